From an optimization exercise on the open Yosys and OpenROAD flow, aimed at small area, a short achievable clock period and few clock cycles; shortcuts taken in it are not production practice.
RTL that was checked went through simulation tests only; none was proved equivalent to the original.
The runs stand in the order in which they began. Some may have run side by side, so a run need not build on the results above it, and the first need not be the original design.
Not every run is shown, and edits may drop behaviour that the tests do not exercise.
Function not checked in runs 2 to 5, 8, 10, 11 and 13: the RTL went through the layout flow alone.

<file path="flow/run.sh">
#!/bin/bash
# synth_recipe.tcl (not shown) runs the flow's synth.tcl, then flattens the netlist and writes it again
# the make line also repeats each setting of config.mk as NAME=value (left out here)
make -C /OpenROAD-flow-scripts/flow DESIGN_CONFIG=/design/flow/config.mk WORK_HOME=/design/flow/orfs CLKGATE_MAP_FILE= SYNTH_SCRIPT=/design/flow/synth_recipe.tcl finish
</file>
<file path="flow/config.mk">
export PLATFORM = sky130hd
export DESIGN_NAME = fh_tdiv
export DESIGN_NICKNAME = fh_tdiv
export VERILOG_FILES = /design/flow/design.v
export SDC_FILE = /design/flow/constraint.sdc
export NUM_CORES = 4
export LEC_CHECK = 0
export CAP_MARGIN = 20
export CORE_MARGIN = 2
export CORE_UTILIZATION = 40
export SLEW_MARGIN = 20
</file>
<file path="flow/constraint.sdc">
create_clock -name core_clock -period 22.0 [get_ports {clk}]
set_input_delay 4.4000 -clock core_clock [delete_from_list [all_inputs] [get_ports {clk}]]
set_output_delay 4.4000 -clock core_clock [all_outputs]
set_load 0.01 [all_outputs]
</file>
<file path="flow/design.v">
module fh_tdiv (
    input  wire               clk,
    input  wire               rst,
    input  wire               start,
    input  wire signed [19:0] e,
    input  wire signed [31:0] f,
    input  wire               e_sat,
    input  wire               f_sat,
    input  wire [39:0]        per,
    input  wire [2:0]         sh3,
    input  wire [3:0]         sh4,
    input  wire [1:0]         dec_phase,
    input  wire signed [16:0] tgt,
    input  wire signed [15:0] toff,
    input  wire [19:0]        tmin,
    output wire               ready,
    output reg                done,
    output reg  signed [15:0] t,
    output reg                lowq
);
    localparam NW = 89;    
    localparam DW = 63;    
    localparam S_IDLE = 2'd0;
    localparam S_DIV  = 2'd1;
    localparam S_FIN  = 2'd2;
    reg [1:0] state;
    assign ready = (state == S_IDLE);
    wire        no_div = ($signed({e[19], e}) <= $signed({1'b0, tmin})) || e_sat || f_sat;
    wire        f_neg  = f[31];
    wire [31:0] f_abs  = f_neg ? (~f + 32'd1) : f;
    wire [71:0]   fp     = f_abs * per;                        
    wire [NW-1:0] num2   = {{(NW-87){1'b0}}, fp, 15'd0} >> (15 - sh4);    
    wire [DW-1:0] den    = {{(DW-19){1'b0}}, e[18:0]} << (36 + sh3);     
    wire [NW-1:0] n_init = (num2 << 1) + {{(NW-DW){1'b0}}, den};
    wire [DW-1:0] d_init = den << 1;
    wire [41:0]        pp      = dec_phase * per;
    wire [16:0]        p_off   = (pp + 42'd33554432) >> 26;
    wire signed [16:0] tgt_h   = (tgt[16] ? (tgt + 17'sd1) : tgt) >>> 1;
    wire signed [19:0] off_sum = $signed({3'b000, p_off}) + tgt_h + toff;
    reg [NW-1:0]        n_reg;     
    reg [DW:0]          rem;
    reg [NW-1:0]        q;
    reg [DW-1:0]        d_reg;
    reg [6:0]           count;
    reg                 neg;
    reg                 skip;
    reg signed [19:0]   off_reg;
    wire [DW:0]   rem_sh  = {rem[DW-1:0], n_reg[NW-1]};
    wire          fits    = rem_sh >= {1'b0, d_reg};
    wire [DW:0]   rem_nx  = fits ? (rem_sh - {1'b0, d_reg}) : rem_sh;
    wire signed [NW+1:0] t_of  = skip ? {(NW+2){1'b0}} :
                                 neg  ? -$signed({2'b00, q}) : $signed({2'b00, q});
    wire signed [NW+1:0] t_sum = t_of + off_reg;
    wire                 t_hi  = t_sum > 32767;
    wire                 t_lo  = t_sum < -32768;
    always @(posedge clk) begin
        if (rst) begin
            state   <= S_IDLE;
            done    <= 1'b0;
            t       <= 16'sd0;
            lowq    <= 1'b0;
            n_reg   <= {NW{1'b0}};
            rem     <= {(DW+1){1'b0}};
            q       <= {NW{1'b0}};
            d_reg   <= {DW{1'b0}};
            count   <= 7'd0;
            neg     <= 1'b0;
            skip    <= 1'b0;
            off_reg <= 20'sd0;
        end else begin
            done <= 1'b0;
            case (state)
                S_IDLE: begin
                    if (start) begin
                        n_reg   <= n_init;
                        d_reg   <= d_init;
                        rem     <= {(DW+1){1'b0}};
                        q       <= {NW{1'b0}};
                        count   <= 7'd0;
                        neg     <= f_neg;
                        skip    <= no_div;
                        off_reg <= off_sum;
                        state   <= S_DIV;
                    end
                end
                S_DIV: begin
                    rem   <= rem_nx;
                    q     <= {q[NW-2:0], fits};
                    n_reg <= {n_reg[NW-2:0], 1'b0};
                    count <= count + 7'd1;
                    if (count == NW - 1)
                        state <= S_FIN;
                end
                default: begin
                    t     <= t_hi ? 16'sd32767 : t_lo ? -16'sd32768 : t_sum[15:0];
                    lowq  <= skip | t_hi | t_lo;
                    done  <= 1'b1;
                    state <= S_IDLE;
                end
            endcase
        end
    end
endmodule
</file>
==> results of run 1 <==
critical path, delay by kind of cell:
family,cells,cell delay [ps]
buffers and inverters,7,1260
XOR/XNOR,1,150
AO/OA/AOI/OAI,11,4140
adder cells (fa/ha/maj),10,4940
AND/OR/NAND/NOR,16,5430
multiplexers,1,140
stage by stage:
step                area (um2)  cells  util (%)
CTS                      79730  11580     43.00
global placement         78520  11510     42.35
detailed placement       78520  11510     42.35
global route             79730  11580     43.00
finish                   79730  11580     43.00
floorplan                74730   9318         -
metal layers:
| metal | wire length, um | GRT usage, % | vias up |
|---|---|---|---|
| li1 | - | - | 29820 |
| met1 | 102600 | 33.46 | 32600 |
| met2 | 114100 | 42.75 | 2081 |
| met3 | 14180 | 3.074 | 436 |
| met4 | 11210 | 10.10 | 0 |
| met5 | 0 | 0 | - |
worst paths after layout:
check	from	to	slack [ps]	depth (start not counted)
worst max-delay path	f[2]	n_reg[84]$_SDFFE_PP0P_	1940	46
worst min-delay path	n_reg[74]$_SDFFE_PP0P_	n_reg[74]$_SDFFE_PP0P_	440	2
worst max register to register	q[0]$_SDFFE_PP0P_	t[5]$_SDFFE_PP0P_	12630	27
worst min register to register	n_reg[74]$_SDFFE_PP0P_	n_reg[74]$_SDFFE_PP0P_	440	2
cells in the mapped netlist (85+ instances only):
master / number / area share (%)
inv_1: 1423 / 7.1
nand2_1: 1368 / 6.9
fa_1: 1156 / 31
ha_1: 542 / 9.1
nor2_1: 528 / 2.7
clkbuf_1: 517 / 2.6
and2_1: 457 / 3.8
a21oi_1: 413 / 2.8
dfxtp_1: 318 / 8.5
o21ai_0: 312 / 2.1
xnor2_1: 163 / 1.9
mux2i_1: 161 / 2.2
xor2_1: 160 / 1.9
nor3_1: 151 / 1.0
a21o_1: 131 / 1.3
nand3_1: 110 / 0.74
a22o_1: 109 / 1.3
nand4_1: 99 / 0.83
a211oi_1: 85 / 0.85
cell type report:
type	count	area share, %
multi-input combinational	7001	76.68
sequential	318	7.989
inverter	1426	6.713
tap	2480	3.892
timing repair buffer	285	3.200
clock buffer	55	1.412
clock inverter	11	0.1004
antenna	4	0.01255
logic make-up (layout without fill, tap and decap cells):
kind of cell,after synthesis,count (layout),share of synthesized area [%]
and+or+nand+nor,3113,3113,19.65
buffers and inverters,1999,1777,10.07
other,1,10,0.005019
adders and majority gates,1698,1698,40.05
AOI/OAI and AO/OA,1649,1649,14.85
xor gates and xnor gates,323,323,3.787
muxes,212,212,3.061
DFF,318,318,8.521
==> run notes, run 1 <==
- Status: timing/DRC/antenna clean
- Drt wl/cell: 20.90 um
- Post-synth ARST share: 0%
- DRC: 0
- Placement row count: 158
- Fillers: ~19k
- Iteration-0 DRC Markers: 4860
- Hold Buf Count CTS: 0
- Post CTS Setup Buffer Count: 0
- Root Driver: clkbuf_16
- Largest register FFs: 89
- WP data required: 22440 ps
- H-tree depth: 2
- Max Root-Sink Buffers: 3
- CP max-delay cell: or4_1
- Min Hold Slack: 440.1 ps
- CTS tree: built
- Final GP Congestion: 0.9544
- #FFs+latches synth: 318
- Post-layout net count: between 10k and 15k
- Synthesis warning total: 1
- Max incr delay on CP: ~760 ps
- Top Ports: between 150 and 200
- Initial core utilization: 40.29%
- Post-synth EDFFs: 0
- Predominant post-synthesis flop cell: dfxtp_1
- Setup CP Type: in -> reg
- RSZ-0062 raised after global routing: no
- Seq/Total Area, Yosys: 8.521%
- Vias in the first global route: 66.64k
- Total GRT Usage: 25.52%
- Initial antenna violation count: 6
- Setup TNS: 0 ps
- Commonest non-fill, non-tap cells in the layout: 1420 x inv_1, 1367 x nand2_1, 1156 x fa_1, 542 x ha_1, 524 x nor2_1
- Period minus WS final: between 20000 and 25000 ps
- # setup viols final: 0
- Worst-Margin Slew: 1145 ps
- # resized after CTS: 0
- Largest net degree at the start of global routing: 92
- Final Hold Vio Count: 0
- CP max FO: 40
- Fmax: 49.85 MHz
- Most common cell after layout, fill and taps aside: inv_1
- Mapped Area: around 75000 um2
- CP arrival: ~21000 ps
- Rel. slew slack: 22.47%
- Count of input and output buffers: approximately 180
- DRT antenna net count: 0
- Die Span X: 436.2 um
- Core area: ~190000 um2
- Clock Pin Slew Worst Setup and Hold Paths: 60 ps
- Synthesis-to-finish area growth: 6.721%
- Die span in y: 436.2 um
- Max-Cap Viols: 0
- Full die area: between 150000 and 200000 um2
- Global route overflow: 0
- Cell repeated most along the worst path: fa_1
- Final setup margin: 1940 ps
- First-pass GRT wire length: 387.1 mm
- Post-placement setup slack: between 1500 and 2000 ps
- Avg Cell Area, Syn: 8.022 um2
- Post-synthesis cell type count: 100
- Drt first pass iters: 8
- Via count: 64.93k
- Min-Delay Path Class: reg -> reg
- CP Capture Type: flip-flop
- CTS Buf Count: 37
- Post-DP HPWL: 185.0 mm
- Post-Syn Instances: 9313
- Share of post-route cells with drive strength above 1: 3.771%
- Clk Latency, worst-skew pair: 580 ps
- Max-slew violations: 0
- Clock Skews: 35.72 ps
- Total clock sinks: 318
- Vias per cell: 5.607
- Multi-input logic area: approximately 61000 um2
- Setup crit start kind: input port
- Storage cell area: 6370 um2
- Drt total wl: 242.1 mm
- Final worst path period share: 91.18%
Testbench counts, summed over its fixed seeds: cycles 109,208.
Power of run 1 is left out: the tool's default activity adds up to more than one toggle a clock period on the data nets, which glitch-free logic cannot reach.
==> run 2: changes to the inputs <==
==> flow/design.v (replaced) <==
module fh_tdiv (
    input  wire               clk,
    input  wire               rst,
    input  wire               start,
    input  wire signed [19:0] e,
    input  wire signed [31:0] f,
    input  wire               e_sat,
    input  wire               f_sat,
    input  wire [39:0]        per,
    input  wire [2:0]         sh3,
    input  wire [3:0]         sh4,
    input  wire [1:0]         dec_phase,
    input  wire signed [16:0] tgt,
    input  wire signed [15:0] toff,
    input  wire [19:0]        tmin,
    output wire               ready,
    output reg                done,
    output reg  signed [15:0] t,
    output reg                lowq
);
    localparam S_IDLE = 3'd0;
    localparam S_PRE  = 3'd1;
    localparam S_MUL  = 3'd2;
    localparam S_DIV  = 3'd3;
    localparam S_FIN  = 3'd4;
    reg [2:0]  state;
    reg [2:0]  cnt;
    assign ready = (state == S_IDLE);
    wire idle = (state == S_IDLE);
    wire pre  = (state == S_PRE);
    wire mul  = (state == S_MUL);
    wire dv   = (state == S_DIV);
    wire fin  = (state == S_FIN);
    reg [39:0]  x;        
    reg [39:0]  acc;      
    reg [39:0]  p_r;      
    reg [18:0]  e_r;      
    reg [2:0]   h_r;      
    reg [3:0]   s_r;      
    reg [1:0]   ph_r;     
    reg [16:0]  tgt_r;
    reg [15:0]  toff_r;
    reg [16:0]  u_r;      
    reg [2:0]   n_r;      
    reg         neg;
    reg         nodiv;
    reg         ovf;
    wire acc_ge_e = (|acc[39:19]) || (acc[18:0] >= e_r);
    wire [7:0]  digit = pre ? {6'd0, ph_r} : (cnt < 3'd5 ? x[7:0] : 8'd0);
    wire [39:0] acc_in = pre ? 40'd0 : acc;
    wire [47:0] msum = acc_in
                     + (digit[0] ? {8'd0, p_r}       : 48'd0)
                     + (digit[1] ? {7'd0, p_r, 1'b0} : 48'd0)
                     + (digit[2] ? {6'd0, p_r, 2'b0} : 48'd0)
                     + (digit[3] ? {5'd0, p_r, 3'b0} : 48'd0)
                     + (digit[4] ? {4'd0, p_r, 4'b0} : 48'd0)
                     + (digit[5] ? {3'd0, p_r, 5'b0} : 48'd0)
                     + (digit[6] ? {2'd0, p_r, 6'b0} : 48'd0)
                     + (digit[7] ? {1'd0, p_r, 7'b0} : 48'd0);
    wire [6:0]  v     = 7'd61 + {4'd0, h_r} - {3'd0, s_r};    
    wire [2:0]  b     = 3'd7 - v[2:0];
    wire        f_neg = x[31];
    wire [30:0] f_mag = x[30:0] ^ {31{f_neg}};                
    wire [37:0] x_sh  = ({7'd0, f_mag} << b) | ({38{f_neg}} & ~({38{1'b1}} << b));
    function [19:0] dstep;    
        input [18:0] r;
        input        a;
        input [18:0] d;
        reg   [20:0] df;
        begin
            df    = {1'b0, r, a} - {2'b0, d};
            dstep = df[20] ? {1'b0, r[17:0], a} : {1'b1, df[18:0]};
        end
    endfunction
    wire [19:0] st1 = dstep(acc[18:0], x[39], e_r);
    wire [19:0] st2 = dstep(st1[18:0], x[38], e_r);
    wire [19:0] st3 = dstep(st2[18:0], x[37], e_r);
    wire        qf0   = st1[19];
    wire [17:0] m     = x[17:0];
    wire        sgn   = neg & ~nodiv;
    wire [19:0] mx    = nodiv ? 20'd0 : (neg ? ~{2'b00, m} : {2'b00, m});
    wire [19:0] base  = {4'd0, u_r[16:1]} + {{4{tgt_r[16]}}, tgt_r[16:1]}
                      + {{4{toff_r[15]}}, toff_r} + mx
                      + {19'd0, u_r[0]} + {19'd0, tgt_r[16] & tgt_r[0]};
    wire [19:0] base1 = base + 20'd1;
    wire        cin   = ~nodiv & (neg ^ qf0);
    wire [19:0] sum   = cin ? base1 : base;
    wire        s_hi  = ~sum[19] & (|sum[18:15]);
    wire        s_lo  =  sum[19] & ~(&sum[18:15]);
    always @(posedge clk) begin
        if (rst) begin
            state <= S_IDLE;
            done  <= 1'b0;
        end else begin
            done <= 1'b0;
            case (state)
                S_IDLE: if (start) state <= S_PRE;
                S_PRE: begin
                    cnt <= 3'd0;
                    if (nodiv | acc_ge_e) state <= S_FIN;
                    else                  state <= S_MUL;
                end
                S_MUL: begin
                    cnt <= cnt + 3'd1;
                    if (cnt == n_r) begin
                        cnt   <= 3'd0;
                        state <= S_DIV;
                    end
                end
                S_DIV: begin
                    cnt <= cnt + 3'd1;
                    if (cnt == 3'd5) state <= S_FIN;
                end
                default: begin
                    done  <= 1'b1;
                    state <= S_IDLE;
                end
            endcase
        end
    end
    always @(posedge clk) begin
        case (state)
            S_IDLE: begin
                x      <= {8'd0, f};
                acc    <= {20'd0, tmin};
                p_r    <= per;
                e_r    <= e[18:0];
                h_r    <= sh3;
                s_r    <= sh4;
                ph_r   <= dec_phase;
                tgt_r  <= tgt;
                toff_r <= toff;
                nodiv  <= e[19] | e_sat | f_sat;
            end
            S_PRE: begin
                x      <= {2'd0, x_sh};
                acc    <= f_neg ? p_r : 40'd0;
                neg    <= f_neg;
                u_r    <= msum[41:25];
                n_r    <= v[5:3] - 3'd1;
                nodiv  <= nodiv | acc_ge_e;
            end
            S_MUL: begin
                x      <= {msum[7:0], x[39:8]};
                acc    <= msum[47:8];
            end
            S_DIV: begin
                if (cnt == 3'd0) ovf <= acc_ge_e;
                x      <= {x[36:0], st1[19], st2[19], st3[19]};
                acc    <= {21'd0, st3[18:0]};
            end
            default: begin
                if (ovf & ~nodiv) begin
                    t    <= neg ? -16'sd32768 : 16'sd32767;
                    lowq <= 1'b1;
                end else begin
                    t    <= s_hi ? 16'sd32767 : s_lo ? -16'sd32768 : sum[15:0];
                    lowq <= nodiv | s_hi | s_lo;
                end
            end
        endcase
    end
endmodule
==> run notes, run 2 <==
- Drt wl/cell: between 20 and 25 um
- Drt total wl: roughly 84 mm
- Final GP Congestion: 0.9303
- Iteration-0 DRC Markers: 1980
- R2R Path Start: e_r[0]$_DFFE_PP_
- # setup viols final: 0
- Die span in y: 269.2 um
- CTS Buf Count: 31
- Period minus WS final: 9476 ps
- Clock Pin Slew Worst Setup and Hold Paths: 60 ps
- Post-synthesis cell type count: 95
- Crit path launch: e_r[0]$_DFFE_PP_
- DRT antenna net count: 0
- CP max FO: 21
- Drt first pass iters: 6
- CP max-delay cell: a311oi_1
- Mapped Area: around 28000 um2
- Hold Path Depth: 2
- Max-slew violations: 0
- Root Driver: clkbuf_16
- CP Capture Type: flip-flop
- Predominant post-synthesis flop cell: edfxtp_1
- # resized after CTS: 0
- Most frequent cell after synthesis: nand2_1
- Final worst path period share: around 43%
- Share of post-route cells with drive strength above 1: 6.144%
- Final Hold Vio Count: 0
- RR Endpoint: acc[8]$_DFFE_PN_
- Total clock sinks: roughly 230
- Largest cells by area after synthesis: edfxtp_1 24%, fa_1 21%, ha_1 9.2%
- Rel. slew slack: 26.76%
- Post-synth ARST share: 0%
- Synthesis-to-finish area growth: 12.69%
- Vias in the first global route: 23.04k
- Internal reg-to-reg setup slack: ~13000 ps
- Max incr delay on CP: 520 ps
- Post-Syn Instances: ~2.9k
- Hold Buf Count CTS: 0
- Post-synth top area cell: edfxtp_1
- Post-layout net count: 3630
- Vias per cell: 5.641
- Setup crit start kind: flip-flop
- Setup TNS: 0 ps
- Synthesis warning total: 1
- Worst hold endpoint: acc[0]$_DFFE_PN_
- Fin util: 45.43%
- Setup CP Type: reg -> reg
- WP data required: 22320 ps
- Via count: 22.21k
- Commonest cells in the netlist: 324 x nand2_1, 312 x inv_1, 293 x fa_1
- Status: timing/DRC/antenna clean
- Initial core utilization: 40.32%
- Core area: 69790 um2
- Largest net degree at the start of global routing: 86
- Post CTS Setup Buffer Count: 0
- Fmax: 105.5 MHz
- Count of input and output buffers: 177
- CP arrival: 9790 ps
- Full die area: 72480 um2
- Min-Delay Path Class: reg -> reg
- Seq/Total Area, Yosys: 24.19%
- Commonest non-fill, non-tap cells in the layout: 323 x nand2_1, 312 x inv_1, 293 x fa_1, 224 x edfxtp_1, 207 x ha_1
- H-tree depth: 1
- Clock Skews: 20.23 ps
- HP Start: x[37]$_DFFE_PN_
- Post-DP HPWL: 63.89 mm
- Max Root-Sink Buffers: 3
- Die Span X: ~270 um
- RSZ-0062 raised after global routing: no
- Initial antenna violation count: 7
- #FFs+latches synth: 228
- Most common cell after layout, fill and taps aside: nand2_1
- Total GRT Usage: ~23%
- Max-Cap Viols: 0
- Avg Cell Area, Syn: a little under 10 um2
- Global route overflow: 0
- Placement row count: 97
- First-pass GRT wire length: between 100 and 150 mm
- Reg2Reg Depth: 31
- Top Ports: 178
- Post-synth EDFFs: 224
- DRC: 0
- Cell repeated most along the worst path: a21oi_1
- Worst-Margin Slew: approximately 1100 ps
- Clk Latency, worst-skew pair: ~620 ps
- CTS tree: built
- Fillers: roughly 6.5k
- Top cell type's share of synthesized area: between 20% and 30%
[run 2: stage by stage]
step | hold slack (ps) | instance area (um2) | cells | setup WS (ps)
6_report | 620.1 | 31710 | 3937 | 12520
5_1_grt | 654.4 | 31710 | 3937 | 11990
4_1_cts | 618.5 | 31690 | 3935 | 12670
3_5_place_dp | 605.0 | 30650 | 3877 | 12710
3_3_place_gp | 605.9 | 30620 | 3876 | 12990
2_1_floorplan | 424.4 | 28140 | 2900 | 9522
[run 2: worst max-delay path, delay by kind of cell (launching register included)]
kind | cells | cell delay (ps)
AOI/OAI and AO/OA | 20 | 5460
adders and majority gates | 4 | 1450
buffers and inverters | 3 | 820
DFF | 1 | 450
muxes | 2 | 660
and+or+nand+nor | 2 | 310
[run 2: cells by family (layout without fill, tap and decap cells)]
family	after synthesis	in the layout	synth area share [%]
simple gates	784	784	13.36
buf+inv	480	575	6.613
fa+ha+maj	501	501	30.10
flops	228	228	24.19
other cells	0	2	0
xor+xnor	187	187	5.821
compound gates	594	594	14.14
mux	126	126	5.772
[run 2: per-layer routing]
layer | global-route usage (%) | vias to the layer above | part of all wire (%)
met5 | 0 | - | 0.043
met4 | 8.850 | 6 | 3.9
met3 | 3.669 | 174 | 7.5
met2 | 37.13 | 838 | 46
met1 | 30.96 | 11060 | 42
li1 | - | 10130 | -
[run 2: final cells by class]
type,instances,area [um2],area share (%)
multi-input combinational,2192,19510,61.54
sequential,228,6810,21.48
timing repair buffer,201,1972,6.219
inverter,316,1189,3.749
tap,940,1176,3.710
clock buffer,39,805.8,2.541
clock inverter,19,235.2,0.7419
antenna,2,5.005,0.01579
[run 2: worst max-delay path by stage]
stage,end,cells after the start
6_report,acc[8]$_DFFE_PN_,31
4_1_cts,acc[14]$_DFFE_PN_,31
2_1_floorplan,ready,4
3_3_place_gp,acc[5]$_DFFE_PN_,32
5_1_grt,acc[14]$_DFFE_PN_,31
3_5_place_dp,acc[14]$_DFFE_PN_,31
Power of run 2 is not shown: the default activity estimate is doubtful for this run.
==> run 3: changes to the inputs <==
==> flow/design.v (replaced) <==
module fh_tdiv (
    input  wire               clk,
    input  wire               rst,
    input  wire               start,
    input  wire signed [19:0] e,
    input  wire signed [31:0] f,
    input  wire               e_sat,
    input  wire               f_sat,
    input  wire [39:0]        per,
    input  wire [2:0]         sh3,
    input  wire [3:0]         sh4,
    input  wire [1:0]         dec_phase,
    input  wire signed [16:0] tgt,
    input  wire signed [15:0] toff,
    input  wire [19:0]        tmin,
    output reg                ready,
    output reg                done,
    output reg  signed [15:0] t,
    output reg                lowq
);
    reg        s_mul, s_div, s_fin;
    reg [2:0]  cnt;
    wire       last = (cnt == 3'd4);
    reg [39:0]  x;        
    reg [39:0]  acc;      
    reg [39:0]  p_r;      
    reg [18:0]  e_r;      
    reg [20:0]  e3_r;     
    reg [1:0]   ph_r;     
    reg [16:0]  tgt_r;
    reg [15:0]  toff_r;
    reg [19:0]  off_r;    
    reg [1:0]   m_r;
    reg         neg;
    reg         nodiv;
    reg         ovf_hi;   
    reg         ovf_r;    
    wire [6:0]  v     = 7'd62 + {4'd0, sh3} - {3'd0, sh4};    
    wire [2:0]  b     = 3'd7 - v[2:0];
    wire        f_neg = f[31];
    wire [30:0] f_mag = f[30:0] ^ {31{f_neg}};                
    wire [37:0] x_sh  = ({7'd0, f_mag} << b) | ({38{f_neg}} & ~({38{1'b1}} << b));
    wire        no_d  = e[19] | e_sat | f_sat;
    wire [7:0]  digit = x[7:0];
    wire [47:0] msum = {8'd0, acc}
                     + (digit[0] ? {8'd0, p_r}       : 48'd0)
                     + (digit[1] ? {7'd0, p_r, 1'b0} : 48'd0)
                     + (digit[2] ? {6'd0, p_r, 2'b0} : 48'd0)
                     + (digit[3] ? {5'd0, p_r, 3'b0} : 48'd0)
                     + (digit[4] ? {4'd0, p_r, 4'b0} : 48'd0)
                     + (digit[5] ? {3'd0, p_r, 5'b0} : 48'd0)
                     + (digit[6] ? {2'd0, p_r, 6'b0} : 48'd0)
                     + (digit[7] ? {1'd0, p_r, 7'b0} : 48'd0);
    reg  [18:0] r0;
    reg  [19:0] abits;
    reg         hi_nz;
    always @(*) begin
        case (m_r)
            2'd0: begin r0 = msum[26:8];  abits = {msum[7:0], x[39:28]}; hi_nz = |msum[47:27]; end
            2'd1: begin r0 = msum[34:16]; abits = {msum[15:0], x[39:36]}; hi_nz = |msum[47:35]; end
            2'd2: begin r0 = msum[42:24]; abits = msum[23:4];            hi_nz = |msum[47:43]; end
            default: begin r0 = {3'd0, msum[47:32]}; abits = msum[31:12]; hi_nz = 1'b0; end
        endcase
    end
    function [20:0] r4step;    
        input [18:0] r;
        input [1:0]  a;
        input [18:0] d;
        input [20:0] d3;
        reg   [21:0] w, d1, d2, dd3;
        begin
            w   = {1'b0, r, a};
            d1  = w - {3'b0, d};
            d2  = w - {2'b0, d, 1'b0};
            dd3 = w - {1'b0, d3};
            if (!dd3[21])     r4step = {2'd3, dd3[18:0]};
            else if (!d2[21]) r4step = {2'd2, d2[18:0]};
            else if (!d1[21]) r4step = {2'd1, d1[18:0]};
            else              r4step = {2'd0, w[18:0]};
        end
    endfunction
    wire [18:0] rem = acc[18:0];
    wire [20:0] st1 = r4step(rem,       x[39:38], e_r, e3_r);
    wire [20:0] st2 = r4step(st1[18:0], x[37:36], e_r, e3_r);
    wire [41:0] pp    = (ph_r[0] ? {2'd0, p_r} : 42'd0) + (ph_r[1] ? {1'd0, p_r, 1'b0} : 42'd0)
                      + 42'h2000000;
    wire [19:0] off   = {4'd0, pp[41:26]} + {{4{tgt_r[16]}}, tgt_r[16:1]}
                      + {{4{toff_r[15]}}, toff_r} + {19'd0, tgt_r[16] & tgt_r[0]};
    wire        le_min = ({2'b0, e_r} <= e3_r);
    wire        first  = s_mul & (cnt == 3'd0);
    wire [17:0] m     = x[18:1];
    wire        ovf   = ~nodiv & (ovf_r | x[19]);
    wire [19:0] mx    = nodiv ? 20'd0 : (neg ? ~{2'b00, m} : {2'b00, m});
    wire        cin   = ~nodiv & (neg ^ x[0]);
    wire [19:0] sum   = off_r + mx + {19'd0, cin};
    wire        s_hi  = ~sum[19] & (|sum[18:15]);
    wire        s_lo  =  sum[19] & ~(&sum[18:15]);
    always @(posedge clk) begin
        if (rst) begin
            ready <= 1'b1;
            s_mul <= 1'b0;
            s_div <= 1'b0;
            s_fin <= 1'b0;
            done  <= 1'b0;
        end else begin
            done <= s_fin;
            if (ready) begin
                if (start) begin
                    ready <= 1'b0;
                    s_mul <= 1'b1;
                end
            end
            if (first & (nodiv | le_min)) begin
                s_mul <= 1'b0;
                s_fin <= 1'b1;
            end
            if (s_mul & last) begin
                s_mul <= 1'b0;
                s_div <= 1'b1;
            end
            if (s_div & last) begin
                s_div <= 1'b0;
                s_fin <= 1'b1;
            end
            if (s_fin) begin
                s_fin <= 1'b0;
                ready <= 1'b1;
            end
        end
    end
    always @(posedge clk) begin
        if (ready | last) cnt <= 3'd0;
        else              cnt <= cnt + 3'd1;
    end
    always @(posedge clk) begin
        if (ready) begin
            x   <= {2'd0, x_sh};
            acc <= f_neg ? per : 40'd0;
        end else if (s_mul) begin
            if (last) begin
                x   <= {abits, msum[7:0], x[39:28]};
                acc <= {msum[47:27], r0};
            end else begin
                x   <= {msum[7:0], x[39:8]};
                acc <= msum[47:8];
            end
        end else begin
            x   <= {x[35:0], st1[20:19], st2[20:19]};
            acc <= {acc[39:19], st2[18:0]};
        end
    end
    always @(posedge clk) begin
        if (ready) begin
            p_r    <= per;
            e_r    <= e[18:0];
            e3_r   <= {1'b0, tmin};
            ph_r   <= dec_phase;
            tgt_r  <= tgt;
            toff_r <= toff;
            m_r    <= v[4:3] - 2'd1;
            neg    <= f_neg;
            nodiv  <= no_d;
        end
        if (first) begin
            e3_r  <= {2'd0, e_r} + {1'd0, e_r, 1'b0};
            off_r <= off;
            nodiv <= nodiv | le_min;
        end
        if (s_mul & last)
            ovf_hi <= hi_nz;
        if (s_div & (cnt == 3'd0))
            ovf_r <= ovf_hi | (rem >= e_r);
    end
    always @(posedge clk) begin
        if (ovf) begin
            t    <= neg ? -16'sd32768 : 16'sd32767;
            lowq <= 1'b1;
        end else begin
            t    <= s_hi ? 16'sd32767 : s_lo ? -16'sd32768 : sum[15:0];
            lowq <= nodiv | s_hi | s_lo;
        end
    end
endmodule
==> run notes, run 3 <==
- Final setup margin: 14460 ps
- CP max-delay cell: fa_1
- Non-filler cells, final: 5264
- Post-Syn Instances: between 3k and 4k
- DRC: 0
- Status: timing/DRC/antenna clean
- Internal reg-to-reg setup slack: roughly 14000 ps
- Initial core utilization: about two fifths
- CTS Buf Count: 34
- Min-Delay Path Class: reg -> reg
- Multiplexer share of the synthesized area: 3.242%
- CP Capture Type: flip-flop
- Via count: 29.39k
- Clock Skews: ~38 ps
- Post CTS Setup Buffer Count: 0
- # resized after CTS: 0
- Post-synthesis cell type count: between 90 and 100
- CP arrival: 7820 ps
- Worst-Margin Slew: 1148 ps
- First-pass GRT wire length: about 170 mm
- Cell repeated most along the worst path: a21oi_1
- Post-synth top area cell: fa_1
- Commonest non-fill, non-tap cells in the layout: 495 x inv_1, 360 x ha_1, 323 x nand2_1, 318 x and2_1, 297 x fa_1
- Top cell type's share of synthesized area: 17.12%
- Setup TNS: 0 ps
- # setup viols final: 0
- Drt total wl: 112.6 mm
- Post-placement cell count: 5201
- Post-synthesis compound-gate area fraction: 18.30%
- Final GP Congestion: 0.9760
- Placement row count: approximately 110
- Setup CP Type: reg -> reg
- Share of post-route cells with drive strength above 1: 3.773%
- Commonest cells in the netlist: 495 x inv_1, 362 x ha_1, 323 x nand2_1
- Die Span X: about 300 um
- Fmax: around 130 MHz
- Full die area: 89220 um2
- CP max FO: 39
- Setup crit start kind: flip-flop
- #FFs+latches synth: between 200 and 250
- Clk Latency, worst-skew pair: slightly below 600 ps
- Simple-gate share of the synthesized area: between 15 and 20%
- Synthesis warning total: 1
- Die span in y: 298.7 um
- WP data required: 22280 ps
- Vias per cell: 5.583
- Post-layout net count: ~4.9k
- Mapped Area: 34740 um2
- Iteration-0 DRC Markers: 2162
- Synthesis-to-finish area growth: 11.75%
- Max-slew violations: 0
- DRT antenna net count: 0
- Seq/Total Area, Yosys: approximately a fifth
- Drt wl/cell: 21.40 um
- Largest net degree at the start of global routing: 74
- Most common cell after layout, fill and taps aside: inv_1
- Period minus WS final: 7544 ps
- Adder-cell area share of the yosys netlist: 30.16%
- Most frequent cell after synthesis: inv_1
- Global route overflow: 0
- Post-synth ARST share: 0%
- Avg Cell Area, Syn: ~8.7 um2
- Root Driver: clkbuf_16
- Count of input and output buffers: between 150 and 200
- Final Hold Vio Count: 0
- Total clock sinks: 246
- Initial antenna violation count: 2
- Largest cells by area after synthesis: fa_1 17%, edfxtp_1 14%, ha_1 13%
- Drt first pass iters: 5
- Largest family of logic cells by synthesized area: adder cells
- Max Root-Sink Buffers: 3
- RSZ-0062 raised after global routing: no
- Rel. slew slack: 23.18%
- Total GRT Usage: between 20% and 30%
- Max incr delay on CP: 530 ps
- Post-placement setup slack: ~14000 ps
- Hold Buf Count CTS: 0
- Post-synth EDFFs: 162
- Post-DP HPWL: 88.99 mm
- CTS tree: built
- H-tree depth: 2
- Clock Pin Slew Worst Setup and Hold Paths: 60 ps
- Final worst path period share: roughly 34%
- XOR/XNOR share of the synthesized area: 6.174%
- Core area: roughly 86000 um2
- Predominant post-synthesis flop cell: edfxtp_1
- Top Ports: around 180
- Vias in the first global route: 29.49k
- Max-Cap Viols: 0
## run 3: cells by family (layout without fill, tap and decap cells)
logic type,after synthesis,in the layout
AND/OR/NAND/NOR,1122,1122
AO/OA/AOI/OAI,950,950
XOR/XNOR,244,244
flip-flops,246,246
buffers and inverters,645,778
multiplexers,109,109
adder cells (fa/ha/maj),659,659
other,0,1
## run 3: layout make-up
class | count | area [um2]
flip-flops and latches | 246 | 6554
clock inverters | 15 | 207.7
multi-input cells | 3084 | 25740
inverters | 497 | 1866
fillers | 8432 | 47530
well taps | 1155 | 1445
repair buffers | 219 | 2082
clock buffers | 47 | 919.6
diodes | 1 | 2.502
## run 3: worst paths after layout
| path | from | end | cells after the start |
|---|---|---|---|
| hold / removal | cnt[0]$_SDFF_PP0_ | cnt[0]$_SDFF_PP0_ | 1 |
| setup / recovery | ph_r[1]$_DFFE_PP_ | off_r[17]$_DFFE_PP_ | 31 |
| setup reg to reg | ph_r[1]$_DFFE_PP_ | off_r[17]$_DFFE_PP_ | 31 |
| hold reg to reg | cnt[0]$_SDFF_PP0_ | cnt[0]$_SDFF_PP0_ | 1 |
## run 3: through the flow
step	util (%)	hold slack, ps	area [um2]
2_1_floorplan	-	423.9	34740
3_3_place_gp	43.65	446.0	37690
3_5_place_dp	43.65	448.7	37690
4_1_cts	44.95	457.4	38810
5_1_grt	44.95	472.3	38810
6_report	44.95	464.6	38820
## run 3: critical path: cells and delay by family (launching register included)
| family | cells | cell delay [ps] |
|---|---|---|
| DFF | 1 | 370 |
| adders and majority gates | 4 | 1300 |
| xor gates and xnor gates | 2 | 520 |
| and+or+nand+nor | 5 | 860 |
| buffers and inverters | 2 | 330 |
| AOI/OAI and AO/OA | 18 | 3840 |
## run 3: routing by layer
layer	part of all wire, %	global-route usage (%)	vias to the layer above
li1	-	-	13900
met3	5.7	2.886	188
met5	0.0098	0	-
met2	48	42.66	922
met1	44	33.20	14370
met4	3.2	8.083	2
Power of run 3 is left out: the tool's default activity adds up to more than one toggle a clock period on the data nets, which glitch-free logic cannot reach.
==> run 4: changes to the inputs <==
--- a/flow/design.v
+++ b/flow/design.v
@@ -24,3 +24,3 @@
     reg [39:0]  x;        
-    reg [39:0]  acc;      
+    reg [41:0]  acc;      
     reg [39:0]  p_r;      
@@ -43,12 +43,19 @@
     wire        no_d  = e[19] | e_sat | f_sat;
-    wire [7:0]  digit = x[7:0];
-    wire [47:0] msum = {8'd0, acc}
-                     + (digit[0] ? {8'd0, p_r}       : 48'd0)
-                     + (digit[1] ? {7'd0, p_r, 1'b0} : 48'd0)
-                     + (digit[2] ? {6'd0, p_r, 2'b0} : 48'd0)
-                     + (digit[3] ? {5'd0, p_r, 3'b0} : 48'd0)
-                     + (digit[4] ? {4'd0, p_r, 4'b0} : 48'd0)
-                     + (digit[5] ? {3'd0, p_r, 5'b0} : 48'd0)
-                     + (digit[6] ? {2'd0, p_r, 6'b0} : 48'd0)
-                     + (digit[7] ? {1'd0, p_r, 7'b0} : 48'd0);
+    reg         xl;       
+    wire [8:0]  dg = {x[7:0], xl};
+    reg  [40:0] r [0:3];
+    reg  [3:0]  ng;
+    integer     i;
+    always @(*) begin
+        for (i = 0; i < 4; i = i + 1) begin
+            ng[i] = dg[2*i+2] & ~(dg[2*i+1] & dg[2*i]);
+            r[i]  = ((dg[2*i+1] ^ dg[2*i]) ? {1'b0, p_r} :
+                     ((dg[2*i+2] ^ dg[2*i+1]) ? {p_r, 1'b0} : 41'd0)) ^ {41{ng[i]}};
+        end
+    end
+    wire [50:0] msum = {10'd0, acc[40:0]} + {9'd0, ~acc[41], 41'd0}
+                     + {10'd0, r[0]} + {8'd0, r[1], 2'd0} + {6'd0, r[2], 4'd0} + {4'd0, r[3], 6'd0}
+                     + {44'd0, ng[3], 1'b0, ng[2], 1'b0, ng[1], 1'b0, ng[0]}
+                     + {3'd0, ~ng[3], 1'b0, ~ng[2], 1'b0, ~ng[1], 1'b0, ~ng[0], 41'd0}
+                     + {10'b1110101010, 41'd0};
     reg  [18:0] r0;
@@ -137,3 +144,4 @@
             x   <= {2'd0, x_sh};
-            acc <= f_neg ? per : 40'd0;
+            acc <= f_neg ? {2'd0, per} : 42'd0;
+            xl  <= 1'b0;
         end else if (s_mul) begin
@@ -141,6 +149,7 @@
                 x   <= {abits, msum[7:0], x[39:28]};
-                acc <= {msum[47:27], r0};
+                acc <= {msum[49:27], r0};
             end else begin
                 x   <= {msum[7:0], x[39:8]};
-                acc <= msum[47:8];
+                acc <= msum[49:8];
+                xl  <= x[7];
             end
@@ -148,3 +157,3 @@
             x   <= {x[35:0], st1[20:19], st2[20:19]};
-            acc <= {acc[39:19], st2[18:0]};
+            acc <= {acc[41:19], st2[18:0]};
         end
==> flow/flow/run.sh (new file) <==
#!/bin/bash
# The standard layout, with repair_timing asked for setup slack of at least
# 16 ns against the design's clock (same SDC), so that it sizes and buffers
# the critical paths instead of stopping at the 22 ns constraint.
set -euo pipefail
bash standard.sh SETUP_SLACK_MARGIN=16 finish > standard_flow.log 2>&1
==> flow/standard.sh (new file) <==
#!/bin/bash
# synth_recipe.tcl (not shown) runs the flow's synth.tcl, then flattens the netlist and writes it again
# the make line also repeats each setting of config.mk as NAME=value (left out here)
make -C /OpenROAD-flow-scripts/flow DESIGN_CONFIG=/design/flow/config.mk WORK_HOME=/design/flow/orfs CLKGATE_MAP_FILE= SYNTH_SCRIPT=/design/flow/synth_recipe.tcl "${@:-finish}"
removed: flow/run.sh
==> run notes, run 4 <==
- Rel. slew slack: 35.03%
- Largest net degree at the start of global routing: 61
- Total clock sinks: about 250
- Mapped Area: roughly 33000 um2
- Final GP Congestion: roughly 0.96
- Post-placement cell count: 4965
- # setup viols final: 0
- Drt total wl: about 120 mm
- Worst-Margin Slew: 972.2 ps
- Commonest non-fill, non-tap cells in the layout: 371 x inv_1, 321 x ha_1, 273 x nand2_1, 192 x xnor2_1, 192 x a21oi_1
- Internal reg-to-reg setup slack: 15630 ps
- DRT antenna net count: 0
- Initial antenna violation count: 3
- Global route overflow: 0
- #FFs+latches synth: 249
- Largest register FFs: 42
- Full die area: roughly 85000 um2
- Reg2Reg Depth: 29
- Die Span X: 291.2 um
- Post-synth ARST share: 0%
- Max-Cap Viols: 0
- Post-layout net count: around 5k
- Crit path launch: x[0]$_DFF_P_
- Predominant post-synthesis flop cell: edfxtp_1
- Clock Skews: 24.28 ps
- Most frequent cell after synthesis: inv_1
- CP Capture Point: ovf_hi$_DFFE_PP_
- Synthesis warning total: 2
- Status: timing/DRC/antenna clean
- First-pass GRT wire length: 179.9 mm
- Hold Path Depth: 2
- Seq/Total Area, Yosys: 20.08%
- Fin util: a little over half
- Cell repeated most along the worst path: buf_4
- Via count: 31.10k
- Avg Cell Area, Syn: 8.506 um2
- Post-synth EDFFs: 164
- Share of post-route cells with drive strength above 1: 19.65%
- CTS Buf Count: 35
- R2R Path Start: x[0]$_DFF_P_
- Core area: 81850 um2
- Clk Latency, worst-skew pair: 570 ps
- Period minus WS final: 6374 ps
- Vias in the first global route: about 30k
- Max Root-Sink Buffers: 3
- Drt wl/cell: 23.41 um
- Initial core utilization: between 40% and 50%
- CP arrival: about 6700 ps
- RSZ-0062 raised after global routing: yes
- Post-synth top area cell: ha_1
- Setup CP Type: reg -> reg
- Post-DP HPWL: between 80 and 90 mm
- Min-Delay Path Class: reg -> reg
- Iteration-0 DRC Markers: 2846
- Clock Pin Slew Worst Setup and Hold Paths: 60 ps
- Root Driver: clkbuf_16
- Commonest cells in the netlist: 406 x inv_1, 401 x ha_1, 281 x nand2_1
- Total GRT Usage: 27.24%
- Placement row count: about 110
- Final worst path period share: 28.97%
- Top cell type's share of synthesized area: 15.21%
- Non-filler cells, final: 5245
- WP data required: 22330 ps
- Synthesis-to-finish area growth: 29.03%
- Max-slew violations: 0
- Max incr delay on CP: 530 ps
- Largest cells by area after synthesis: ha_1 15%, edfxtp_1 15%, fa_1 9.0%
- Drt first pass iters: 8
- CP max-delay cell: fa_1
- H-tree depth: 2
- Hold Buf Count CTS: 0
- Count of input and output buffers: ~180
- Largest reg by FF count: acc
- Post-Syn Instances: 3879
- Most common cell after layout, fill and taps aside: inv_1
- Top Ports: 178
- Post-synthesis cell type count: 80
- CTS tree: built
- RR Endpoint: ovf_hi$_DFFE_PP_
- Setup TNS: 0 ps
- Min Hold Slack: 469.9 ps
- Fillers: 7438
- Setup crit start kind: flip-flop
- CP max FO: 5
- Final Hold Vio Count: 0
- Die span in y: around 290 um
- DRC: 0
- Fmax: 156.9 MHz
- CP Capture Type: flip-flop
- Vias per cell: 5.929
==> run 4: critical path, delay by kind of cell, from the launching register on <==
family,cells,cell delay [ps]
and+or+nand+nor,4,480
DFF,1,360
buffers and inverters,10,1400
adders and majority gates,5,2030
xor gates and xnor gates,2,380
AOI/OAI and AO/OA,8,1500
==> run 4: layout make-up <==
| type | count | area (um2) | area share, % |
|---|---|---|---|
| flip-flops and latches | 249 | 6674 | 15.68 |
| repair buffers | 436 | 4820 | 11.32 |
| clock inverters | 13 | 81.33 | 0.1910 |
| repair inverters | 1 | 8.758 | 0.02057 |
| multi-input cells | 3016 | 27030 | 63.51 |
| diodes | 1 | 2.502 | 0.005878 |
| inverters | 409 | 1585 | 3.724 |
| well taps | 1070 | 1339 | 3.145 |
| clock buffers | 50 | 1025 | 2.407 |
==> run 4: worst min path at each step <==
stage	start	endpoint
floorplan	s_fin$_SDFF_PP0_	ready$_SDFF_PP1_
finish	s_fin$_SDFF_PP0_	ready$_SDFF_PP1_
global route	cnt[0]$_SDFF_PP0_	cnt[0]$_SDFF_PP0_
global placement	xl$_SDFFE_PP0P_	xl$_SDFFE_PP0P_
detailed placement	s_fin$_SDFF_PP0_	ready$_SDFF_PP1_
CTS	cnt[0]$_SDFF_PP0_	cnt[0]$_SDFF_PP0_
==> run 4: metal layers <==
metal	GRT usage, %	vias to the layer above	part of all wire, %
met1	35.58	15080	41
met2	44.21	1372	45
li1	-	14290	-
met4	11.61	4	5.5
met5	0	-	0.019
met3	4.833	351	8.6
==> run 4: cell families (layout without fill, tap and decap cells) <==
kind of cell               after synthesis  count (layout)  share of synthesized area (%)
adders and majority gates              549             549                          24.19
muxes                                  100             100                          3.603
and+or+nand+nor                        882             882                          12.58
DFF                                    249             249                          20.08
xor gates and xnor gates               412             412                          10.94
other                                    0               1                              0
AOI/OAI and AO/OA                     1073            1073                          21.55
buffers and inverters                  614             909                          7.058
==> run 4: repair_timing <==
| action | 4_1_cts | 5_1_grt |
|---|---|---|
| gates cloned | 26 | 9 |
| resized for setup | 396 | 295 |
| pin swaps | 161 | 163 |
| setup buffers | 100 | 81 |
| endpoints found under the setup margin | 95 | 68 |
==> run 4: per-stage QoR <==
step / setup slack (ps) / area, um2
after floorplan: 15760 / 33290
after global placement: 14640 / 35800
after detailed placement: 14520 / 35800
after CTS: 15850 / 40320
after global routing: 15420 / 42570
final: 15630 / 42570
Power of run 4 is left out for the same reason.
==> run 5: changes to the inputs <==
--- a/flow/design.v
+++ b/flow/design.v
@@ -24,3 +24,3 @@
     reg [39:0]  x;        
-    reg [41:0]  acc;      
+    reg [39:0]  acc;      
     reg [39:0]  p_r;      
@@ -43,19 +43,12 @@
     wire        no_d  = e[19] | e_sat | f_sat;
-    reg         xl;       
-    wire [8:0]  dg = {x[7:0], xl};
-    reg  [40:0] r [0:3];
-    reg  [3:0]  ng;
-    integer     i;
-    always @(*) begin
-        for (i = 0; i < 4; i = i + 1) begin
-            ng[i] = dg[2*i+2] & ~(dg[2*i+1] & dg[2*i]);
-            r[i]  = ((dg[2*i+1] ^ dg[2*i]) ? {1'b0, p_r} :
-                     ((dg[2*i+2] ^ dg[2*i+1]) ? {p_r, 1'b0} : 41'd0)) ^ {41{ng[i]}};
-        end
-    end
-    wire [50:0] msum = {10'd0, acc[40:0]} + {9'd0, ~acc[41], 41'd0}
-                     + {10'd0, r[0]} + {8'd0, r[1], 2'd0} + {6'd0, r[2], 4'd0} + {4'd0, r[3], 6'd0}
-                     + {44'd0, ng[3], 1'b0, ng[2], 1'b0, ng[1], 1'b0, ng[0]}
-                     + {3'd0, ~ng[3], 1'b0, ~ng[2], 1'b0, ~ng[1], 1'b0, ~ng[0], 41'd0}
-                     + {10'b1110101010, 41'd0};
+    wire [7:0]  digit = x[7:0];
+    wire [47:0] msum = {8'd0, acc}
+                     + (digit[0] ? {8'd0, p_r}       : 48'd0)
+                     + (digit[1] ? {7'd0, p_r, 1'b0} : 48'd0)
+                     + (digit[2] ? {6'd0, p_r, 2'b0} : 48'd0)
+                     + (digit[3] ? {5'd0, p_r, 3'b0} : 48'd0)
+                     + (digit[4] ? {4'd0, p_r, 4'b0} : 48'd0)
+                     + (digit[5] ? {3'd0, p_r, 5'b0} : 48'd0)
+                     + (digit[6] ? {2'd0, p_r, 6'b0} : 48'd0)
+                     + (digit[7] ? {1'd0, p_r, 7'b0} : 48'd0);
     reg  [18:0] r0;
@@ -144,4 +137,3 @@
             x   <= {2'd0, x_sh};
-            acc <= f_neg ? {2'd0, per} : 42'd0;
-            xl  <= 1'b0;
+            acc <= f_neg ? per : 40'd0;
         end else if (s_mul) begin
@@ -149,7 +141,6 @@
                 x   <= {abits, msum[7:0], x[39:28]};
-                acc <= {msum[49:27], r0};
+                acc <= {msum[47:27], r0};
             end else begin
                 x   <= {msum[7:0], x[39:8]};
-                acc <= msum[49:8];
-                xl  <= x[7];
+                acc <= msum[47:8];
             end
@@ -157,3 +148,3 @@
             x   <= {x[35:0], st1[20:19], st2[20:19]};
-            acc <= {acc[41:19], st2[18:0]};
+            acc <= {acc[39:19], st2[18:0]};
         end
==> run notes, run 5 <==
- Root Driver: clkbuf_16
- Count of input and output buffers: 177
- Share of post-route cells with drive strength above 1: 16.65%
- Max-slew violations: 0
- Most frequent cell after synthesis: inv_1
- Crit path launch: ph_r[0]$_DFFE_PP_
- Final GP Congestion: 0.9778
- Full die area: 89220 um2
- Final Hold Vio Count: 0
- CP max FO: 10
- Max incr delay on CP: between 500 and 600 ps
- RSZ-0062 raised after global routing: yes
- WP data required: 22340 ps
- #FFs+latches synth: 246
- Post-synth EDFFs: 162
- Setup TNS: 0 ps
- Crit path max-delay family: compound AO/OA/AOI/OAI gates
- Drt wl/cell: 23.39 um
- Post-synth top area cell: fa_1
- Post-synth ARST share: 0%
- Reg2Reg Depth: 30
- Total clock sinks: ~250
- Die Span X: 298.7 um
- Post-Syn Instances: 3975
- Via count: approximately 32k
- Die span in y: 298.7 um
- Final worst path period share: 29.68%
- Clock Skews: 33.07 ps
- Total GRT Usage: 27.10%
- Setup CP Type: reg -> reg
- CTS Buf Count: 36
- Top Ports: 178
- CP Capture Type: flip-flop
- # setup viols final: 0
- Core area: approximately 86000 um2
- R2R Path Start: ph_r[0]$_DFFE_PP_
- Largest cells by area after synthesis: fa_1 17%, edfxtp_1 14%, ha_1 13%
- Initial core utilization: between 40% and 50%
- Clock Pin Slew Worst Setup and Hold Paths: around 60 ps
- Predominant post-synthesis flop cell: edfxtp_1
- Synthesis warning total: 1
- Bufs and invs on worst path: 4
- CP arrival: 6870 ps
- CTS tree: built
- Max Root-Sink Buffers: 3
- Min Hold Slack: 475.2 ps
- DRC: 0
- Min-Delay Path Class: reg -> reg
- Drt first pass iters: 6
- Avg Cell Area, Syn: 8.739 um2
- Worst-Margin Slew: 1090 ps
- Fillers: 8060
- Hold Path Depth: 1
- Post-DP HPWL: 89.91 mm
- Clk Latency, worst-skew pair: 600 ps
- Post-layout net count: 5144
- Cell depth of the worst setup path: 30
- Vias per cell: between 5 and 6
- Drt total wl: 128.9 mm
- Iteration-0 DRC Markers: approximately 2.6k
- Global route overflow: 0
- Cell repeated most along the worst path: o21ai_2
- HP Start: s_fin$_SDFF_PP0_
- Commonest non-fill, non-tap cells in the layout: 462 x inv_1, 316 x nand2_1, 311 x and2_1, 311 x ha_1, 292 x fa_1
- Period minus WS final: between 6000 and 7000 ps
- First-pass GRT wire length: 186.4 mm
- Status: timing/DRC/antenna clean
- Top cell type's share of synthesized area: between 10% and 20%
- Rel. slew slack: 26.86%
- Synthesis-to-finish area growth: 25.75%
- Most common cell after layout, fill and taps aside: inv_1
- Setup crit start kind: flip-flop
- Largest net degree at the start of global routing: 71
- Commonest cells in the netlist: 495 x inv_1, 362 x ha_1, 323 x nand2_1
- H-tree depth: 2
- DRT antenna net count: 0
- Max-Cap Viols: 0
- CP max-delay cell: fa_1
- Seq/Total Area, Yosys: 18.85%
- Post-synthesis cell type count: 94
- Fmax: about 150 MHz
- Hold Buf Count CTS: 0
- Mapped Area: 34740 um2
- Placement row count: ~110
- Initial antenna violation count: 11
- Vias in the first global route: 31.24k
## run 5: final timing paths
path / end / slack [ps]
worst min-delay path: done$_SDFF_PP0_ / 480
worst min register to register: done$_SDFF_PP0_ / 480
worst max register to register: off_r[18]$_DFFE_PP_ / 15470
worst max-delay path: off_r[18]$_DFFE_PP_ / 15470
## run 5: worst reg2reg max path: cells and delay by family (launching register included)
family / cells / cell delay (ps)
XOR/XNOR: 1 / 80
buffers and inverters: 4 / 690
AND/OR/NAND/NOR: 3 / 370
adder cells (fa/ha/maj): 4 / 1360
flip-flops: 1 / 440
AO/OA/AOI/OAI: 17 / 3050
multiplexers: 1 / 300
## run 5: cells by family (layout without fill, tap and decap cells)
group | count (synthesis) | after routing | synth area share (%)
AND/OR/NAND/NOR | 1122 | 1124 | 16.20
AO/OA/AOI/OAI | 950 | 953 | 18.30
adder cells (fa/ha/maj) | 659 | 659 | 30.16
buffers and inverters | 645 | 1019 | 7.078
flip-flops | 246 | 246 | 18.85
XOR/XNOR | 244 | 244 | 6.174
multiplexers | 109 | 109 | 3.242
other | 0 | 3 | 0
## run 5: final cells by class
cell class                      instances  area, um2  share of cell area [%]
Antenna cell                            3      7.507                 0.01719
Clock buffer                           44      950.9                   2.177
Clock inverter                         22      276.5                  0.6330
Inverter                              497       1926                   4.408
Multi-Input combinational cell       3089      27720                   63.45
Sequential cell                       246       6613                   15.14
Tap cell                             1155       1445                   3.308
Timing Repair Buffer                  454       4713                   10.79
Timing Repair inverter                  2      32.53                 0.07447
## run 5: stage by stage
stage	setup WS [ps]	util, %	instance area, um2	cells
floorplan	15930	-	34960	3975
global placement	14430	43.75	37770	5200
detailed placement	14410	43.75	37770	5200
CTS	15480	47.65	41150	5378
global route	15280	50.59	43680	5511
finish	15470	50.59	43680	5512
## run 5: what timing repair did
| item | CTS | global route |
|---|---|---|
| gates resized for setup | 226 | 286 |
| pin swaps | 69 | 143 |
| setup buffers | 96 | 112 |
| setup endpoints to repair | 89 | 68 |
| gates cloned | 16 | 19 |
| hold endpoints to repair | 0 | 0 |
## run 5: routing by layer
| metal | global-route usage, % | vias to the layer above | routed length, um |
|---|---|---|---|
| li1 | - | 14410 | - |
| met1 | 33.70 | 15610 | 51470 |
| met2 | 46.47 | 1156 | 60880 |
| met3 | 3.657 | 368 | 8304 |
| met4 | 12.87 | 8 | 8221 |
| met5 | 0.1058 | - | 56 |
Power of run 5 is left out for the same reason.
==> run 6: changes to the inputs <==
--- a/flow/design.v
+++ b/flow/design.v
@@ -22,5 +22,6 @@
     reg [2:0]  cnt;
-    wire       last = (cnt == 3'd4);
+    wire       last_m = (cnt != 3'd0) & (cnt == jl);
+    wire       last_d = (cnt == (skip ? 3'd3 : 3'd4));
     reg [39:0]  x;        
-    reg [39:0]  acc;      
+    reg [41:0]  acc;      
     reg [39:0]  p_r;      
@@ -29,6 +30,8 @@
     reg [1:0]   ph_r;     
-    reg [16:0]  tgt_r;
-    reg [15:0]  toff_r;
-    reg [19:0]  off_r;    
+    reg [16:0]  tgt_r;    
+    reg [17:0]  toff_r;   
     reg [1:0]   m_r;
+    reg [2:0]   jl;       
+    reg [2:0]   ts;       
+    reg         skip;     
     reg         neg;
@@ -43,12 +46,19 @@
     wire        no_d  = e[19] | e_sat | f_sat;
-    wire [7:0]  digit = x[7:0];
-    wire [47:0] msum = {8'd0, acc}
-                     + (digit[0] ? {8'd0, p_r}       : 48'd0)
-                     + (digit[1] ? {7'd0, p_r, 1'b0} : 48'd0)
-                     + (digit[2] ? {6'd0, p_r, 2'b0} : 48'd0)
-                     + (digit[3] ? {5'd0, p_r, 3'b0} : 48'd0)
-                     + (digit[4] ? {4'd0, p_r, 4'b0} : 48'd0)
-                     + (digit[5] ? {3'd0, p_r, 5'b0} : 48'd0)
-                     + (digit[6] ? {2'd0, p_r, 6'b0} : 48'd0)
-                     + (digit[7] ? {1'd0, p_r, 7'b0} : 48'd0);
+    reg         xl;       
+    wire [8:0]  dg = {x[7:0], xl};
+    reg  [40:0] r [0:3];
+    reg  [3:0]  ng;
+    integer     i;
+    always @(*) begin
+        for (i = 0; i < 4; i = i + 1) begin
+            ng[i] = dg[2*i+2] & ~(dg[2*i+1] & dg[2*i]);
+            r[i]  = ((dg[2*i+1] ^ dg[2*i]) ? {1'b0, p_r} :
+                     ((dg[2*i+2] ^ dg[2*i+1]) ? {p_r, 1'b0} : 41'd0)) ^ {41{ng[i]}};
+        end
+    end
+    wire [50:0] msum = {10'd0, acc[40:0]} + {9'd0, ~acc[41], 41'd0}
+                     + {10'd0, r[0]} + {8'd0, r[1], 2'd0} + {6'd0, r[2], 4'd0} + {4'd0, r[3], 6'd0}
+                     + {44'd0, ng[3], 1'b0, ng[2], 1'b0, ng[1], 1'b0, ng[0]}
+                     + {3'd0, ~ng[3], 1'b0, ~ng[2], 1'b0, ~ng[1], 1'b0, ~ng[0], 41'd0}
+                     + {10'b1110101010, 41'd0};
     reg  [18:0] r0;
@@ -57,9 +67,27 @@
     always @(*) begin
-        case (m_r)
-            2'd0: begin r0 = msum[26:8];  abits = {msum[7:0], x[39:28]}; hi_nz = |msum[47:27]; end
-            2'd1: begin r0 = msum[34:16]; abits = {msum[15:0], x[39:36]}; hi_nz = |msum[47:35]; end
-            2'd2: begin r0 = msum[42:24]; abits = msum[23:4];            hi_nz = |msum[47:43]; end
-            default: begin r0 = {3'd0, msum[47:32]}; abits = msum[31:12]; hi_nz = 1'b0; end
+        case (ts)
+            3'd0: begin r0 = msum[26:8];  abits = {msum[7:0], x[39:28]};  hi_nz = |msum[50:27]; end
+            3'd1: begin r0 = msum[34:16]; abits = {msum[15:0], x[39:36]}; hi_nz = |msum[50:35]; end
+            3'd2: begin r0 = msum[42:24]; abits = msum[23:4];             hi_nz = |msum[50:43]; end
+            3'd3: begin r0 = msum[50:32]; abits = msum[31:12];            hi_nz = 1'b0; end
+            3'd4: begin r0 = {8'd0, msum[50:40]}; abits = msum[39:20];    hi_nz = 1'b0; end
+            3'd5: begin r0 = {16'd0, msum[50:48]}; abits = msum[47:28];   hi_nz = 1'b0; end
+            default: begin r0 = 19'd0; abits = {5'd0, msum[50:36]};       hi_nz = 1'b0; end
         endcase
     end
+    function [5:0] bitlen;
+        input [39:0] v;
+        integer k;
+        begin
+            bitlen = 6'd0;
+            for (k = 0; k < 40; k = k + 1)
+                if (v[k]) bitlen = k + 1;
+        end
+    endfunction
+    wire [5:0]  bl_x  = bitlen(x);
+    wire [5:0]  bl_p  = bitlen(p_r);
+    wire [5:0]  bl_e  = bitlen({21'd0, e_r});
+    wire [2:0]  nb    = bl_x[5:3] + 3'd1;                   
+    wire [2:0]  j_m1  = (nb < 3'd2) ? 3'd1 : nb - 3'd1;
+    wire        sk    = {1'b0, bl_x} + {1'b0, bl_p} <= {2'd0, bl_e} + 7'd35 + {2'd0, m_r, 3'd0};
     function [20:0] r4step;    
@@ -84,13 +112,15 @@
     wire [20:0] st2 = r4step(st1[18:0], x[37:36], e_r, e3_r);
-    wire [41:0] pp    = (ph_r[0] ? {2'd0, p_r} : 42'd0) + (ph_r[1] ? {1'd0, p_r, 1'b0} : 42'd0)
-                      + 42'h2000000;
-    wire [19:0] off   = {4'd0, pp[41:26]} + {{4{tgt_r[16]}}, tgt_r[16:1]}
-                      + {{4{toff_r[15]}}, toff_r} + {19'd0, tgt_r[16] & tgt_r[0]};
+    wire [27:0] lo    = {2'd0, ph_r[0] ? p_r[25:0] : 26'd0} + {1'd0, ph_r[1] ? p_r[24:0] : 25'd0, 1'b0}
+                      + 28'h2000000;
+    wire [17:0] off   = {4'd0, ph_r[0] ? p_r[39:26] : 14'd0} + {3'd0, ph_r[1] ? p_r[39:25] : 15'd0}
+                      + {{2{toff_r[15]}}, toff_r[15:0]} + {{2{tgt_r[16]}}, tgt_r[16:1]}
+                      + {17'd0, tgt_r[16] & tgt_r[0]};
     wire        le_min = ({2'b0, e_r} <= e3_r);
     wire        first  = s_mul & (cnt == 3'd0);
+    wire        second = s_mul & (cnt == 3'd1);
     wire [17:0] m     = x[18:1];
     wire        ovf   = ~nodiv & (ovf_r | x[19]);
-    wire [19:0] mx    = nodiv ? 20'd0 : (neg ? ~{2'b00, m} : {2'b00, m});
+    wire [19:0] mx    = nodiv ? {18'd0, tgt_r[1:0]} : (neg ? ~{2'b00, m} : {2'b00, m});
     wire        cin   = ~nodiv & (neg ^ x[0]);
-    wire [19:0] sum   = off_r + mx + {19'd0, cin};
+    wire [19:0] sum   = {{2{toff_r[17]}}, toff_r} + mx + {19'd0, cin};
     wire        s_hi  = ~sum[19] & (|sum[18:15]);
@@ -116,3 +146,3 @@
             end
-            if (s_mul & last) begin
+            if (s_mul & last_m) begin
                 s_mul <= 1'b0;
@@ -120,3 +150,3 @@
             end
-            if (s_div & last) begin
+            if (s_div & last_d) begin
                 s_div <= 1'b0;
@@ -131,3 +161,3 @@
     always @(posedge clk) begin
-        if (ready | last) cnt <= 3'd0;
+        if (ready | (s_mul & last_m) | (s_div & last_d)) cnt <= 3'd0;
         else              cnt <= cnt + 3'd1;
@@ -137,10 +167,12 @@
             x   <= {2'd0, x_sh};
-            acc <= f_neg ? per : 40'd0;
+            acc <= f_neg ? {2'd0, per} : 42'd0;
+            xl  <= 1'b0;
         end else if (s_mul) begin
-            if (last) begin
-                x   <= {abits, msum[7:0], x[39:28]};
-                acc <= {msum[47:27], r0};
+            if (last_m) begin
+                x   <= skip ? {abits[15:0], 24'd0} : {abits, 20'd0};
+                acc <= {msum[49:27], skip ? {r0[14:0], abits[19:16]} : r0};
             end else begin
                 x   <= {msum[7:0], x[39:8]};
-                acc <= msum[47:8];
+                acc <= msum[49:8];
+                xl  <= x[7];
             end
@@ -148,3 +180,3 @@
             x   <= {x[35:0], st1[20:19], st2[20:19]};
-            acc <= {acc[39:19], st2[18:0]};
+            acc <= {acc[41:19], st2[18:0]};
         end
@@ -158,3 +190,3 @@
             tgt_r  <= tgt;
-            toff_r <= toff;
+            toff_r <= {{2{toff[15]}}, toff};
             m_r    <= v[4:3] - 2'd1;
@@ -164,7 +196,15 @@
         if (first) begin
-            e3_r  <= {2'd0, e_r} + {1'd0, e_r, 1'b0};
-            off_r <= off;
-            nodiv <= nodiv | le_min;
-        end
-        if (s_mul & last)
+            e3_r   <= {2'd0, e_r} + {1'd0, e_r, 1'b0};
+            toff_r <= off;
+            tgt_r[1:0] <= lo[27:26];
+            nodiv  <= nodiv | le_min;
+        end
+        if (second)
+            toff_r <= toff_r + {16'd0, tgt_r[1:0]};
+        if (first) begin
+            jl   <= j_m1;
+            ts   <= 3'd4 + {1'b0, m_r} - j_m1;
+            skip <= sk;
+        end
+        if (s_mul & last_m)
             ovf_hi <= hi_nz;
==> flow/run.sh (new file) <==
#!/bin/bash
# synth_recipe.tcl (not shown) runs the flow's synth.tcl, then flattens the netlist and writes it again
# the make line also repeats each setting of config.mk as NAME=value (left out here)
make -C /OpenROAD-flow-scripts/flow DESIGN_CONFIG=/design/flow/config.mk WORK_HOME=/design/flow/orfs CLKGATE_MAP_FILE= SYNTH_SCRIPT=/design/flow/synth_recipe.tcl finish
removed: flow/flow/run.sh
removed: flow/standard.sh
==> run notes, run 6 <==
- DRT antenna net count: 0
- Core area: 90150 um2
- Max-slew violations: 0
- Initial antenna violation count: 5
- Vias in the first global route: 32.95k
- Status: timing/DRC/antenna clean
- Post CTS Setup Buffer Count: 0
- Clk Latency, worst-skew pair: about 590 ps
- Max-Cap Viols: 0
- Min-Delay Path Class: reg -> reg
- # setup viols final: 0
- Full die area: slightly above 90000 um2
- Placed Area: 39140 um2
- Mapped Area: between 30000 and 40000 um2
- Setup CP Type: reg -> reg
- Fillers: 8980
- Setup crit start kind: flip-flop
- Diode count: 0
- Avg Cell Area, Syn: around 8.2 um2
- Post-DP HPWL: 109.0 mm
- CTS tree: built
- Drt wl/cell: 24.67 um
- Top cell type's share of synthesized area: between 10 and 15%
- Synthesis-to-finish area growth: 10.79%
- Worst-Margin Slew: between 1000 and 1500 ps
- Seq/Total Area, Yosys: 17.30%
- Largest register FFs: 42
- Count of input and output buffers: around 180
- Post-synth top area cell: ha_1
- Bufs and invs on worst path: 4
- Final GP Congestion: 0.9974
- Post-layout net count: 5161
- Top Ports: 178
- CP max FO: 41
- Iteration-0 DRC Markers: 3404
- Fin area: between 40000 and 50000 um2
- Largest cells by area after synthesis: ha_1 14%, edfxtp_1 13%, fa_1 8.4%
- Vias per cell: 6.117
- Drt first pass iters: 6
- Final worst path period share: 37.58%
- Non-filler cells, final: 5637
- #FFs+latches synth: 238
- Largest reg by FF count: acc
- Die span in y: 305.7 um
- WP data required: 22430 ps
- Via count: between 30k and 40k
- Fmax: 120.9 MHz
- Rel. slew slack: a little over a fifth
- Post-synth EDFFs: 153
- Max incr delay on CP: 1030 ps
- H-tree depth: 2
- Post-Syn Instances: around 4.4k
- RSZ-0062 raised after global routing: no
- Commonest cells in the netlist: 422 x inv_1, 414 x ha_1, 337 x a21oi_1
- Synthesis warning total: 2
- CP Cell Sequence: inv_1, ha_2, nor2_2, buf_4, a22oi_1, xnor2_1, fa_1, inv_1, fa_1, inv_1, fa_1, ha_1, nor2b_1, o31a_1, o2111a_1, o211a_1, o31ai_1, a211oi_1, o21ai_1, mux2i_1, o22ai_1, nor3_1, a211oi_1, o211ai_1
- Total GRT Usage: 29.18%
- Clock Skews: 28.67 ps
- Crit path max-delay family: compound AO/OA/AOI/OAI gates
- Max Root-Sink Buffers: 3
- DRC: 0
- Total clock sinks: 238
- First-pass GRT wire length: 210.0 mm
- Clock Pin Slew Worst Setup and Hold Paths: 60 ps
- Initial core utilization: slightly above 40%
- Most common cell after layout, fill and taps aside: inv_1
- Largest net degree at the start of global routing: 75
- Final Hold Vio Count: 0
- Die Span X: ~310 um
- CP arrival: 8700 ps
- Root Driver: clkbuf_16
- CTS Buf Count: 34
- Post-synth ARST share: 0%
- Setup TNS: 0 ps
- Most frequent cell after synthesis: inv_1
- Share of post-route cells with drive strength above 1: 5.089%
- CP Capture Type: flip-flop
- Commonest non-fill, non-tap cells in the layout: 421 x inv_1, 411 x ha_1, 337 x a21oi_1, 292 x nor2_1, 267 x nand2_1
- Post-placement cell count: 5576
- CP max-delay cell: ha_2
- Global route overflow: 0
- Placement row count: 110
- Hold Buf Count CTS: 0
- Predominant post-synthesis flop cell: edfxtp_1
- Drt total wl: 139.0 mm
- # resized after CTS: 0
- Period minus WS final: 8268 ps
- Post-synthesis cell type count: 106
## run 6: cell families (layout without fill, tap and decap cells)
| group | count (synthesis) | count (layout) | synth area share [%] |
|---|---|---|---|
| adder cells (fa/ha/maj) | 566 | 566 | 22.59 |
| AO/OA/AOI/OAI | 1358 | 1358 | 25.04 |
| XOR/XNOR | 440 | 440 | 10.59 |
| AND/OR/NAND/NOR | 1054 | 1054 | 14.00 |
| multiplexers | 85 | 85 | 3.464 |
| flip-flops | 238 | 238 | 17.30 |
| buffers and inverters | 676 | 720 | 7.032 |
## run 6: tightest hold or removal path, stage by stage, from the launching register on
cell     delay [ps]
dfxtp_1         310
nand2_1          60
a21oi_1          60
## run 6: path summary, 6_finish.rpt
| path | start | endpoint | slack, ps | cells past startpoint |
|---|---|---|---|---|
| worst min register to register | xl$_SDFFE_PP0P_ | xl$_SDFFE_PP0P_ | 480 | 2 |
| worst max register to register | x[1]$_DFF_P_ | acc[5]$_DFF_P_ | 13730 | 24 |
| worst max-delay path | x[1]$_DFF_P_ | acc[5]$_DFF_P_ | 13730 | 24 |
| worst min-delay path | xl$_SDFFE_PP0P_ | xl$_SDFFE_PP0P_ | 480 | 2 |
## run 6: final cells by class
type | instances | area, um2 | share of cell area (%)
multi-input cells | 3503 | 27600 | 68.42
flip-flops and latches | 238 | 6300 | 15.62
repair buffers | 228 | 2150 | 5.330
inverters | 431 | 1618 | 4.011
well taps | 1176 | 1471 | 3.648
clock buffers | 45 | 975.9 | 2.420
clock inverters | 16 | 221.5 | 0.5491
## run 6: per-stage QoR
stage / utilization (%) / hold slack [ps] / setup slack (ps)
after floorplan: - / 420.3 / 15170
after global placement: 43.41 / 453.8 / 13960
after detailed placement: 43.41 / 462.8 / 13920
after CTS: 44.74 / 471.0 / 13900
after global routing: 44.74 / 498.6 / 13390
final: 44.74 / 480.2 / 13730
## run 6: routing by layer
layer | track usage, % | vias to the layer above | share of wire [%]
met4 | 12.41 | 8 | 4.9
met2 | 44.03 | 1650 | 43
met5 | 0 | - | 0.036
li1 | - | 15910 | -
met1 | 40.78 | 16590 | 43
met3 | 5.241 | 319 | 9.1
Testbench counts for the RTL of run 6, summed over its fixed seeds: cycles 9,880.
Power of run 6 is left out for the same reason.
==> run 7: changes to the inputs <==
==> flow/flow/run.sh (new file) <==
#!/bin/bash
# The standard layout, with repair_timing asked for setup slack of at least
# 16 ns against the design's clock (same SDC), so that it sizes and buffers
# the critical path instead of stopping at the 22 ns constraint.
set -euo pipefail
bash standard.sh SETUP_SLACK_MARGIN=16 finish > standard_flow.log 2>&1
==> flow/standard.sh (new file) <==
#!/bin/bash
# synth_recipe.tcl (not shown) runs the flow's synth.tcl, then flattens the netlist and writes it again
# the make line also repeats each setting of config.mk as NAME=value (left out here)
make -C /OpenROAD-flow-scripts/flow DESIGN_CONFIG=/design/flow/config.mk WORK_HOME=/design/flow/orfs CLKGATE_MAP_FILE= SYNTH_SCRIPT=/design/flow/synth_recipe.tcl "${@:-finish}"
--- a/flow/config.mk
+++ b/flow/config.mk
@@ -11 +11,2 @@
 export SLEW_MARGIN = 20
+export TNS_END_PERCENT = 0
removed: flow/run.sh
==> run notes, run 7 <==
- Status: timing/DRC/antenna clean
- Worst-Margin Slew: 1152 ps
- Bufs and invs on worst path: 4
- Fin util: 47.85%
- Final Hold Vio Count: 0
- CTS tree: built
- Synthesis warning total: 2
- Max incr delay on CP: roughly 550 ps
- First-pass GRT wire length: 219.0 mm
- Avg Cell Area, Syn: around 8.2 um2
- Non-filler cells, final: 5755
- Mapped Area: ~36000 um2
- Setup crit start kind: flip-flop
- CP arrival: 6920 ps
- Largest register FFs: 42
- Final worst path period share: 29.23%
- Max Root-Sink Buffers: 3
- Initial core utilization: 40.38%
- Drt wl/cell: 25.46 um
- Largest cells by area after synthesis: ha_1 14%, edfxtp_1 13%, fa_1 8.4%
- Seq/Total Area, Yosys: around 17%
- Post-synthesis cell type count: around 110
- Fmax: between 150 and 200 MHz
- Clk Latency, worst-skew pair: 580 ps
- Setup CP Type: reg -> reg
- Vias in the first global route: 34.47k
- Via count: ~35k
- Post-Syn Instances: 4417
- DR WL met3: 15.36 mm
- RSZ-0062 raised after global routing: yes
- Top cell type's share of synthesized area: 14.23%
- # setup viols final: 0
- Rel. slew slack: 22.21%
- Min-Delay Path Class: reg -> reg
- Clock Skews: 29.41 ps
- CP Capture Type: flip-flop
- Synthesis-to-finish area growth: 18.49%
- Multi-input logic area: 28990 um2
- H-tree depth: 2
- Vias per cell: 6.159
- WP data required: approximately 22000 ps
- Max-slew violations: 0
- Predominant post-synthesis flop cell: edfxtp_1
- Total clock sinks: ~240
- DRT antenna net count: 0
- Crit path max-delay family: compound AO/OA/AOI/OAI gates
- Commonest cells in the netlist: 422 x inv_1, 414 x ha_1, 337 x a21oi_1
- Post-DP HPWL: 108.0 mm
- DR top layer: met5
- Fin area: approximately 43000 um2
- Metal2 WL: 63.01 mm
- Post-synth ARST share: 0%
- Post-synth top area cell: ha_1
- Fillers: 8634
- Largest reg by FF count: acc
- Root Driver: clkbuf_16
- Period minus WS final: 6431 ps
- Placement row count: 110
- Core area: 90150 um2
- Full die area: between 90000 and 100000 um2
- Die span in y: 305.7 um
- Share of post-route cells with drive strength above 1: 11.73%
- DRC: 0
- Iteration-0 DRC Markers: 3649
- Max-Cap Viols: 0
- Final GP Congestion: 1.044
- WL met1: 59.37 mm
- Drt first pass iters: 7
- Drt total wl: between 100 and 150 mm
- Commonest non-fill, non-tap cells in the layout: 411 x inv_1, 377 x ha_1, 318 x a21oi_1, 285 x nor2_1, 265 x nand2_1
- Post-synth EDFFs: 153
- Most common cell after layout, fill and taps aside: inv_1
- CTS Buf Count: 35
- Most frequent cell after synthesis: inv_1
- Largest net degree at the start of global routing: 75
- Setup TNS: 0 ps
- Placed Area: 39150 um2
- Count of input and output buffers: around 180
- Post-placement cell count: about 5.6k
- CP max FO: 20
- #FFs+latches synth: 238
- Global route overflow: 0
- Storage cell area: 6332 um2
- CP Cell Sequence: inv_1, ha_4, nor2_4, buf_12, a22oi_1, xnor2_1, fa_1, inv_1, fa_1, inv_1, fa_1, ha_4, nor2b_1, o31a_1, o2111a_2, o211a_4, nor2_2, o21bai_1, xnor2_2, mux2i_1, a2bb2oi_1, o21ai_0, a31oi_2, o221ai_1
- CP max-delay cell: fa_1
- Post-layout net count: 5277
- Top Ports: approximately 180
- Clock Pin Slew Worst Setup and Hold Paths: 60 ps
- Die Span X: 305.7 um
- Total GRT Usage: 30.69%
- Initial antenna violation count: 6
[run 7: cells by family (layout without fill, tap and decap cells)]
| kind of cell | after synthesis | after routing | share of synthesized area (%) |
|---|---|---|---|
| AOI/OAI and AO/OA | 1358 | 1359 | 25.04 |
| and+or+nand+nor | 1054 | 1056 | 14.00 |
| buffers and inverters | 676 | 834 | 7.032 |
| adders and majority gates | 566 | 566 | 22.59 |
| xor gates and xnor gates | 440 | 440 | 10.59 |
| DFF | 238 | 238 | 17.30 |
| muxes | 85 | 85 | 3.464 |
| other | 0 | 1 | 0 |
[run 7: final cells by class]
cell class	instances	share of cell area [%]
Clock buffer	44	2.257
Antenna cell	1	0.005801
Inverter	431	3.829
Sequential cell	238	14.68
Timing Repair Buffer	338	8.128
Tap cell	1176	3.411
Clock inverter	19	0.4496
Multi-Input combinational cell	3506	67.20
Timing Repair inverter	2	0.04061
[run 7: tightest hold or removal path: cells and delay by family, from the launching register on]
family             cells  cell delay (ps)
AOI/OAI and AO/OA      1               50
and+or+nand+nor        1               50
DFF                    1              330
[run 7: stage by stage]
stage	hold WS [ps]	setup WS, ps
5_1_grt	502.1	15430
3_3_place_gp	456.1	14240
2_1_floorplan	420.2	15530
6_report	478.2	15570
3_5_place_dp	462.7	14180
4_1_cts	478.8	15730
[run 7: worst paths after layout]
| path | end | startpoint | depth (start not counted) | slack, ps |
|---|---|---|---|---|
| setup / recovery | acc[3]$_DFF_P_ | x[2]$_DFF_P_ | 24 | 15570 |
| hold / removal | xl$_SDFFE_PP0P_ | xl$_SDFFE_PP0P_ | 2 | 480 |
| setup reg to reg | acc[3]$_DFF_P_ | x[2]$_DFF_P_ | 24 | 15570 |
| hold reg to reg | xl$_SDFFE_PP0P_ | xl$_SDFFE_PP0P_ | 2 | 480 |
[run 7: metal layers]
| metal | GRT usage (%) | vias to the layer above |
|---|---|---|
| met3 | 7.169 | 434 |
| met5 | 0 | - |
| met1 | 40.30 | 16890 |
| li1 | - | 16150 |
| met4 | 15.95 | 6 |
| met2 | 46.84 | 1973 |
[run 7: timing repair]
item	4_1_cts	5_1_grt
setup endpoints to repair	84	79
setup buffers	75	22
pin swaps	60	31
hold buffers	0	0
gates resized for setup	254	69
cloned	15	1
Power of run 7 is left out for the same reason.
==> run 8: changes to the inputs <==
--- a/flow/design.v
+++ b/flow/design.v
@@ -15,3 +15,3 @@
     input  wire [19:0]        tmin,
-    output reg                ready,
+    output wire               ready,
     output reg                done,
@@ -20,3 +20,4 @@
 );
-    reg        s_mul, s_div, s_fin;
+    reg        idle, rdy, s_mul, s_div, s_fin;
+    assign     ready = rdy;
     reg [2:0]  cnt;
@@ -38,3 +39,2 @@
     reg         nodiv;
-    reg         ovf_hi;   
     reg         ovf_r;    
@@ -68,9 +68,15 @@
         case (ts)
-            3'd0: begin r0 = msum[26:8];  abits = {msum[7:0], x[39:28]};  hi_nz = |msum[50:27]; end
-            3'd1: begin r0 = msum[34:16]; abits = {msum[15:0], x[39:36]}; hi_nz = |msum[50:35]; end
-            3'd2: begin r0 = msum[42:24]; abits = msum[23:4];             hi_nz = |msum[50:43]; end
-            3'd3: begin r0 = msum[50:32]; abits = msum[31:12];            hi_nz = 1'b0; end
-            3'd4: begin r0 = {8'd0, msum[50:40]}; abits = msum[39:20];    hi_nz = 1'b0; end
-            3'd5: begin r0 = {16'd0, msum[50:48]}; abits = msum[47:28];   hi_nz = 1'b0; end
-            default: begin r0 = 19'd0; abits = {5'd0, msum[50:36]};       hi_nz = 1'b0; end
+            3'd0: begin r0 = msum[26:8];  abits = {msum[7:0], x[39:28]};  end
+            3'd1: begin r0 = msum[34:16]; abits = {msum[15:0], x[39:36]}; end
+            3'd2: begin r0 = msum[42:24]; abits = msum[23:4];             end
+            3'd3: begin r0 = msum[50:32]; abits = msum[31:12];            end
+            3'd4: begin r0 = {8'd0, msum[50:40]}; abits = msum[39:20];    end
+            3'd5: begin r0 = {16'd0, msum[50:48]}; abits = msum[47:28];   end
+            default: begin r0 = 19'd0; abits = {5'd0, msum[50:36]};       end
+        endcase
+        case (ts)
+            3'd0:    hi_nz = |acc[41:19];
+            3'd1:    hi_nz = |acc[41:27];
+            3'd2:    hi_nz = |acc[41:35];
+            default: hi_nz = 1'b0;
         endcase
@@ -129,3 +135,4 @@
         if (rst) begin
-            ready <= 1'b1;
+            idle  <= 1'b1;
+            rdy   <= 1'b1;
             s_mul <= 1'b0;
@@ -136,5 +143,6 @@
             done <= s_fin;
-            if (ready) begin
+            rdy <= s_fin | (rdy & ~start);
+            if (idle) begin
                 if (start) begin
-                    ready <= 1'b0;
+                    idle  <= 1'b0;
                     s_mul <= 1'b1;
@@ -156,8 +164,8 @@
                 s_fin <= 1'b0;
-                ready <= 1'b1;
-            end
-        end
-    end
-    always @(posedge clk) begin
-        if (ready | (s_mul & last_m) | (s_div & last_d)) cnt <= 3'd0;
+                idle  <= 1'b1;
+            end
+        end
+    end
+    always @(posedge clk) begin
+        if (idle | (s_mul & last_m) | (s_div & last_d)) cnt <= 3'd0;
         else              cnt <= cnt + 3'd1;
@@ -165,6 +173,6 @@
     always @(posedge clk) begin
-        if (ready) begin
+        if (idle) begin
             x   <= {2'd0, x_sh};
-            acc <= f_neg ? {2'd0, per} : 42'd0;
-            xl  <= 1'b0;
+            acc <= 42'd0;
+            xl  <= f_neg;      
         end else if (s_mul) begin
@@ -184,3 +192,3 @@
     always @(posedge clk) begin
-        if (ready) begin
+        if (idle) begin
             p_r    <= per;
@@ -208,6 +216,4 @@
         end
-        if (s_mul & last_m)
-            ovf_hi <= hi_nz;
         if (s_div & (cnt == 3'd0))
-            ovf_r <= ovf_hi | (rem >= e_r);
+            ovf_r <= hi_nz | (rem >= e_r);
     end
==> flow/flow/run.sh (replaced) <==
#!/bin/bash
# The standard layout on the design's SDC, with two changes to how it is
# made: repair_timing is asked for setup slack of at least 16 ns, so that it
# sizes and buffers the critical paths instead of stopping at the 22 ns
# constraint, and every port still gets its buffer, but a plain buf_1 (which
# repair may size up) instead of the delay cell buffer_ports picks.
set -euo pipefail
bash standard.sh "BUFFER_PORTS_ARGS=-buffer_cell sky130_fd_sc_hd__buf_1" \
    SETUP_SLACK_MARGIN=16 finish > standard_flow.log 2>&1
==> run notes, run 8 <==
- Max-slew violations: 0
- Fin util: 46.55%
- Final worst path period share: 29.70%
- Max incr delay on CP: 560 ps
- Vias per cell: between 6 and 7
- CTS tree: built
- Top cell type's share of synthesized area: around 14%
- CP Capture Type: flip-flop
- Total clock sinks: 238
- Post-synthesis cell type count: between 90 and 100
- DRT antenna net count: 0
- H-tree depth: 1
- Fillers: a little under 9k
- Count of input and output buffers: about 180
- Post-layout net count: 5331
- Period minus WS final: 6534 ps
- # setup viols final: 0
- Most common cell after layout, fill and taps aside: inv_1
- CTS Buf Count: 31
- Initial core utilization: 40.47%
- Drt first pass iters: 9
- Largest net degree at the start of global routing: 69
- Most frequent cell after synthesis: inv_1
- Crit path max-delay family: compound AO/OA/AOI/OAI gates
- Post-Syn Instances: approximately 4.5k
- DRC: 0
- Clk Latency, worst-skew pair: approximately 660 ps
- Post-synth EDFFs: 130
- Commonest non-fill, non-tap cells in the layout: 418 x inv_1, 374 x ha_1, 319 x nor2_1, 270 x a21oi_1, 260 x xnor2_1
- First-pass GRT wire length: 208.5 mm
- RSZ-0062 raised after global routing: yes
- Placement row count: 110
- Rel. slew slack: ~26%
- Fmax: 153.0 MHz
- Post-synth top area cell: ha_1
- Simple-gate share of the synthesized area: about 14%
- Max Root-Sink Buffers: 3
- Largest family of logic cells by synthesized area: compound AO/OA/AOI/OAI gates
- Post-DP HPWL: about 100 mm
- Die Span X: 306.3 um
- Setup CP Type: reg -> reg
- Crit path launch: x[2]$_DFF_P_
- CP arrival: 7080 ps
- Core area: 90290 um2
- Largest cells by area after synthesis: ha_1 14%, edfxtp_1 11%, fa_1 8.3%
- Commonest cells in the netlist: 440 x inv_1, 415 x ha_1, 328 x nor2_1
- Hold Buf Count CTS: 0
- Hold Path Depth: 1
- Drt total wl: 139.7 mm
- Synthesis warning total: 2
- Post-synth ARST share: 0%
- Setup TNS: 0 ps
- Post-synthesis compound-gate area fraction: between 20% and 30%
- Root Driver: clkbuf_16
- Die span in y: around 310 um
- Share of post-route cells with drive strength above 1: ~11%
- XOR/XNOR share of the synthesized area: 10.21%
- Clock Skews: 37.57 ps
- Adder-cell area share of the yosys netlist: 22.54%
- Final Hold Vio Count: 0
- Initial antenna violation count: 3
- Largest reg by FF count: acc
- Min-Delay Path Class: reg -> reg
- Global route overflow: 0
- Mapped Area: around 37000 um2
- Worst-Margin Slew: 1106 ps
- Largest register FFs: 42
- Total GRT Usage: 28.81%
- Multiplexer share of the synthesized area: 4.804%
- Via count: 35.14k
- Predominant post-synthesis flop cell: edfxtp_1
- Drt wl/cell: 24.06 um
- Final GP Congestion: 0.9944
- WP data required: 22550 ps
- Full die area: 93790 um2
- Bufs and invs on worst path: 6
- Setup crit start kind: flip-flop
- Status: timing/DRC/antenna clean
- Avg Cell Area, Syn: 8.166 um2
- Diode count: 0
- Iteration-0 DRC Markers: 4106
- Synthesis-to-finish area growth: 15.02%
- #FFs+latches synth: 238
- Reg2Reg Depth: 26
- HP Start: s_fin$_SDFF_PP0_
- R2R Path Start: x[2]$_DFF_P_
- Clock Pin Slew Worst Setup and Hold Paths: 70 ps
- CP max-delay cell: xor2_1
- CP max FO: 20
- Max-Cap Viols: 0
- Seq/Total Area, Yosys: 16.60%
- Vias in the first global route: between 30k and 40k
- Cell depth of the worst setup path: 26
- Top Ports: about 180
run 8: worst register-to-register path, cell delays in order, from the launching register on:
cell and delay [ps]:
dfxtp_4 380, inv_2 60, ha_4 250, buf_12 130, nor2_4 250, buf_4 190, buf_16 160, a22oi_1 100
xnor2_1 200, fa_1 430, inv_1 110, fa_2 450, inv_1 70, ha_1 250, ha_1 300, a211oi_1 290
o21ai_0 170, a21oi_1 240, xor2_1 560, o32ai_1 300, o21ai_0 290, o31ai_1 110, a211o_1 270, a2111oi_4 370
mux2_2 240, o22ai_1 70, a21o_1 180
run 8: metrics by stage:
step / hold WS (ps) / worst slack, ps / instance area [um2] / std cells
2_1_floorplan: 428.7 / 15680 / 36630 / 4475
3_3_place_gp: 456.4 / 14410 / 38240 / 5639
3_5_place_dp: 454.1 / 14190 / 38240 / 5639
4_1_cts: 469.0 / 15620 / 41310 / 5770
5_1_grt: 479.3 / 15340 / 42030 / 5805
6_report: 467.3 / 15470 / 42030 / 5805
run 8: logic make-up (layout without fill, tap and decap cells):
logic type | count (synthesis) | after routing
DFF | 238 | 238
xor gates and xnor gates | 426 | 426
adders and majority gates | 567 | 567
buffers and inverters | 684 | 838
muxes | 143 | 143
AOI/OAI and AO/OA | 1331 | 1331
and+or+nand+nor | 1086 | 1086
run 8: worst paths after layout:
check                                    endpoint  slack [ps]
worst max register to register  acc[0]$_SDFF_PP0_       15470
worst min-delay path              done$_SDFF_PP0_         470
worst max-delay path            acc[0]$_SDFF_PP0_       15470
worst min register to register    done$_SDFF_PP0_         470
run 8: area by class of cell:
type / instances / area [um2] / share of cell area, %
tap: 1176 / 1471 / 3.501
timing repair buffer: 337 / 2421 / 5.760
multi-input combinational: 3553 / 29220 / 69.53
inverter: 444 / 1744 / 4.150
clock buffer: 38 / 865.8 / 2.060
clock inverter: 19 / 215.2 / 0.5120
sequential: 238 / 6091 / 14.49
run 8: timing repair:
action / 4_1_cts / 5_1_grt
gates cloned: 14 / 1
setup endpoints to repair: 82 / 75
resized for setup: 225 / 101
setup buffers: 60 / 34
pin swaps: 53 / 52
run 8: per-layer routing:
layer  vias up  share of wire [%]  global-route usage (%)
met1     16800                 41                   37.48
met5         -              0.019                       0
li1      16290                  -                       -
met2      1616                 44                   45.60
met4         4                6.4                   15.29
met3       426                7.8                   4.970
Power of run 8 is left out for the same reason.
==> run 9: changes to the inputs <==
--- a/flow/design.v
+++ b/flow/design.v
@@ -29,5 +29,4 @@
     reg [18:0]  e_r;      
-    reg [20:0]  e3_r;     
     reg [1:0]   ph_r;     
-    reg [16:0]  tgt_r;    
+    wire [16:0] tgt_r = {t, lowq};
     reg [17:0]  toff_r;   
@@ -45,3 +44,3 @@
     wire [37:0] x_sh  = ({7'd0, f_mag} << b) | ({38{f_neg}} & ~({38{1'b1}} << b));
-    wire        no_d  = e[19] | e_sat | f_sat;
+    wire        no_d  = e[19] | e_sat | f_sat | ({1'b0, e[18:0]} <= tmin);
     reg         xl;       
@@ -116,4 +115,4 @@
     wire [18:0] rem = acc[18:0];
-    wire [20:0] st1 = r4step(rem,       x[39:38], e_r, e3_r);
-    wire [20:0] st2 = r4step(st1[18:0], x[37:36], e_r, e3_r);
+    wire [20:0] st1 = r4step(rem,       x[39:38], e_r, p_r[20:0]);
+    wire [20:0] st2 = r4step(st1[18:0], x[37:36], e_r, p_r[20:0]);
     wire [27:0] lo    = {2'd0, ph_r[0] ? p_r[25:0] : 26'd0} + {1'd0, ph_r[1] ? p_r[24:0] : 25'd0, 1'b0}
@@ -123,3 +122,2 @@
                       + {17'd0, tgt_r[16] & tgt_r[0]};
-    wire        le_min = ({2'b0, e_r} <= e3_r);
     wire        first  = s_mul & (cnt == 3'd0);
@@ -128,3 +126,3 @@
     wire        ovf   = ~nodiv & (ovf_r | x[19]);
-    wire [19:0] mx    = nodiv ? {18'd0, tgt_r[1:0]} : (neg ? ~{2'b00, m} : {2'b00, m});
+    wire [19:0] mx    = nodiv ? {18'd0, ph_r} : (neg ? ~{2'b00, m} : {2'b00, m});
     wire        cin   = ~nodiv & (neg ^ x[0]);
@@ -150,3 +148,3 @@
             end
-            if (first & (nodiv | le_min)) begin
+            if (first & nodiv) begin
                 s_mul <= 1'b0;
@@ -192,2 +190,4 @@
     always @(posedge clk) begin
+        if (s_mul & last_m)
+            p_r[20:0] <= {2'd0, e_r} + {1'd0, e_r, 1'b0};
         if (idle) begin
@@ -195,5 +195,3 @@
             e_r    <= e[18:0];
-            e3_r   <= {1'b0, tmin};
             ph_r   <= dec_phase;
-            tgt_r  <= tgt;
             toff_r <= {{2{toff[15]}}, toff};
@@ -204,9 +202,7 @@
         if (first) begin
-            e3_r   <= {2'd0, e_r} + {1'd0, e_r, 1'b0};
             toff_r <= off;
-            tgt_r[1:0] <= lo[27:26];
-            nodiv  <= nodiv | le_min;
+            ph_r   <= lo[27:26];
         end
         if (second)
-            toff_r <= toff_r + {16'd0, tgt_r[1:0]};
+            toff_r <= toff_r + {16'd0, ph_r};
         if (first) begin
@@ -220,3 +216,6 @@
     always @(posedge clk) begin
-        if (ovf) begin
+        if (idle) begin
+            t    <= tgt[16:1];
+            lowq <= tgt[0];
+        end else if (ovf) begin
             t    <= neg ? -16'sd32768 : 16'sd32767;
==> run notes, run 9 <==
- Worst-Margin Slew: between 1000 and 1500 ps
- Min-Delay Path Class: reg -> reg
- Seq/Total Area, Yosys: 13.86%
- Die Span X: 302.0 um
- RSZ-0062 raised after global routing: yes
- Max incr delay on CP: 510 ps
- CP arrival: 6940 ps
- DRC: 0
- Avg Cell Area, Syn: 7.888 um2
- Drt first pass iters: 7
- Full die area: 91220 um2
- Die span in y: 302.0 um
- CP max FO: 5
- Drt wl/cell: about 24 um
- Status: timing/DRC/antenna clean
- Post-synth EDFFs: 92
- Clock Pin Slew Worst Setup and Hold Paths: 90 ps
- Setup TNS: 0 ps
- Total clock sinks: 200
- Initial antenna violation count: 2
- Mapped Area: ~36000 um2
- Final worst path period share: 29.95%
- First-pass GRT wire length: 212.7 mm
- Commonest non-fill, non-tap cells in the layout: 435 x inv_1, 378 x ha_1, 352 x nor2_1, 333 x a21oi_1, 267 x nand2_1
- Top cell type's share of synthesized area: 14.61%
- Post-synthesis cell type count: 106
- Setup CP Type: reg -> reg
- Most frequent cell after synthesis: inv_1
- Largest register FFs: 42
- Storage cell area: 4949 um2
- Synthesis warning total: 2
- Core area: 88240 um2
- Share of post-route cells with drive strength above 1: 11.37%
- Min Hold Slack: 458.0 ps
- DR top layer: met4
- WL met1: 60.04 mm
- Post-synth top area cell: ha_1
- Post-layout net count: 5364
- Post-synth ARST share: 0%
- Drt total wl: 141.6 mm
- # setup viols final: 0
- Final GP Congestion: 1.030
- H-tree depth: 4
- Synthesis-to-finish area growth: 14.92%
- Iteration-0 DRC Markers: 4031
- Largest reg by FF count: acc
- Vias in the first global route: 34.00k
- Rel. slew slack: roughly 27%
- Clock Skews: approximately 38 ps
- Total GRT Usage: about 31%
- Post-Syn Instances: 4504
- DR WL met3: 14.25 mm
- Placement row count: 109
- Top Ports: 178
- Initial core utilization: 40.26%
- Crit path max-delay family: compound AO/OA/AOI/OAI gates
- CP max-delay cell: fa_1
- Root Driver: clkbuf_16
- Multi-input logic area: 29300 um2
- Global route overflow: 0
- Commonest cells in the netlist: 446 x inv_1, 415 x ha_1, 363 x nor2_1
- Max-slew violations: 0
- #FFs+latches synth: 200
- Largest net degree at the start of global routing: 81
- Period minus WS final: around 6600 ps
- Bufs and invs on worst path: 8
- Vias per cell: 6.154
- Max-Cap Viols: 0
- CTS tree: built
- Predominant post-synthesis flop cell: dfxtp_1
- Largest cells by area after synthesis: ha_1 15%, fa_1 8.6%, edfxtp_1 7.8%
- Fillers: 8778
- Clk Latency, worst-skew pair: 530 ps
- DRT antenna net count: 0
- Setup crit start kind: flip-flop
- Most common cell after layout, fill and taps aside: inv_1
- Count of input and output buffers: 177
- Post-DP HPWL: 105.9 mm
- WP data required: 22350 ps
- Max Root-Sink Buffers: 2
- Final Hold Vio Count: 0
- CP Capture Type: flip-flop
- CTS Buf Count: 17
- Via count: approximately 36k
- Metal2 WL: ~61 mm
- Fmax: 151.8 MHz
[run 9: layout make-up]
| type | instances | area share, % |
|---|---|---|
| tap | 1165 | 3.570 |
| timing repair buffer | 367 | 6.824 |
| clock inverter | 13 | 0.3156 |
| multi-input combinational | 3600 | 71.76 |
| clock buffer | 19 | 1.109 |
| sequential | 200 | 12.12 |
| antenna | 4 | 0.02452 |
| inverter | 452 | 4.278 |
[run 9: logic make-up (layout without fill, tap and decap cells)]
kind of cell | after synthesis | count (layout) | share of synthesized area [%]
other cells | 0 | 4 | 0
buf+inv | 704 | 851 | 7.508
flops | 200 | 200 | 13.86
compound gates | 1343 | 1343 | 25.45
mux | 117 | 117 | 4.039
simple gates | 1149 | 1149 | 15.51
xor+xnor | 424 | 424 | 10.45
fa+ha+maj | 567 | 567 | 23.18
[run 9: metrics by stage]
stage	worst slack [ps]	utilization, %	cell area [um2]	instances
finish	15410	46.27	40830	5820
global route	15300	46.26	40820	5816
CTS	15640	45.68	40310	5788
detailed placement	14170	42.07	37120	5639
global placement	14170	42.07	37120	5639
floorplan	15790	-	35650	4504
[run 9: layer usage]
layer,vias up,track usage [%]
li1,16330,-
met1,17250,41.77
met2,1872,46.54
met3,360,6.471
met4,0,13.51
met5,-,0
[run 9: tightest hold or removal path, stage by stage (launching register included)]
cell,delay [ps]
dfxtp_1,320
inv_1,40
o21ai_0,60
[run 9: worst paths after layout]
| check | start | to | slack, ps | cells past startpoint |
|---|---|---|---|---|
| max | x[2]$_DFF_P_ | acc[1]$_SDFF_PP0_ | 15410 | 29 |
| min | rdy$_SDFF_PP1_ | rdy$_SDFF_PP1_ | 460 | 2 |
| max reg2reg | x[2]$_DFF_P_ | acc[1]$_SDFF_PP0_ | 15410 | 29 |
| min reg2reg | rdy$_SDFF_PP1_ | rdy$_SDFF_PP1_ | 460 | 2 |
[run 9: repair_timing]
| action | 4_1_cts | 5_1_grt |
|---|---|---|
| cloned | 17 | 1 |
| setup endpoints to repair | 80 | 72 |
| setup buffers | 100 | 27 |
| resized for setup | 256 | 55 |
| pin swaps | 100 | 53 |
| hold buffers | 0 | 0 |
Testbench counts for the RTL of run 9, summed over its fixed seeds: cycles 9,880.
Power of run 9 is left out for the same reason.
==> run 10: changes to the inputs <==
--- a/flow/design.v
+++ b/flow/design.v
@@ -62,15 +62,40 @@
                      + {10'b1110101010, 41'd0};
-    reg  [18:0] r0;
-    reg  [19:0] abits;
+    wire [82:0]  zz = {msum, x[39:8]};
+    wire [135:0] zx = {53'd0, zz};
+    wire         lm = s_mul & last_m;
+    wire         nm = s_mul & ~last_m;
+    wire         dv = ~idle & ~s_mul;
+    wire [6:0]   sa, sb;               
+    genvar       gk, gi;
+    generate
+        for (gk = 0; gk < 7; gk = gk + 1) begin : g_sel
+            assign sa[gk] = lm & ~skip & (ts == gk);
+            assign sb[gk] = lm &  skip & (ts == gk);
+        end
+    endgenerate
+    wire [39:0]  x_dv = {x[35:0], st1[20:19], st2[20:19]};
+    reg  [41:0]  acc_d;
+    reg  [39:0]  x_d;
+    integer      ia, ik;
+    always @(*) begin
+        for (ia = 0; ia < 42; ia = ia + 1) begin
+            if (ia < 19) begin
+                acc_d[ia] = (nm & zx[40 + ia]) | (dv & st2[ia]);
+                for (ik = 0; ik < 7; ik = ik + 1)
+                    acc_d[ia] = acc_d[ia] | (sa[ik] & zx[8*ik + 40 + ia]) | (sb[ik] & zx[8*ik + 36 + ia]);
+            end else
+                acc_d[ia] = ~idle & zx[40 + ia];
+        end
+        for (ia = 0; ia < 40; ia = ia + 1) begin
+            x_d[ia] = (nm & zx[ia]) | (dv & x_dv[ia]) | (idle & (ia < 38 ? x_sh[ia % 38] : 1'b0));
+            if (ia >= 20)
+                for (ik = 0; ik < 7; ik = ik + 1)
+                    x_d[ia] = x_d[ia] | (sa[ik] & zx[8*ik + ia]);
+            if (ia >= 24)
+                for (ik = 0; ik < 7; ik = ik + 1)
+                    x_d[ia] = x_d[ia] | (sb[ik] & zx[8*ik + ia - 4]);
+        end
+    end
     reg         hi_nz;
     always @(*) begin
-        case (ts)
-            3'd0: begin r0 = msum[26:8];  abits = {msum[7:0], x[39:28]};  end
-            3'd1: begin r0 = msum[34:16]; abits = {msum[15:0], x[39:36]}; end
-            3'd2: begin r0 = msum[42:24]; abits = msum[23:4];             end
-            3'd3: begin r0 = msum[50:32]; abits = msum[31:12];            end
-            3'd4: begin r0 = {8'd0, msum[50:40]}; abits = msum[39:20];    end
-            3'd5: begin r0 = {16'd0, msum[50:48]}; abits = msum[47:28];   end
-            default: begin r0 = 19'd0; abits = {5'd0, msum[50:36]};       end
-        endcase
         case (ts)
@@ -171,19 +196,8 @@
     always @(posedge clk) begin
-        if (idle) begin
-            x   <= {2'd0, x_sh};
-            acc <= 42'd0;
-            xl  <= f_neg;      
-        end else if (s_mul) begin
-            if (last_m) begin
-                x   <= skip ? {abits[15:0], 24'd0} : {abits, 20'd0};
-                acc <= {msum[49:27], skip ? {r0[14:0], abits[19:16]} : r0};
-            end else begin
-                x   <= {msum[7:0], x[39:8]};
-                acc <= msum[49:8];
-                xl  <= x[7];
-            end
-        end else begin
-            x   <= {x[35:0], st1[20:19], st2[20:19]};
-            acc <= {acc[41:19], st2[18:0]};
-        end
+        x   <= x_d;
+        acc <= acc_d;
+        if (idle)
+            xl <= f_neg;       
+        else if (nm)
+            xl <= x[7];
     end
==> run notes, run 10 <==
- Max incr delay on CP: 550 ps
- Drt wl/cell: 25.01 um
- Final GP Congestion: approximately 1.0
- Clock Pin Slew Worst Setup and Hold Paths: 80 ps
- Die span in y: 304.6 um
- CTS Buf Count: 17
- Post-DP HPWL: about 110 mm
- Final Hold Vio Count: 0
- Fmax: between 100 and 150 MHz
- Global route overflow: 0
- Total GRT Usage: between 30% and 40%
- Setup TNS: 0 ps
- Status: timing/DRC/antenna clean
- RSZ-0062 raised after global routing: yes
- Min-Delay Path Class: reg -> reg
- Largest reg by FF count: acc
- Placed Area: 37990 um2
- Post-Syn Instances: 4532
- Rel. slew slack: 18.35%
- Crit path max-delay family: compound AO/OA/AOI/OAI gates
- Hold Buf Count CTS: 0
- Commonest cells in the netlist: 424 x inv_1, 414 x ha_1, 304 x a21oi_1, 304 x nor2_1, 272 x nand2_1
- Root Driver: clkbuf_16
- Seq/Total Area, Yosys: a little over an eighth
- Fin area: 39900 um2
- Most frequent cell after synthesis: inv_1
- Iteration-0 DRC Markers: 3988
- Setup crit start kind: input port
- DRC: 0
- Max-Cap Viols: 0
- Predominant post-synthesis flop cell: dfxtp_1
- Synthesis warning total: 2
- Setup CP Type: in -> reg
- Full die area: 92750 um2
- Top Ports: around 180
- Final worst path period share: 31.73%
- Post-layout net count: approximately 5.3k
- Share of post-route cells with drive strength above 1: 8.945%
- Avg Cell Area, Syn: 7.973 um2
- CTS tree: built
- Synthesis-to-finish area growth: 10.43%
- Post-synthesis cell type count: between 100 and 150
- Core area: 89740 um2
- Most common cell after layout, fill and taps aside: inv_1
- Commonest non-fill, non-tap cells in the layout: 414 x inv_1, 391 x ha_1, 297 x a21oi_1, 293 x nor2_1, 269 x nand2_1
- Vias per cell: 6.295
- Clk Latency, worst-skew pair: roughly 550 ps
- Largest net degree at the start of global routing: 81
- Die Span X: 304.6 um
- CP Capture Type: flip-flop
- DRT antenna net count: 0
- Post-synth top area cell: ha_1
- Worst-Margin Slew: 1223 ps
- Count of input and output buffers: 177
- H-tree depth: 4
- Largest cells by area after synthesis: ha_1 14%, fa_1 8.4%, edfxtp_1 7.6%
- Vias in the first global route: 34.07k
- Min Hold Slack: roughly 470 ps
- CP max-delay cell: mux4_2
- Period minus WS final: between 6000 and 7000 ps
- Bufs and invs on worst path: 3
- #FFs+latches synth: 200
- Max-slew violations: 0
- Max Root-Sink Buffers: 2
- CP Cell Sequence: buf_8, inv_8, ha_4, inv_4, ha_4, mux4_2, xnor2_2, nor2_1, a221o_1, a221oi_2, o221ai_1, a221o_1, a21oi_1, o21ai_0, nor3_1, o211ai_1
- Largest register FFs: 42
- Initial core utilization: 40.27%
- CP arrival: 7370 ps
- Post-synth ARST share: 0%
- Top cell type's share of synthesized area: 14.34%
- WP data required: 22390 ps
- Drt first pass iters: 8
- # setup viols final: 0
- Initial antenna violation count: 4
- Via count: approximately 36k
- Drt total wl: 144.9 mm
- Post-synth EDFFs: 92
- Placement row count: 110
- Clock Skews: between 20 and 30 ps
- First-pass GRT wire length: 214.7 mm
- CP max FO: 7
- Mapped Area: 36130 um2
- Total clock sinks: 200
run 10: cell count changes in the layout (fill, tap and decap cells not counted), sizes merged, moves of 14 or more:
| cell | delta |
|---|---|
| inv | -28 |
| o221ai | +41 |
| a21o | -23 |
| nor3 | +24 |
| a222oi | +15 |
| nor3b | +14 |
| a21oi | -44 |
| nor2 | -61 |
| nand2b | +17 |
| o2111ai | +14 |
| a22oi | -21 |
| buf | -52 |
run 10: worst min-delay path, cell delays in order, from the launching register on:
cell     delay (ps)
dfxtp_1         320
inv_1            50
o21ai_0          60
run 10: path summary, 6_finish.rpt:
kind                   from             end  slack, ps  depth (start not counted)
max                  sh3[1]   x[34]$_DFF_P_      15020                         16
max reg2reg    x[1]$_DFF_P_  acc[4]$_DFF_P_      15060                         25
min reg2reg  rdy$_SDFF_PP1_  rdy$_SDFF_PP1_        470                          2
min          rdy$_SDFF_PP1_  rdy$_SDFF_PP1_        470                          2
run 10: cell type report:
type,count,area (um2)
Fill cell,9149,49840
Multi-Input combinational cell,3644,29360
Sequential cell,200,4935
Timing Repair Buffer,314,1886
Inverter,427,1644
Tap cell,1176,1471
Clock buffer,17,425.4
Clock inverter,15,172.7
Antenna cell,2,5.005
run 10: layer usage:
metal / GRT usage, % / vias to the layer above / wire length [um]
met4: 13.42 / 2 / 6995
li1: - / 16620 / -
met3: 6.335 / 398 / 14050
met5: 0 / - / 13
met2: 46.58 / 1832 / 63440
met1: 40.07 / 17630 / 60410
run 10: what timing repair did:
item	in CTS	in global routing
cloned	1	5
resized for setup	74	94
setup endpoints to repair	84	85
setup buffers	29	20
pin swaps	14	30
run 10: kinds of logic (layout without fill, tap and decap cells):
kind of cell,after synthesis,in the layout,synth area share (%)
xor+xnor,425,425,10.44
simple gates,1168,1168,15.86
flops,200,200,13.63
other cells,0,2,0
mux,94,94,3.130
compound gates,1389,1391,26.92
buf+inv,690,773,7.272
fa+ha+maj,566,566,22.76
run 10: metrics by stage:
stage	util, %	setup WS (ps)	cells
2_1_floorplan	-	14820	4532
3_3_place_gp	42.34	13480	5706
3_5_place_dp	42.34	13410	5706
4_1_cts	43.68	15050	5768
5_1_grt	44.46	14880	5793
6_report	44.46	15020	5795
Power of run 10 is left out for the same reason.
==> run 11: changes to the inputs <==
--- a/flow/design.v
+++ b/flow/design.v
@@ -89,3 +89,3 @@
         for (ia = 0; ia < 40; ia = ia + 1) begin
-            x_d[ia] = (nm & zx[ia]) | (dv & x_dv[ia]) | (idle & (ia < 38 ? x_sh[ia % 38] : 1'b0));
+            x_d[ia] = (nm & zx[ia]) | (dv & x_dv[ia]);
             if (ia >= 20)
@@ -196,3 +196,3 @@
     always @(posedge clk) begin
-        x   <= x_d;
+        x   <= idle ? {2'd0, x_sh} : x_d;
         acc <= acc_d;
--- a/flow/config.mk
+++ b/flow/config.mk
@@ -9,3 +9,3 @@
 export CORE_MARGIN = 2
-export CORE_UTILIZATION = 40
+export CORE_UTILIZATION = 70
 export SLEW_MARGIN = 20
==> run notes, run 11 <==
- H-tree depth: 4
- Seq/Total Area, Yosys: 13.84%
- Avg Cell Area, Syn: 7.936 um2
- Post-synth EDFFs: 92
- Max Root-Sink Buffers: 2
- Post-synth top area cell: ha_1
- Die span in y: 229.5 um
- Initial antenna violation count: 30
- Run Error: [ERROR GRT-0232] Routing congestion too high. Check the congestion heatmap in the GUI.
- GRT worst endpoint: acc[10]$_DFF_P_/D
- Initial core utilization: a little under three quarters
- Die Span X: 229.5 um
- Root Driver: clkbuf_16
- Post-placement cell count: between 5k and 6k
- Count of input and output buffers: between 150 and 200
- CTS Buf Count: 17
- Largest cells by area after synthesis: ha_1 15%, fa_1 8.6%, edfxtp_1 7.8%
- Post-synthesis cell type count: 112
- Post-DP HPWL: 104.6 mm
- Top Ports: ~180
- Predominant post-synthesis flop cell: dfxtp_1
- #FFs+latches synth: 200
- Largest net degree at the start of global routing: 99
- Synthesis warning total: 2
- Top cell type's share of synthesized area: 14.56%
- Post-Syn Instances: 4484
- Final GP Congestion: 1.133
- Halt Stage: 5_1_grt
- Hold Buf Count CTS: 0
- Most frequent cell after synthesis: ha_1
- Placement row count: 82
- Mapped Area: 35590 um2
- Global route overflow: between 50 and 60
- Status: aborted with a tool error
- Post-synth ARST share: 0%
- Total clock sinks: 200
- Placed Area: 36720 um2
- Total GRT Usage: 79.56%
- Worst endpoint type: sequential cell input
- Commonest cells in the netlist: 414 x ha_1, 389 x inv_1, 332 x a21oi_1
run 11: timing repair:
item	in CTS
setup buffers	68
pin swaps	35
gates resized for setup	190
gates cloned	13
setup endpoints to repair	82
run 11: cells by family after synthesis:
group	count (synthesis)	synth area share, %
buf+inv	645	7.018
simple gates	1193	16.44
xor+xnor	411	10.12
flops	200	13.84
fa+ha+maj	566	23.11
mux	83	2.869
compound gates	1386	26.61
run 11: per-layer routing:
metal / track usage (%) / GRT overflow
met1: 81.63 / 9
met2: 92.04 / 17
met3: 69.83 / 9
met4: 69.05 / 17
met5: 53.49 / 0
run 11: metrics by stage:
stage | setup slack, ps | util (%)
4_1_cts | 15830 | 78.35
2_1_floorplan | 15650 | -
3_3_place_gp | 14430 | 73.15
3_5_place_dp | 14250 | 73.20
run 11: worst min path at each step:
stage | startpoint | end | slack (ps) | depth (start not counted)
after CTS | rdy$_SDFF_PP1_ | rdy$_SDFF_PP1_ | 470 | 2
after detailed placement | s_fin$_SDFF_PP0_ | done$_SDFF_PP0_ | 460 | 1
after global placement | rdy$_SDFF_PP1_ | rdy$_SDFF_PP1_ | 440 | 2
after floorplan | s_fin$_SDFF_PP0_ | idle$_SDFF_PP1_ | 430 | 2
==> run 12: changes to the inputs <==
==> flow/design.v: back to that of run 9 <==
--- a/flow/config.mk
+++ b/flow/config.mk
@@ -9,4 +9,3 @@
 export CORE_MARGIN = 2
-export CORE_UTILIZATION = 70
+export CORE_UTILIZATION = 60
 export SLEW_MARGIN = 20
-export TNS_END_PERCENT = 0
==> run notes, run 12 <==
- Period minus WS final: 6958 ps
- Setup crit start kind: flip-flop
- Post-synth top area cell: ha_1
- Fmax: 143.7 MHz
- Fin util: 72.28%
- Die span in y: 247.3 um
- Drt wl/cell: 25.81 um
- Largest net degree at the start of global routing: 80
- Mapped Area: ~36000 um2
- Rel. slew slack: 22.71%
- Min-Delay Path Class: reg -> reg
- Vias per cell: approximately 6.7
- Largest register FFs: 42
- Drt total wl: 143.2 mm
- Total clock sinks: 200
- CTS tree: built
- Top Ports: approximately 180
- Post-synth ARST share: 0%
- Synthesis warning total: 2
- Commonest non-fill, non-tap cells in the layout: 425 x inv_1, 361 x ha_1, 346 x nor2_1, 310 x a21oi_1, 263 x nand2_1
- Worst-Margin Slew: ~1200 ps
- #FFs+latches synth: 200
- Setup TNS: 0 ps
- Final Hold Vio Count: 0
- First-pass GRT wire length: 208.9 mm
- Seq/Total Area, Yosys: 13.86%
- Max-slew violations: 0
- Post-DP HPWL: 100.8 mm
- Post-placement cell count: ~5.2k
- Vias in the first global route: 34.44k
- Final GP Congestion: 1.088
- Count of input and output buffers: about 180
- CTS Buf Count: 17
- Hold Buf Count CTS: 0
- Non-filler cells, final: 5550
- Full die area: 61180 um2
- DRT antenna net count: 0
- Root Driver: clkbuf_16
- Share of post-route cells with drive strength above 1: between 15 and 20%
- Max-Cap Viols: 0
- Clk Latency, worst-skew pair: 530 ps
- Predominant post-synthesis flop cell: dfxtp_1
- Top cell type's share of synthesized area: 14.61%
- Largest cells by area after synthesis: ha_1 15%, fa_1 8.6%, edfxtp_1 7.8%
- Core area: 58800 um2
- Post-layout net count: 5489
- CP max-delay cell: fa_1
- Iteration-0 DRC Markers: ~4.2k
- CP arrival: 7360 ps
- Min Hold Slack: 466.3 ps
- DRC: 0
- Commonest cells in the netlist: 446 x inv_1, 415 x ha_1, 363 x nor2_1
- Clock Skews: 18.92 ps
- Placement row count: 89
- Total GRT Usage: 45.03%
- Synthesis-to-finish area growth: 19.61%
- Max incr delay on CP: 580 ps
- Die Span X: 247.3 um
- Drt first pass iters: 8
- CP max FO: 8
- Clock Pin Slew Worst Setup and Hold Paths: 90 ps
- H-tree depth: 4
- Most frequent cell after synthesis: inv_1
- Setup CP Type: reg -> reg
- Status: timing/DRC/antenna clean
- Final worst path period share: 31.63%
- Post-synth EDFFs: roughly 90
- Initial antenna violation count: 4
- Fillers: 4748
- Global route overflow: 0
- Max Root-Sink Buffers: 2
- CP Capture Type: flip-flop
- Most common cell after layout, fill and taps aside: inv_1
- Via count: ~37k
- # setup viols final: 0
- WP data required: 22400 ps
- Initial core utilization: 60.43%
- Avg Cell Area, Syn: 7.888 um2
- Post-synthesis cell type count: ~110
- Largest reg by FF count: acc
- RSZ-0062 raised after global routing: yes
- Post-Syn Instances: 4504
[run 12: cell types whose count changed after synthesis, sizes merged, moves of 26 or more]
cell,previous run,this run
nand2,304,272
xor2,200,167
a221oi,63,32
nor2,308,365
inv,391,449
xnor2,211,257
a21o,82,108
[run 12: kinds of logic (layout without fill, tap and decap cells)]
kind of cell | Yosys count | count (layout) | share of synthesized area, %
compound gates | 1343 | 1343 | 25.45
xor+xnor | 424 | 424 | 10.45
fa+ha+maj | 567 | 567 | 23.18
buf+inv | 704 | 975 | 7.508
flops | 200 | 200 | 13.86
mux | 117 | 117 | 4.039
other cells | 0 | 1 | 0
simple gates | 1149 | 1150 | 15.51
[run 12: area by class of cell]
cell class,instances,area [um2],share of cell area (%)
multi-input cells,3601,30250,71.19
flip-flops and latches,200,4959,11.67
repair buffers,491,3925,9.236
inverters,452,1764,4.151
well taps,773,967.2,2.276
clock buffers,18,450.4,1.060
clock inverters,14,176.4,0.4151
diodes,1,2.502,0.005889
[run 12: layer usage]
metal	up-vias	wire length (um)	global-route usage, %	part of all wire, %
li1	16610	-	-	-
met1	17660	53940	57.87	38
met2	2388	60100	67.10	42
met3	645	18030	11.99	13
met4	4	11150	28.25	7.8
met5	-	23	0	0.016
[run 12: final timing paths]
path	startpoint	to	slack [ps]	depth (start not counted)
worst min register to register	rdy$_SDFF_PP1_	rdy$_SDFF_PP1_	470	2
worst min-delay path	rdy$_SDFF_PP1_	rdy$_SDFF_PP1_	470	2
worst max register to register	xl$_DFFE_PP_	acc[11]$_SDFF_PP0_	15040	28
worst max-delay path	xl$_DFFE_PP_	acc[11]$_SDFF_PP0_	15040	28
[run 12: per-stage QoR]
step	cell area (um2)	setup slack, ps
2_1_floorplan	35780	15790
3_3_place_gp	36640	14060
3_5_place_dp	36650	14030
4_1_cts	40630	15710
5_1_grt	42490	15030
6_report	42500	15040
[run 12: repair_timing]
action | CTS | global route
setup endpoints to repair | 81 | 57
resized for setup | 330 | 186
gates cloned | 18 | 2
pin swaps | 132 | 116
setup buffers | 146 | 110
[run 12: critical path, delay by kind of cell (launching register included)]
kind / cells / cell delay (ps)
and+or+nand+nor: 5 / 910
buffers and inverters: 8 / 1070
AOI/OAI and AO/OA: 8 / 1800
xor gates and xnor gates: 2 / 360
adders and majority gates: 5 / 2220
DFF: 1 / 430
Testbench counts for the RTL of run 12, summed over its fixed seeds: cycles 9,880.
Power of run 12 is left out for the same reason.
==> run 13: changes to the inputs <==
==> flow/design.v: back to that of run 11 <==
--- a/flow/config.mk
+++ b/flow/config.mk
@@ -11 +11,2 @@
 export SLEW_MARGIN = 20
+export TNS_END_PERCENT = 0
==> run notes, run 13 <==
- Final Hold Vio Count: 0
- Most used routing layer: met2
- Hold Buf Count CTS: 0
- Via count: 38.05k
- Met2 usage: between 60% and 70%
- Root Driver: clkbuf_16
- Initial antenna violation count: 6
- Setup crit start kind: flip-flop
- CP Capture Type: flip-flop
- Worst-Margin Slew: 1194 ps
- Global route overflow: 0
- Die span in y: 247.5 um
- H-tree depth: 4
- Vias in the first global route: roughly 35k
- Synthesis-to-finish area growth: 15.10%
- Min-Delay Path Class: reg -> reg
- Cell repeated most along the worst path: buf_12
- Setup CP Type: reg -> reg
- Full die area: 61270 um2
- Post-synth top area cell: ha_1
- Met1 Usage GRT: around three fifths
- Vias per cell: 7.014
- Predominant post-synthesis flop cell: dfxtp_1
- Status: timing/DRC/antenna clean
- CTS Buf Count: 17
- Placement row count: 89
- Total GRT Usage: 46.31%
- Largest net degree at the start of global routing: 94
- GRT met3 Usage: 16.33%
- Drt first pass iters: 10
- Non-filler cells, final: 5424
- Fin area: a little over 40000 um2
- Clock Pin Slew Worst Setup and Hold Paths: around 100 ps
- Commonest cells in the netlist: 414 x ha_1, 389 x inv_1, 332 x a21oi_1
- Post-placement cell count: 5261
- Final worst path period share: 29.19%
- Rel. slew slack: around a fifth
- Initial core utilization: 60.52%
- Drt wl/cell: 27.71 um
- Mapped Area: 35590 um2
- Post-DP HPWL: between 100 and 150 mm
- Post-synth EDFFs: 92
- Share of post-route cells with drive strength above 1: between 10% and 20%
- Fmax: between 150 and 200 MHz
- Iteration-0 DRC Markers: 5093
- Max incr delay on CP: roughly 520 ps
- DRC: 0
- Synthesis warning total: 2
- Count of input and output buffers: roughly 180
- Final GP Congestion: approximately 1.1
- RSZ-0062 raised after global routing: yes
- CTS tree: built
- Clk Latency, worst-skew pair: 520 ps
- Max-Cap Viols: 0
- Largest cells by area after synthesis: ha_1 15%, fa_1 8.6%, edfxtp_1 7.8%
- CP max FO: 9
- Post-synthesis cell type count: 112
- Clock Skews: 34.80 ps
- CP arrival: 6820 ps
- Post-synth ARST share: 0%
- Post-Syn Instances: 4484
- Top Ports: 178
- First-pass GRT wire length: 214.3 mm
- Die Span X: 247.5 um
- Crit path max-delay family: adder cells
- Max-slew violations: 0
- Max Root-Sink Buffers: 2
- Top cell type's share of synthesized area: between 10 and 15%
- Fin util: 69.66%
- Most frequent cell after synthesis: ha_1
- Core area: 58800 um2
- Post-layout net count: 5359
- #FFs+latches synth: 200
- Seq/Total Area, Yosys: 13.84%
- Largest register FFs: 42
- Drt total wl: 150.3 mm
- Placed Area: ~37000 um2
- WP data required: 22400 ps
- Commonest non-fill, non-tap cells in the layout: 375 x inv_1, 375 x ha_1, 313 x a21oi_1, 300 x nand2_1, 295 x nor2_1
- Total clock sinks: 200
- Avg Cell Area, Syn: 7.936 um2
- Largest reg by FF count: acc
- Setup TNS: 0 ps
- # setup viols final: 0
- CP max-delay cell: fa_1
- Bufs and invs on worst path: 10
- Period minus WS final: 6422 ps
- DRT antenna net count: 0
[run 13: cell count changes after synthesis, moves of 23 or more]
| cell | delta |
|---|---|
| o21ai_1 | -24 |
| xor2_1 | +33 |
| o21ai_0 | +34 |
| nand3_1 | +24 |
| a21o_1 | -27 |
| a221oi_1 | +32 |
| inv_1 | -57 |
| a22oi_1 | -23 |
| nand2_1 | +31 |
| xnor2_1 | -46 |
| nor2_1 | -57 |
[run 13: worst paths after layout]
kind	end	slack [ps]	from	cells past startpoint
setup / recovery	acc[15]$_DFF_P_	15580	x[2]$_DFF_P_	28
hold / removal	rdy$_SDFF_PP1_	460	rdy$_SDFF_PP1_	2
setup reg to reg	acc[15]$_DFF_P_	15580	x[2]$_DFF_P_	28
hold reg to reg	rdy$_SDFF_PP1_	460	rdy$_SDFF_PP1_	2
[run 13: stage by stage]
stage,hold WS (ps),worst slack (ps)
2_1_floorplan,425.9,15650
4_1_cts,458.5,15900
3_5_place_dp,445.6,14180
5_1_grt,496.1,15460
6_report,458.1,15580
3_3_place_gp,444.5,14220
[run 13: metal layers]
layer / share of wire, % / wire [um] / vias to the layer above
li1: - / - / 16620
met1: 37 / 55120 / 17880
met2: 41 / 61350 / 2807
met3: 15 / 22620 / 737
met4: 7.5 / 11210 / 4
met5: 0.018 / 27 / -
[run 13: final cells by class]
class                   count  area, um2
diodes                      4      10.01
repair buffers            383       3050
multi-input cells        3640      29830
flip-flops and latches    200       4957
inverters                 391       1516
clock buffers              19      475.5
repair inverters            1      8.758
well taps                 773      967.2
clock inverters            13      142.6
fillers                  4792      17840
[run 13: timing repair]
item,4_1_cts,5_1_grt
setup endpoints to repair,82,67
gates resized for setup,246,119
setup buffers,79,26
cloned,18,4
pin swaps,46,44
[run 13: cells by family (layout without fill, tap and decap cells)]
family / Yosys count / after routing / synth area share (%)
AO/OA/AOI/OAI: 1386 / 1387 / 26.61
AND/OR/NAND/NOR: 1193 / 1193 / 16.44
buffers and inverters: 645 / 807 / 7.018
adder cells (fa/ha/maj): 566 / 566 / 23.11
XOR/XNOR: 411 / 411 / 10.12
flip-flops: 200 / 200 / 13.84
multiplexers: 83 / 83 / 2.869
other: 0 / 4 / 0
[run 13: worst min-delay path: stages, from the launching register on]
cell and delay (ps):
dfxtp_1 320, inv_1 40, o21ai_0 60
Power of run 13 is left out for the same reason.
==> run 14: changes to the inputs <==
==> flow/design.v: back to that of run 9 <==
==> run notes, run 14 <==
- Commonest non-fill, non-tap cells in the layout: 433 x inv_1, 377 x ha_1, 355 x nor2_1, 330 x a21oi_1, 268 x nand2_1
- Post-placement setup slack: 14050 ps
- Top cell type's share of synthesized area: ~15%
- CP max FO: 6
- Synthesis-to-finish area growth: 12.43%
- Largest cells by area after synthesis: ha_1 15%, fa_1 8.6%, edfxtp_1 7.8%
- Share of post-route cells with drive strength above 1: roughly 11%
- CTS Buf Count: 17
- Iteration-0 DRC Markers: 4186
- Most common cell after layout, fill and taps aside: inv_1
- Avg Cell Area, Syn: 7.888 um2
- Non-filler cells, final: 5404
- Min-Delay Path Class: reg -> reg
- Post-synth ARST share: 0%
- Final worst path period share: 29.38%
- Worst-Margin Slew: 1100 ps
- Root Driver: clkbuf_16
- Clock Pin Slew Worst Setup and Hold Paths: 90 ps
- Largest reg by FF count: acc
- Count of input and output buffers: between 150 and 200
- Fmax: 154.7 MHz
- Post-placement cell count: 5245
- Final GP Congestion: about 1.1
- Initial antenna violation count: 4
- Largest net degree at the start of global routing: 88
- Global route overflow: 0
- WP data required: 22410 ps
- Clk Latency, worst-skew pair: 530 ps
- Min Hold Slack: 472.5 ps
- Max-Cap Viols: 0
- Core area: between 50000 and 60000 um2
- Most frequent cell after synthesis: inv_1
- Die span in y: between 200 and 250 um
- Final setup margin: between 15000 and 20000 ps
- RSZ-0062 raised after global routing: yes
- Fillers: 5034
- Drt wl/cell: 25.23 um
- HP Start: rdy$_SDFF_PP1_
- Drt first pass iters: 8
- Vias per cell: around 6.6
- Placement row count: 89
- Post-synth top area cell: ha_1
- Synthesis warning total: 2
- CP arrival: 6870 ps
- Largest register FFs: 42
- Hold Path Depth: 2
- Full die area: a little over 60000 um2
- Predominant post-synthesis flop cell: dfxtp_1
- Reg2Reg Depth: 26
- RR Endpoint: acc[4]$_SDFF_PP0_
- Internal reg-to-reg setup slack: 15540 ps
- Post-synthesis cell type count: 106
- Period minus WS final: 6464 ps
- Initial core utilization: between 60% and 70%
- Post-DP HPWL: 101.6 mm
- CTS tree: built
- Post-layout net count: between 5k and 6k
- Commonest cells in the netlist: 446 x inv_1, 415 x ha_1, 363 x nor2_1
- Max Root-Sink Buffers: 2
- Rel. slew slack: a little over a quarter
- Setup CP Type: reg -> reg
- Status: timing/DRC/antenna clean
- Top Ports: ~180
- Mapped Area: 35530 um2
- Clock Skews: 26.61 ps
- Max-slew violations: 0
- Vias in the first global route: 33.08k
- CP Capture Type: flip-flop
- Hold Buf Count CTS: 0
- Seq/Total Area, Yosys: between 10% and 20%
- DRC: 0
- Die Span X: approximately 250 um
- Post-Syn Instances: approximately 4.5k
- Setup crit start kind: flip-flop
- # setup viols final: 0
- Total clock sinks: 200
- Post-synth EDFFs: between 90 and 100
- First-pass GRT wire length: around 200 mm
- Via count: roughly 36k
- Drt total wl: around 140 mm
- #FFs+latches synth: 200
- H-tree depth: 4
- Worst hold endpoint: rdy$_SDFF_PP1_
- DRT antenna net count: 0
- Total GRT Usage: 43.78%
- Setup TNS: 0 ps
- R2R Path Start: xl$_DFFE_PP_
- Final Hold Vio Count: 0
- Crit path launch: xl$_DFFE_PP_
run 14: cell count changes in the layout (fill, tap and decap cells not counted), sizes merged, moves of 25 or more:
cell	before	now
nor2	308	365
inv	395	449
xnor2	211	257
xor2	200	167
nand2	304	272
a221oi	63	32
buf	369	338
a21o	82	108
a22oi	139	164
nand3	100	75
run 14: per-stage QoR:
stage | util (%) | area (um2)
after CTS | 67.25 | 39540
after global placement | 62.28 | 36620
after global routing | 67.93 | 39940
after floorplan | - | 35650
final | 67.94 | 39950
after detailed placement | 62.28 | 36620
run 14: cells by family (layout without fill, tap and decap cells):
logic type	after synthesis	in the layout	share of synthesized area, %
buf+inv	704	829	7.508
flops	200	200	13.86
compound gates	1343	1343	25.45
mux	117	117	4.039
xor+xnor	424	424	10.45
fa+ha+maj	567	567	23.18
other cells	0	2	0
simple gates	1149	1149	15.51
run 14: how the worst max path moves through the flow:
stage | to | slack [ps] | cells after the start
floorplan | x[32]$_DFF_P_ | 15790 | 13
global placement | acc[11]$_SDFF_PP0_ | 14040 | 24
detailed placement | acc[11]$_SDFF_PP0_ | 14050 | 24
CTS | acc[13]$_SDFF_PP0_ | 15730 | 28
global route | x[36]$_DFF_P_ | 15390 | 26
finish | acc[4]$_SDFF_PP0_ | 15540 | 26
run 14: layer usage:
metal	part of all wire (%)	GRT usage, %	vias up
li1	-	-	16320
met1	39	57.80	16940
met2	42	65.74	2173
met3	12	10.53	458
met4	6.6	24.16	4
met5	0.019	0	-
run 14: critical path, stage by stage, from the launching register on:
cell	delay [ps]
edfxtp_1	420
ha_4	270
buf_12	140
nor2_4	200
buf_12	150
buf_16	110
a22oi_1	70
xnor2_1	180
fa_1	510
inv_1	50
fa_1	480
inv_1	50
fa_1	500
ha_4	310
and3_4	190
and3_4	200
a21oi_4	70
a211oi_4	350
buf_4	180
nor2_1	40
xnor2_1	670
a21oi_1	260
nor3_1	190
a221oi_1	70
o21ai_1	200
o22ai_1	210
nor4_1	260
run 14: repair_timing:
item                       4_1_cts  5_1_grt
setup buffers                   90       24
hold endpoints to repair         0        0
pin swaps                       79       44
gates cloned                    11        0
setup endpoints to repair       82       65
gates resized for setup        251       41
run 14: area by class of cell:
cell class	count	area, um2	area share [%]
repair buffers	345	2391	5.986
clock inverters	14	178.9	0.4479
clock buffers	18	429.2	1.074
diodes	2	5.005	0.01253
flip-flops and latches	200	4949	12.39
well taps	773	967.2	2.421
multi-input cells	3600	29260	73.24
inverters	452	1770	4.432
Testbench counts for the RTL of run 14, summed over its fixed seeds: cycles 9,880.
Power of run 14 is left out for the same reason.
==> run 15: changes to the inputs <==
==> flow/flow/run.sh (replaced) <==
#!/bin/bash
# The standard layout on the design's SDC, with two changes to how it is
# made: repair_timing is asked for setup slack of at least 15 ns, so that it
# sizes and buffers the critical paths instead of stopping at the 22 ns
# constraint, and every port still gets its buffer, but a plain buf_1 (which
# repair may size up) instead of the delay cell buffer_ports picks.
set -euo pipefail
bash standard.sh "BUFFER_PORTS_ARGS=-buffer_cell sky130_fd_sc_hd__buf_1" \
    SETUP_SLACK_MARGIN=15 finish > standard_flow.log 2>&1
==> run notes, run 15 <==
- GRT met3 Usage: ~8.7%
- CP max FO: 41
- Clock Pin Slew Worst Setup and Hold Paths: 80 ps
- Crit path launch: x[2]$_DFF_P_
- CP arrival: 7400 ps
- Share of post-route cells with drive strength above 1: 7.210%
- R2R Path Start: x[2]$_DFF_P_
- Max Root-Sink Buffers: 2
- Clk Latency, worst-skew pair: 510 ps
- Root Driver: clkbuf_16
- Post-DP HPWL: 102.3 mm
- Most used routing layer: met2
- Synthesis-to-finish area growth: 7.325%
- Avg Cell Area, Syn: 7.888 um2
- DRC: 0
- Top cell type's share of synthesized area: between 10% and 20%
- Most frequent cell after synthesis: inv_1
- Final Hold Vio Count: 0
- Die Span X: about 250 um
- Top Ports: 178
- WP data required: around 22000 ps
- Post-Syn Instances: 4504
- Max-Cap Viols: 0
- Largest net degree at the start of global routing: 70
- Setup CP Type: reg -> reg
- Most common cell after layout, fill and taps aside: inv_1
- # setup viols final: 0
- Iteration-0 DRC Markers: about 4.0k
- Setup crit start kind: flip-flop
- Hold Path Depth: 2
- Commonest non-fill, non-tap cells in the layout: 439 x inv_1, 405 x ha_1, 356 x nor2_1, 339 x a21oi_1, 269 x nand2_1
- Post-synth ARST share: 0%
- Post-synthesis cell type count: 106
- Largest cells by area after synthesis: ha_1 15%, fa_1 8.6%, edfxtp_1 7.8%
- Met1 Usage GRT: 56.75%
- Global route overflow: 0
- Min Hold Slack: between 400 and 500 ps
- Worst-Margin Slew: 1075 ps
- Post-layout net count: 5262
- Period minus WS final: 6968 ps
- CTS Buf Count: 17
- Drt first pass iters: 6
- Setup TNS: 0 ps
- Initial core utilization: 60.43%
- First-pass GRT wire length: 196.3 mm
- Final GP Congestion: around 1.1
- Mapped Area: 35530 um2
- CP Capture Type: flip-flop
- Total clock sinks: 200
- Count of input and output buffers: ~180
- Max-slew violations: 0
- CTS tree: built
- Multiplexer share of the synthesized area: just over 4%
- HP Start: rdy$_SDFF_PP1_
- #FFs+latches synth: 200
- Post-synth EDFFs: 92
- Drt total wl: 131.7 mm
- Final worst path period share: 31.67%
- Drt wl/cell: 24.74 um
- Via count: 35.15k
- Vias in the first global route: 32.33k
- Clock Skews: about 18 ps
- Met2 usage: 64.87%
- Fmax: 143.5 MHz
- Reg2Reg Depth: 25
- Min-Delay Path Class: reg -> reg
- Seq/Total Area, Yosys: 13.86%
- Synthesis warning total: 2
- Commonest cells in the netlist: 446 x inv_1, 415 x ha_1, 363 x nor2_1
- Post-synth top area cell: ha_1
- Adder-cell area share of the yosys netlist: between 20 and 25%
- RSZ-0062 raised after global routing: yes
- Vias per cell: around 6.6
- Largest family of logic cells by synthesized area: compound AO/OA/AOI/OAI gates
- Placement row count: 89
- Rel. slew slack: approximately 28%
- Predominant post-synthesis flop cell: dfxtp_1
- Die span in y: 247.3 um
- DRT antenna net count: 0
- Status: timing/DRC/antenna clean
- Total GRT Usage: 42.20%
- Core area: around 59000 um2
- Simple-gate share of the synthesized area: between 10% and 20%
- XOR/XNOR share of the synthesized area: 10.45%
- Full die area: approximately 60000 um2
- Post-synthesis compound-gate area fraction: 25.45%
- Largest register FFs: 42
- Largest reg by FF count: acc
- H-tree depth: 4
- Initial antenna violation count: 5
## run 15: layout make-up
cell class / instances / area (um2)
Fill cell: 5372 / 20660
Inverter: 452 / 1712
Clock buffer: 19 / 442.9
Timing Repair Buffer: 265 / 1456
Clock inverter: 13 / 117.6
Multi-Input combinational cell: 3600 / 28490
Sequential cell: 200 / 4942
Tap cell: 773 / 967.2
Antenna cell: 2 / 5.005
## run 15: metal layers
metal	vias up	part of all wire, %
li1	16140	-
met1	16740	41
met2	1864	43
met3	396	11
met4	6	5.5
met5	-	0.032
## run 15: stage by stage
step / instances / worst slack [ps] / cell area (um2) / util, %
after floorplan: 4504 / 15210 / 35530 / -
after global placement: 5249 / 14320 / 36580 / 62.21
after detailed placement: 5249 / 14190 / 36580 / 62.21
after CTS: 5297 / 14930 / 37530 / 63.83
after global routing: 5322 / 14890 / 38130 / 64.85
final: 5324 / 15030 / 38130 / 64.85
## run 15: cell families after synthesis
family | count (synthesis)
and+or+nand+nor | 1149
buffers and inverters | 704
adders and majority gates | 567
AOI/OAI and AO/OA | 1343
xor gates and xnor gates | 424
DFF | 200
muxes | 117
## run 15: what timing repair did
item                       in CTS  in global routing
setup buffers                  15                 25
hold buffers                    0                  0
setup endpoints to repair      45                 48
hold endpoints to repair        0                  0
pin swaps                       6                 13
gates cloned                    1                  0
gates resized for setup        45                 93
## run 15: final timing paths
check | to | slack (ps)
max reg2reg | acc[2]$_SDFF_PP0_ | 15030
min | rdy$_SDFF_PP1_ | 470
min reg2reg | rdy$_SDFF_PP1_ | 470
max | acc[2]$_SDFF_PP0_ | 15030
## run 15: worst max-delay path: stages (launching register included)
cell and delay, ps:
dfxtp_2 450, inv_1 100, ha_1 370, buf_12 230, nor2_4 220, bufbuf_16 370
a22oi_1 100, xnor2_1 160, fa_1 530, inv_1 50, fa_1 470, inv_1 50
fa_1 370, ha_1 370, and3_1 250, and3_1 250, a21oi_4 100, a21oi_1 350
xor2_1 670, mux2i_1 290, nor2_1 150, a21o_1 90, a221o_1 280, mux2i_1 110
o221a_1 270, a211oi_1 190
Power of run 15 is left out for the same reason.
==> run 16: changes to the inputs <==
==> flow/flow/run.sh (replaced) <==
#!/bin/bash
# The standard layout on the design's SDC, with two changes to how it is
# made: repair_timing is asked for setup slack of at least 17 ns, so that it
# sizes and buffers the critical paths instead of stopping at the 22 ns
# constraint, and every port still gets its buffer, but a plain buf_1 (which
# repair may size up) instead of the delay cell buffer_ports picks.
set -euo pipefail
bash standard.sh "BUFFER_PORTS_ARGS=-buffer_cell sky130_fd_sc_hd__buf_1" \
    SETUP_SLACK_MARGIN=17 finish > standard_flow.log 2>&1
==> run notes, run 16 <==
- Setup crit start kind: flip-flop
- Via count: 35.90k
- WP data required: 22410 ps
- Post-DP HPWL: 101.6 mm
- Clk Latency, worst-skew pair: 530 ps
- Top Ports: 178
- Min Hold Slack: 472.5 ps
- Post-synth ARST share: 0%
- Drt first pass iters: 8
- H-tree depth: 4
- Total clock sinks: 200
- Post-layout net count: 5342
- Drt total wl: 136.3 mm
- Largest cells by area after synthesis: ha_1 15%, fa_1 8.6%, edfxtp_1 7.8%
- Root Driver: clkbuf_16
- DRT antenna net count: 0
- Final worst path period share: 29.38%
- Clock Skews: 26.61 ps
- # setup viols final: 0
- Commonest non-fill, non-tap cells in the layout: 433 x inv_1, 377 x ha_1, 355 x nor2_1, 330 x a21oi_1, 268 x nand2_1
- Setup TNS: 0 ps
- Post-placement setup slack: 14050 ps
- Max-Cap Viols: 0
- Max Root-Sink Buffers: 2
- Post-synth EDFFs: about 90
- Worst-Margin Slew: ~1100 ps
- DRC: 0
- Count of input and output buffers: 177
- Most frequent cell after synthesis: inv_1
- Non-filler cells, final: 5404
- Synthesis warning total: 2
- Period minus WS final: 6464 ps
- Vias in the first global route: 33.08k
- First-pass GRT wire length: 202.9 mm
- Full die area: 61180 um2
- Min-Delay Path Class: reg -> reg
- Hold Path Depth: 2
- CP max FO: 6
- #FFs+latches synth: 200
- Final GP Congestion: 1.065
- Max-slew violations: 0
- Largest net degree at the start of global routing: 88
- Core area: approximately 59000 um2
- Vias per cell: 6.643
- Post-Syn Instances: 4504
- Die Span X: roughly 250 um
- Mapped Area: 35530 um2
- Initial antenna violation count: 4
- Commonest cells in the netlist: 446 x inv_1, 415 x ha_1, 363 x nor2_1
- CP Capture Type: flip-flop
- Reg2Reg Depth: 26
- Predominant post-synthesis flop cell: dfxtp_1
- Post-synthesis cell type count: 106
- Largest reg by FF count: acc
- Iteration-0 DRC Markers: 4186
- Global route overflow: 0
- Setup CP Type: reg -> reg
- CTS tree: built
- RSZ-0062 raised after global routing: yes
- Rel. slew slack: 26.66%
- Initial core utilization: 60.43%
- Post-synth top area cell: ha_1
- Placement row count: between 80 and 90
- Share of post-route cells with drive strength above 1: 10.76%
- Clock Pin Slew Worst Setup and Hold Paths: approximately 90 ps
- Most common cell after layout, fill and taps aside: inv_1
- CP arrival: approximately 6900 ps
- Avg Cell Area, Syn: 7.888 um2
- Fmax: between 150 and 200 MHz
- Die span in y: between 200 and 250 um
- Hold Buf Count CTS: 0
- Top cell type's share of synthesized area: 14.61%
- CTS Buf Count: 17
- Largest register FFs: 42
- Post-placement cell count: ~5.2k
- Final Hold Vio Count: 0
- Seq/Total Area, Yosys: 13.86%
- Status: timing/DRC/antenna clean
- Total GRT Usage: a little over two fifths
- Synthesis-to-finish area growth: 12.43%
- Drt wl/cell: 25.23 um
- Final setup margin: 15540 ps
-- run 16: changes by cell type in the layout (fill, tap and decap cells not counted), moves of 8 or more --
cell	change
a21oi_1	-9
a21oi_2	+8
buf_12	+8
buf_4	+56
ha_1	-28
ha_4	+30
o21ai_0	-8
o21ai_2	+10
-- run 16: critical path, cell delays in order, from the launching register on --
cell and delay (ps):
edfxtp_1 420, ha_4 270, buf_12 140, nor2_4 200, buf_12 150, buf_16 110, a22oi_1 70, xnor2_1 180
fa_1 510, inv_1 50, fa_1 480, inv_1 50, fa_1 500, ha_4 310, and3_4 190, and3_4 200
a21oi_4 70, a211oi_4 350, buf_4 180, nor2_1 40, xnor2_1 670, a21oi_1 260, nor3_1 190, a221oi_1 70
o21ai_1 200, o22ai_1 210, nor4_1 260
-- run 16: repair_timing --
| item | CTS | global route |
|---|---|---|
| resized for setup | 251 | 41 |
| pin swaps | 79 | 44 |
| setup buffers | 90 | 24 |
| gates cloned | 11 | 0 |
| endpoints found under the setup margin | 127 | 131 |
-- run 16: final timing paths --
| path | startpoint | endpoint | slack (ps) |
|---|---|---|---|
| worst min-delay path | rdy$_SDFF_PP1_ | rdy$_SDFF_PP1_ | 470 |
| worst max register to register | xl$_DFFE_PP_ | acc[4]$_SDFF_PP0_ | 15540 |
| worst max-delay path | xl$_DFFE_PP_ | acc[4]$_SDFF_PP0_ | 15540 |
| worst min register to register | rdy$_SDFF_PP1_ | rdy$_SDFF_PP1_ | 470 |
-- run 16: layer usage --
metal / track usage [%] / part of all wire (%) / vias up
met1: 57.80 / 39 / 16940
li1: - / - / 16320
met3: 10.53 / 12 / 458
met2: 65.74 / 42 / 2173
met5: 0 / 0.019 / -
met4: 24.16 / 6.6 / 4
-- run 16: cell type report --
| cell class | instances | area (um2) |
|---|---|---|
| Multi-Input combinational cell | 3600 | 29260 |
| Sequential cell | 200 | 4949 |
| Tap cell | 773 | 967.2 |
| Fill cell | 5034 | 18850 |
| Clock buffer | 18 | 429.2 |
| Clock inverter | 14 | 178.9 |
| Antenna cell | 2 | 5.005 |
| Timing Repair Buffer | 345 | 2391 |
| Inverter | 452 | 1770 |
-- run 16: per-stage QoR --
| stage | area, um2 | utilization (%) |
|---|---|---|
| CTS | 39540 | 67.25 |
| global route | 39940 | 67.93 |
| detailed placement | 36620 | 62.28 |
| floorplan | 35650 | - |
| global placement | 36620 | 62.28 |
| finish | 39950 | 67.94 |
-- run 16: kinds of logic after synthesis --
family          after synthesis  synth area share (%)
buf+inv                     704                 7.508
fa+ha+maj                   567                 23.18
mux                         117                 4.039
compound gates             1343                 25.45
xor+xnor                    424                 10.45
simple gates               1149                 15.51
flops                       200                 13.86
Power of run 16 is left out for the same reason.
==> run 17: changes to the inputs <==
==> flow/flow/run.sh (replaced) <==
#!/bin/bash
# The standard layout on the design's SDC, with two changes to how it is
# made: repair_timing is asked for setup slack of at least 16 ns, so that it
# sizes and buffers the critical paths instead of stopping at the 22 ns
# constraint, and every port still gets its buffer, but a plain buf_1 (which
# repair may size up) instead of the delay cell buffer_ports picks.
set -euo pipefail
bash standard.sh "BUFFER_PORTS_ARGS=-buffer_cell sky130_fd_sc_hd__buf_1" \
    SETUP_SLACK_MARGIN=16 finish > standard_flow.log 2>&1
--- a/flow/config.mk
+++ b/flow/config.mk
@@ -9,3 +9,3 @@
 export CORE_MARGIN = 2
-export CORE_UTILIZATION = 60
+export CORE_UTILIZATION = 65
 export SLEW_MARGIN = 20
==> run notes, run 17 <==
- Max incr delay on CP: 520 ps
- H-tree depth: 4
- Rel. slew slack: 26.73%
- Total GRT Usage: 47.17%
- Setup CP Type: reg -> reg
- Top cell type's share of synthesized area: ~15%
- Global route overflow: 0
- Cell repeated most along the worst path: fa_1
- Max-Cap Viols: 0
- Setup crit start kind: flip-flop
- Setup TNS: 0 ps
- Predominant post-synthesis flop cell: dfxtp_1
- Multiplexer share of the synthesized area: 4.039%
- DRC: 0
- RSZ-0062 raised after global routing: yes
- Max-slew violations: 0
- Largest register FFs: 42
- Seq/Total Area, Yosys: 13.86%
- Largest cells by area after synthesis: ha_1 15%, fa_1 8.6%, edfxtp_1 7.8%
- Share of post-route cells with drive strength above 1: 10.89%
- Count of input and output buffers: 177
- Post-layout net count: 5339
- CP max-delay cell: fa_1
- Clock Skews: 20.22 ps
- Via count: between 30k and 40k
- Vias per cell: 6.912
- Placement row count: 85
- Status: timing/DRC/antenna clean
- Synthesis warning total: 2
- Final Hold Vio Count: 0
- Period minus WS final: around 6600 ps
- Most common cell after layout, fill and taps aside: inv_1
- Fmax: 150.4 MHz
- CP arrival: 7030 ps
- XOR/XNOR share of the synthesized area: 10.45%
- Final worst path period share: 30.22%
- Iteration-0 DRC Markers: about 4.6k
- CTS Buf Count: 17
- Clk Latency, worst-skew pair: 510 ps
- Vias in the first global route: 34.40k
- Avg Cell Area, Syn: 7.888 um2
- Commonest non-fill, non-tap cells in the layout: 431 x inv_1, 377 x ha_1, 352 x nor2_1, 330 x a21oi_1, 269 x nand2_1
- Initial core utilization: 65.89%
- Clock Pin Slew Worst Setup and Hold Paths: 80 ps
- Post-DP HPWL: 99.95 mm
- Max Root-Sink Buffers: 2
- Most frequent cell after synthesis: inv_1
- WP data required: 22380 ps
- Initial antenna violation count: 4
- Synthesis-to-finish area growth: 12.37%
- Full die area: approximately 57000 um2
- Commonest cells in the netlist: 446 x inv_1, 415 x ha_1, 363 x nor2_1
- #FFs+latches synth: 200
- Core area: 53920 um2
- Post-synthesis compound-gate area fraction: 25.45%
- Min-Delay Path Class: reg -> reg
- Largest reg by FF count: acc
- Final GP Congestion: 1.106
- DRT antenna net count: 0
- # setup viols final: 0
- Die span in y: 237.8 um
- Drt total wl: 136.8 mm
- Post-synth EDFFs: 92
- Worst-Margin Slew: 1092 ps
- CP max FO: 9
- Post-synth ARST share: 0%
- Die Span X: 237.8 um
- Post-Syn Instances: approximately 4.5k
- Adder-cell area share of the yosys netlist: approximately 23%
- CP Capture Type: flip-flop
- Largest family of logic cells by synthesized area: compound AO/OA/AOI/OAI gates
- Drt first pass iters: 10
- Post-synth top area cell: ha_1
- Post-synthesis cell type count: 106
- Total clock sinks: 200
- Largest net degree at the start of global routing: 79
- Top Ports: 178
- Mapped Area: ~36000 um2
- First-pass GRT wire length: 204.2 mm
- CTS tree: built
- Simple-gate share of the synthesized area: 15.51%
- Root Driver: clkbuf_16
- Drt wl/cell: 25.69 um
==> run 17: cell counts after synthesis <==
Identical to the previous run, type by type.
==> run 17: final cells by class <==
type,count,area [um2]
antenna,2,5.005
clock buffer,21,491.7
timing repair buffer,342,2535
multi-input combinational,3600,29230
fill,4222,14000
clock inverter,11,100.1
sequential,200,4956
tap,696,870.8
inverter,452,1730
==> run 17: what timing repair did <==
item / in CTS / in global routing
endpoints found under the setup margin: 82 / 72
cloned: 15 / 2
hold buffers: 0 / 0
pin swaps: 54 / 37
gates resized for setup: 243 / 63
setup buffers: 83 / 22
==> run 17: path summary, 6_finish.rpt <==
path         depth (start not counted)                to      startpoint  slack (ps)
max                                 28  x[39]$_SDFF_PP0_    x[1]$_DFF_P_       15350
min                                  2    rdy$_SDFF_PP1_  rdy$_SDFF_PP1_         470
max reg2reg                         28  x[39]$_SDFF_PP0_    x[1]$_DFF_P_       15350
min reg2reg                          2    rdy$_SDFF_PP1_  rdy$_SDFF_PP1_         470
==> run 17: cells by family (layout without fill, tap and decap cells) <==
logic type / after synthesis / after routing
adder cells (fa/ha/maj): 567 / 567
buffers and inverters: 704 / 826
AO/OA/AOI/OAI: 1343 / 1343
flip-flops: 200 / 200
XOR/XNOR: 424 / 424
multiplexers: 117 / 117
AND/OR/NAND/NOR: 1149 / 1149
other: 0 / 2
==> run 17: per-stage QoR <==
step,hold WS (ps),std cells,instance area (um2),util [%],setup slack (ps)
floorplan,428.7,4504,35650,-,15790
global placement,441.8,5168,36510,67.71,14030
detailed placement,463.4,5168,36510,67.71,14080
CTS,473.1,5298,39430,73.13,15660
global route,501.1,5322,39920,74.03,15260
finish,471.8,5324,39920,74.04,15350
==> run 17: layer usage <==
layer	global-route usage, %	wire [um]
met5	0	22
met4	30.46	10580
met2	69.15	56730
met3	13.62	18060
met1	60.64	51400
==> run 17: worst max-delay path, delay by kind of cell (launching register included) <==
| kind | cells | cell delay [ps] |
|---|---|---|
| simple gates | 5 | 750 |
| buf+inv | 9 | 1030 |
| xor+xnor | 2 | 570 |
| fa+ha+maj | 5 | 2130 |
| mux | 1 | 190 |
| flops | 1 | 390 |
| compound gates | 6 | 1420 |
Power of run 17 is left out for the same reason.
==> run 18: changes to the inputs <==
--- a/flow/config.mk
+++ b/flow/config.mk
@@ -9,3 +9,3 @@
 export CORE_MARGIN = 2
-export CORE_UTILIZATION = 65
+export CORE_UTILIZATION = 55
 export SLEW_MARGIN = 20
==> run notes, run 18 <==
- Setup crit start kind: flip-flop
- Final GP Congestion: roughly 1.1
- Seq/Total Area, Yosys: around 14%
- Post-DP HPWL: between 100 and 150 mm
- #FFs+latches synth: 200
- DRC: 0
- Mapped Area: 35530 um2
- CTS tree: built
- Post-synthesis cell type count: about 110
- CP arrival: between 6000 and 7000 ps
- Initial core utilization: 55.41%
- Total GRT Usage: 41.26%
- First-pass GRT wire length: 209.5 mm
- Setup CP Type: reg -> reg
- Post-synth EDFFs: 92
- Synthesis-to-finish area growth: 13.71%
- H-tree depth: 4
- Rel. slew slack: 31.28%
- Placement row count: 93
- Max-Cap Viols: 0
- Avg Cell Area, Syn: 7.888 um2
- Status: timing/DRC/antenna clean
- Synthesis warning total: 2
- Clock Skews: 27.61 ps
- Cell repeated most along the worst path: buf_12
- CTS Buf Count: 17
- Largest register FFs: between 40 and 50
- Iteration-0 DRC Markers: about 4k
- CP Capture Type: flip-flop
- Top cell type's share of synthesized area: 14.61%
- Clk Latency, worst-skew pair: 530 ps
- CP max FO: 5
- Min-Delay Path Class: reg -> reg
- Via count: ~36k
- Vias in the first global route: ~34k
- Initial antenna violation count: 6
- Fin util: between 60% and 70%
- CP max-delay cell: a2111oi_0
- WP data required: 22460 ps
- Full die area: 66650 um2
- RSZ-0062 raised after global routing: yes
- Clock Pin Slew Worst Setup and Hold Paths: about 90 ps
- Vias per cell: between 6 and 7
- Final worst path period share: 29.69%
- Die span in y: 258.2 um
- Die Span X: 258.2 um
- Period minus WS final: around 6500 ps
- Most frequent cell after synthesis: inv_1
- Root Driver: clkbuf_16
- # setup viols final: 0
- Global route overflow: 0
- Max-slew violations: 0
- Largest cells by area after synthesis: ha_1 15%, fa_1 8.6%, edfxtp_1 7.8%
- Max Root-Sink Buffers: 2
- Reg2Reg Depth: 29
- Total clock sinks: 200
- Drt first pass iters: 6
- Fillers: a little under 6k
- Drt wl/cell: about 25 um
- Most common cell after layout, fill and taps aside: inv_1
- Post-Syn Instances: 4504
- Drt total wl: roughly 140 mm
- Largest reg by FF count: acc
- Commonest non-fill, non-tap cells in the layout: 429 x inv_1, 374 x ha_1, 354 x nor2_1, 328 x a21oi_1, 268 x nand2_1
- Final Hold Vio Count: 0
- Predominant post-synthesis flop cell: dfxtp_1
- Largest net degree at the start of global routing: 68
- Crit path max-delay family: adder cells
- Setup TNS: 0 ps
- Fmax: approximately 150 MHz
- Top Ports: 178
- Worst-Margin Slew: 1020 ps
- Hold Buf Count CTS: 0
- Post-layout net count: 5364
- Count of input and output buffers: approximately 180
- Post-synth ARST share: 0%
- Hold Path Depth: 2
- Core area: 64120 um2
- Max incr delay on CP: 600 ps
- Commonest cells in the netlist: 446 x inv_1, 415 x ha_1, 363 x nor2_1
- Bufs and invs on worst path: 11
- Share of post-route cells with drive strength above 1: 11.42%
- Cell depth of the worst setup path: 29
- DRT antenna net count: 0
- Post-synth top area cell: ha_1
-- run 18: kinds of logic (layout without fill, tap and decap cells) --
logic type,count (synthesis),in the layout,synth area share (%)
flip-flops,200,200,13.86
AND/OR/NAND/NOR,1149,1149,15.51
XOR/XNOR,424,424,10.45
other,0,1,0
buffers and inverters,704,851,7.508
adder cells (fa/ha/maj),567,567,23.18
multiplexers,117,117,4.039
AO/OA/AOI/OAI,1343,1343,25.45
-- run 18: timing repair --
action / CTS / global route
endpoints found under the setup margin: 81 / 69
cloned: 18 / 1
pin swaps: 112 / 14
gates resized for setup: 301 / 16
endpoints found under the hold margin: 0 / 0
setup buffers: 116 / 6
-- run 18: worst min-delay path, delay by kind of cell (launching register included) --
| kind | cells | cell delay, ps |
|---|---|---|
| flops | 1 | 320 |
| compound gates | 1 | 60 |
| buf+inv | 1 | 40 |
-- run 18: cell type report --
class	count	area (um2)	share of cell area, %
Multi-Input combinational cell	3600	29260	72.41
Sequential cell	200	4956	12.27
Timing Repair Buffer	367	2779	6.879
Inverter	452	1744	4.317
Tap cell	855	1070	2.648
Clock inverter	15	167.7	0.4150
Clock buffer	17	425.4	1.053
Antenna cell	1	2.502	0.006194
-- run 18: worst paths after layout --
check,startpoint,to,slack [ps]
max,x[1]$_DFF_P_,acc[7]$_SDFF_PP0_,15470
min,rdy$_SDFF_PP1_,rdy$_SDFF_PP1_,470
max reg2reg,x[1]$_DFF_P_,acc[7]$_SDFF_PP0_,15470
min reg2reg,rdy$_SDFF_PP1_,rdy$_SDFF_PP1_,470
-- run 18: metal layers --
metal  track usage (%)  wire [um]  part of all wire (%)
met4             22.29       8529                   6.1
met1             54.27      57110                    41
met2             62.51      59880                    43
met5                 0         51                 0.036
met3             9.874      14260                    10
-- run 18: stage by stage --
step / instances / hold WS [ps] / instance area, um2 / worst slack [ps]
2_1_floorplan: 4504 / 428.7 / 35650 / 15790
3_5_place_dp: 5333 / 459.1 / 36760 / 14110
5_1_grt: 5506 / 485.0 / 40400 / 15350
6_report: 5507 / 465.4 / 40400 / 15470
4_1_cts: 5499 / 468.2 / 40250 / 15740
3_3_place_gp: 5332 / 450.5 / 36750 / 14150
Power of run 18 is left out for the same reason.

[port drivers added, routing unchanged]
In the flow no input, the clock included, has a driving cell. The finished layouts below were timed again as built, in two steps.
Step 1 assumes that a clkbuf_16 drives the clock port and a buf_2 every other input.
Step 2, shift: input delay + t, output delay - t, t = (earliest + latest rising clock arrival at the registers) / 2. This alone moves slack from input paths to output paths.
a / b / c = no drivers / after step 1 / after step 2; a / b = the first two.
run	t, ns	setup WS [ns]	hold slack, ns	worst setup path at the end	latest minus earliest clock arrival (ns)
run 1	0.625	1.940 / 1.981 / 1.356	0.440 / 0.440 / 0.440	input to register	0.036 / 0.036
run 2	0.676	12.524 / 12.524 / 12.524	0.620 / 0.620 / 0.620	register to register	0.021 / 0.022
run 3	0.627	14.456 / 14.456 / 14.047	0.465 / 0.465 / 0.465	input to register	0.039 / 0.039
run 4	0.634	15.626 / 15.626 / 15.467	0.470 / 0.470 / 0.470	input to register	0.029 / 0.028
run 5	0.647	15.471 / 15.471 / 15.457	0.475 / 0.475 / 0.475	input to register	0.034 / 0.033
run 6	0.649	13.732 / 13.732 / 13.732	0.480 / 0.480 / 0.480	register to register	0.030 / 0.030
run 7	0.642	15.569 / 15.569 / 15.088	0.478 / 0.478 / 0.478	input to register	0.031 / 0.032
run 8	0.713	15.466 / 15.466 / 15.025	0.467 / 0.467 / 0.467	input to register	0.040 / 0.040
run 9	0.566	15.411 / 15.410 / 15.126	0.458 / 0.458 / 0.458	input to register	0.037 / 0.038
run 10	0.595	15.020 / 15.034 / 14.439	0.474 / 0.474 / 0.474	input to register	0.030 / 0.030
run 12	0.579	15.042 / 15.042 / 15.042	0.466 / 0.466 / 0.466	register to register	0.019 / 0.019
run 13	0.565	15.578 / 15.578 / 15.259	0.458 / 0.458 / 0.458	input to register	0.035 / 0.035
run 14	0.572	15.536 / 15.536 / 15.239	0.472 / 0.472 / 0.472	input to register	0.027 / 0.027
run 15	0.564	15.032 / 15.032 / 14.739	0.466 / 0.466 / 0.466	input to register	0.017 / 0.018
run 16	0.572	15.536 / 15.536 / 15.239	0.472 / 0.472 / 0.472	input to register	0.027 / 0.027
run 17	0.559	15.351 / 15.351 / 15.135	0.472 / 0.472 / 0.472	input to register	0.020 / 0.020
run 18	0.577	15.469 / 15.469 / 15.181	0.465 / 0.465 / 0.465	input to register	0.028 / 0.028
After both steps every run listed still meets setup and hold. For run 1, which loses most, drivers alone change the setup slack by +0.041 ns; drivers and shift together by -0.584 ns.
